Background: an optimization exercise with open tools, aiming at small area, a short achievable clock period and few clock cycles per item. Do not read the settings as production practice.
At most, simulation tests tie the RTL to the original design; equivalence was not proved.
The runs stand in the order in which they began. Some may have run side by side, so a run need not build on the results above it, and the first need not be the original design.
Some runs may be left out. An edit can pass the tests and still lose a function that they never use.
For runs 3 to 5, only the layout was checked, not whether the RTL still works.

$ cat flow/run.sh
#!/bin/bash
# synth_recipe.tcl (not shown) runs the flow's synth.tcl, then flattens the netlist and writes it again
# the make line also repeats each setting of config.mk as NAME=value (left out here)
make -C /OpenROAD-flow-scripts/flow DESIGN_CONFIG=/design/flow/config.mk WORK_HOME=/design/flow/orfs CLKGATE_MAP_FILE= SYNTH_SCRIPT=/design/flow/synth_recipe.tcl finish
$ cat flow/config.mk
export PLATFORM = sky130hd
export DESIGN_NAME = stamp_interp
export DESIGN_NICKNAME = stamp_interp
export VERILOG_FILES = /design/flow/design.v
export SDC_FILE = /design/flow/constraint.sdc
export NUM_CORES = 4
export LEC_CHECK = 0
export CAP_MARGIN = 20
export CORE_MARGIN = 2
export CORE_UTILIZATION = 40
export SLEW_MARGIN = 20
export SYNTH_MEMORY_MAX_BITS = 16384
$ cat flow/constraint.sdc
create_clock -name core_clock -period 13.0 [get_ports {clk}]
set_input_delay 2.6000 -clock core_clock [delete_from_list [all_inputs] [get_ports {clk}]]
set_output_delay 2.6000 -clock core_clock [all_outputs]
set_load 0.01 [all_outputs]
$ cat flow/design.v
module stamp_interp (
    input  wire        clk,
    input  wire        rst,         
    input  wire        in_valid,
    output wire        in_ready,
    input  wire [15:0] y0,          
    input  wire [15:0] y1,          
    input  wire [15:0] y2,          
    input  wire [15:0] y3,          
    input  wire [23:0] dt,          
    input  wire [23:0] pout,        
    output wire        out_valid,
    input  wire        out_ready,
    output wire [15:0] angle
);
    localparam [2:0] S_IDLE  = 3'd0,
                     S_DIV   = 3'd1,
                     S_MAC   = 3'd2,
                     S_BLEND = 3'd3,
                     S_OUT   = 3'd4;
    function [63:0] coef(input [6:0] p);
        begin
            case (p)
      7'd0: coef = 64'h0000400000000000;  
      7'd1: coef = 64'hff843ff60088fffe;  
      7'd2: coef = 64'hff103fd9011ffff8;  
      7'd3: coef = 64'hfea33fa901c5ffef;  
      7'd4: coef = 64'hfe3e3f66027affe2;  
      7'd5: coef = 64'hfde03f12033cffd2;  
      7'd6: coef = 64'hfd893eac040cffbf;  
      7'd7: coef = 64'hfd393e3604e8ffa9;  
      7'd8: coef = 64'hfcf03db005d0ff90;  
      7'd9: coef = 64'hfcad3d1a06c4ff75;  
      7'd10: coef = 64'hfc713c7607c2ff57;  
      7'd11: coef = 64'hfc3a3bc308cbff38;  
      7'd12: coef = 64'hfc0a3b0209deff16;  
      7'd13: coef = 64'hfbdf3a340afafef3;  
      7'd14: coef = 64'hfbba39590c1ffece;  
      7'd15: coef = 64'hfb9b38720d4cfea7;  
      7'd16: coef = 64'hfb8037800e80fe80;  
      7'd17: coef = 64'hfb6a36830fbbfe58;  
      7'd18: coef = 64'hfb5a357b10fdfe2e;  
      7'd19: coef = 64'hfb4e34691245fe04;  
      7'd20: coef = 64'hfb46334e1392fdda;  
      7'd21: coef = 64'hfb43322a14e4fdaf;  
      7'd22: coef = 64'hfb4330fe163afd85;  
      7'd23: coef = 64'hfb482fcb1793fd5a;  
      7'd24: coef = 64'hfb502e9018f0fd30;  
      7'd25: coef = 64'hfb5c2d4f1a4ffd06;  
      7'd26: coef = 64'hfb6b2c081bb0fcdd;  
      7'd27: coef = 64'hfb7d2abb1d13fcb5;  
      7'd28: coef = 64'hfb92296a1e76fc8e;  
      7'd29: coef = 64'hfbaa28141fdafc68;  
      7'd30: coef = 64'hfbc426bb213dfc44;  
      7'd31: coef = 64'hfbe1255f229ffc21;  
      7'd32: coef = 64'hfc0024002400fc00;  
      7'd33: coef = 64'hfc21229f255ffbe1;  
      7'd34: coef = 64'hfc44213d26bbfbc4;  
      7'd35: coef = 64'hfc681fda2814fbaa;  
      7'd36: coef = 64'hfc8e1e76296afb92;  
      7'd37: coef = 64'hfcb51d132abbfb7d;  
      7'd38: coef = 64'hfcdd1bb02c08fb6b;  
      7'd39: coef = 64'hfd061a4f2d4ffb5c;  
      7'd40: coef = 64'hfd3018f02e90fb50;  
      7'd41: coef = 64'hfd5a17932fcbfb48;  
      7'd42: coef = 64'hfd85163a30fefb43;  
      7'd43: coef = 64'hfdaf14e4322afb43;  
      7'd44: coef = 64'hfdda1392334efb46;  
      7'd45: coef = 64'hfe0412453469fb4e;  
      7'd46: coef = 64'hfe2e10fd357bfb5a;  
      7'd47: coef = 64'hfe580fbb3683fb6a;  
      7'd48: coef = 64'hfe800e803780fb80;  
      7'd49: coef = 64'hfea70d4c3872fb9b;  
      7'd50: coef = 64'hfece0c1f3959fbba;  
      7'd51: coef = 64'hfef30afa3a34fbdf;  
      7'd52: coef = 64'hff1609de3b02fc0a;  
      7'd53: coef = 64'hff3808cb3bc3fc3a;  
      7'd54: coef = 64'hff5707c23c76fc71;  
      7'd55: coef = 64'hff7506c43d1afcad;  
      7'd56: coef = 64'hff9005d03db0fcf0;  
      7'd57: coef = 64'hffa904e83e36fd39;  
      7'd58: coef = 64'hffbf040c3eacfd89;  
      7'd59: coef = 64'hffd2033c3f12fde0;  
      7'd60: coef = 64'hffe2027a3f66fe3e;  
      7'd61: coef = 64'hffef01c53fa9fea3;  
      7'd62: coef = 64'hfff8011f3fd9ff10;  
      7'd63: coef = 64'hfffe00883ff6ff84;  
      7'd64: coef = 64'h0000000040000000;  
      default: coef = 64'h0;
            endcase
        end
    endfunction
    function signed [35:0] phase_sum(input [63:0] h,
                                     input [15:0] a, input [15:0] b,
                                     input [15:0] c, input [15:0] d);
        reg signed [35:0] p0, p1, p2, p3;
        begin
            p0 = $signed(h[63:48]) * $signed({1'b0, a});
            p1 = $signed(h[47:32]) * $signed({1'b0, b});
            p2 = $signed(h[31:16]) * $signed({1'b0, c});
            p3 = $signed(h[15:0])  * $signed({1'b0, d});
            phase_sum = p0 + p1 + p2 + p3;
        end
    endfunction
    reg  [2:0]  state;
    reg  [15:0] ry0, ry1, ry2, ry3;
    reg  [23:0] rp;
    reg  [23:0] rem;
    reg  [13:0] u;
    reg  [3:0]  step;
    reg  signed [35:0] va, vb;
    reg  [15:0] result;
    wire [24:0] rem2   = {rem, 1'b0};
    wire        ge     = rem2 >= {1'b0, rp};
    wire [24:0] rem_nx = ge ? rem2 - {1'b0, rp} : rem2;
    wire [5:0]  phi = u[13:8];
    wire [7:0]  r   = u[7:0];
    wire signed [47:0] blend = va * $signed({1'b0, 9'd256 - {1'b0, r}})
                             + vb * $signed({2'b0, r})
                             + 48'sd2097152;
    wire signed [25:0] shifted = blend[47:22];
    wire [15:0] sat = shifted < 0         ? 16'h0000 :
                      shifted > 26'sd65535 ? 16'hFFFF : shifted[15:0];
    always @(posedge clk) begin
        if (rst) begin
            state <= S_IDLE;
        end else begin
            case (state)
                S_IDLE: if (in_valid) begin
                    ry0   <= y0;
                    ry1   <= y1;
                    ry2   <= y2;
                    ry3   <= y3;
                    rp    <= pout;
                    rem   <= dt;
                    step  <= 4'd0;
                    state <= S_DIV;
                end
                S_DIV: begin
                    rem  <= rem_nx[23:0];
                    u    <= {u[12:0], ge};
                    step <= step + 4'd1;
                    if (step == 4'd13)
                        state <= S_MAC;
                end
                S_MAC: begin
                    va    <= phase_sum(coef({1'b0, phi}), ry0, ry1, ry2, ry3);
                    vb    <= phase_sum(coef({1'b0, phi} + 7'd1), ry0, ry1, ry2, ry3);
                    state <= S_BLEND;
                end
                S_BLEND: begin
                    result <= sat;
                    state  <= S_OUT;
                end
                S_OUT: if (out_ready)
                    state <= S_IDLE;
                default: state <= S_IDLE;
            endcase
        end
    end
    assign in_ready  = (state == S_IDLE);
    assign out_valid = (state == S_OUT);
    assign angle     = result;
endmodule
==> results of run 1 <==
worst max-delay path: cells and delay by family, from the launching register on:
| kind | cells | cell delay, ns |
|---|---|---|
| adders and majority gates | 11 | 5.10 |
| AOI/OAI and AO/OA | 11 | 2.99 |
| buffers and inverters | 11 | 1.29 |
| and+or+nand+nor | 5 | 1.09 |
| xor gates and xnor gates | 1 | 0.60 |
| DFF | 1 | 0.55 |
layer usage:
layer	wire length (um)	track usage [%]	part of all wire [%]
met5	138	0	0.039
met4	20500	13.6	5.8
met3	25600	4.90	7.2
met1	138000	32.8	39
met2	171000	46.0	48
synthesized netlist by cell type (all sizes together) (6+ instances only):
library cell / instances
a2111oi: 10
a211o: 12
a211oi: 59
a21boi: 6
a21o: 55
a21oi: 299
a221oi: 23
a22oi: 8
a311o: 8
a311oi: 53
a31o: 7
a31oi: 48
and2: 1120
and3: 20
buf: 138
clkbuf: 420
dfxtp: 53
edfxtp: 218
fa: 2436
ha: 1005
inv: 2833
mux2i: 29
nand2: 1481
nand2b: 41
nand3: 75
nand4: 24
nor2: 299
nor2b: 14
nor3: 68
nor4: 20
o2111ai: 9
o211ai: 51
o21a: 21
o21ai: 229
o21bai: 13
o221ai: 16
o22ai: 30
o311ai: 22
o31ai: 14
or2: 7
or3: 15
xnor2: 72
xor2: 42
cell type report:
type	instances	share of cell area (%)
clock buffers	49	0.918
repair buffers	361	2.80
diodes	10	0.0223
clock inverters	21	0.155
well taps	3515	3.92
multi-input cells	7829	75.9
flip-flops and latches	271	6.78
inverters	2836	9.48
metrics by stage:
step,cell area [um^2],cells,setup slack (ns),utilization [%]
6_report,112000,14900,1.10,42.8
4_1_cts,112000,14900,1.22,42.8
2_1_floorplan,105000,11500,2.19,-
5_1_grt,112000,14900,0.692,42.8
3_5_place_dp,111000,14800,1.18,42.3
3_3_place_gp,111000,14800,1.23,42.3
cell families (layout without fill, tap and decap cells):
| group | Yosys count | in the layout |
|---|---|---|
| mux | 34 | 34 |
| compound gates | 1033 | 1033 |
| flops | 271 | 271 |
| xor+xnor | 114 | 114 |
| fa+ha+maj | 3441 | 3441 |
| buf+inv | 3394 | 3267 |
| other cells | 0 | 10 |
| simple gates | 3207 | 3207 |
worst paths after layout:
| check | end | slack (ns) |
|---|---|---|
| worst max register to register | vb[33] | 1.10 |
| worst min-delay path | state[1] | 0.58 |
| worst max-delay path | vb[33] | 1.10 |
| worst min register to register | state[1] | 0.58 |
==> results.toml, run 1 <==
[status]
status = "timing/DRC/antenna clean"

[sta]
relSlewSlack_pct = 19.6
grt_setup_unrepaired = "no"
tightest_slew_ns = 1.20
min_period_over_period_pct = 91.6
fmax_mhz = 84.0
drv_slew = 0
tns_ns = 0
skew_ns = 0.0585
min_period_ns = 11.90
finalHoldViolCount = 0
finalSetupViolCount = 0
holdWs_ns = 0.576

[detailed_routing]
dr.pass1.iters = 6
dr.first_iter.drc_count = 5432
wire_per_inst_um = 23.8
avgViaCountPerCell = 5.33
drt_wl_total_mm = 355
num_vias = 79400
ant_nets = 0
drc = 0

[cts]
cts_tree = "built"
cts_setup_buffers = 0
cts_inserted_buffers = 39
clk_latency_ns = 0.71
cts_resized = 0
cts.htree.levels = 2
clk_pin_slew_worst_paths_ns = 0.07
cts_root_buffer = "clkbuf_16"
cts_sinks = 271
cts_buffer_depth = 3
cts_hold_buffers = 0

[final_layout]
regArea_mm2 = 0.00761
final_layout_size_suffix_gt1_share_pct = 3.29
fill_cells = 25400
final_common_cell = "inv_1"
synthToLayoutAreaGrowth_pct = 6.47
mostFrequentLayoutCells = "inv_1, fa_1, nand2_1, and2_1, ha_1"
multi_input_area_mm2 = 0.0853
layout.nets = 14900

[synthesis]
synth_top_area_share_pct = 46.2
ys_seq_elements = 271
synth_fp_nets = 15100
synth_fa_ha_area_share_pct = 58.2
yosysSeqAreaShare_pct = 7.21
synth_top_cell_by_area = "fa_1"
synth.area.mux_share_pct = 0.343
avgSynthCellArea_um2 = 9.18
synth_comb_area_leader = "adder cells"
synth-warning-count = 1
ys_types = 96
synthTopCellsByArea = "fa_1, ha_1, inv_1"
synthXorXnorAreaFrac_pct = 0.965
synth_edf_count = 218
synth_cells = 11500
synth-compound-area-share_pct = 6.35
synth_area_mm2 = 0.105
async_flop_share_pct = 0
yosys.area_share.simple_pct = 14.7
synth_ff_type = "edfxtp_1"

[setup_path]
path_max_fanout = 28
end_kind = "flop"
timing_worst_setup_path_type = "reg2reg"
path_common_cell = "fa_1"
cp_slowest_stage_delay_ns = 0.77
start_kind = "flop"
rr_startpoint = "u[8]"
crit_arrival_ns = 12.35
rr_worst_depth = 39
worstPathRequired_ns = 13.45
crit_path_start = "u[8]"
crit_path_top_delay_cell = "a211oi_4"

[global_route]
grt_use_total_pct = 27.0
grt_pass1_vias = 89500
grt_max_degree = 65
grt_remaining_overflow = 0
antenna_found_initial = 28
grt_pass1_wl_mm = 543

[place]
gp_congestion = 0.953
hpwlAfterDp_mm = 292
io_buffers = 133

[min_path]
hold_class = "reg2reg"
hold_path_startpoint = "state[2]"
min_path_cells = 1

[floorplanning]
die_w_um = 517
start_util_pct = 40.2
core_area_mm2 = 0.262
die_area_mm2 = 0.268
fp.dieH_um = 517
fp-row-count = 188
design.portCount = 134

[job]
maxCapViolCount = 0
Testbench counts, summed over its fixed seeds: cycles 57,600, items 3,200.
Power of run 1 is not shown: default switching activity piles up to over one toggle a cycle in this logic, so the estimate is an artifact.
==> run 2: too many edits to list; what changed since run 1 <==
flow/design.v: 164 -> 2639 lines; modules unchanged: 0
  stamp_interp: edited, 164 -> 2639 lines, shown in part
==> module stamp_interp, changes in run 2, first 49 of 2790 lines <==
@@ -1,164 +1,2639 @@
 module stamp_interp (
     input  wire        clk,
-    input  wire        rst,         
+    input  wire        rst,
     input  wire        in_valid,
     output wire        in_ready,
-    input  wire [15:0] y0,          
-    input  wire [15:0] y1,          
-    input  wire [15:0] y2,          
-    input  wire [15:0] y3,          
-    input  wire [23:0] dt,          
-    input  wire [23:0] pout,        
+    input  wire [15:0] y0,
+    input  wire [15:0] y1,
+    input  wire [15:0] y2,
+    input  wire [15:0] y3,
+    input  wire [23:0] dt,
+    input  wire [23:0] pout,
     output wire        out_valid,
     input  wire        out_ready,
     output wire [15:0] angle
 );
-    localparam [2:0] S_IDLE  = 3'd0,
-                     S_DIV   = 3'd1,
-                     S_MAC   = 3'd2,
-                     S_BLEND = 3'd3,
-                     S_OUT   = 3'd4;
-    function [63:0] coef(input [6:0] p);
-        begin
-            case (p)
-      7'd0: coef = 64'h0000400000000000;  
-      7'd1: coef = 64'hff843ff60088fffe;  
-      7'd2: coef = 64'hff103fd9011ffff8;  
-      7'd3: coef = 64'hfea33fa901c5ffef;  
-      7'd4: coef = 64'hfe3e3f66027affe2;  
-      7'd5: coef = 64'hfde03f12033cffd2;  
-      7'd6: coef = 64'hfd893eac040cffbf;  
-      7'd7: coef = 64'hfd393e3604e8ffa9;  
-      7'd8: coef = 64'hfcf03db005d0ff90;  
-      7'd9: coef = 64'hfcad3d1a06c4ff75;  
-      7'd10: coef = 64'hfc713c7607c2ff57;  
-      7'd11: coef = 64'hfc3a3bc308cbff38;  
-      7'd12: coef = 64'hfc0a3b0209deff16;  
-      7'd13: coef = 64'hfbdf3a340afafef3;  
-      7'd14: coef = 64'hfbba39590c1ffece;  
-      7'd15: coef = 64'hfb9b38720d4cfea7;  
-      7'd16: coef = 64'hfb8037800e80fe80;  
-      7'd17: coef = 64'hfb6a36830fbbfe58;  
--- a/flow/config.mk
+++ b/flow/config.mk
@@ -5,6 +5,7 @@
 export SDC_FILE = /design/flow/constraint.sdc
 export NUM_CORES = 4
 export LEC_CHECK = 0
+export ABC_CLOCK_PERIOD_IN_PS = 3500
 export CAP_MARGIN = 20
 export CORE_MARGIN = 2
 export CORE_UTILIZATION = 40
==> run 2 against run 1 <==
  * Via count is 1.1% higher
  * First-iteration DRC count is 37% higher
  * Sequential cell count increased by 1350
  * Still clean on timing, DRC and antenna
  * Worst setup slack improved by 4.3 ns
  * Critical endpoint is now hm0[0]
  * Worst hold slack worse by 0.32 ns
  * Clock-buffer cell count is 201 higher
  * Cell area grew 3.3%
  * Cell count fell by 1.4%
  * Highest routed layer unchanged
==> results.toml, run 2 <==
[place]
gp_congestion = 0.959
hpwlAfterDp_mm = 233
dp_worst_setup_slack_ns = 5.40
dp_cells = 14400
io_buffers = 133

[floorplanning]
fp.dieH_um = 518
die_area_mm2 = 0.269
die_w_um = 518
start_util_pct = 40.3
fp-row-count = 188
design.portCount = 134
core_area_mm2 = 0.263

[min_path]
min_path_cells = 0
hold_class = "reg2reg"

[global_route]
met3_usage_pct = 3.91
grt_use_total_pct = 22.7
grt-busiest-layer = "met2"
grt_pass1_vias = 78800
grt_pass1_wl_mm = 479
met1_usage_pct = 31.3
grt_max_degree = 97
grt_remaining_overflow = 0
antenna_found_initial = 6
use_met2_pct = 35.7

[sta]
setup_ws_ns = 5.39
relSlewSlack_pct = 23.2
drv_slew = 0
min_period_over_period_pct = 58.6
tns_ns = 0
holdWs_ns = 0.258
fmax_mhz = 131
min_period_ns = 7.61
grt_setup_unrepaired = "no"
skew_ns = 0.114
finalHoldViolCount = 0
tightest_slew_ns = 1.14
finalSetupViolCount = 0

[setup_path]
crit_arrival_ns = 8.32
timing_worst_setup_path_type = "reg2reg"
path_max_fanout = 48
rr_worst_depth = 23
start_kind = "flop"
worstPathRequired_ns = 13.71
end_kind = "flop"

[detailed_routing]
drt_wl_total_mm = 311
num_vias = 80300
dr.first_iter.drc_count = 7449
avgViaCountPerCell = 5.47
ant_nets = 0
dr.pass1.iters = 7
drc = 0
wire_per_inst_um = 21.2

[synthesis]
synth_most_common_cell = "dfxtp_1"
avgSynthCellArea_um2 = 9.31
ys_types = 93
synth_cells = 11400
synth-warning-count = 1
synth_top_cell_by_area = "dfxtp_1"
synth_fp_nets = 13100
synth_ff_type = "dfxtp_1"
yosysSeqAreaShare_pct = 32.5
synth_area_mm2 = 0.106
synth_top_area_share_pct = 27.0
synthTopCellsByArea = "dfxtp_1, fa_1, ha_1"
synth_commonest_cells = "dfxtp_1, inv_1, nand2_1"
synth_edf_count = 192
ys_seq_elements = 1621
async_flop_share_pct = 0

[cts]
cts_hold_buffers = 0
cts_root_buffer = "clkbuf_16"
cts.htree.levels = 4
cts_buffer_depth = 4
cts_setup_buffers = 0
cts_tree = "built"
cts_resized = 0
clk_pin_slew_worst_paths_ns = 0.07
clk_latency_ns = 0.88
cts_sinks = 1621
cts_inserted_buffers = 184

[final_layout]
reg_top3 = "mem: 176 flops, qes: 26 flops"
final_common_cell = "dfxtp_1"
layout.nets = 12700
top_register = "mem"
stdcell_count = 14700
final_layout_size_suffix_gt1_share_pct = 6.34
largest_register_ffs = 176
fill_cells = 25000
synthToLayoutAreaGrowth_pct = 9.68
mostFrequentLayoutCells = "dfxtp_1, inv_1, nand2_1, fa_1, a21oi_1"

[status]
status = "timing/DRC/antenna clean"

[job]
maxCapViolCount = 0
## run 2: final cells by class
cell class	instances	area [um^2]	share of cell area, %
tap	3515	4400	3.79
inverter	1250	4690	4.05
timing repair buffer	319	2750	2.37
clock inverter	78	878	0.757
sequential	1621	34400	29.7
antenna	3	7.51	0.00647
clock buffer	250	5120	4.41
multi-input combinational	7651	63700	54.9
## run 2: cell families (layout without fill, tap and decap cells)
group,Yosys count,count (layout),share of synthesized area [%]
multiplexers,291,291,2.98
AND/OR/NAND/NOR,2549,2549,10.6
AO/OA/AOI/OAI,2706,2706,15.6
adder cells (fa/ha/maj),1790,1790,28.2
XOR/XNOR,315,315,2.62
buffers and inverters,2086,1897,7.47
flip-flops,1621,1621,32.5
other,0,3,0
## run 2: critical path: stages, from the launching register on
cell	delay [ns]
dfxtp_1	0.30
ha_1	0.30
a211oi_1	0.24
o21ai_0	0.12
a311oi_1	0.27
a21oi_1	0.12
or3_1	0.34
nand2_1	0.41
nand2_1	0.18
or3_1	0.35
xor2_1	0.16
ha_1	0.32
o21a_1	0.16
a211o_1	0.33
a211oi_2	0.33
o211a_1	0.17
or3_1	0.10
buf_4	0.54
clkinv_2	0.66
buf_4	0.49
nand2_2	0.57
a21boi_0	0.37
o21ai_1	0.14
mux4_2	0.50
## run 2: metrics by stage
step,utilization (%),instance area [um^2]
global route,44.2,116000
finish,44.2,116000
global placement,41.8,110000
detailed placement,41.9,110000
CTS,44.1,116000
floorplan,-,106000
## run 2: worst paths after layout
path | end | startpoint | slack (ns)
max | hm0[0] | qes[6] | 5.39
min | h1[5] | qe1[5] | 0.26
max reg2reg | hm0[0] | qes[6] | 5.39
min reg2reg | h1[5] | qe1[5] | 0.26
## run 2: metal layers
| metal | vias up | wire length (um) |
|---|---|---|
| met4 | 2 | 12200 |
| met2 | 3254 | 138000 |
| met3 | 575 | 25200 |
| met5 | - | 17 |
| met1 | 39300 | 135000 |
| li1 | 37200 | - |
Testbench counts for the RTL of run 2, summed over its fixed seeds: cycles 3,288, items 3,200.
Power of run 2 is left out for the same reason.
--- run 3: outline of the changes from run 2 ---
flow/design.v: 2639 -> 4084 lines; modules unchanged: 0
  stamp_interp: edited, 2639 -> 4084 lines, shown in part
==> module stamp_interp, changes in run 3, first 49 of 5757 lines <==
@@ -439,35 +439,1056 @@
             endcase
         end
     endfunction
-    function [1:0] fq(input [4:0] a, input [4:0] b, input [4:0] c);
-        reg [4:0] s;
-        reg [3:0] k, est;
+    function [3:0] sel4(input [2:0] k, input [6:0] est);
         begin
-            s   = a ^ b ^ c;
-            k   = (a[3:0] & b[3:0]) | (a[3:0] & c[3:0]) | (b[3:0] & c[3:0]);
-            est = s[4:1] + k;
-            fq  = {~est[3], est[3] & ~(&est[2:0])};    
+            case ({k, est})
+            10'd64: sel4 = 4'b0001;
+            10'd65: sel4 = 4'b0001;
+            10'd66: sel4 = 4'b0001;
+            10'd67: sel4 = 4'b0001;
+            10'd68: sel4 = 4'b0001;
+            10'd69: sel4 = 4'b0001;
+            10'd70: sel4 = 4'b0001;
+            10'd71: sel4 = 4'b0001;
+            10'd72: sel4 = 4'b0001;
+            10'd73: sel4 = 4'b0001;
+            10'd74: sel4 = 4'b0001;
+            10'd75: sel4 = 4'b0001;
+            10'd76: sel4 = 4'b0001;
+            10'd77: sel4 = 4'b0001;
+            10'd78: sel4 = 4'b0001;
+            10'd79: sel4 = 4'b0001;
+            10'd80: sel4 = 4'b0001;
+            10'd81: sel4 = 4'b0001;
+            10'd82: sel4 = 4'b0001;
+            10'd83: sel4 = 4'b0001;
+            10'd84: sel4 = 4'b0001;
+            10'd85: sel4 = 4'b0001;
+            10'd86: sel4 = 4'b0001;
+            10'd87: sel4 = 4'b0001;
+            10'd88: sel4 = 4'b0001;
+            10'd89: sel4 = 4'b0001;
+            10'd90: sel4 = 4'b0001;
+            10'd91: sel4 = 4'b0001;
+            10'd92: sel4 = 4'b0001;
+            10'd93: sel4 = 4'b0001;
+            10'd94: sel4 = 4'b0001;
+            10'd95: sel4 = 4'b0001;
+            10'd96: sel4 = 4'b0001;
+            10'd97: sel4 = 4'b0001;
+            10'd98: sel4 = 4'b0001;
==> flow/config.mk (replaced) <==
export PLATFORM = sky130hd
export DESIGN_NAME = stamp_interp
export DESIGN_NICKNAME = stamp_interp
export VERILOG_FILES = /design/flow/design.v
export SDC_FILE = /design/flow/constraint.sdc
export NUM_CORES = 4
export LEC_CHECK = 0
export ABC_CLOCK_PERIOD_IN_PS = 3300
export CAP_MARGIN = 40
export CORE_MARGIN = 2
export CORE_UTILIZATION = 50
export PLACE_DENSITY = 0.7
export SLEW_MARGIN = 60
export SYNTH_MEMORY_MAX_BITS = 16384
==> run 3 against run 2 <==
  * Still clean
  * Synthesized area decreased by 1.9%
  * Via count decreased by 12%
  * Sequential cell count increased by 536
  * Critical path type unchanged
==> results.toml, run 3 <==
[final_layout]
final_common_cell = "dfxtp_1"
reg_top3 = "mem: 240 flops, sgs: 28 flops"
largest_register_ffs = 240
multi_input_area_mm2 = 0.0509
layout.nets = 11000
fill_cells = 17300
synthToLayoutAreaGrowth_pct = 11.0
mostFrequentLayoutCells = "dfxtp_1, inv_1, fa_1, a22oi_1, xnor2_1"
stdcell_count = 12600
regArea_mm2 = 0.0459
final_layout_size_suffix_gt1_share_pct = 7.64
top_register = "mem"

[job]
maxCapViolCount = 0

[setup_path]
cp_top_family = "adder cells"
crit_buf_inv = 3
crit_chain = "inv_1 > fa_1 > fa_1 > inv_1 > fa_1 > ha_1 > a2111o_1 > o211ai_1 > buf_2 > nand4b_1 > nand3_1 > o211ai_1 > a221oi_1 > a21oi_1 > a21oi_1 > xnor2_1"
crit_arrival_ns = 5.60
path_max_fanout = 3
worstPathRequired_ns = 13.80
crit_path_top_delay_cell = "fa_1"
cp_slowest_stage_delay_ns = 0.52
path_common_cell = "fa_1"
start_kind = "flop"
end_kind = "flop"
timing_worst_setup_path_type = "reg2reg"

[synthesis]
synth_ff_type = "dfxtp_1"
synth_commonest_cells = "dfxtp_1, inv_1, fa_1"
ys_seq_elements = 2157
synth_edf_count = 256
synth_most_common_cell = "dfxtp_1"
synth_top_area_share_pct = 36.7
avgSynthCellArea_um2 = 10.5
ys_types = 93
synth_fp_nets = 11100
async_flop_share_pct = 0
synth_area_mm2 = 0.104
synth_top_cell_by_area = "dfxtp_1"
synth-warning-count = 1
yosysSeqAreaShare_pct = 44.1
synth_cells = 9874
synthTopCellsByArea = "dfxtp_1, fa_1, edfxtp_1"

[detailed_routing]
wire_per_inst_um = 22.0
drt_wl_total_mm = 278
wl_met2_mm = 126
avgViaCountPerCell = 5.63
num_vias = 71100
dr.pass1.iters = 9
highest_layer = "met5"
wl_met1_mm = 115
drc = 0
met3_length_mm = 25.6
dr.first_iter.drc_count = 7592
ant_nets = 0

[floorplanning]
fp-row-count = 167
die_w_um = 459
design.portCount = 134
start_util_pct = 50.2
fp.dieH_um = 459
core_area_mm2 = 0.207
die_area_mm2 = 0.211

[place]
dp_cells = 12200
gp_congestion = 0.951
hpwlAfterDp_mm = 196
io_buffers = 133

[sta]
drv_slew = 0
finalHoldViolCount = 0
finalSetupViolCount = 0
tns_ns = 0
skew_ns = 0.0809
tightest_slew_ns = 0.635
min_period_over_period_pct = 36.9
min_period_ns = 4.79
grt_setup_unrepaired = "no"
fmax_mhz = 209
relSlewSlack_pct = 57.7

[cts]
clk_latency_ns = 0.89
cts_buffer_depth = 3
cts_tree = "built"
cts_setup_buffers = 0
cts_inserted_buffers = 205
clk_pin_slew_worst_paths_ns = 0.06
cts_hold_buffers = 0
cts.htree.levels = 4
cts_root_buffer = "clkbuf_16"
cts_sinks = 2157
cts_resized = 0

[global_route]
antenna_found_initial = 10
grt_pass1_vias = 71400
grt_remaining_overflow = 0
grt_pass1_wl_mm = 426
grt_use_total_pct = 26.0
grt_max_degree = 113

[min_path]
hold_class = "reg2reg"

[status]
status = "timing/DRC/antenna clean"
## run 3: cell types whose count changed after synthesis, moves of 194 or more
cell      previous run  this run
maj3_1             203         3
ha_1               529       335
o21ai_0            726       392
o22ai_1            226        23
clkbuf_1           670       464
xor2_1             130       400
a21oi_1            835       332
nand2_1           1104       512
nor2_1             733       400
dfxtp_1           1429      1901
a22oi_1            111       640
fa_1              1058       787
xnor2_1            184       530
## run 3: logic make-up (layout without fill, tap and decap cells)
| logic type | after synthesis | in the layout | synth area share [%] |
|---|---|---|---|
| simple gates | 1471 | 1471 | 6.46 |
| mux | 153 | 153 | 1.56 |
| compound gates | 2026 | 2026 | 13.4 |
| buf+inv | 2010 | 2056 | 7.35 |
| other cells | 0 | 4 | 0 |
| xor+xnor | 932 | 932 | 7.88 |
| flops | 2157 | 2157 | 44.1 |
| fa+ha+maj | 1125 | 1125 | 19.3 |
## run 3: final cells by class
type	count	share of cell area [%]
timing repair buffer	285	2.24
multi-input combinational	5707	44.2
clock buffer	296	5.21
sequential	2157	39.9
antenna	4	0.00870
clock inverter	87	0.972
tap	2704	2.94
inverter	1388	4.54
## run 3: path summary, 6_finish.rpt
check / endpoint / cells past startpoint / start / slack [ns]
worst max-delay path: sh[17] / 16 / t_8_3 / 8.21
worst min-delay path: d93[1] / 0 / sg3[1] / 0.27
worst max register to register: sh[17] / 16 / t_8_3 / 8.21
worst min register to register: d93[1] / 0 / sg3[1] / 0.27
## run 3: metrics by stage
stage	cell area (um^2)	hold WS [ns]	setup slack, ns	util [%]
after floorplan	104000	0.310	8.30	-
after global routing	115000	0.275	7.92	55.7
final	115000	0.268	8.21	55.7
after detailed placement	108000	0.312	8.22	52.1
after CTS	115000	0.269	8.21	55.5
after global placement	107000	0.311	7.97	51.8
## run 3: per-layer routing
metal	global-route usage, %	vias to the layer above
met5	0	-
met4	9.89	14
met3	5.93	728
met2	41.2	3395
met1	34.5	34600
li1	-	32300
Power of run 3 is left out for the same reason.
==> run 4: too many edits to list; what changed since run 3 <==
flow/design.v: 4084 -> 4231 lines; modules unchanged: 0
  stamp_interp: edited, 4084 -> 4231 lines, shown in part
==> module stamp_interp, changes in run 4, first 54 of 968 lines <==
@@ -439,6 +439,219 @@
             endcase
         end
     endfunction
+    function [9:0] tt0(input [5:0] p);
+        begin
+            case (p)
+            6'd0: tt0 = 10'd372;
+            6'd1: tt0 = 10'd348;
+            6'd2: tt0 = 10'd327;
+            6'd3: tt0 = 10'd303;
+            6'd4: tt0 = 10'd282;
+            6'd5: tt0 = 10'd261;
+            6'd6: tt0 = 10'd240;
+            6'd7: tt0 = 10'd219;
+            6'd8: tt0 = 10'd201;
+            6'd9: tt0 = 10'd180;
+            6'd10: tt0 = 10'd165;
+            6'd11: tt0 = 10'd144;
+            6'd12: tt0 = 10'd129;
+            6'd13: tt0 = 10'd111;
+            6'd14: tt0 = 10'd93;
+            6'd15: tt0 = 10'd81;
+            6'd16: tt0 = 10'd66;
+            6'd17: tt0 = 10'd48;
+            6'd18: tt0 = 10'd36;
+            6'd19: tt0 = 10'd24;
+            6'd20: tt0 = 10'd9;
+            6'd21: tt0 = 10'd0;
+            6'd22: tt0 = 10'd1009;
+            6'd23: tt0 = 10'd1000;
+            6'd24: tt0 = 10'd988;
+            6'd25: tt0 = 10'd979;
+            6'd26: tt0 = 10'd970;
+            6'd27: tt0 = 10'd961;
+            6'd28: tt0 = 10'd952;
+            6'd29: tt0 = 10'd946;
+            6'd30: tt0 = 10'd937;
+            6'd31: tt0 = 10'd931;
+            6'd32: tt0 = 10'd925;
+            6'd33: tt0 = 10'd919;
+            6'd34: tt0 = 10'd916;
+            6'd35: tt0 = 10'd910;
+            6'd36: tt0 = 10'd907;
+            6'd37: tt0 = 10'd904;
+            6'd38: tt0 = 10'd901;
+            6'd39: tt0 = 10'd898;
+            6'd40: tt0 = 10'd898;
+            6'd41: tt0 = 10'd895;
+            6'd42: tt0 = 10'd898;
+            6'd43: tt0 = 10'd895;
+            6'd44: tt0 = 10'd898;
+            6'd45: tt0 = 10'd898;
+            6'd46: tt0 = 10'd898;
==> run 4 against run 3 <==
  * Clock-buffer cell count down 1
  * Synthesized area rose by 1.1%
  * Worst setup slack improved by 0.15 ns
  * Cell count is 1.9% higher
  * Sequential share of layout area grew 0.35 points
  * Die area is 1.1% higher
  * Core utilization grew 0.30 points
  * Highest routed layer unchanged
==> results.toml, run 4 <==
[synthesis]
yosys.area_share.simple_pct = 6.41
synth_top_cell_by_area = "dfxtp_1"
synth_fp_nets = 11200
synth_cells = 10000
synth_ff_type = "dfxtp_1"
synth-warning-count = 1
synthTopCellsByArea = "dfxtp_1, fa_1, edfxtp_1"
synth_most_common_cell = "dfxtp_1"
synth_edf_count = 256
synth_comb_area_leader = "adder cells"
synth.area.mux_share_pct = 1.34
synth_commonest_cells = "dfxtp_1, inv_1, fa_1"
avgSynthCellArea_um2 = 10.5
async_flop_share_pct = 0
ys_types = 90
yosysSeqAreaShare_pct = 44.7
synth_fa_ha_area_share_pct = 18.5
synth_top_area_share_pct = 37.4
ys_seq_elements = 2215
synth-compound-area-share_pct = 14.7
synthXorXnorAreaFrac_pct = 6.88
synth_area_mm2 = 0.105

[sta]
finalHoldViolCount = 0
tightest_slew_ns = 0.657
min_period_over_period_pct = 35.8
drv_slew = 0
min_period_ns = 4.65
setup_ws_ns = 8.35
tns_ns = 0
finalSetupViolCount = 0
relSlewSlack_pct = 55.7
fmax_mhz = 215
skew_ns = 0.109
grt_setup_unrepaired = "no"

[setup_path]
cp_top_family = "adder cells"
crit_path_start = "rs1[1]"
path_common_cell = "fa_1"
crit_chain = "buf_4 > or2_2 > a22o_1 > fa_1 > inv_1 > fa_1 > fa_1 > inv_1 > ha_1 > and2_1 > a22o_1 > a311oi_2 > o31ai_1 > a2111o_1 > nand3_1"
timing_worst_setup_path_type = "reg2reg"
cp_slowest_stage_delay_ns = 0.51
end_kind = "flop"
crit_buf_inv = 3
endpoint = "g0[18]"
r2r-end = "g0[18]"
cp_num_cells = 15
start_kind = "flop"
worstPathRequired_ns = 13.82
ff2ff_setup_slack_ns = 8.35
crit_arrival_ns = 5.47
crit_path_top_delay_cell = "fa_1"
rr_worst_depth = 15
rr_startpoint = "rs1[1]"
path_max_fanout = 26

[global_route]
grt_pass1_wl_mm = 453
grt_remaining_overflow = 0
grt_use_total_pct = 27.8
antenna_found_initial = 13
grt_max_degree = 83
grt_pass1_vias = 73900

[detailed_routing]
dr.pass1.iters = 12
num_vias = 73900
ant_nets = 0
wire_per_inst_um = 23.4
dr.first_iter.drc_count = 8481
drc = 0
avgViaCountPerCell = 5.74
drt_wl_total_mm = 301

[final_layout]
largest_register_ffs = 240
reg_top3 = "mem: 240 flops, sgs: 28 flops"
fill_cells = 17700
mostFrequentLayoutCells = "dfxtp_1, inv_1, fa_1, a21oi_1, nand2_1"
synthToLayoutAreaGrowth_pct = 11.5
top_register = "mem"
final_layout_size_suffix_gt1_share_pct = 8.25
layout.nets = 11100
final_common_cell = "dfxtp_1"

[cts]
cts_hold_buffers = 0
cts_buffer_depth = 3
cts_setup_buffers = 0
clk_pin_slew_worst_paths_ns = 0.07
clk_latency_ns = 0.93
cts.htree.levels = 4
cts_inserted_buffers = 214
cts_tree = "built"
cts_root_buffer = "clkbuf_16"
cts_sinks = 2215
cts_resized = 0

[place]
io_buffers = 133
dp_worst_setup_slack_ns = 8.31
hpwlAfterDp_mm = 215
gp_congestion = 0.987

[floorplanning]
core_area_mm2 = 0.209
design.portCount = 134
die_w_um = 462
die_area_mm2 = 0.213
fp-row-count = 168
fp.dieH_um = 462
start_util_pct = 50.2

[min_path]
hold_class = "reg2reg"

[job]
maxCapViolCount = 0

[status]
status = "timing/DRC/antenna clean"
[run 4: cell types whose count changed after synthesis, sizes merged, moves of 38 or more]
cell and delta:
xnor2 -77, dfxtp +58, mux2i -66, a22oi -117
a221o -38, a222oi +84, nand2 +41, clkbuf +76
o21ai -61, a21oi +244, a221oi +106
[run 4: how the worst min path moves through the flow]
stage | cells after the start | slack [ns] | to | from
floorplan | 0 | 0.31 | b0[0] | a0[0]
global placement | 0 | 0.31 | sd1[13] | sc1[13]
detailed placement | 0 | 0.31 | b0[9] | a0[9]
CTS | 0 | 0.31 | sb3[6] | sa3[6]
global route | 0 | 0.32 | sa1[13] | b1[13]
finish | 0 | 0.32 | sf0[8] | se0[8]
[run 4: kinds of logic (layout without fill, tap and decap cells)]
kind of cell,Yosys count,after routing
compound gates,2267,2267
xor+xnor,823,823
fa+ha+maj,1090,1090
buf+inv,2052,2089
flops,2215,2215
mux,97,97
other cells,0,3
simple gates,1480,1480
[run 4: final cells by class]
cell class	count	area, um^2	area share, %
inverters	1387	5220	4.46
clock buffers	295	6180	5.28
well taps	2805	3510	3.00
multi-input cells	5757	50700	43.3
flip-flops and latches	2215	47100	40.3
repair buffers	297	2650	2.27
diodes	3	7.51	0.00642
clock inverters	110	1620	1.38
[run 4: through the flow]
stage / hold WS (ns) / util [%] / cells / area (um^2)
after floorplan: 0.310 / - / 10000 / 105000
after CTS: 0.312 / 55.9 / 12900 / 117000
final: 0.319 / 56.0 / 12900 / 117000
after global routing: 0.316 / 56.0 / 12900 / 117000
after detailed placement: 0.312 / 52.1 / 12500 / 109000
after global placement: 0.310 / 51.8 / 12400 / 108000
[run 4: routing by layer]
| metal | GRT usage, % | routed length, um | vias to the layer above |
|---|---|---|---|
| met2 | 42.8 | 131000 | 3965 |
| met1 | 37.1 | 124000 | 35800 |
| met5 | 0.113 | 141 | - |
| met3 | 7.14 | 30500 | 958 |
| met4 | 11.8 | 14200 | 14 |
| li1 | - | - | 33200 |
Power of run 4 is left out for the same reason.
==> run 5, diff against run 4 <==
--- a/flow/design.v
+++ b/flow/design.v
@@ -3638,534 +3638,465 @@
     wire mc444 = 1'b1 & mc346;
     wire ms445 = ~k0b8_neg ^ pp_k2_7_22 ^ pp_k2_8_20;
     wire mc445 = (~k0b8_neg & pp_k2_7_22) | (~k0b8_neg & pp_k2_8_20) | (pp_k2_7_22 & pp_k2_8_20);
-    reg t_0_0, t_0_1, t_0_2, t_0_3, t_0_4, t_0_5, t_1_0, t_1_1, t_1_2, t_2_0, t_2_1, t_2_2, t_2_3, t_2_4, t_2_5, t_3_0, t_3_1, t_3_2, t_3_3, t_3_4, t_3_5, t_4_0, t_4_1, t_4_2, t_4_3, t_4_4, t_4_5, t_5_0, t_5_1, t_5_2, t_5_3, t_5_4, t_5_5, t_6_0, t_6_1, t_6_2, t_6_3, t_6_4, t_6_5, t_7_0, t_7_1, t_7_2, t_7_3, t_7_4, t_7_5, t_8_0, t_8_1, t_8_2, t_8_3, t_8_4, t_8_5, t_9_0, t_9_1, t_9_2, t_9_3, t_9_4, t_9_5, t_10_0, t_10_1, t_10_2, t_10_3, t_10_4, t_10_5, t_11_0, t_11_1, t_11_2, t_11_3, t_11_4, t_11_5, t_12_0, t_12_1, t_12_2, t_12_3, t_12_4, t_12_5, t_13_0, t_13_1, t_13_2, t_13_3, t_13_4, t_13_5, t_14_0, t_14_1, t_14_2, t_14_3, t_14_4, t_14_5, t_15_0, t_15_1, t_15_2, t_15_3, t_15_4, t_15_5, t_16_0, t_16_1, t_16_2, t_16_3, t_16_4, t_16_5, t_17_0, t_17_1, t_17_2, t_17_3, t_17_4, t_17_5, t_18_0, t_18_1, t_18_2, t_18_3, t_18_4, t_18_5, t_19_0, t_19_1, t_19_2, t_19_3, t_19_4, t_19_5, t_20_0, t_20_1, t_20_2, t_20_3, t_20_4, t_20_5, t_21_0, t_21_1, t_21_2, t_21_3, t_21_4, t_21_5, t_22_0, t_22_1, t_22_2, t_22_3, t_22_4, t_22_5, t_23_0, t_23_1, t_23_2, t_23_3, t_23_4, t_23_5, t_24_0, t_24_1, t_24_2, t_24_3, t_24_4, t_24_5, t_25_0, t_25_1, t_25_2, t_25_3, t_25_4, t_25_5, t_26_0, t_26_1, t_26_2, t_26_3, t_26_4, t_26_5, t_27_0, t_27_1, t_27_2, t_27_3, t_27_4, t_27_5, t_28_0, t_28_1, t_28_2, t_28_3, t_28_4, t_28_5, t_29_0, t_29_1, t_29_2, t_29_3, t_29_4, t_29_5, t_30_0, t_30_1, t_30_2, t_30_3, t_30_4, t_30_5, t_31_0, t_31_1, t_31_2, t_31_3, t_31_4, t_31_5, t_32_0, t_32_1, t_32_2, t_32_3, t_32_4, t_32_5, t_33_0, t_33_1, t_33_2, t_33_3, t_33_4, t_33_5, t_34_0, t_34_1, t_34_2, t_34_3, t_34_4, t_34_5, t_35_0, t_35_1, t_35_2, t_35_3, t_35_4, t_35_5, t_36_0, t_36_1, t_36_2, t_36_3, t_36_4, t_36_5, t_37_0, t_37_1, t_37_2, t_37_4, t_38_0, t_39_0;
+    wire ms446 = pp_k0_0_0 ^ k0b0_neg ^ pp_k2_0_0;
+    wire mc446 = (pp_k0_0_0 & k0b0_neg) | (pp_k0_0_0 & pp_k2_0_0) | (k0b0_neg & pp_k2_0_0);
+    wire ms447 = k2b1_neg ^ pp_k3_0_2 ^ pp_k3_1_0;
+    wire mc447 = (k2b1_neg & pp_k3_0_2) | (k2b1_neg & pp_k3_1_0) | (pp_k3_0_2 & pp_k3_1_0);
+    wire ms448 = pp_k2_1_1 ^ pp_k3_0_3 ^ pp_k3_1_1;
+    wire mc448 = (pp_k2_1_1 & pp_k3_0_3) | (pp_k2_1_1 & pp_k3_1_1) | (pp_k3_0_3 & pp_k3_1_1);
+    wire ms449 = ms349 ^ mc347;
+    wire mc449 = ms349 & mc347;
+    wire ms450 = k3b2_neg ^ ms233 ^ ms234;
+    wire mc450 = (k3b2_neg & ms233) | (k3b2_neg & ms234) | (ms233 & ms234);
+    wire ms451 = ms350 ^ ms351 ^ mc349;
+    wire mc451 = (ms350 & ms351) | (ms350 & mc349) | (ms351 & mc349);
+    wire ms452 = mc234 ^ ms352 ^ ms353;
+    wire mc452 = (mc234 & ms352) | (mc234 & ms353) | (ms352 & ms353);
+    wire ms453 = ms354 ^ mc350 ^ mc351;
+    wire mc453 = (ms354 & mc350) | (ms354 & mc351) | (mc350 & mc351);
+    wire ms454 = ms355 ^ ms356 ^ ms357;
+    wire mc454 = (ms355 & ms356) | (ms355 & ms357) | (ms356 & ms357);
+    wire ms455 = mc352 ^ mc353 ^ mc354;
+    wire mc455 = (mc352 & mc353) | (mc352 & mc354) | (mc353 & mc354);
+    wire ms456 = ms358 ^ ms359 ^ ms360;
+    wire mc456 = (ms358 & ms359) | (ms358 & ms360) | (ms359 & ms360);
+    wire ms457 = mc355 ^ mc356 ^ mc357;
+    wire mc457 = (mc355 & mc356) | (mc355 & mc357) | (mc356 & mc357);
+    wire ms458 = ms361 ^ ms362 ^ ms363;
+    wire mc458 = (ms361 & ms362) | (ms361 & ms363) | (ms362 & ms363);
+    wire ms459 = mc358 ^ mc359 ^ mc360;
+    wire mc459 = (mc358 & mc359) | (mc358 & mc360) | (mc359 & mc360);
+    wire ms460 = ms364 ^ ms365 ^ ms366;
+    wire mc460 = (ms364 & ms365) | (ms364 & ms366) | (ms365 & ms366);
+    wire ms461 = mc361 ^ mc362 ^ mc363;
+    wire mc461 = (mc361 & mc362) | (mc361 & mc363) | (mc362 & mc363);
+    wire ms462 = ms367 ^ ms368 ^ ms369;
+    wire mc462 = (ms367 & ms368) | (ms367 & ms369) | (ms368 & ms369);
+    wire ms463 = mc364 ^ mc365 ^ mc366;
+    wire mc463 = (mc364 & mc365) | (mc364 & mc366) | (mc365 & mc366);
+    wire ms464 = ms370 ^ ms371 ^ ms372;
+    wire mc464 = (ms370 & ms371) | (ms370 & ms372) | (ms371 & ms372);
+    wire ms465 = mc367 ^ mc368 ^ mc369;
+    wire mc465 = (mc367 & mc368) | (mc367 & mc369) | (mc368 & mc369);
+    wire ms466 = ms373 ^ ms374 ^ ms375;
+    wire mc466 = (ms373 & ms374) | (ms373 & ms375) | (ms374 & ms375);
+    wire ms467 = mc370 ^ mc371 ^ mc372;
+    wire mc467 = (mc370 & mc371) | (mc370 & mc372) | (mc371 & mc372);
+    wire ms468 = ms376 ^ ms377 ^ ms378;
+    wire mc468 = (ms376 & ms377) | (ms376 & ms378) | (ms377 & ms378);
+    wire ms469 = mc373 ^ mc374 ^ mc375;
+    wire mc469 = (mc373 & mc374) | (mc373 & mc375) | (mc374 & mc375);
+    wire ms470 = ms379 ^ ms380 ^ ms381;
+    wire mc470 = (ms379 & ms380) | (ms379 & ms381) | (ms380 & ms381);
+    wire ms471 = mc376 ^ mc377 ^ mc378;
+    wire mc471 = (mc376 & mc377) | (mc376 & mc378) | (mc377 & mc378);
+    wire ms472 = ms382 ^ ms383 ^ ms384;
+    wire mc472 = (ms382 & ms383) | (ms382 & ms384) | (ms383 & ms384);
+    wire ms473 = mc379 ^ mc380 ^ mc381;
+    wire mc473 = (mc379 & mc380) | (mc379 & mc381) | (mc380 & mc381);
+    wire ms474 = ms385 ^ ms386 ^ ms387;
+    wire mc474 = (ms385 & ms386) | (ms385 & ms387) | (ms386 & ms387);
+    wire ms475 = mc382 ^ mc383 ^ mc384;
+    wire mc475 = (mc382 & mc383) | (mc382 & mc384) | (mc383 & mc384);
+    wire ms476 = ms388 ^ ms389 ^ ms390;
+    wire mc476 = (ms388 & ms389) | (ms388 & ms390) | (ms389 & ms390);
+    wire ms477 = mc385 ^ mc386 ^ mc387;
+    wire mc477 = (mc385 & mc386) | (mc385 & mc387) | (mc386 & mc387);
+    wire ms478 = ms391 ^ ms392 ^ ms393;
+    wire mc478 = (ms391 & ms392) | (ms391 & ms393) | (ms392 & ms393);
+    wire ms479 = mc388 ^ mc389 ^ mc390;
+    wire mc479 = (mc388 & mc389) | (mc388 & mc390) | (mc389 & mc390);
+    wire ms480 = ms394 ^ ms395 ^ ms396;
+    wire mc480 = (ms394 & ms395) | (ms394 & ms396) | (ms395 & ms396);
+    wire ms481 = mc391 ^ mc392 ^ mc393;
+    wire mc481 = (mc391 & mc392) | (mc391 & mc393) | (mc392 & mc393);
+    wire ms482 = ms397 ^ ms398 ^ ms399;
+    wire mc482 = (ms397 & ms398) | (ms397 & ms399) | (ms398 & ms399);
+    wire ms483 = mc394 ^ mc395 ^ mc396;
+    wire mc483 = (mc394 & mc395) | (mc394 & mc396) | (mc395 & mc396);
+    wire ms484 = ms400 ^ ms401 ^ ms402;
+    wire mc484 = (ms400 & ms401) | (ms400 & ms402) | (ms401 & ms402);
+    wire ms485 = mc397 ^ mc398 ^ mc399;
+    wire mc485 = (mc397 & mc398) | (mc397 & mc399) | (mc398 & mc399);
+    wire ms486 = ms403 ^ ms404 ^ ms405;
+    wire mc486 = (ms403 & ms404) | (ms403 & ms405) | (ms404 & ms405);
+    wire ms487 = mc400 ^ mc401 ^ mc402;
+    wire mc487 = (mc400 & mc401) | (mc400 & mc402) | (mc401 & mc402);
+    wire ms488 = ms406 ^ ms407 ^ ms408;
+    wire mc488 = (ms406 & ms407) | (ms406 & ms408) | (ms407 & ms408);
+    wire ms489 = mc403 ^ mc404 ^ mc405;
+    wire mc489 = (mc403 & mc404) | (mc403 & mc405) | (mc404 & mc405);
+    wire ms490 = ms409 ^ ms410 ^ ms411;
+    wire mc490 = (ms409 & ms410) | (ms409 & ms411) | (ms410 & ms411);
+    wire ms491 = mc406 ^ mc407 ^ mc408;
+    wire mc491 = (mc406 & mc407) | (mc406 & mc408) | (mc407 & mc408);
+    wire ms492 = ms412 ^ ms413 ^ ms414;
+    wire mc492 = (ms412 & ms413) | (ms412 & ms414) | (ms413 & ms414);
+    wire ms493 = mc409 ^ mc410 ^ mc411;
+    wire mc493 = (mc409 & mc410) | (mc409 & mc411) | (mc410 & mc411);
+    wire ms494 = ms415 ^ ms416 ^ ms417;
+    wire mc494 = (ms415 & ms416) | (ms415 & ms417) | (ms416 & ms417);
+    wire ms495 = mc412 ^ mc413 ^ mc414;
+    wire mc495 = (mc412 & mc413) | (mc412 & mc414) | (mc413 & mc414);
+    wire ms496 = ms418 ^ ms419 ^ ms420;
+    wire mc496 = (ms418 & ms419) | (ms418 & ms420) | (ms419 & ms420);
+    wire ms497 = mc415 ^ mc416 ^ mc417;
+    wire mc497 = (mc415 & mc416) | (mc415 & mc417) | (mc416 & mc417);
+    wire ms498 = ms421 ^ ms422 ^ ms423;
+    wire mc498 = (ms421 & ms422) | (ms421 & ms423) | (ms422 & ms423);
+    wire ms499 = mc418 ^ mc419 ^ mc420;
+    wire mc499 = (mc418 & mc419) | (mc418 & mc420) | (mc419 & mc420);
+    wire ms500 = ms424 ^ ms425 ^ ms426;
+    wire mc500 = (ms424 & ms425) | (ms424 & ms426) | (ms425 & ms426);
+    wire ms501 = mc421 ^ mc422 ^ mc423;
+    wire mc501 = (mc421 & mc422) | (mc421 & mc423) | (mc422 & mc423);
+    wire ms502 = ms427 ^ ms428 ^ ms429;
+    wire mc502 = (ms427 & ms428) | (ms427 & ms429) | (ms428 & ms429);
+    wire ms503 = mc424 ^ mc425 ^ mc426;
+    wire mc503 = (mc424 & mc425) | (mc424 & mc426) | (mc425 & mc426);
+    wire ms504 = ms430 ^ ms431 ^ ms432;
+    wire mc504 = (ms430 & ms431) | (ms430 & ms432) | (ms431 & ms432);
+    wire ms505 = mc427 ^ mc428 ^ mc429;
+    wire mc505 = (mc427 & mc428) | (mc427 & mc429) | (mc428 & mc429);
+    wire ms506 = ms433 ^ ms434 ^ ms435;
+    wire mc506 = (ms433 & ms434) | (ms433 & ms435) | (ms434 & ms435);
+    wire ms507 = mc430 ^ mc431 ^ mc432;
+    wire mc507 = (mc430 & mc431) | (mc430 & mc432) | (mc431 & mc432);
+    wire ms508 = ms436 ^ ms437 ^ ms438;
+    wire mc508 = (ms436 & ms437) | (ms436 & ms438) | (ms437 & ms438);
+    wire ms509 = mc433 ^ mc434 ^ mc435;
+    wire mc509 = (mc433 & mc434) | (mc433 & mc435) | (mc434 & mc435);
+    wire ms510 = ms439 ^ ms440 ^ ms441;
+    wire mc510 = (ms439 & ms440) | (ms439 & ms441) | (ms440 & ms441);
+    wire ms511 = mc436 ^ mc437 ^ mc438;
+    wire mc511 = (mc436 & mc437) | (mc436 & mc438) | (mc437 & mc438);
+    wire ms512 = ms442 ^ ms443 ^ ms444;
+    wire mc512 = (ms442 & ms443) | (ms442 & ms444) | (ms443 & ms444);
+    wire ms513 = mc439 ^ mc440 ^ mc441;
+    wire mc513 = (mc439 & mc440) | (mc439 & mc441) | (mc440 & mc441);
+    wire ms514 = ~k3b8_neg ^ k1[14] ^ ms445;
+    wire mc514 = (~k3b8_neg & k1[14]) | (~k3b8_neg & ms445) | (k1[14] & ms445);
+    wire ms515 = mc442 ^ mc443 ^ mc444;
+    wire mc515 = (mc442 & mc443) | (mc442 & mc444) | (mc443 & mc444);
+    wire ms516 = ~k2b7_neg ^ pp_k2_8_21 ^ k1[15];
+    wire mc516 = (~k2b7_neg & pp_k2_8_21) | (~k2b7_neg & k1[15]) | (pp_k2_8_21 & k1[15]);
+    wire ms517 = 1'b1 ^ mc445;
+    wire mc517 = 1'b1 & mc445;
+    reg t_0_0, t_0_1, t_0_2, t_0_3, t_1_0, t_1_1, t_1_2, t_1_3, t_2_0, t_2_1, t_2_2, t_2_3, t_3_0, t_3_1, t_3_2, t_3_3, t_4_0, t_4_1, t_4_2, t_4_3, t_5_0, t_5_1, t_5_2, t_5_3, t_6_0, t_6_1, t_6_2, t_6_3, t_7_0, t_7_1, t_7_2, t_7_3, t_8_0, t_8_1, t_8_2, t_8_3, t_9_0, t_9_1, t_9_2, t_9_3, t_10_0, t_10_1, t_10_2, t_10_3, t_11_0, t_11_1, t_11_2, t_11_3, t_12_0, t_12_1, t_12_2, t_12_3, t_13_0, t_13_1, t_13_2, t_13_3, t_14_0, t_14_1, t_14_2, t_14_3, t_15_0, t_15_1, t_15_2, t_15_3, t_16_0, t_16_1, t_16_2, t_16_3, t_17_0, t_17_1, t_17_2, t_17_3, t_18_0, t_18_1, t_18_2, t_18_3, t_19_0, t_19_1, t_19_2, t_19_3, t_20_0, t_20_1, t_20_2, t_20_3, t_21_0, t_21_1, t_21_2, t_21_3, t_22_0, t_22_1, t_22_2, t_22_3, t_23_0, t_23_1, t_23_2, t_23_3, t_24_0, t_24_1, t_24_2, t_24_3, t_25_0, t_25_1, t_25_2, t_25_3, t_26_0, t_26_1, t_26_2, t_26_3, t_27_0, t_27_1, t_27_2, t_27_3, t_28_0, t_28_1, t_28_2, t_28_3, t_29_0, t_29_1, t_29_2, t_29_3, t_30_0, t_30_1, t_30_2, t_30_3, t_31_0, t_31_1, t_31_2, t_31_3, t_32_0, t_32_1, t_32_2, t_32_3, t_33_0, t_33_1, t_33_2, t_33_3, t_34_0, t_34_1, t_34_2, t_34_3, t_35_0, t_35_1, t_35_2, t_35_3, t_36_0, t_36_1, t_36_2, t_36_3, t_37_0, t_37_1, t_37_2, t_37_3, t_38_0, t_38_1, t_38_2, t_39_0;
     always @(posedge clk) begin
-        t_0_0 <= pp_k0_0_0;
-        t_0_1 <= k0b0_neg;
-        t_0_2 <= pp_k2_0_0;
-        t_0_3 <= k2b0_neg;
-        t_0_4 <= pp_k3_0_0;
-        t_0_5 <= k3b0_neg;
+        t_0_0 <= k2b0_neg;
+        t_0_1 <= pp_k3_0_0;
+        t_0_2 <= k3b0_neg;
+        t_0_3 <= ms446;
         t_1_0 <= pp_k0_0_1;
         t_1_1 <= pp_k2_0_1;
         t_1_2 <= pp_k3_0_1;
-        t_2_0 <= k2b1_neg;
-        t_2_1 <= pp_k3_0_2;
-        t_2_2 <= pp_k3_1_0;
-        t_2_3 <= k3b1_neg;
-        t_2_4 <= ms347;
-        t_2_5 <= ms348;
-        t_3_0 <= pp_k2_1_1;
-        t_3_1 <= pp_k3_0_3;
-        t_3_2 <= pp_k3_1_1;
-        t_3_3 <= ms349;
-        t_3_4 <= mc347;
-        t_3_5 <= mc348;
-        t_4_0 <= k3b2_neg;
-        t_4_1 <= ms233;
-        t_4_2 <= ms234;
-        t_4_3 <= ms350;
-        t_4_4 <= ms351;
-        t_4_5 <= mc349;
-        t_5_0 <= mc234;
-        t_5_1 <= ms352;
-        t_5_2 <= ms353;
-        t_5_3 <= ms354;
-        t_5_4 <= mc350;
-        t_5_5 <= mc351;
-        t_6_0 <= ms355;
-        t_6_1 <= ms356;
-        t_6_2 <= ms357;
-        t_6_3 <= mc352;
-        t_6_4 <= mc353;
-        t_6_5 <= mc354;
-        t_7_0 <= ms358;
-        t_7_1 <= ms359;
-        t_7_2 <= ms360;
-        t_7_3 <= mc355;
-        t_7_4 <= mc356;
-        t_7_5 <= mc357;
-        t_8_0 <= ms361;
-        t_8_1 <= ms362;
-        t_8_2 <= ms363;
-        t_8_3 <= mc358;
-        t_8_4 <= mc359;
-        t_8_5 <= mc360;
-        t_9_0 <= ms364;
-        t_9_1 <= ms365;
-        t_9_2 <= ms366;
-        t_9_3 <= mc361;
-        t_9_4 <= mc362;
-        t_9_5 <= mc363;
-        t_10_0 <= ms367;
-        t_10_1 <= ms368;
-        t_10_2 <= ms369;
-        t_10_3 <= mc364;
-        t_10_4 <= mc365;
-        t_10_5 <= mc366;
-        t_11_0 <= ms370;
-        t_11_1 <= ms371;
-        t_11_2 <= ms372;
-        t_11_3 <= mc367;
-        t_11_4 <= mc368;
-        t_11_5 <= mc369;
-        t_12_0 <= ms373;
-        t_12_1 <= ms374;
-        t_12_2 <= ms375;
-        t_12_3 <= mc370;
-        t_12_4 <= mc371;
-        t_12_5 <= mc372;
-        t_13_0 <= ms376;
-        t_13_1 <= ms377;
-        t_13_2 <= ms378;
-        t_13_3 <= mc373;
-        t_13_4 <= mc374;
-        t_13_5 <= mc375;
-        t_14_0 <= ms379;
-        t_14_1 <= ms380;
-        t_14_2 <= ms381;
-        t_14_3 <= mc376;
-        t_14_4 <= mc377;
-        t_14_5 <= mc378;
-        t_15_0 <= ms382;
-        t_15_1 <= ms383;
-        t_15_2 <= ms384;
-        t_15_3 <= mc379;
-        t_15_4 <= mc380;
-        t_15_5 <= mc381;
-        t_16_0 <= ms385;
-        t_16_1 <= ms386;
-        t_16_2 <= ms387;
-        t_16_3 <= mc382;
-        t_16_4 <= mc383;
-        t_16_5 <= mc384;
-        t_17_0 <= ms388;
-        t_17_1 <= ms389;
-        t_17_2 <= ms390;
-        t_17_3 <= mc385;
-        t_17_4 <= mc386;
-        t_17_5 <= mc387;
-        t_18_0 <= ms391;
-        t_18_1 <= ms392;
-        t_18_2 <= ms393;
-        t_18_3 <= mc388;
-        t_18_4 <= mc389;
-        t_18_5 <= mc390;
-        t_19_0 <= ms394;
-        t_19_1 <= ms395;
-        t_19_2 <= ms396;
-        t_19_3 <= mc391;
-        t_19_4 <= mc392;
-        t_19_5 <= mc393;
-        t_20_0 <= ms397;
-        t_20_1 <= ms398;
-        t_20_2 <= ms399;
-        t_20_3 <= mc394;
-        t_20_4 <= mc395;
-        t_20_5 <= mc396;
-        t_21_0 <= ms400;
-        t_21_1 <= ms401;
-        t_21_2 <= ms402;
-        t_21_3 <= mc397;
-        t_21_4 <= mc398;
-        t_21_5 <= mc399;
-        t_22_0 <= ms403;
-        t_22_1 <= ms404;
-        t_22_2 <= ms405;
-        t_22_3 <= mc400;
-        t_22_4 <= mc401;
-        t_22_5 <= mc402;
-        t_23_0 <= ms406;
-        t_23_1 <= ms407;
-        t_23_2 <= ms408;
-        t_23_3 <= mc403;
-        t_23_4 <= mc404;
-        t_23_5 <= mc405;
-        t_24_0 <= ms409;
-        t_24_1 <= ms410;
-        t_24_2 <= ms411;
-        t_24_3 <= mc406;
-        t_24_4 <= mc407;
-        t_24_5 <= mc408;
-        t_25_0 <= ms412;
-        t_25_1 <= ms413;
-        t_25_2 <= ms414;
-        t_25_3 <= mc409;
-        t_25_4 <= mc410;
-        t_25_5 <= mc411;
-        t_26_0 <= ms415;
-        t_26_1 <= ms416;
-        t_26_2 <= ms417;
-        t_26_3 <= mc412;
-        t_26_4 <= mc413;
-        t_26_5 <= mc414;
-        t_27_0 <= ms418;
-        t_27_1 <= ms419;
-        t_27_2 <= ms420;
-        t_27_3 <= mc415;
-        t_27_4 <= mc416;
-        t_27_5 <= mc417;
-        t_28_0 <= ms421;
-        t_28_1 <= ms422;
-        t_28_2 <= ms423;
-        t_28_3 <= mc418;
-        t_28_4 <= mc419;
-        t_28_5 <= mc420;
-        t_29_0 <= ms424;
-        t_29_1 <= ms425;
-        t_29_2 <= ms426;
-        t_29_3 <= mc421;
-        t_29_4 <= mc422;
-        t_29_5 <= mc423;
-        t_30_0 <= ms427;
-        t_30_1 <= ms428;
-        t_30_2 <= ms429;
-        t_30_3 <= mc424;
-        t_30_4 <= mc425;
-        t_30_5 <= mc426;
-        t_31_0 <= ms430;
-        t_31_1 <= ms431;
-        t_31_2 <= ms432;
-        t_31_3 <= mc427;
-        t_31_4 <= mc428;
-        t_31_5 <= mc429;
-        t_32_0 <= ms433;
-        t_32_1 <= ms434;
-        t_32_2 <= ms435;
-        t_32_3 <= mc430;
-        t_32_4 <= mc431;
-        t_32_5 <= mc432;
-        t_33_0 <= ms436;
-        t_33_1 <= ms437;
-        t_33_2 <= ms438;
-        t_33_3 <= mc433;
-        t_33_4 <= mc434;
-        t_33_5 <= mc435;
-        t_34_0 <= ms439;
-        t_34_1 <= ms440;
-        t_34_2 <= ms441;
-        t_34_3 <= mc436;
-        t_34_4 <= mc437;
-        t_34_5 <= mc438;
-        t_35_0 <= ms442;
-        t_35_1 <= ms443;
-        t_35_2 <= ms444;
-        t_35_3 <= mc439;
-        t_35_4 <= mc440;
-        t_35_5 <= mc441;
-        t_36_0 <= ~k3b8_neg;
-        t_36_1 <= k1[14];
-        t_36_2 <= ms445;
-        t_36_3 <= mc442;
-        t_36_4 <= mc443;
-        t_36_5 <= mc444;
-        t_37_0 <= ~k2b7_neg;
-        t_37_1 <= pp_k2_8_21;
-        t_37_2 <= k1[15];
-        t_37_4 <= mc445;
+        t_1_3 <= mc446;
+        t_2_0 <= k3b1_neg;
+        t_2_1 <= ms347;
+        t_2_2 <= ms348;
+        t_2_3 <= ms447;
+        t_3_0 <= mc348;
+        t_3_1 <= ms448;
+        t_3_2 <= ms449;
+        t_3_3 <= mc447;
+        t_4_0 <= ms450;
+        t_4_1 <= ms451;
+        t_4_2 <= mc448;
+        t_4_3 <= mc449;
+        t_5_0 <= ms452;
+        t_5_1 <= ms453;
+        t_5_2 <= mc450;
+        t_5_3 <= mc451;
+        t_6_0 <= ms454;
+        t_6_1 <= ms455;
+        t_6_2 <= mc452;
+        t_6_3 <= mc453;
+        t_7_0 <= ms456;
+        t_7_1 <= ms457;
+        t_7_2 <= mc454;
+        t_7_3 <= mc455;
+        t_8_0 <= ms458;
+        t_8_1 <= ms459;
+        t_8_2 <= mc456;
+        t_8_3 <= mc457;
+        t_9_0 <= ms460;
+        t_9_1 <= ms461;
+        t_9_2 <= mc458;
+        t_9_3 <= mc459;
+        t_10_0 <= ms462;
+        t_10_1 <= ms463;
+        t_10_2 <= mc460;
+        t_10_3 <= mc461;
+        t_11_0 <= ms464;
+        t_11_1 <= ms465;
+        t_11_2 <= mc462;
+        t_11_3 <= mc463;
+        t_12_0 <= ms466;
+        t_12_1 <= ms467;
+        t_12_2 <= mc464;
+        t_12_3 <= mc465;
+        t_13_0 <= ms468;
+        t_13_1 <= ms469;
+        t_13_2 <= mc466;
+        t_13_3 <= mc467;
+        t_14_0 <= ms470;
+        t_14_1 <= ms471;
+        t_14_2 <= mc468;
+        t_14_3 <= mc469;
+        t_15_0 <= ms472;
+        t_15_1 <= ms473;
+        t_15_2 <= mc470;
+        t_15_3 <= mc471;
+        t_16_0 <= ms474;
+        t_16_1 <= ms475;
+        t_16_2 <= mc472;
+        t_16_3 <= mc473;
+        t_17_0 <= ms476;
+        t_17_1 <= ms477;
+        t_17_2 <= mc474;
+        t_17_3 <= mc475;
+        t_18_0 <= ms478;
+        t_18_1 <= ms479;
+        t_18_2 <= mc476;
+        t_18_3 <= mc477;
+        t_19_0 <= ms480;
+        t_19_1 <= ms481;
+        t_19_2 <= mc478;
+        t_19_3 <= mc479;
+        t_20_0 <= ms482;
+        t_20_1 <= ms483;
+        t_20_2 <= mc480;
+        t_20_3 <= mc481;
+        t_21_0 <= ms484;
+        t_21_1 <= ms485;
+        t_21_2 <= mc482;
+        t_21_3 <= mc483;
+        t_22_0 <= ms486;
+        t_22_1 <= ms487;
+        t_22_2 <= mc484;
+        t_22_3 <= mc485;
+        t_23_0 <= ms488;
+        t_23_1 <= ms489;
+        t_23_2 <= mc486;
+        t_23_3 <= mc487;
+        t_24_0 <= ms490;
+        t_24_1 <= ms491;
+        t_24_2 <= mc488;
+        t_24_3 <= mc489;
+        t_25_0 <= ms492;
+        t_25_1 <= ms493;
+        t_25_2 <= mc490;
+        t_25_3 <= mc491;
+        t_26_0 <= ms494;
+        t_26_1 <= ms495;
+        t_26_2 <= mc492;
+        t_26_3 <= mc493;
+        t_27_0 <= ms496;
+        t_27_1 <= ms497;
+        t_27_2 <= mc494;
+        t_27_3 <= mc495;
+        t_28_0 <= ms498;
+        t_28_1 <= ms499;
+        t_28_2 <= mc496;
+        t_28_3 <= mc497;
+        t_29_0 <= ms500;
+        t_29_1 <= ms501;
+        t_29_2 <= mc498;
+        t_29_3 <= mc499;
+        t_30_0 <= ms502;
+        t_30_1 <= ms503;
+        t_30_2 <= mc500;
+        t_30_3 <= mc501;
+        t_31_0 <= ms504;
+        t_31_1 <= ms505;
+        t_31_2 <= mc502;
+        t_31_3 <= mc503;
+        t_32_0 <= ms506;
+        t_32_1 <= ms507;
+        t_32_2 <= mc504;
+        t_32_3 <= mc505;
+        t_33_0 <= ms508;
+        t_33_1 <= ms509;
+        t_33_2 <= mc506;
+        t_33_3 <= mc507;
+        t_34_0 <= ms510;
+        t_34_1 <= ms511;
+        t_34_2 <= mc508;
+        t_34_3 <= mc509;
+        t_35_0 <= ms512;
+        t_35_1 <= ms513;
+        t_35_2 <= mc510;
+        t_35_3 <= mc511;
+        t_36_0 <= ms514;
+        t_36_1 <= ms515;
+        t_36_2 <= mc512;
+        t_36_3 <= mc513;
+        t_37_0 <= ms516;
+        t_37_1 <= ms517;
+        t_37_2 <= mc514;
+        t_37_3 <= mc515;
         t_38_0 <= pp_k2_8_22;
+        t_38_1 <= mc516;
+        t_38_2 <= mc517;
         t_39_0 <= ~k2b8_neg;
     end
-    wire ms446 = t_0_0 ^ t_0_1 ^ t_0_2;
-    wire mc446 = (t_0_0 & t_0_1) | (t_0_0 & t_0_2) | (t_0_1 & t_0_2);
-    wire ms447 = t_2_0 ^ t_2_1 ^ t_2_2;
-    wire mc447 = (t_2_0 & t_2_1) | (t_2_0 & t_2_2) | (t_2_1 & t_2_2);
-    wire ms448 = t_3_0 ^ t_3_1 ^ t_3_2;
-    wire mc448 = (t_3_0 & t_3_1) | (t_3_0 & t_3_2) | (t_3_1 & t_3_2);
-    wire ms449 = t_3_3 ^ t_3_4;
-    wire mc449 = t_3_3 & t_3_4;
-    wire ms450 = t_4_0 ^ t_4_1 ^ t_4_2;
-    wire mc450 = (t_4_0 & t_4_1) | (t_4_0 & t_4_2) | (t_4_1 & t_4_2);
-    wire ms451 = t_4_3 ^ t_4_4 ^ t_4_5;
-    wire mc451 = (t_4_3 & t_4_4) | (t_4_3 & t_4_5) | (t_4_4 & t_4_5);
-    wire ms452 = t_5_0 ^ t_5_1 ^ t_5_2;
-    wire mc452 = (t_5_0 & t_5_1) | (t_5_0 & t_5_2) | (t_5_1 & t_5_2);
-    wire ms453 = t_5_3 ^ t_5_4 ^ t_5_5;
-    wire mc453 = (t_5_3 & t_5_4) | (t_5_3 & t_5_5) | (t_5_4 & t_5_5);
-    wire ms454 = t_6_0 ^ t_6_1 ^ t_6_2;
-    wire mc454 = (t_6_0 & t_6_1) | (t_6_0 & t_6_2) | (t_6_1 & t_6_2);
-    wire ms455 = t_6_3 ^ t_6_4 ^ t_6_5;
-    wire mc455 = (t_6_3 & t_6_4) | (t_6_3 & t_6_5) | (t_6_4 & t_6_5);
-    wire ms456 = t_7_0 ^ t_7_1 ^ t_7_2;
-    wire mc456 = (t_7_0 & t_7_1) | (t_7_0 & t_7_2) | (t_7_1 & t_7_2);
-    wire ms457 = t_7_3 ^ t_7_4 ^ t_7_5;
-    wire mc457 = (t_7_3 & t_7_4) | (t_7_3 & t_7_5) | (t_7_4 & t_7_5);
-    wire ms458 = t_8_0 ^ t_8_1 ^ t_8_2;
-    wire mc458 = (t_8_0 & t_8_1) | (t_8_0 & t_8_2) | (t_8_1 & t_8_2);
-    wire ms459 = t_8_3 ^ t_8_4 ^ t_8_5;
-    wire mc459 = (t_8_3 & t_8_4) | (t_8_3 & t_8_5) | (t_8_4 & t_8_5);
-    wire ms460 = t_9_0 ^ t_9_1 ^ t_9_2;
-    wire mc460 = (t_9_0 & t_9_1) | (t_9_0 & t_9_2) | (t_9_1 & t_9_2);
-    wire ms461 = t_9_3 ^ t_9_4 ^ t_9_5;
-    wire mc461 = (t_9_3 & t_9_4) | (t_9_3 & t_9_5) | (t_9_4 & t_9_5);
-    wire ms462 = t_10_0 ^ t_10_1 ^ t_10_2;
-    wire mc462 = (t_10_0 & t_10_1) | (t_10_0 & t_10_2) | (t_10_1 & t_10_2);
-    wire ms463 = t_10_3 ^ t_10_4 ^ t_10_5;
-    wire mc463 = (t_10_3 & t_10_4) | (t_10_3 & t_10_5) | (t_10_4 & t_10_5);
-    wire ms464 = t_11_0 ^ t_11_1 ^ t_11_2;
-    wire mc464 = (t_11_0 & t_11_1) | (t_11_0 & t_11_2) | (t_11_1 & t_11_2);
-    wire ms465 = t_11_3 ^ t_11_4 ^ t_11_5;
-    wire mc465 = (t_11_3 & t_11_4) | (t_11_3 & t_11_5) | (t_11_4 & t_11_5);
-    wire ms466 = t_12_0 ^ t_12_1 ^ t_12_2;
-    wire mc466 = (t_12_0 & t_12_1) | (t_12_0 & t_12_2) | (t_12_1 & t_12_2);
-    wire ms467 = t_12_3 ^ t_12_4 ^ t_12_5;
-    wire mc467 = (t_12_3 & t_12_4) | (t_12_3 & t_12_5) | (t_12_4 & t_12_5);
-    wire ms468 = t_13_0 ^ t_13_1 ^ t_13_2;
-    wire mc468 = (t_13_0 & t_13_1) | (t_13_0 & t_13_2) | (t_13_1 & t_13_2);
-    wire ms469 = t_13_3 ^ t_13_4 ^ t_13_5;
-    wire mc469 = (t_13_3 & t_13_4) | (t_13_3 & t_13_5) | (t_13_4 & t_13_5);
-    wire ms470 = t_14_0 ^ t_14_1 ^ t_14_2;
-    wire mc470 = (t_14_0 & t_14_1) | (t_14_0 & t_14_2) | (t_14_1 & t_14_2);
-    wire ms471 = t_14_3 ^ t_14_4 ^ t_14_5;
-    wire mc471 = (t_14_3 & t_14_4) | (t_14_3 & t_14_5) | (t_14_4 & t_14_5);
-    wire ms472 = t_15_0 ^ t_15_1 ^ t_15_2;
-    wire mc472 = (t_15_0 & t_15_1) | (t_15_0 & t_15_2) | (t_15_1 & t_15_2);
-    wire ms473 = t_15_3 ^ t_15_4 ^ t_15_5;
-    wire mc473 = (t_15_3 & t_15_4) | (t_15_3 & t_15_5) | (t_15_4 & t_15_5);
-    wire ms474 = t_16_0 ^ t_16_1 ^ t_16_2;
-    wire mc474 = (t_16_0 & t_16_1) | (t_16_0 & t_16_2) | (t_16_1 & t_16_2);
-    wire ms475 = t_16_3 ^ t_16_4 ^ t_16_5;
-    wire mc475 = (t_16_3 & t_16_4) | (t_16_3 & t_16_5) | (t_16_4 & t_16_5);
-    wire ms476 = t_17_0 ^ t_17_1 ^ t_17_2;
-    wire mc476 = (t_17_0 & t_17_1) | (t_17_0 & t_17_2) | (t_17_1 & t_17_2);
-    wire ms477 = t_17_3 ^ t_17_4 ^ t_17_5;
-    wire mc477 = (t_17_3 & t_17_4) | (t_17_3 & t_17_5) | (t_17_4 & t_17_5);
-    wire ms478 = t_18_0 ^ t_18_1 ^ t_18_2;
-    wire mc478 = (t_18_0 & t_18_1) | (t_18_0 & t_18_2) | (t_18_1 & t_18_2);
-    wire ms479 = t_18_3 ^ t_18_4 ^ t_18_5;
-    wire mc479 = (t_18_3 & t_18_4) | (t_18_3 & t_18_5) | (t_18_4 & t_18_5);
-    wire ms480 = t_19_0 ^ t_19_1 ^ t_19_2;
-    wire mc480 = (t_19_0 & t_19_1) | (t_19_0 & t_19_2) | (t_19_1 & t_19_2);
-    wire ms481 = t_19_3 ^ t_19_4 ^ t_19_5;
-    wire mc481 = (t_19_3 & t_19_4) | (t_19_3 & t_19_5) | (t_19_4 & t_19_5);
-    wire ms482 = t_20_0 ^ t_20_1 ^ t_20_2;
-    wire mc482 = (t_20_0 & t_20_1) | (t_20_0 & t_20_2) | (t_20_1 & t_20_2);
-    wire ms483 = t_20_3 ^ t_20_4 ^ t_20_5;
-    wire mc483 = (t_20_3 & t_20_4) | (t_20_3 & t_20_5) | (t_20_4 & t_20_5);
-    wire ms484 = t_21_0 ^ t_21_1 ^ t_21_2;
-    wire mc484 = (t_21_0 & t_21_1) | (t_21_0 & t_21_2) | (t_21_1 & t_21_2);
-    wire ms485 = t_21_3 ^ t_21_4 ^ t_21_5;
-    wire mc485 = (t_21_3 & t_21_4) | (t_21_3 & t_21_5) | (t_21_4 & t_21_5);
-    wire ms486 = t_22_0 ^ t_22_1 ^ t_22_2;
-    wire mc486 = (t_22_0 & t_22_1) | (t_22_0 & t_22_2) | (t_22_1 & t_22_2);
-    wire ms487 = t_22_3 ^ t_22_4 ^ t_22_5;
-    wire mc487 = (t_22_3 & t_22_4) | (t_22_3 & t_22_5) | (t_22_4 & t_22_5);
-    wire ms488 = t_23_0 ^ t_23_1 ^ t_23_2;
-    wire mc488 = (t_23_0 & t_23_1) | (t_23_0 & t_23_2) | (t_23_1 & t_23_2);
-    wire ms489 = t_23_3 ^ t_23_4 ^ t_23_5;
-    wire mc489 = (t_23_3 & t_23_4) | (t_23_3 & t_23_5) | (t_23_4 & t_23_5);
-    wire ms490 = t_24_0 ^ t_24_1 ^ t_24_2;
-    wire mc490 = (t_24_0 & t_24_1) | (t_24_0 & t_24_2) | (t_24_1 & t_24_2);
-    wire ms491 = t_24_3 ^ t_24_4 ^ t_24_5;
-    wire mc491 = (t_24_3 & t_24_4) | (t_24_3 & t_24_5) | (t_24_4 & t_24_5);
-    wire ms492 = t_25_0 ^ t_25_1 ^ t_25_2;
-    wire mc492 = (t_25_0 & t_25_1) | (t_25_0 & t_25_2) | (t_25_1 & t_25_2);
-    wire ms493 = t_25_3 ^ t_25_4 ^ t_25_5;
-    wire mc493 = (t_25_3 & t_25_4) | (t_25_3 & t_25_5) | (t_25_4 & t_25_5);
-    wire ms494 = t_26_0 ^ t_26_1 ^ t_26_2;
-    wire mc494 = (t_26_0 & t_26_1) | (t_26_0 & t_26_2) | (t_26_1 & t_26_2);
-    wire ms495 = t_26_3 ^ t_26_4 ^ t_26_5;
-    wire mc495 = (t_26_3 & t_26_4) | (t_26_3 & t_26_5) | (t_26_4 & t_26_5);
-    wire ms496 = t_27_0 ^ t_27_1 ^ t_27_2;
-    wire mc496 = (t_27_0 & t_27_1) | (t_27_0 & t_27_2) | (t_27_1 & t_27_2);
-    wire ms497 = t_27_3 ^ t_27_4 ^ t_27_5;
-    wire mc497 = (t_27_3 & t_27_4) | (t_27_3 & t_27_5) | (t_27_4 & t_27_5);
-    wire ms498 = t_28_0 ^ t_28_1 ^ t_28_2;
-    wire mc498 = (t_28_0 & t_28_1) | (t_28_0 & t_28_2) | (t_28_1 & t_28_2);
-    wire ms499 = t_28_3 ^ t_28_4 ^ t_28_5;
-    wire mc499 = (t_28_3 & t_28_4) | (t_28_3 & t_28_5) | (t_28_4 & t_28_5);
-    wire ms500 = t_29_0 ^ t_29_1 ^ t_29_2;
-    wire mc500 = (t_29_0 & t_29_1) | (t_29_0 & t_29_2) | (t_29_1 & t_29_2);
-    wire ms501 = t_29_3 ^ t_29_4 ^ t_29_5;
-    wire mc501 = (t_29_3 & t_29_4) | (t_29_3 & t_29_5) | (t_29_4 & t_29_5);
-    wire ms502 = t_30_0 ^ t_30_1 ^ t_30_2;
-    wire mc502 = (t_30_0 & t_30_1) | (t_30_0 & t_30_2) | (t_30_1 & t_30_2);
-    wire ms503 = t_30_3 ^ t_30_4 ^ t_30_5;
-    wire mc503 = (t_30_3 & t_30_4) | (t_30_3 & t_30_5) | (t_30_4 & t_30_5);
-    wire ms504 = t_31_0 ^ t_31_1 ^ t_31_2;
-    wire mc504 = (t_31_0 & t_31_1) | (t_31_0 & t_31_2) | (t_31_1 & t_31_2);
-    wire ms505 = t_31_3 ^ t_31_4 ^ t_31_5;
-    wire mc505 = (t_31_3 & t_31_4) | (t_31_3 & t_31_5) | (t_31_4 & t_31_5);
-    wire ms506 = t_32_0 ^ t_32_1 ^ t_32_2;
-    wire mc506 = (t_32_0 & t_32_1) | (t_32_0 & t_32_2) | (t_32_1 & t_32_2);
-    wire ms507 = t_32_3 ^ t_32_4 ^ t_32_5;
-    wire mc507 = (t_32_3 & t_32_4) | (t_32_3 & t_32_5) | (t_32_4 & t_32_5);
-    wire ms508 = t_33_0 ^ t_33_1 ^ t_33_2;
-    wire mc508 = (t_33_0 & t_33_1) | (t_33_0 & t_33_2) | (t_33_1 & t_33_2);
-    wire ms509 = t_33_3 ^ t_33_4 ^ t_33_5;
-    wire mc509 = (t_33_3 & t_33_4) | (t_33_3 & t_33_5) | (t_33_4 & t_33_5);
-    wire ms510 = t_34_0 ^ t_34_1 ^ t_34_2;
-    wire mc510 = (t_34_0 & t_34_1) | (t_34_0 & t_34_2) | (t_34_1 & t_34_2);
-    wire ms511 = t_34_3 ^ t_34_4 ^ t_34_5;
-    wire mc511 = (t_34_3 & t_34_4) | (t_34_3 & t_34_5) | (t_34_4 & t_34_5);
-    wire ms512 = t_35_0 ^ t_35_1 ^ t_35_2;
-    wire mc512 = (t_35_0 & t_35_1) | (t_35_0 & t_35_2) | (t_35_1 & t_35_2);
-    wire ms513 = t_35_3 ^ t_35_4 ^ t_35_5;
-    wire mc513 = (t_35_3 & t_35_4) | (t_35_3 & t_35_5) | (t_35_4 & t_35_5);
-    wire ms514 = t_36_0 ^ t_36_1 ^ t_36_2;
-    wire mc514 = (t_36_0 & t_36_1) | (t_36_0 & t_36_2) | (t_36_1 & t_36_2);
-    wire ms515 = t_36_3 ^ t_36_4 ^ t_36_5;
-    wire mc515 = (t_36_3 & t_36_4) | (t_36_3 & t_36_5) | (t_36_4 & t_36_5);
-    wire ms516 = t_37_0 ^ t_37_1 ^ t_37_2;
-    wire mc516 = (t_37_0 & t_37_1) | (t_37_0 & t_37_2) | (t_37_1 & t_37_2);
-    wire ms517 = 1'b1 ^ t_37_4;
-    wire mc517 = 1'b1 & t_37_4;
-    wire ms518 = t_0_3 ^ t_0_4;
-    wire mc518 = t_0_3 & t_0_4;
+    wire ms518 = t_0_0 ^ t_0_1;
+    wire mc518 = t_0_0 & t_0_1;
     wire ms519 = t_1_0 ^ t_1_1 ^ t_1_2;
     wire mc519 = (t_1_0 & t_1_1) | (t_1_0 & t_1_2) | (t_1_1 & t_1_2);
-    wire ms520 = t_2_3 ^ t_2_4 ^ t_2_5;
-    wire mc520 = (t_2_3 & t_2_4) | (t_2_3 & t_2_5) | (t_2_4 & t_2_5);
-    wire ms521 = t_3_5 ^ ms448 ^ ms449;
-    wire mc521 = (t_3_5 & ms448) | (t_3_5 & ms449) | (ms448 & ms449);
-    wire ms522 = ms450 ^ ms451 ^ mc448;
-    wire mc522 = (ms450 & ms451) | (ms450 & mc448) | (ms451 & mc448);
-    wire ms523 = ms452 ^ ms453 ^ mc450;
-    wire mc523 = (ms452 & ms453) | (ms452 & mc450) | (ms453 & mc450);
-    wire ms524 = ms454 ^ ms455 ^ mc452;
-    wire mc524 = (ms454 & ms455) | (ms454 & mc452) | (ms455 & mc452);
-    wire ms525 = ms456 ^ ms457 ^ mc454;
-    wire mc525 = (ms456 & ms457) | (ms456 & mc454) | (ms457 & mc454);
-    wire ms526 = ms458 ^ ms459 ^ mc456;
-    wire mc526 = (ms458 & ms459) | (ms458 & mc456) | (ms459 & mc456);
-    wire ms527 = ms460 ^ ms461 ^ mc458;
-    wire mc527 = (ms460 & ms461) | (ms460 & mc458) | (ms461 & mc458);
-    wire ms528 = ms462 ^ ms463 ^ mc460;
-    wire mc528 = (ms462 & ms463) | (ms462 & mc460) | (ms463 & mc460);
-    wire ms529 = ms464 ^ ms465 ^ mc462;
-    wire mc529 = (ms464 & ms465) | (ms464 & mc462) | (ms465 & mc462);
-    wire ms530 = ms466 ^ ms467 ^ mc464;
-    wire mc530 = (ms466 & ms467) | (ms466 & mc464) | (ms467 & mc464);
-    wire ms531 = ms468 ^ ms469 ^ mc466;
-    wire mc531 = (ms468 & ms469) | (ms468 & mc466) | (ms469 & mc466);
-    wire ms532 = ms470 ^ ms471 ^ mc468;
-    wire mc532 = (ms470 & ms471) | (ms470 & mc468) | (ms471 & mc468);
-    wire ms533 = ms472 ^ ms473 ^ mc470;
-    wire mc533 = (ms472 & ms473) | (ms472 & mc470) | (ms473 & mc470);
-    wire ms534 = ms474 ^ ms475 ^ mc472;
-    wire mc534 = (ms474 & ms475) | (ms474 & mc472) | (ms475 & mc472);
-    wire ms535 = ms476 ^ ms477 ^ mc474;
-    wire mc535 = (ms476 & ms477) | (ms476 & mc474) | (ms477 & mc474);
-    wire ms536 = ms478 ^ ms479 ^ mc476;
-    wire mc536 = (ms478 & ms479) | (ms478 & mc476) | (ms479 & mc476);
-    wire ms537 = ms480 ^ ms481 ^ mc478;
-    wire mc537 = (ms480 & ms481) | (ms480 & mc478) | (ms481 & mc478);
-    wire ms538 = ms482 ^ ms483 ^ mc480;
-    wire mc538 = (ms482 & ms483) | (ms482 & mc480) | (ms483 & mc480);
-    wire ms539 = ms484 ^ ms485 ^ mc482;
-    wire mc539 = (ms484 & ms485) | (ms484 & mc482) | (ms485 & mc482);
-    wire ms540 = ms486 ^ ms487 ^ mc484;
-    wire mc540 = (ms486 & ms487) | (ms486 & mc484) | (ms487 & mc484);
-    wire ms541 = ms488 ^ ms489 ^ mc486;
-    wire mc541 = (ms488 & ms489) | (ms488 & mc486) | (ms489 & mc486);
-    wire ms542 = ms490 ^ ms491 ^ mc488;
-    wire mc542 = (ms490 & ms491) | (ms490 & mc488) | (ms491 & mc488);
-    wire ms543 = ms492 ^ ms493 ^ mc490;
-    wire mc543 = (ms492 & ms493) | (ms492 & mc490) | (ms493 & mc490);
-    wire ms544 = ms494 ^ ms495 ^ mc492;
-    wire mc544 = (ms494 & ms495) | (ms494 & mc492) | (ms495 & mc492);
-    wire ms545 = ms496 ^ ms497 ^ mc494;
-    wire mc545 = (ms496 & ms497) | (ms496 & mc494) | (ms497 & mc494);
-    wire ms546 = ms498 ^ ms499 ^ mc496;
-    wire mc546 = (ms498 & ms499) | (ms498 & mc496) | (ms499 & mc496);
-    wire ms547 = ms500 ^ ms501 ^ mc498;
-    wire mc547 = (ms500 & ms501) | (ms500 & mc498) | (ms501 & mc498);
-    wire ms548 = ms502 ^ ms503 ^ mc500;
-    wire mc548 = (ms502 & ms503) | (ms502 & mc500) | (ms503 & mc500);
-    wire ms549 = ms504 ^ ms505 ^ mc502;
-    wire mc549 = (ms504 & ms505) | (ms504 & mc502) | (ms505 & mc502);
-    wire ms550 = ms506 ^ ms507 ^ mc504;
-    wire mc550 = (ms506 & ms507) | (ms506 & mc504) | (ms507 & mc504);
-    wire ms551 = ms508 ^ ms509 ^ mc506;
-    wire mc551 = (ms508 & ms509) | (ms508 & mc506) | (ms509 & mc506);
-    wire ms552 = ms510 ^ ms511 ^ mc508;
-    wire mc552 = (ms510 & ms511) | (ms510 & mc508) | (ms511 & mc508);
-    wire ms553 = ms512 ^ ms513 ^ mc510;
-    wire mc553 = (ms512 & ms513) | (ms512 & mc510) | (ms513 & mc510);
-    wire ms554 = ms514 ^ ms515 ^ mc512;
-    wire mc554 = (ms514 & ms515) | (ms514 & mc512) | (ms515 & mc512);
-    wire ms555 = ms516 ^ ms517 ^ mc514;
-    wire mc555 = (ms516 & ms517) | (ms516 & mc514) | (ms517 & mc514);
-    wire ms556 = t_38_0 ^ mc516;
-    wire mc556 = t_38_0 & mc516;
-    wire ms557 = t_0_5 ^ ms446;
-    wire mc557 = t_0_5 & ms446;
-    wire ms558 = mc446 ^ ms519 ^ mc518;
-    wire mc558 = (mc446 & ms519) | (mc446 & mc518) | (ms519 & mc518);
-    wire ms559 = ms447 ^ ms520 ^ mc519;
-    wire mc559 = (ms447 & ms520) | (ms447 & mc519) | (ms520 & mc519);
-    wire ms560 = mc447 ^ ms521 ^ mc520;
-    wire mc560 = (mc447 & ms521) | (mc447 & mc520) | (ms521 & mc520);
-    wire ms561 = mc449 ^ ms522 ^ mc521;
-    wire mc561 = (mc449 & ms522) | (mc449 & mc521) | (ms522 & mc521);
-    wire ms562 = mc451 ^ ms523 ^ mc522;
-    wire mc562 = (mc451 & ms523) | (mc451 & mc522) | (ms523 & mc522);
-    wire ms563 = mc453 ^ ms524 ^ mc523;
-    wire mc563 = (mc453 & ms524) | (mc453 & mc523) | (ms524 & mc523);
-    wire ms564 = mc455 ^ ms525 ^ mc524;
-    wire mc564 = (mc455 & ms525) | (mc455 & mc524) | (ms525 & mc524);
-    wire ms565 = mc457 ^ ms526 ^ mc525;
-    wire mc565 = (mc457 & ms526) | (mc457 & mc525) | (ms526 & mc525);
-    wire ms566 = mc459 ^ ms527 ^ mc526;
-    wire mc566 = (mc459 & ms527) | (mc459 & mc526) | (ms527 & mc526);
-    wire ms567 = mc461 ^ ms528 ^ mc527;
-    wire mc567 = (mc461 & ms528) | (mc461 & mc527) | (ms528 & mc527);
-    wire ms568 = mc463 ^ ms529 ^ mc528;
-    wire mc568 = (mc463 & ms529) | (mc463 & mc528) | (ms529 & mc528);
-    wire ms569 = mc465 ^ ms530 ^ mc529;
-    wire mc569 = (mc465 & ms530) | (mc465 & mc529) | (ms530 & mc529);
-    wire ms570 = mc467 ^ ms531 ^ mc530;
-    wire mc570 = (mc467 & ms531) | (mc467 & mc530) | (ms531 & mc530);
-    wire ms571 = mc469 ^ ms532 ^ mc531;
-    wire mc571 = (mc469 & ms532) | (mc469 & mc531) | (ms532 & mc531);
-    wire ms572 = mc471 ^ ms533 ^ mc532;
-    wire mc572 = (mc471 & ms533) | (mc471 & mc532) | (ms533 & mc532);
-    wire ms573 = mc473 ^ ms534 ^ mc533;
-    wire mc573 = (mc473 & ms534) | (mc473 & mc533) | (ms534 & mc533);
-    wire ms574 = mc475 ^ ms535 ^ mc534;
-    wire mc574 = (mc475 & ms535) | (mc475 & mc534) | (ms535 & mc534);
-    wire ms575 = mc477 ^ ms536 ^ mc535;
-    wire mc575 = (mc477 & ms536) | (mc477 & mc535) | (ms536 & mc535);
-    wire ms576 = mc479 ^ ms537 ^ mc536;
-    wire mc576 = (mc479 & ms537) | (mc479 & mc536) | (ms537 & mc536);
-    wire ms577 = mc481 ^ ms538 ^ mc537;
-    wire mc577 = (mc481 & ms538) | (mc481 & mc537) | (ms538 & mc537);
-    wire ms578 = mc483 ^ ms539 ^ mc538;
-    wire mc578 = (mc483 & ms539) | (mc483 & mc538) | (ms539 & mc538);
-    wire ms579 = mc485 ^ ms540 ^ mc539;
-    wire mc579 = (mc485 & ms540) | (mc485 & mc539) | (ms540 & mc539);
-    wire ms580 = mc487 ^ ms541 ^ mc540;
-    wire mc580 = (mc487 & ms541) | (mc487 & mc540) | (ms541 & mc540);
-    wire ms581 = mc489 ^ ms542 ^ mc541;
-    wire mc581 = (mc489 & ms542) | (mc489 & mc541) | (ms542 & mc541);
-    wire ms582 = mc491 ^ ms543 ^ mc542;
-    wire mc582 = (mc491 & ms543) | (mc491 & mc542) | (ms543 & mc542);
-    wire ms583 = mc493 ^ ms544 ^ mc543;
-    wire mc583 = (mc493 & ms544) | (mc493 & mc543) | (ms544 & mc543);
-    wire ms584 = mc495 ^ ms545 ^ mc544;
-    wire mc584 = (mc495 & ms545) | (mc495 & mc544) | (ms545 & mc544);
-    wire ms585 = mc497 ^ ms546 ^ mc545;
-    wire mc585 = (mc497 & ms546) | (mc497 & mc545) | (ms546 & mc545);
-    wire ms586 = mc499 ^ ms547 ^ mc546;
-    wire mc586 = (mc499 & ms547) | (mc499 & mc546) | (ms547 & mc546);
-    wire ms587 = mc501 ^ ms548 ^ mc547;
-    wire mc587 = (mc501 & ms548) | (mc501 & mc547) | (ms548 & mc547);
-    wire ms588 = mc503 ^ ms549 ^ mc548;
-    wire mc588 = (mc503 & ms549) | (mc503 & mc548) | (ms549 & mc548);
-    wire ms589 = mc505 ^ ms550 ^ mc549;
-    wire mc589 = (mc505 & ms550) | (mc505 & mc549) | (ms550 & mc549);
-    wire ms590 = mc507 ^ ms551 ^ mc550;
-    wire mc590 = (mc507 & ms551) | (mc507 & mc550) | (ms551 & mc550);
-    wire ms591 = mc509 ^ ms552 ^ mc551;
-    wire mc591 = (mc509 & ms552) | (mc509 & mc551) | (ms552 & mc551);
-    wire ms592 = mc511 ^ ms553 ^ mc552;
-    wire mc592 = (mc511 & ms553) | (mc511 & mc552) | (ms553 & mc552);
-    wire ms593 = mc513 ^ ms554 ^ mc553;
-    wire mc593 = (mc513 & ms554) | (mc513 & mc553) | (ms554 & mc553);
-    wire ms594 = mc515 ^ ms555 ^ mc554;
-    wire mc594 = (mc515 & ms555) | (mc515 & mc554) | (ms555 & mc554);
-    wire ms595 = mc517 ^ ms556 ^ mc555;
-    wire mc595 = (mc517 & ms556) | (mc517 & mc555) | (ms556 & mc555);
+    wire ms520 = t_2_0 ^ t_2_1 ^ t_2_2;
+    wire mc520 = (t_2_0 & t_2_1) | (t_2_0 & t_2_2) | (t_2_1 & t_2_2);
+    wire ms521 = t_3_0 ^ t_3_1 ^ t_3_2;
+    wire mc521 = (t_3_0 & t_3_1) | (t_3_0 & t_3_2) | (t_3_1 & t_3_2);
+    wire ms522 = t_4_0 ^ t_4_1 ^ t_4_2;
+    wire mc522 = (t_4_0 & t_4_1) | (t_4_0 & t_4_2) | (t_4_1 & t_4_2);
+    wire ms523 = t_5_0 ^ t_5_1 ^ t_5_2;
+    wire mc523 = (t_5_0 & t_5_1) | (t_5_0 & t_5_2) | (t_5_1 & t_5_2);
+    wire ms524 = t_6_0 ^ t_6_1 ^ t_6_2;
+    wire mc524 = (t_6_0 & t_6_1) | (t_6_0 & t_6_2) | (t_6_1 & t_6_2);
+    wire ms525 = t_7_0 ^ t_7_1 ^ t_7_2;
+    wire mc525 = (t_7_0 & t_7_1) | (t_7_0 & t_7_2) | (t_7_1 & t_7_2);
+    wire ms526 = t_8_0 ^ t_8_1 ^ t_8_2;
+    wire mc526 = (t_8_0 & t_8_1) | (t_8_0 & t_8_2) | (t_8_1 & t_8_2);
+    wire ms527 = t_9_0 ^ t_9_1 ^ t_9_2;
+    wire mc527 = (t_9_0 & t_9_1) | (t_9_0 & t_9_2) | (t_9_1 & t_9_2);
+    wire ms528 = t_10_0 ^ t_10_1 ^ t_10_2;
+    wire mc528 = (t_10_0 & t_10_1) | (t_10_0 & t_10_2) | (t_10_1 & t_10_2);
+    wire ms529 = t_11_0 ^ t_11_1 ^ t_11_2;
+    wire mc529 = (t_11_0 & t_11_1) | (t_11_0 & t_11_2) | (t_11_1 & t_11_2);
+    wire ms530 = t_12_0 ^ t_12_1 ^ t_12_2;
+    wire mc530 = (t_12_0 & t_12_1) | (t_12_0 & t_12_2) | (t_12_1 & t_12_2);
+    wire ms531 = t_13_0 ^ t_13_1 ^ t_13_2;
+    wire mc531 = (t_13_0 & t_13_1) | (t_13_0 & t_13_2) | (t_13_1 & t_13_2);
+    wire ms532 = t_14_0 ^ t_14_1 ^ t_14_2;
+    wire mc532 = (t_14_0 & t_14_1) | (t_14_0 & t_14_2) | (t_14_1 & t_14_2);
+    wire ms533 = t_15_0 ^ t_15_1 ^ t_15_2;
+    wire mc533 = (t_15_0 & t_15_1) | (t_15_0 & t_15_2) | (t_15_1 & t_15_2);
+    wire ms534 = t_16_0 ^ t_16_1 ^ t_16_2;
+    wire mc534 = (t_16_0 & t_16_1) | (t_16_0 & t_16_2) | (t_16_1 & t_16_2);
+    wire ms535 = t_17_0 ^ t_17_1 ^ t_17_2;
+    wire mc535 = (t_17_0 & t_17_1) | (t_17_0 & t_17_2) | (t_17_1 & t_17_2);
+    wire ms536 = t_18_0 ^ t_18_1 ^ t_18_2;
+    wire mc536 = (t_18_0 & t_18_1) | (t_18_0 & t_18_2) | (t_18_1 & t_18_2);
+    wire ms537 = t_19_0 ^ t_19_1 ^ t_19_2;
+    wire mc537 = (t_19_0 & t_19_1) | (t_19_0 & t_19_2) | (t_19_1 & t_19_2);
+    wire ms538 = t_20_0 ^ t_20_1 ^ t_20_2;
+    wire mc538 = (t_20_0 & t_20_1) | (t_20_0 & t_20_2) | (t_20_1 & t_20_2);
+    wire ms539 = t_21_0 ^ t_21_1 ^ t_21_2;
+    wire mc539 = (t_21_0 & t_21_1) | (t_21_0 & t_21_2) | (t_21_1 & t_21_2);
+    wire ms540 = t_22_0 ^ t_22_1 ^ t_22_2;
+    wire mc540 = (t_22_0 & t_22_1) | (t_22_0 & t_22_2) | (t_22_1 & t_22_2);
+    wire ms541 = t_23_0 ^ t_23_1 ^ t_23_2;
+    wire mc541 = (t_23_0 & t_23_1) | (t_23_0 & t_23_2) | (t_23_1 & t_23_2);
+    wire ms542 = t_24_0 ^ t_24_1 ^ t_24_2;
+    wire mc542 = (t_24_0 & t_24_1) | (t_24_0 & t_24_2) | (t_24_1 & t_24_2);
+    wire ms543 = t_25_0 ^ t_25_1 ^ t_25_2;
+    wire mc543 = (t_25_0 & t_25_1) | (t_25_0 & t_25_2) | (t_25_1 & t_25_2);
+    wire ms544 = t_26_0 ^ t_26_1 ^ t_26_2;
+    wire mc544 = (t_26_0 & t_26_1) | (t_26_0 & t_26_2) | (t_26_1 & t_26_2);
+    wire ms545 = t_27_0 ^ t_27_1 ^ t_27_2;
+    wire mc545 = (t_27_0 & t_27_1) | (t_27_0 & t_27_2) | (t_27_1 & t_27_2);
+    wire ms546 = t_28_0 ^ t_28_1 ^ t_28_2;
+    wire mc546 = (t_28_0 & t_28_1) | (t_28_0 & t_28_2) | (t_28_1 & t_28_2);
+    wire ms547 = t_29_0 ^ t_29_1 ^ t_29_2;
+    wire mc547 = (t_29_0 & t_29_1) | (t_29_0 & t_29_2) | (t_29_1 & t_29_2);
+    wire ms548 = t_30_0 ^ t_30_1 ^ t_30_2;
+    wire mc548 = (t_30_0 & t_30_1) | (t_30_0 & t_30_2) | (t_30_1 & t_30_2);
+    wire ms549 = t_31_0 ^ t_31_1 ^ t_31_2;
+    wire mc549 = (t_31_0 & t_31_1) | (t_31_0 & t_31_2) | (t_31_1 & t_31_2);
+    wire ms550 = t_32_0 ^ t_32_1 ^ t_32_2;
+    wire mc550 = (t_32_0 & t_32_1) | (t_32_0 & t_32_2) | (t_32_1 & t_32_2);
+    wire ms551 = t_33_0 ^ t_33_1 ^ t_33_2;
+    wire mc551 = (t_33_0 & t_33_1) | (t_33_0 & t_33_2) | (t_33_1 & t_33_2);
+    wire ms552 = t_34_0 ^ t_34_1 ^ t_34_2;
+    wire mc552 = (t_34_0 & t_34_1) | (t_34_0 & t_34_2) | (t_34_1 & t_34_2);
+    wire ms553 = t_35_0 ^ t_35_1 ^ t_35_2;
+    wire mc553 = (t_35_0 & t_35_1) | (t_35_0 & t_35_2) | (t_35_1 & t_35_2);
+    wire ms554 = t_36_0 ^ t_36_1 ^ t_36_2;
+    wire mc554 = (t_36_0 & t_36_1) | (t_36_0 & t_36_2) | (t_36_1 & t_36_2);
+    wire ms555 = t_37_0 ^ t_37_1 ^ t_37_2;
+    wire mc555 = (t_37_0 & t_37_1) | (t_37_0 & t_37_2) | (t_37_1 & t_37_2);
+    wire ms556 = t_38_0 ^ t_38_1;
+    wire mc556 = t_38_0 & t_38_1;
+    wire ms557 = t_0_2 ^ t_0_3;
+    wire mc557 = t_0_2 & t_0_3;
+    wire ms558 = t_1_3 ^ ms519 ^ mc518;
+    wire mc558 = (t_1_3 & ms519) | (t_1_3 & mc518) | (ms519 & mc518);
+    wire ms559 = t_2_3 ^ ms520 ^ mc519;
+    wire mc559 = (t_2_3 & ms520) | (t_2_3 & mc519) | (ms520 & mc519);
+    wire ms560 = t_3_3 ^ ms521 ^ mc520;
+    wire mc560 = (t_3_3 & ms521) | (t_3_3 & mc520) | (ms521 & mc520);
+    wire ms561 = t_4_3 ^ ms522 ^ mc521;
+    wire mc561 = (t_4_3 & ms522) | (t_4_3 & mc521) | (ms522 & mc521);
+    wire ms562 = t_5_3 ^ ms523 ^ mc522;
+    wire mc562 = (t_5_3 & ms523) | (t_5_3 & mc522) | (ms523 & mc522);
+    wire ms563 = t_6_3 ^ ms524 ^ mc523;
+    wire mc563 = (t_6_3 & ms524) | (t_6_3 & mc523) | (ms524 & mc523);
+    wire ms564 = t_7_3 ^ ms525 ^ mc524;
+    wire mc564 = (t_7_3 & ms525) | (t_7_3 & mc524) | (ms525 & mc524);
+    wire ms565 = t_8_3 ^ ms526 ^ mc525;
+    wire mc565 = (t_8_3 & ms526) | (t_8_3 & mc525) | (ms526 & mc525);
+    wire ms566 = t_9_3 ^ ms527 ^ mc526;
+    wire mc566 = (t_9_3 & ms527) | (t_9_3 & mc526) | (ms527 & mc526);
+    wire ms567 = t_10_3 ^ ms528 ^ mc527;
+    wire mc567 = (t_10_3 & ms528) | (t_10_3 & mc527) | (ms528 & mc527);
+    wire ms568 = t_11_3 ^ ms529 ^ mc528;
+    wire mc568 = (t_11_3 & ms529) | (t_11_3 & mc528) | (ms529 & mc528);
+    wire ms569 = t_12_3 ^ ms530 ^ mc529;
+    wire mc569 = (t_12_3 & ms530) | (t_12_3 & mc529) | (ms530 & mc529);
+    wire ms570 = t_13_3 ^ ms531 ^ mc530;
+    wire mc570 = (t_13_3 & ms531) | (t_13_3 & mc530) | (ms531 & mc530);
+    wire ms571 = t_14_3 ^ ms532 ^ mc531;
+    wire mc571 = (t_14_3 & ms532) | (t_14_3 & mc531) | (ms532 & mc531);
+    wire ms572 = t_15_3 ^ ms533 ^ mc532;
+    wire mc572 = (t_15_3 & ms533) | (t_15_3 & mc532) | (ms533 & mc532);
+    wire ms573 = t_16_3 ^ ms534 ^ mc533;
+    wire mc573 = (t_16_3 & ms534) | (t_16_3 & mc533) | (ms534 & mc533);
+    wire ms574 = t_17_3 ^ ms535 ^ mc534;
+    wire mc574 = (t_17_3 & ms535) | (t_17_3 & mc534) | (ms535 & mc534);
+    wire ms575 = t_18_3 ^ ms536 ^ mc535;
+    wire mc575 = (t_18_3 & ms536) | (t_18_3 & mc535) | (ms536 & mc535);
+    wire ms576 = t_19_3 ^ ms537 ^ mc536;
+    wire mc576 = (t_19_3 & ms537) | (t_19_3 & mc536) | (ms537 & mc536);
+    wire ms577 = t_20_3 ^ ms538 ^ mc537;
+    wire mc577 = (t_20_3 & ms538) | (t_20_3 & mc537) | (ms538 & mc537);
+    wire ms578 = t_21_3 ^ ms539 ^ mc538;
+    wire mc578 = (t_21_3 & ms539) | (t_21_3 & mc538) | (ms539 & mc538);
+    wire ms579 = t_22_3 ^ ms540 ^ mc539;
+    wire mc579 = (t_22_3 & ms540) | (t_22_3 & mc539) | (ms540 & mc539);
+    wire ms580 = t_23_3 ^ ms541 ^ mc540;
+    wire mc580 = (t_23_3 & ms541) | (t_23_3 & mc540) | (ms541 & mc540);
+    wire ms581 = t_24_3 ^ ms542 ^ mc541;
+    wire mc581 = (t_24_3 & ms542) | (t_24_3 & mc541) | (ms542 & mc541);
+    wire ms582 = t_25_3 ^ ms543 ^ mc542;
+    wire mc582 = (t_25_3 & ms543) | (t_25_3 & mc542) | (ms543 & mc542);
+    wire ms583 = t_26_3 ^ ms544 ^ mc543;
+    wire mc583 = (t_26_3 & ms544) | (t_26_3 & mc543) | (ms544 & mc543);
+    wire ms584 = t_27_3 ^ ms545 ^ mc544;
+    wire mc584 = (t_27_3 & ms545) | (t_27_3 & mc544) | (ms545 & mc544);
+    wire ms585 = t_28_3 ^ ms546 ^ mc545;
+    wire mc585 = (t_28_3 & ms546) | (t_28_3 & mc545) | (ms546 & mc545);
+    wire ms586 = t_29_3 ^ ms547 ^ mc546;
+    wire mc586 = (t_29_3 & ms547) | (t_29_3 & mc546) | (ms547 & mc546);
+    wire ms587 = t_30_3 ^ ms548 ^ mc547;
+    wire mc587 = (t_30_3 & ms548) | (t_30_3 & mc547) | (ms548 & mc547);
+    wire ms588 = t_31_3 ^ ms549 ^ mc548;
+    wire mc588 = (t_31_3 & ms549) | (t_31_3 & mc548) | (ms549 & mc548);
+    wire ms589 = t_32_3 ^ ms550 ^ mc549;
+    wire mc589 = (t_32_3 & ms550) | (t_32_3 & mc549) | (ms550 & mc549);
+    wire ms590 = t_33_3 ^ ms551 ^ mc550;
+    wire mc590 = (t_33_3 & ms551) | (t_33_3 & mc550) | (ms551 & mc550);
+    wire ms591 = t_34_3 ^ ms552 ^ mc551;
+    wire mc591 = (t_34_3 & ms552) | (t_34_3 & mc551) | (ms552 & mc551);
+    wire ms592 = t_35_3 ^ ms553 ^ mc552;
+    wire mc592 = (t_35_3 & ms553) | (t_35_3 & mc552) | (ms553 & mc552);
+    wire ms593 = t_36_3 ^ ms554 ^ mc553;
+    wire mc593 = (t_36_3 & ms554) | (t_36_3 & mc553) | (ms554 & mc553);
+    wire ms594 = t_37_3 ^ ms555 ^ mc554;
+    wire mc594 = (t_37_3 & ms555) | (t_37_3 & mc554) | (ms555 & mc554);
+    wire ms595 = t_38_2 ^ ms556 ^ mc555;
+    wire mc595 = (t_38_2 & ms556) | (t_38_2 & mc555) | (ms556 & mc555);
     wire ms596 = t_39_0 ^ mc556;
     wire mc596 = t_39_0 & mc556;
     wire [39:0] ta = {ms596, ms595, ms594, ms593, ms592, ms591, ms590, ms589, ms588, ms587, ms586, ms585, ms584, ms583, ms582, ms581, ms580, ms579, ms578, ms577, ms576, ms575, ms574, ms573, ms572, ms571, ms570, ms569, ms568, ms567, ms566, ms565, ms564, ms563, ms562, ms561, ms560, ms559, ms558, ms518};
==> run 5 against run 4 <==
  * Maximum frequency up 0.72%
  * Clock-buffer cell count down 19
  * First-iteration DRC count rose by 2.8%
  * Die area is 2.2% lower
  * Cell count is 3.3% lower
  * Non-clock buffer count grew 3
  * Clock skew fell by 0.027 ns
==> results.toml, run 5 <==
[status]
status = "timing/DRC/antenna clean"

[setup_path]
crit_chain = "buf_4 > or2_2 > a22o_1 > fa_1 > inv_1 > fa_1 > fa_1 > inv_1 > ha_1 > and2_1 > a22o_1 > a311oi_1 > o31ai_1 > a2111o_1 > nand3_1"
rr_startpoint = "rs1[1]"
end_kind = "flop"
cp_slowest_stage_delay_ns = 0.54
crit_arrival_ns = 5.39
path_common_cell = "fa_1"
start_kind = "flop"
worstPathRequired_ns = 13.77
r2r-end = "g0[18]"
path_max_fanout = 26
ff2ff_setup_slack_ns = 8.39
crit_path_top_delay_cell = "fa_1"
timing_worst_setup_path_type = "reg2reg"
rr_worst_depth = 15

[floorplanning]
fp.dieH_um = 457
start_util_pct = 50.2
core_area_mm2 = 0.204
design.portCount = 134
fp-row-count = 166
die_area_mm2 = 0.209
die_w_um = 457

[global_route]
antenna_found_initial = 8
grt_pass1_wl_mm = 429
grt_use_total_pct = 26.4
grt_pass1_vias = 72400
grt_remaining_overflow = 0
grt_max_degree = 81

[sta]
setup_ws_ns = 8.39
tns_ns = 0
fmax_mhz = 217
drv_slew = 0
relSlewSlack_pct = 54.3
min_period_ns = 4.61
finalHoldViolCount = 0
grt_setup_unrepaired = "no"
min_period_over_period_pct = 35.5
skew_ns = 0.0820
tightest_slew_ns = 0.678
finalSetupViolCount = 0

[final_layout]
antenna_cells = 0
top_register = "mem"
stdcell_count = 12400
final_cell_area_mm2 = 0.114
fill_cells = 16900
final_common_cell = "dfxtp_1"
layout.nets = 10800
reg_top3 = "mem: 240 flops, sgs: 28 flops"
mostFrequentLayoutCells = "dfxtp_1, inv_1, fa_1, a21oi_1, a22oi_1"
largest_register_ffs = 240
synthToLayoutAreaGrowth_pct = 11.1
final_layout_size_suffix_gt1_share_pct = 7.97

[synthesis]
synth_ff_type = "dfxtp_1"
synth_commonest_cells = "dfxtp_1, inv_1, fa_1"
ys_types = 83
synth_top_area_share_pct = 36.9
synth_edf_count = 256
synth_fp_nets = 10900
synth_area_mm2 = 0.103
async_flop_share_pct = 0
synth_cells = 9733
synth_most_common_cell = "dfxtp_1"
synth_top_cell_by_area = "dfxtp_1"
yosysSeqAreaShare_pct = 44.4
synth-warning-count = 1
synthTopCellsByArea = "dfxtp_1, fa_1, edfxtp_1"
ys_seq_elements = 2146
avgSynthCellArea_um2 = 10.5

[min_path]
hold_path_startpoint = "se1[12]"
worstHoldEndpoint = "sf1[12]"
min_path_cells = 0
hold_class = "reg2reg"

[place]
dp_worst_setup_slack_ns = 8.33
gp_congestion = 0.968
io_buffers = 133
hpwlAfterDp_mm = 196
postPlaceCellArea_mm2 = 0.106
dp_cells = 12100

[cts]
clk_pin_slew_worst_paths_ns = 0.06
cts.htree.levels = 4
cts_resized = 0
cts_setup_buffers = 0
clk_latency_ns = 0.87
cts_sinks = 2146
cts_root_buffer = "clkbuf_16"
cts_buffer_depth = 3
cts_inserted_buffers = 206
cts_tree = "built"
cts_hold_buffers = 0

[detailed_routing]
dr.first_iter.drc_count = 8718
wire_per_inst_um = 22.5
ant_nets = 0
drt_wl_total_mm = 280
drc = 0
num_vias = 72200
avgViaCountPerCell = 5.80
dr.pass1.iters = 10

[job]
maxCapViolCount = 0
## run 5: cell count changes after synthesis, sizes merged, moves of 11 or more
cell and delta:
nor2 -16, xor2 +38, a21o +20, nand2 -39, a21oi -18, inv -145
nor3 +18, o21ai +11, dfxtp -69, xnor2 -45
## run 5: worst max-delay path by stage
stage / start / end / slack, ns / depth (start not counted)
2_1_floorplan: k2b7_neg / t_21_0 / 8.77 / 12
3_3_place_gp: out_ready / cnt[2] / 7.80 / 8
3_5_place_dp: in_valid / tot[4] / 8.33 / 8
4_1_cts: rs1[1] / g0[18] / 8.40 / 15
5_1_grt: bq[1] / sag[2] / 8.17 / 18
6_report: rs1[1] / g0[18] / 8.39 / 15
## run 5: worst max-delay path: cells and delay by family (launching register included)
kind | cells | cell delay (ns)
AOI/OAI and AO/OA | 5 | 1.40
adders and majority gates | 4 | 1.87
buffers and inverters | 3 | 0.34
and+or+nand+nor | 3 | 0.63
DFF | 1 | 0.30
## run 5: metal layers
layer | vias to the layer above | part of all wire [%] | GRT usage, %
met4 | 8 | 5.1 | 12.1
li1 | 32400 | - | -
met5 | - | 0.042 | 0
met1 | 35000 | 39 | 33.9
met3 | 886 | 10 | 6.76
met2 | 3799 | 45 | 42.0
## run 5: final cells by class
cell class | instances | area [um^2] | share of cell area, %
tap | 2688 | 3360 | 2.95
clock inverter | 104 | 1270 | 1.12
clock buffer | 276 | 5860 | 5.15
timing repair buffer | 300 | 2740 | 2.41
inverter | 1241 | 4660 | 4.09
sequential | 2146 | 45700 | 40.1
multi-input combinational | 5690 | 50300 | 44.2
## run 5: cells by family after synthesis
family,count (synthesis),synth area share (%)
compound gates,2224,14.7
xor+xnor,816,6.98
fa+ha+maj,1088,18.9
buf+inv,1897,6.99
flops,2146,44.4
mux,113,1.53
simple gates,1449,6.49
## run 5: per-stage QoR
step | utilization, % | hold WS, ns
after CTS | 55.6 | 0.284
final | 55.8 | 0.292
after detailed placement | 52.1 | 0.312
after global placement | 51.9 | 0.310
after global routing | 55.8 | 0.304
after floorplan | - | 0.310
Power of run 5 is left out for the same reason.
==> run 6, diff against run 5 <==
--- a/flow/design.v
+++ b/flow/design.v
@@ -1843,7 +1843,7 @@
     reg  [8:0]  he2;
     reg  [9:0]  ht0, ht3;
     reg  [10:0] ht2;
-    reg  [3:0]  rs1, rs2, rs3;    
+    reg  [3:0]  rs1_0, rs2_0, rs3_0, rs1_2, rs2_2, rs3_2, rs1_3, rs2_3, rs3_3;
     reg  [16:0] h0, h2, h3;
     reg  [15:0] h1;
     integer n;
@@ -1852,52 +1852,58 @@
         he0 <= te0(u9[13:8]); he2 <= te2(u9[13:8]); he3 <= te3(u9[13:8]);
         ht0 <= tt0(u9[13:8]); ht2 <= tt2(u9[13:8]); ht3 <= tt3(u9[13:8]);
         for (n = 0; n < 4; n = n + 1) begin
-            rs1[n] <= (u9[2*n +: 2] == 2'd1);
-            rs2[n] <= (u9[2*n +: 2] == 2'd2);
-            rs3[n] <= (u9[2*n +: 2] == 2'd3);
+            rs1_0[n] <= (u9[2*n +: 2] == 2'd1);
+            rs2_0[n] <= (u9[2*n +: 2] == 2'd2);
+            rs3_0[n] <= (u9[2*n +: 2] == 2'd3);
+            rs1_2[n] <= ~u9[2*n+1] & u9[2*n];
+            rs2_2[n] <= u9[2*n+1] & ~u9[2*n];
+            rs3_2[n] <= u9[2*n+1] & u9[2*n];
+            rs1_3[n] <= ~(u9[2*n+1] | ~u9[2*n]);
+            rs2_3[n] <= ~(~u9[2*n+1] | u9[2*n]);
+            rs3_3[n] <= ~(~u9[2*n+1] | ~u9[2*n]);
         end
         h0 <= d90; h2 <= d92; h3 <= d93; h1 <= d91;
     end
-    wire wg0s0 = hm0[0] ^ ((rs1[0] & he0[7]) | (rs3[0] & ht0[8]) | (rs2[0] & he0[7]));
-    wire wg0c0 = hm0[0] & ((rs1[0] & he0[7]) | (rs3[0] & ht0[8]) | (rs2[0] & he0[7]));
-    wire wg0s1 = hm0[1] ^ ~(((rs1[0] & he0[7]) | (rs3[0] & ht0[9]) | (rs2[0] & he0[7]))) ^ ((rs1[1] & he0[7]) | (rs3[1] & ht0[7]) | (rs2[1] & he0[6]));
-    wire wg0c1 = (hm0[1] & ~(((rs1[0] & he0[7]) | (rs3[0] & ht0[9]) | (rs2[0] & he0[7])))) | (hm0[1] & ((rs1[1] & he0[7]) | (rs3[1] & ht0[7]) | (rs2[1] & he0[6]))) | (~(((rs1[0] & he0[7]) | (rs3[0] & ht0[9]) | (rs2[0] & he0[7]))) & ((rs1[1] & he0[7]) | (rs3[1] & ht0[7]) | (rs2[1] & he0[6])));
-    wire wg0s2 = ((rs1[2] & he0[5]) | (rs3[2] & ht0[5]) | (rs2[2] & he0[4])) ^ ((rs1[3] & he0[3]) | (rs3[3] & ht0[3]) | (rs2[3] & he0[2]));
-    wire wg0c2 = ((rs1[2] & he0[5]) | (rs3[2] & ht0[5]) | (rs2[2] & he0[4])) & ((rs1[3] & he0[3]) | (rs3[3] & ht0[3]) | (rs2[3] & he0[2]));
-    wire wg0s3 = hm0[2] ^ ((rs1[1] & he0[7]) | (rs3[1] & ht0[8]) | (rs2[1] & he0[7])) ^ ((rs1[2] & he0[6]) | (rs3[2] & ht0[6]) | (rs2[2] & he0[5]));
-    wire wg0c3 = (hm0[2] & ((rs1[1] & he0[7]) | (rs3[1] & ht0[8]) | (rs2[1] & he0[7]))) | (hm0[2] & ((rs1[2] & he0[6]) | (rs3[2] & ht0[6]) | (rs2[2] & he0[5]))) | (((rs1[1] & he0[7]) | (rs3[1] & ht0[8]) | (rs2[1] & he0[7])) & ((rs1[2] & he0[6]) | (rs3[2] & ht0[6]) | (rs2[2] & he0[5])));
-    wire wg0s4 = ((rs1[3] & he0[4]) | (rs3[3] & ht0[4]) | (rs2[3] & he0[3])) ^ 1'b1;
-    wire wg0c4 = ((rs1[3] & he0[4]) | (rs3[3] & ht0[4]) | (rs2[3] & he0[3])) & 1'b1;
-    wire wg0s5 = hm0[3] ^ ~(((rs1[1] & he0[7]) | (rs3[1] & ht0[9]) | (rs2[1] & he0[7]))) ^ ((rs1[2] & he0[7]) | (rs3[2] & ht0[7]) | (rs2[2] & he0[6]));
-    wire wg0c5 = (hm0[3] & ~(((rs1[1] & he0[7]) | (rs3[1] & ht0[9]) | (rs2[1] & he0[7])))) | (hm0[3] & ((rs1[2] & he0[7]) | (rs3[2] & ht0[7]) | (rs2[2] & he0[6]))) | (~(((rs1[1] & he0[7]) | (rs3[1] & ht0[9]) | (rs2[1] & he0[7]))) & ((rs1[2] & he0[7]) | (rs3[2] & ht0[7]) | (rs2[2] & he0[6])));
-    wire wg0s6 = hm0[4] ^ ((rs1[2] & he0[7]) | (rs3[2] & ht0[8]) | (rs2[2] & he0[7]));
-    wire wg0c6 = hm0[4] & ((rs1[2] & he0[7]) | (rs3[2] & ht0[8]) | (rs2[2] & he0[7]));
-    wire wg0s7 = ((rs1[0] & he0[6]) | (rs3[0] & ht0[6]) | (rs2[0] & he0[5])) ^ ((rs1[1] & he0[4]) | (rs3[1] & ht0[4]) | (rs2[1] & he0[3]));
-    wire wg0c7 = ((rs1[0] & he0[6]) | (rs3[0] & ht0[6]) | (rs2[0] & he0[5])) & ((rs1[1] & he0[4]) | (rs3[1] & ht0[4]) | (rs2[1] & he0[3]));
-    wire wg0s8 = ((rs1[0] & he0[7]) | (rs3[0] & ht0[7]) | (rs2[0] & he0[6])) ^ ((rs1[1] & he0[5]) | (rs3[1] & ht0[5]) | (rs2[1] & he0[4])) ^ ((rs1[2] & he0[3]) | (rs3[2] & ht0[3]) | (rs2[2] & he0[2]));
-    wire wg0c8 = (((rs1[0] & he0[7]) | (rs3[0] & ht0[7]) | (rs2[0] & he0[6])) & ((rs1[1] & he0[5]) | (rs3[1] & ht0[5]) | (rs2[1] & he0[4]))) | (((rs1[0] & he0[7]) | (rs3[0] & ht0[7]) | (rs2[0] & he0[6])) & ((rs1[2] & he0[3]) | (rs3[2] & ht0[3]) | (rs2[2] & he0[2]))) | (((rs1[1] & he0[5]) | (rs3[1] & ht0[5]) | (rs2[1] & he0[4])) & ((rs1[2] & he0[3]) | (rs3[2] & ht0[3]) | (rs2[2] & he0[2])));
-    wire wg0s9 = ((rs1[1] & he0[6]) | (rs3[1] & ht0[6]) | (rs2[1] & he0[5])) ^ ((rs1[2] & he0[4]) | (rs3[2] & ht0[4]) | (rs2[2] & he0[3])) ^ ((rs1[3] & he0[2]) | (rs3[3] & ht0[2]) | (rs2[3] & he0[1]));
-    wire wg0c9 = (((rs1[1] & he0[6]) | (rs3[1] & ht0[6]) | (rs2[1] & he0[5])) & ((rs1[2] & he0[4]) | (rs3[2] & ht0[4]) | (rs2[2] & he0[3]))) | (((rs1[1] & he0[6]) | (rs3[1] & ht0[6]) | (rs2[1] & he0[5])) & ((rs1[3] & he0[2]) | (rs3[3] & ht0[2]) | (rs2[3] & he0[1]))) | (((rs1[2] & he0[4]) | (rs3[2] & ht0[4]) | (rs2[2] & he0[3])) & ((rs1[3] & he0[2]) | (rs3[3] & ht0[2]) | (rs2[3] & he0[1])));
+    wire wg0s0 = hm0[0] ^ ((rs1_0[0] & he0[7]) | (rs3_0[0] & ht0[8]) | (rs2_0[0] & he0[7]));
+    wire wg0c0 = hm0[0] & ((rs1_0[0] & he0[7]) | (rs3_0[0] & ht0[8]) | (rs2_0[0] & he0[7]));
+    wire wg0s1 = hm0[1] ^ ~(((rs1_0[0] & he0[7]) | (rs3_0[0] & ht0[9]) | (rs2_0[0] & he0[7]))) ^ ((rs1_0[1] & he0[7]) | (rs3_0[1] & ht0[7]) | (rs2_0[1] & he0[6]));
+    wire wg0c1 = (hm0[1] & ~(((rs1_0[0] & he0[7]) | (rs3_0[0] & ht0[9]) | (rs2_0[0] & he0[7])))) | (hm0[1] & ((rs1_0[1] & he0[7]) | (rs3_0[1] & ht0[7]) | (rs2_0[1] & he0[6]))) | (~(((rs1_0[0] & he0[7]) | (rs3_0[0] & ht0[9]) | (rs2_0[0] & he0[7]))) & ((rs1_0[1] & he0[7]) | (rs3_0[1] & ht0[7]) | (rs2_0[1] & he0[6])));
+    wire wg0s2 = ((rs1_0[2] & he0[5]) | (rs3_0[2] & ht0[5]) | (rs2_0[2] & he0[4])) ^ ((rs1_0[3] & he0[3]) | (rs3_0[3] & ht0[3]) | (rs2_0[3] & he0[2]));
+    wire wg0c2 = ((rs1_0[2] & he0[5]) | (rs3_0[2] & ht0[5]) | (rs2_0[2] & he0[4])) & ((rs1_0[3] & he0[3]) | (rs3_0[3] & ht0[3]) | (rs2_0[3] & he0[2]));
+    wire wg0s3 = hm0[2] ^ ((rs1_0[1] & he0[7]) | (rs3_0[1] & ht0[8]) | (rs2_0[1] & he0[7])) ^ ((rs1_0[2] & he0[6]) | (rs3_0[2] & ht0[6]) | (rs2_0[2] & he0[5]));
+    wire wg0c3 = (hm0[2] & ((rs1_0[1] & he0[7]) | (rs3_0[1] & ht0[8]) | (rs2_0[1] & he0[7]))) | (hm0[2] & ((rs1_0[2] & he0[6]) | (rs3_0[2] & ht0[6]) | (rs2_0[2] & he0[5]))) | (((rs1_0[1] & he0[7]) | (rs3_0[1] & ht0[8]) | (rs2_0[1] & he0[7])) & ((rs1_0[2] & he0[6]) | (rs3_0[2] & ht0[6]) | (rs2_0[2] & he0[5])));
+    wire wg0s4 = ((rs1_0[3] & he0[4]) | (rs3_0[3] & ht0[4]) | (rs2_0[3] & he0[3])) ^ 1'b1;
+    wire wg0c4 = ((rs1_0[3] & he0[4]) | (rs3_0[3] & ht0[4]) | (rs2_0[3] & he0[3])) & 1'b1;
+    wire wg0s5 = hm0[3] ^ ~(((rs1_0[1] & he0[7]) | (rs3_0[1] & ht0[9]) | (rs2_0[1] & he0[7]))) ^ ((rs1_0[2] & he0[7]) | (rs3_0[2] & ht0[7]) | (rs2_0[2] & he0[6]));
+    wire wg0c5 = (hm0[3] & ~(((rs1_0[1] & he0[7]) | (rs3_0[1] & ht0[9]) | (rs2_0[1] & he0[7])))) | (hm0[3] & ((rs1_0[2] & he0[7]) | (rs3_0[2] & ht0[7]) | (rs2_0[2] & he0[6]))) | (~(((rs1_0[1] & he0[7]) | (rs3_0[1] & ht0[9]) | (rs2_0[1] & he0[7]))) & ((rs1_0[2] & he0[7]) | (rs3_0[2] & ht0[7]) | (rs2_0[2] & he0[6])));
+    wire wg0s6 = hm0[4] ^ ((rs1_0[2] & he0[7]) | (rs3_0[2] & ht0[8]) | (rs2_0[2] & he0[7]));
+    wire wg0c6 = hm0[4] & ((rs1_0[2] & he0[7]) | (rs3_0[2] & ht0[8]) | (rs2_0[2] & he0[7]));
+    wire wg0s7 = ((rs1_0[0] & he0[6]) | (rs3_0[0] & ht0[6]) | (rs2_0[0] & he0[5])) ^ ((rs1_0[1] & he0[4]) | (rs3_0[1] & ht0[4]) | (rs2_0[1] & he0[3]));
+    wire wg0c7 = ((rs1_0[0] & he0[6]) | (rs3_0[0] & ht0[6]) | (rs2_0[0] & he0[5])) & ((rs1_0[1] & he0[4]) | (rs3_0[1] & ht0[4]) | (rs2_0[1] & he0[3]));
+    wire wg0s8 = ((rs1_0[0] & he0[7]) | (rs3_0[0] & ht0[7]) | (rs2_0[0] & he0[6])) ^ ((rs1_0[1] & he0[5]) | (rs3_0[1] & ht0[5]) | (rs2_0[1] & he0[4])) ^ ((rs1_0[2] & he0[3]) | (rs3_0[2] & ht0[3]) | (rs2_0[2] & he0[2]));
+    wire wg0c8 = (((rs1_0[0] & he0[7]) | (rs3_0[0] & ht0[7]) | (rs2_0[0] & he0[6])) & ((rs1_0[1] & he0[5]) | (rs3_0[1] & ht0[5]) | (rs2_0[1] & he0[4]))) | (((rs1_0[0] & he0[7]) | (rs3_0[0] & ht0[7]) | (rs2_0[0] & he0[6])) & ((rs1_0[2] & he0[3]) | (rs3_0[2] & ht0[3]) | (rs2_0[2] & he0[2]))) | (((rs1_0[1] & he0[5]) | (rs3_0[1] & ht0[5]) | (rs2_0[1] & he0[4])) & ((rs1_0[2] & he0[3]) | (rs3_0[2] & ht0[3]) | (rs2_0[2] & he0[2])));
+    wire wg0s9 = ((rs1_0[1] & he0[6]) | (rs3_0[1] & ht0[6]) | (rs2_0[1] & he0[5])) ^ ((rs1_0[2] & he0[4]) | (rs3_0[2] & ht0[4]) | (rs2_0[2] & he0[3])) ^ ((rs1_0[3] & he0[2]) | (rs3_0[3] & ht0[2]) | (rs2_0[3] & he0[1]));
+    wire wg0c9 = (((rs1_0[1] & he0[6]) | (rs3_0[1] & ht0[6]) | (rs2_0[1] & he0[5])) & ((rs1_0[2] & he0[4]) | (rs3_0[2] & ht0[4]) | (rs2_0[2] & he0[3]))) | (((rs1_0[1] & he0[6]) | (rs3_0[1] & ht0[6]) | (rs2_0[1] & he0[5])) & ((rs1_0[3] & he0[2]) | (rs3_0[3] & ht0[2]) | (rs2_0[3] & he0[1]))) | (((rs1_0[2] & he0[4]) | (rs3_0[2] & ht0[4]) | (rs2_0[2] & he0[3])) & ((rs1_0[3] & he0[2]) | (rs3_0[3] & ht0[2]) | (rs2_0[3] & he0[1])));
     wire wg0s10 = 1'b1 ^ wg0s1 ^ wg0s2;
     wire wg0c10 = (1'b1 & wg0s1) | (1'b1 & wg0s2) | (wg0s1 & wg0s2);
     wire wg0s11 = wg0s3 ^ wg0s4 ^ wg0c1;
     wire wg0c11 = (wg0s3 & wg0s4) | (wg0s3 & wg0c1) | (wg0s4 & wg0c1);
-    wire wg0s12 = ((rs1[3] & he0[5]) | (rs3[3] & ht0[5]) | (rs2[3] & he0[4])) ^ wg0s5 ^ wg0c3;
-    wire wg0c12 = (((rs1[3] & he0[5]) | (rs3[3] & ht0[5]) | (rs2[3] & he0[4])) & wg0s5) | (((rs1[3] & he0[5]) | (rs3[3] & ht0[5]) | (rs2[3] & he0[4])) & wg0c3) | (wg0s5 & wg0c3);
-    wire wg0s13 = ((rs1[3] & he0[6]) | (rs3[3] & ht0[6]) | (rs2[3] & he0[5])) ^ 1'b1 ^ wg0s6;
-    wire wg0c13 = (((rs1[3] & he0[6]) | (rs3[3] & ht0[6]) | (rs2[3] & he0[5])) & 1'b1) | (((rs1[3] & he0[6]) | (rs3[3] & ht0[6]) | (rs2[3] & he0[5])) & wg0s6) | (1'b1 & wg0s6);
-    wire wg0s14 = hm0[5] ^ ~(((rs1[2] & he0[7]) | (rs3[2] & ht0[9]) | (rs2[2] & he0[7]))) ^ ((rs1[3] & he0[7]) | (rs3[3] & ht0[7]) | (rs2[3] & he0[6]));
-    wire wg0c14 = (hm0[5] & ~(((rs1[2] & he0[7]) | (rs3[2] & ht0[9]) | (rs2[2] & he0[7])))) | (hm0[5] & ((rs1[3] & he0[7]) | (rs3[3] & ht0[7]) | (rs2[3] & he0[6]))) | (~(((rs1[2] & he0[7]) | (rs3[2] & ht0[9]) | (rs2[2] & he0[7]))) & ((rs1[3] & he0[7]) | (rs3[3] & ht0[7]) | (rs2[3] & he0[6])));
-    wire wg0s15 = hm0[6] ^ ((rs1[3] & he0[7]) | (rs3[3] & ht0[8]) | (rs2[3] & he0[7]));
-    wire wg0c15 = hm0[6] & ((rs1[3] & he0[7]) | (rs3[3] & ht0[8]) | (rs2[3] & he0[7]));
-    wire wg0s16 = ((rs1[0] & he0[4]) | (rs3[0] & ht0[4]) | (rs2[0] & he0[3])) ^ ((rs1[1] & he0[2]) | (rs3[1] & ht0[2]) | (rs2[1] & he0[1]));
-    wire wg0c16 = ((rs1[0] & he0[4]) | (rs3[0] & ht0[4]) | (rs2[0] & he0[3])) & ((rs1[1] & he0[2]) | (rs3[1] & ht0[2]) | (rs2[1] & he0[1]));
-    wire wg0s17 = ((rs1[0] & he0[5]) | (rs3[0] & ht0[5]) | (rs2[0] & he0[4])) ^ ((rs1[1] & he0[3]) | (rs3[1] & ht0[3]) | (rs2[1] & he0[2])) ^ ((rs1[2] & he0[1]) | (rs3[2] & ht0[1]) | (rs2[2] & he0[0]));
-    wire wg0c17 = (((rs1[0] & he0[5]) | (rs3[0] & ht0[5]) | (rs2[0] & he0[4])) & ((rs1[1] & he0[3]) | (rs3[1] & ht0[3]) | (rs2[1] & he0[2]))) | (((rs1[0] & he0[5]) | (rs3[0] & ht0[5]) | (rs2[0] & he0[4])) & ((rs1[2] & he0[1]) | (rs3[2] & ht0[1]) | (rs2[2] & he0[0]))) | (((rs1[1] & he0[3]) | (rs3[1] & ht0[3]) | (rs2[1] & he0[2])) & ((rs1[2] & he0[1]) | (rs3[2] & ht0[1]) | (rs2[2] & he0[0])));
-    wire wg0s18 = ((rs1[2] & he0[2]) | (rs3[2] & ht0[2]) | (rs2[2] & he0[1])) ^ ((rs1[3] & he0[0]) | (rs3[3] & ht0[0])) ^ wg0s7;
-    wire wg0c18 = (((rs1[2] & he0[2]) | (rs3[2] & ht0[2]) | (rs2[2] & he0[1])) & ((rs1[3] & he0[0]) | (rs3[3] & ht0[0]))) | (((rs1[2] & he0[2]) | (rs3[2] & ht0[2]) | (rs2[2] & he0[1])) & wg0s7) | (((rs1[3] & he0[0]) | (rs3[3] & ht0[0])) & wg0s7);
-    wire wg0s19 = ((rs1[3] & he0[1]) | (rs3[3] & ht0[1]) | (rs2[3] & he0[0])) ^ wg0s8 ^ wg0c7;
-    wire wg0c19 = (((rs1[3] & he0[1]) | (rs3[3] & ht0[1]) | (rs2[3] & he0[0])) & wg0s8) | (((rs1[3] & he0[1]) | (rs3[3] & ht0[1]) | (rs2[3] & he0[0])) & wg0c7) | (wg0s8 & wg0c7);
+    wire wg0s12 = ((rs1_0[3] & he0[5]) | (rs3_0[3] & ht0[5]) | (rs2_0[3] & he0[4])) ^ wg0s5 ^ wg0c3;
+    wire wg0c12 = (((rs1_0[3] & he0[5]) | (rs3_0[3] & ht0[5]) | (rs2_0[3] & he0[4])) & wg0s5) | (((rs1_0[3] & he0[5]) | (rs3_0[3] & ht0[5]) | (rs2_0[3] & he0[4])) & wg0c3) | (wg0s5 & wg0c3);
+    wire wg0s13 = ((rs1_0[3] & he0[6]) | (rs3_0[3] & ht0[6]) | (rs2_0[3] & he0[5])) ^ 1'b1 ^ wg0s6;
+    wire wg0c13 = (((rs1_0[3] & he0[6]) | (rs3_0[3] & ht0[6]) | (rs2_0[3] & he0[5])) & 1'b1) | (((rs1_0[3] & he0[6]) | (rs3_0[3] & ht0[6]) | (rs2_0[3] & he0[5])) & wg0s6) | (1'b1 & wg0s6);
+    wire wg0s14 = hm0[5] ^ ~(((rs1_0[2] & he0[7]) | (rs3_0[2] & ht0[9]) | (rs2_0[2] & he0[7]))) ^ ((rs1_0[3] & he0[7]) | (rs3_0[3] & ht0[7]) | (rs2_0[3] & he0[6]));
+    wire wg0c14 = (hm0[5] & ~(((rs1_0[2] & he0[7]) | (rs3_0[2] & ht0[9]) | (rs2_0[2] & he0[7])))) | (hm0[5] & ((rs1_0[3] & he0[7]) | (rs3_0[3] & ht0[7]) | (rs2_0[3] & he0[6]))) | (~(((rs1_0[2] & he0[7]) | (rs3_0[2] & ht0[9]) | (rs2_0[2] & he0[7]))) & ((rs1_0[3] & he0[7]) | (rs3_0[3] & ht0[7]) | (rs2_0[3] & he0[6])));
+    wire wg0s15 = hm0[6] ^ ((rs1_0[3] & he0[7]) | (rs3_0[3] & ht0[8]) | (rs2_0[3] & he0[7]));
+    wire wg0c15 = hm0[6] & ((rs1_0[3] & he0[7]) | (rs3_0[3] & ht0[8]) | (rs2_0[3] & he0[7]));
+    wire wg0s16 = ((rs1_0[0] & he0[4]) | (rs3_0[0] & ht0[4]) | (rs2_0[0] & he0[3])) ^ ((rs1_0[1] & he0[2]) | (rs3_0[1] & ht0[2]) | (rs2_0[1] & he0[1]));
+    wire wg0c16 = ((rs1_0[0] & he0[4]) | (rs3_0[0] & ht0[4]) | (rs2_0[0] & he0[3])) & ((rs1_0[1] & he0[2]) | (rs3_0[1] & ht0[2]) | (rs2_0[1] & he0[1]));
+    wire wg0s17 = ((rs1_0[0] & he0[5]) | (rs3_0[0] & ht0[5]) | (rs2_0[0] & he0[4])) ^ ((rs1_0[1] & he0[3]) | (rs3_0[1] & ht0[3]) | (rs2_0[1] & he0[2])) ^ ((rs1_0[2] & he0[1]) | (rs3_0[2] & ht0[1]) | (rs2_0[2] & he0[0]));
+    wire wg0c17 = (((rs1_0[0] & he0[5]) | (rs3_0[0] & ht0[5]) | (rs2_0[0] & he0[4])) & ((rs1_0[1] & he0[3]) | (rs3_0[1] & ht0[3]) | (rs2_0[1] & he0[2]))) | (((rs1_0[0] & he0[5]) | (rs3_0[0] & ht0[5]) | (rs2_0[0] & he0[4])) & ((rs1_0[2] & he0[1]) | (rs3_0[2] & ht0[1]) | (rs2_0[2] & he0[0]))) | (((rs1_0[1] & he0[3]) | (rs3_0[1] & ht0[3]) | (rs2_0[1] & he0[2])) & ((rs1_0[2] & he0[1]) | (rs3_0[2] & ht0[1]) | (rs2_0[2] & he0[0])));
+    wire wg0s18 = ((rs1_0[2] & he0[2]) | (rs3_0[2] & ht0[2]) | (rs2_0[2] & he0[1])) ^ ((rs1_0[3] & he0[0]) | (rs3_0[3] & ht0[0])) ^ wg0s7;
+    wire wg0c18 = (((rs1_0[2] & he0[2]) | (rs3_0[2] & ht0[2]) | (rs2_0[2] & he0[1])) & ((rs1_0[3] & he0[0]) | (rs3_0[3] & ht0[0]))) | (((rs1_0[2] & he0[2]) | (rs3_0[2] & ht0[2]) | (rs2_0[2] & he0[1])) & wg0s7) | (((rs1_0[3] & he0[0]) | (rs3_0[3] & ht0[0])) & wg0s7);
+    wire wg0s19 = ((rs1_0[3] & he0[1]) | (rs3_0[3] & ht0[1]) | (rs2_0[3] & he0[0])) ^ wg0s8 ^ wg0c7;
+    wire wg0c19 = (((rs1_0[3] & he0[1]) | (rs3_0[3] & ht0[1]) | (rs2_0[3] & he0[0])) & wg0s8) | (((rs1_0[3] & he0[1]) | (rs3_0[3] & ht0[1]) | (rs2_0[3] & he0[0])) & wg0c7) | (wg0s8 & wg0c7);
     wire wg0s20 = wg0s0 ^ wg0s9 ^ wg0c8;
     wire wg0c20 = (wg0s0 & wg0s9) | (wg0s0 & wg0c8) | (wg0s9 & wg0c8);
     wire wg0s21 = wg0c0 ^ wg0s10 ^ wg0c9;
@@ -1912,64 +1918,64 @@
     wire wg0c25 = (wg0c6 & wg0s14) | (wg0c6 & wg0c13) | (wg0s14 & wg0c13);
     wire wg0s26 = 1'b1 ^ wg0s15 ^ wg0c14;
     wire wg0c26 = (1'b1 & wg0s15) | (1'b1 & wg0c14) | (wg0s15 & wg0c14);
-    wire wg0s27 = hm0[7] ^ ~(((rs1[3] & he0[7]) | (rs3[3] & ht0[9]) | (rs2[3] & he0[7]))) ^ wg0c15;
-    wire wg0c27 = (hm0[7] & ~(((rs1[3] & he0[7]) | (rs3[3] & ht0[9]) | (rs2[3] & he0[7])))) | (hm0[7] & wg0c15) | (~(((rs1[3] & he0[7]) | (rs3[3] & ht0[9]) | (rs2[3] & he0[7]))) & wg0c15);
+    wire wg0s27 = hm0[7] ^ ~(((rs1_0[3] & he0[7]) | (rs3_0[3] & ht0[9]) | (rs2_0[3] & he0[7]))) ^ wg0c15;
+    wire wg0c27 = (hm0[7] & ~(((rs1_0[3] & he0[7]) | (rs3_0[3] & ht0[9]) | (rs2_0[3] & he0[7])))) | (hm0[7] & wg0c15) | (~(((rs1_0[3] & he0[7]) | (rs3_0[3] & ht0[9]) | (rs2_0[3] & he0[7]))) & wg0c15);
     wire wg0s28 = hm0[8] ^ 1'b1;
     wire wg0c28 = hm0[8] & 1'b1;
     wire wg0s29 = hm0[9] ^ 1'b1;
     wire wg0c29 = hm0[9] & 1'b1;
     wire wg0s30 = hm0[10] ^ 1'b1;
     wire wg0c30 = hm0[10] & 1'b1;
-    wire [18:0] g0a = {wg0s30, wg0s29, wg0s28, wg0s27, wg0s26, wg0s25, wg0s24, wg0s23, wg0s22, wg0s21, wg0s20, wg0s19, wg0s18, wg0s17, ((rs1[2] & he0[0]) | (rs3[2] & ht0[0])), ((rs1[0] & he0[3]) | (rs3[0] & ht0[3]) | (rs2[0] & he0[2])), ((rs1[0] & he0[2]) | (rs3[0] & ht0[2]) | (rs2[0] & he0[1])), ((rs1[0] & he0[1]) | (rs3[0] & ht0[1]) | (rs2[0] & he0[0])), ((rs1[0] & he0[0]) | (rs3[0] & ht0[0]))};
-    wire [18:0] g0b = {wg0c29, wg0c28, wg0c27, wg0c26, wg0c25, wg0c24, wg0c23, wg0c22, wg0c21, wg0c20, wg0c19, wg0c18, wg0c17, wg0c16, wg0s16, ((rs1[1] & he0[1]) | (rs3[1] & ht0[1]) | (rs2[1] & he0[0])), ((rs1[1] & he0[0]) | (rs3[1] & ht0[0])), 1'b0, 1'b0};
-    wire wg2s0 = hm2[0] ^ ((rs1[0] & he2[8]) | (rs3[0] & ht2[8]) | (rs2[0] & he2[7]));
-    wire wg2c0 = hm2[0] & ((rs1[0] & he2[8]) | (rs3[0] & ht2[8]) | (rs2[0] & he2[7]));
-    wire wg2s1 = hm2[1] ^ ((rs1[0] & 1'b0) | (rs3[0] & ht2[9]) | (rs2[0] & he2[8])) ^ ((rs1[1] & he2[7]) | (rs3[1] & ht2[7]) | (rs2[1] & he2[6]));
-    wire wg2c1 = (hm2[1] & ((rs1[0] & 1'b0) | (rs3[0] & ht2[9]) | (rs2[0] & he2[8]))) | (hm2[1] & ((rs1[1] & he2[7]) | (rs3[1] & ht2[7]) | (rs2[1] & he2[6]))) | (((rs1[0] & 1'b0) | (rs3[0] & ht2[9]) | (rs2[0] & he2[8])) & ((rs1[1] & he2[7]) | (rs3[1] & ht2[7]) | (rs2[1] & he2[6])));
-    wire wg2s2 = hm2[2] ^ ((rs1[0] & 1'b0) | (rs3[0] & ht2[10]) | (rs2[0] & 1'b0)) ^ ((rs1[1] & he2[8]) | (rs3[1] & ht2[8]) | (rs2[1] & he2[7]));
-    wire wg2c2 = (hm2[2] & ((rs1[0] & 1'b0) | (rs3[0] & ht2[10]) | (rs2[0] & 1'b0))) | (hm2[2] & ((rs1[1] & he2[8]) | (rs3[1] & ht2[8]) | (rs2[1] & he2[7]))) | (((rs1[0] & 1'b0) | (rs3[0] & ht2[10]) | (rs2[0] & 1'b0)) & ((rs1[1] & he2[8]) | (rs3[1] & ht2[8]) | (rs2[1] & he2[7])));
-    wire wg2s3 = hm2[3] ^ ~(((rs1[0] & 1'b0) | (rs3[0] & 1'b0) | (rs2[0] & 1'b0))) ^ ((rs1[1] & 1'b0) | (rs3[1] & ht2[9]) | (rs2[1] & he2[8]));
-    wire wg2c3 = (hm2[3] & ~(((rs1[0] & 1'b0) | (rs3[0] & 1'b0) | (rs2[0] & 1'b0)))) | (hm2[3] & ((rs1[1] & 1'b0) | (rs3[1] & ht2[9]) | (rs2[1] & he2[8]))) | (~(((rs1[0] & 1'b0) | (rs3[0] & 1'b0) | (rs2[0] & 1'b0))) & ((rs1[1] & 1'b0) | (rs3[1] & ht2[9]) | (rs2[1] & he2[8])));
-    wire wg2s4 = ((rs1[2] & he2[7]) | (rs3[2] & ht2[7]) | (rs2[2] & he2[6])) ^ ((rs1[3] & he2[5]) | (rs3[3] & ht2[5]) | (rs2[3] & he2[4]));
-    wire wg2c4 = ((rs1[2] & he2[7]) | (rs3[2] & ht2[7]) | (rs2[2] & he2[6])) & ((rs1[3] & he2[5]) | (rs3[3] & ht2[5]) | (rs2[3] & he2[4]));
-    wire wg2s5 = hm2[4] ^ ((rs1[1] & 1'b0) | (rs3[1] & ht2[10]) | (rs2[1] & 1'b0)) ^ ((rs1[2] & he2[8]) | (rs3[2] & ht2[8]) | (rs2[2] & he2[7]));
-    wire wg2c5 = (hm2[4] & ((rs1[1] & 1'b0) | (rs3[1] & ht2[10]) | (rs2[1] & 1'b0))) | (hm2[4] & ((rs1[2] & he2[8]) | (rs3[2] & ht2[8]) | (rs2[2] & he2[7]))) | (((rs1[1] & 1'b0) | (rs3[1] & ht2[10]) | (rs2[1] & 1'b0)) & ((rs1[2] & he2[8]) | (rs3[2] & ht2[8]) | (rs2[2] & he2[7])));
-    wire wg2s6 = ((rs1[3] & he2[6]) | (rs3[3] & ht2[6]) | (rs2[3] & he2[5])) ^ 1'b1;
-    wire wg2c6 = ((rs1[3] & he2[6]) | (rs3[3] & ht2[6]) | (rs2[3] & he2[5])) & 1'b1;
-    wire wg2s7 = hm2[5] ^ ~(((rs1[1] & 1'b0) | (rs3[1] & 1'b0) | (rs2[1] & 1'b0))) ^ ((rs1[2] & 1'b0) | (rs3[2] & ht2[9]) | (rs2[2] & he2[8]));
-    wire wg2c7 = (hm2[5] & ~(((rs1[1] & 1'b0) | (rs3[1] & 1'b0) | (rs2[1] & 1'b0)))) | (hm2[5] & ((rs1[2] & 1'b0) | (rs3[2] & ht2[9]) | (rs2[2] & he2[8]))) | (~(((rs1[1] & 1'b0) | (rs3[1] & 1'b0) | (rs2[1] & 1'b0))) & ((rs1[2] & 1'b0) | (rs3[2] & ht2[9]) | (rs2[2] & he2[8])));
-    wire wg2s8 = hm2[6] ^ ((rs1[2] & 1'b0) | (rs3[2] & ht2[10]) | (rs2[2] & 1'b0));
-    wire wg2c8 = hm2[6] & ((rs1[2] & 1'b0) | (rs3[2] & ht2[10]) | (rs2[2] & 1'b0));
-    wire wg2s9 = ((rs1[0] & he2[6]) | (rs3[0] & ht2[6]) | (rs2[0] & he2[5])) ^ ((rs1[1] & he2[4]) | (rs3[1] & ht2[4]) | (rs2[1] & he2[3]));
-    wire wg2c9 = ((rs1[0] & he2[6]) | (rs3[0] & ht2[6]) | (rs2[0] & he2[5])) & ((rs1[1] & he2[4]) | (rs3[1] & ht2[4]) | (rs2[1] & he2[3]));
-    wire wg2s10 = ((rs1[0] & he2[7]) | (rs3[0] & ht2[7]) | (rs2[0] & he2[6])) ^ ((rs1[1] & he2[5]) | (rs3[1] & ht2[5]) | (rs2[1] & he2[4])) ^ ((rs1[2] & he2[3]) | (rs3[2] & ht2[3]) | (rs2[2] & he2[2]));
-    wire wg2c10 = (((rs1[0] & he2[7]) | (rs3[0] & ht2[7]) | (rs2[0] & he2[6])) & ((rs1[1] & he2[5]) | (rs3[1] & ht2[5]) | (rs2[1] & he2[4]))) | (((rs1[0] & he2[7]) | (rs3[0] & ht2[7]) | (rs2[0] & he2[6])) & ((rs1[2] & he2[3]) | (rs3[2] & ht2[3]) | (rs2[2] & he2[2]))) | (((rs1[1] & he2[5]) | (rs3[1] & ht2[5]) | (rs2[1] & he2[4])) & ((rs1[2] & he2[3]) | (rs3[2] & ht2[3]) | (rs2[2] & he2[2])));
-    wire wg2s11 = ((rs1[1] & he2[6]) | (rs3[1] & ht2[6]) | (rs2[1] & he2[5])) ^ ((rs1[2] & he2[4]) | (rs3[2] & ht2[4]) | (rs2[2] & he2[3])) ^ ((rs1[3] & he2[2]) | (rs3[3] & ht2[2]) | (rs2[3] & he2[1]));
-    wire wg2c11 = (((rs1[1] & he2[6]) | (rs3[1] & ht2[6]) | (rs2[1] & he2[5])) & ((rs1[2] & he2[4]) | (rs3[2] & ht2[4]) | (rs2[2] & he2[3]))) | (((rs1[1] & he2[6]) | (rs3[1] & ht2[6]) | (rs2[1] & he2[5])) & ((rs1[3] & he2[2]) | (rs3[3] & ht2[2]) | (rs2[3] & he2[1]))) | (((rs1[2] & he2[4]) | (rs3[2] & ht2[4]) | (rs2[2] & he2[3])) & ((rs1[3] & he2[2]) | (rs3[3] & ht2[2]) | (rs2[3] & he2[1])));
-    wire wg2s12 = ((rs1[2] & he2[5]) | (rs3[2] & ht2[5]) | (rs2[2] & he2[4])) ^ ((rs1[3] & he2[3]) | (rs3[3] & ht2[3]) | (rs2[3] & he2[2])) ^ wg2s1;
-    wire wg2c12 = (((rs1[2] & he2[5]) | (rs3[2] & ht2[5]) | (rs2[2] & he2[4])) & ((rs1[3] & he2[3]) | (rs3[3] & ht2[3]) | (rs2[3] & he2[2]))) | (((rs1[2] & he2[5]) | (rs3[2] & ht2[5]) | (rs2[2] & he2[4])) & wg2s1) | (((rs1[3] & he2[3]) | (rs3[3] & ht2[3]) | (rs2[3] & he2[2])) & wg2s1);
-    wire wg2s13 = ((rs1[2] & he2[6]) | (rs3[2] & ht2[6]) | (rs2[2] & he2[5])) ^ ((rs1[3] & he2[4]) | (rs3[3] & ht2[4]) | (rs2[3] & he2[3])) ^ wg2s2;
-    wire wg2c13 = (((rs1[2] & he2[6]) | (rs3[2] & ht2[6]) | (rs2[2] & he2[5])) & ((rs1[3] & he2[4]) | (rs3[3] & ht2[4]) | (rs2[3] & he2[3]))) | (((rs1[2] & he2[6]) | (rs3[2] & ht2[6]) | (rs2[2] & he2[5])) & wg2s2) | (((rs1[3] & he2[4]) | (rs3[3] & ht2[4]) | (rs2[3] & he2[3])) & wg2s2);
+    wire [18:0] g0a = {wg0s30, wg0s29, wg0s28, wg0s27, wg0s26, wg0s25, wg0s24, wg0s23, wg0s22, wg0s21, wg0s20, wg0s19, wg0s18, wg0s17, ((rs1_0[2] & he0[0]) | (rs3_0[2] & ht0[0])), ((rs1_0[0] & he0[3]) | (rs3_0[0] & ht0[3]) | (rs2_0[0] & he0[2])), ((rs1_0[0] & he0[2]) | (rs3_0[0] & ht0[2]) | (rs2_0[0] & he0[1])), ((rs1_0[0] & he0[1]) | (rs3_0[0] & ht0[1]) | (rs2_0[0] & he0[0])), ((rs1_0[0] & he0[0]) | (rs3_0[0] & ht0[0]))};
+    wire [18:0] g0b = {wg0c29, wg0c28, wg0c27, wg0c26, wg0c25, wg0c24, wg0c23, wg0c22, wg0c21, wg0c20, wg0c19, wg0c18, wg0c17, wg0c16, wg0s16, ((rs1_0[1] & he0[1]) | (rs3_0[1] & ht0[1]) | (rs2_0[1] & he0[0])), ((rs1_0[1] & he0[0]) | (rs3_0[1] & ht0[0])), 1'b0, 1'b0};
+    wire wg2s0 = hm2[0] ^ ((rs1_2[0] & he2[8]) | (rs3_2[0] & ht2[8]) | (rs2_2[0] & he2[7]));
+    wire wg2c0 = hm2[0] & ((rs1_2[0] & he2[8]) | (rs3_2[0] & ht2[8]) | (rs2_2[0] & he2[7]));
+    wire wg2s1 = hm2[1] ^ ((rs1_2[0] & 1'b0) | (rs3_2[0] & ht2[9]) | (rs2_2[0] & he2[8])) ^ ((rs1_2[1] & he2[7]) | (rs3_2[1] & ht2[7]) | (rs2_2[1] & he2[6]));
+    wire wg2c1 = (hm2[1] & ((rs1_2[0] & 1'b0) | (rs3_2[0] & ht2[9]) | (rs2_2[0] & he2[8]))) | (hm2[1] & ((rs1_2[1] & he2[7]) | (rs3_2[1] & ht2[7]) | (rs2_2[1] & he2[6]))) | (((rs1_2[0] & 1'b0) | (rs3_2[0] & ht2[9]) | (rs2_2[0] & he2[8])) & ((rs1_2[1] & he2[7]) | (rs3_2[1] & ht2[7]) | (rs2_2[1] & he2[6])));
+    wire wg2s2 = hm2[2] ^ ((rs1_2[0] & 1'b0) | (rs3_2[0] & ht2[10]) | (rs2_2[0] & 1'b0)) ^ ((rs1_2[1] & he2[8]) | (rs3_2[1] & ht2[8]) | (rs2_2[1] & he2[7]));
+    wire wg2c2 = (hm2[2] & ((rs1_2[0] & 1'b0) | (rs3_2[0] & ht2[10]) | (rs2_2[0] & 1'b0))) | (hm2[2] & ((rs1_2[1] & he2[8]) | (rs3_2[1] & ht2[8]) | (rs2_2[1] & he2[7]))) | (((rs1_2[0] & 1'b0) | (rs3_2[0] & ht2[10]) | (rs2_2[0] & 1'b0)) & ((rs1_2[1] & he2[8]) | (rs3_2[1] & ht2[8]) | (rs2_2[1] & he2[7])));
+    wire wg2s3 = hm2[3] ^ ~(((rs1_2[0] & 1'b0) | (rs3_2[0] & 1'b0) | (rs2_2[0] & 1'b0))) ^ ((rs1_2[1] & 1'b0) | (rs3_2[1] & ht2[9]) | (rs2_2[1] & he2[8]));
+    wire wg2c3 = (hm2[3] & ~(((rs1_2[0] & 1'b0) | (rs3_2[0] & 1'b0) | (rs2_2[0] & 1'b0)))) | (hm2[3] & ((rs1_2[1] & 1'b0) | (rs3_2[1] & ht2[9]) | (rs2_2[1] & he2[8]))) | (~(((rs1_2[0] & 1'b0) | (rs3_2[0] & 1'b0) | (rs2_2[0] & 1'b0))) & ((rs1_2[1] & 1'b0) | (rs3_2[1] & ht2[9]) | (rs2_2[1] & he2[8])));
+    wire wg2s4 = ((rs1_2[2] & he2[7]) | (rs3_2[2] & ht2[7]) | (rs2_2[2] & he2[6])) ^ ((rs1_2[3] & he2[5]) | (rs3_2[3] & ht2[5]) | (rs2_2[3] & he2[4]));
+    wire wg2c4 = ((rs1_2[2] & he2[7]) | (rs3_2[2] & ht2[7]) | (rs2_2[2] & he2[6])) & ((rs1_2[3] & he2[5]) | (rs3_2[3] & ht2[5]) | (rs2_2[3] & he2[4]));
+    wire wg2s5 = hm2[4] ^ ((rs1_2[1] & 1'b0) | (rs3_2[1] & ht2[10]) | (rs2_2[1] & 1'b0)) ^ ((rs1_2[2] & he2[8]) | (rs3_2[2] & ht2[8]) | (rs2_2[2] & he2[7]));
+    wire wg2c5 = (hm2[4] & ((rs1_2[1] & 1'b0) | (rs3_2[1] & ht2[10]) | (rs2_2[1] & 1'b0))) | (hm2[4] & ((rs1_2[2] & he2[8]) | (rs3_2[2] & ht2[8]) | (rs2_2[2] & he2[7]))) | (((rs1_2[1] & 1'b0) | (rs3_2[1] & ht2[10]) | (rs2_2[1] & 1'b0)) & ((rs1_2[2] & he2[8]) | (rs3_2[2] & ht2[8]) | (rs2_2[2] & he2[7])));
+    wire wg2s6 = ((rs1_2[3] & he2[6]) | (rs3_2[3] & ht2[6]) | (rs2_2[3] & he2[5])) ^ 1'b1;
+    wire wg2c6 = ((rs1_2[3] & he2[6]) | (rs3_2[3] & ht2[6]) | (rs2_2[3] & he2[5])) & 1'b1;
+    wire wg2s7 = hm2[5] ^ ~(((rs1_2[1] & 1'b0) | (rs3_2[1] & 1'b0) | (rs2_2[1] & 1'b0))) ^ ((rs1_2[2] & 1'b0) | (rs3_2[2] & ht2[9]) | (rs2_2[2] & he2[8]));
+    wire wg2c7 = (hm2[5] & ~(((rs1_2[1] & 1'b0) | (rs3_2[1] & 1'b0) | (rs2_2[1] & 1'b0)))) | (hm2[5] & ((rs1_2[2] & 1'b0) | (rs3_2[2] & ht2[9]) | (rs2_2[2] & he2[8]))) | (~(((rs1_2[1] & 1'b0) | (rs3_2[1] & 1'b0) | (rs2_2[1] & 1'b0))) & ((rs1_2[2] & 1'b0) | (rs3_2[2] & ht2[9]) | (rs2_2[2] & he2[8])));
+    wire wg2s8 = hm2[6] ^ ((rs1_2[2] & 1'b0) | (rs3_2[2] & ht2[10]) | (rs2_2[2] & 1'b0));
+    wire wg2c8 = hm2[6] & ((rs1_2[2] & 1'b0) | (rs3_2[2] & ht2[10]) | (rs2_2[2] & 1'b0));
+    wire wg2s9 = ((rs1_2[0] & he2[6]) | (rs3_2[0] & ht2[6]) | (rs2_2[0] & he2[5])) ^ ((rs1_2[1] & he2[4]) | (rs3_2[1] & ht2[4]) | (rs2_2[1] & he2[3]));
+    wire wg2c9 = ((rs1_2[0] & he2[6]) | (rs3_2[0] & ht2[6]) | (rs2_2[0] & he2[5])) & ((rs1_2[1] & he2[4]) | (rs3_2[1] & ht2[4]) | (rs2_2[1] & he2[3]));
+    wire wg2s10 = ((rs1_2[0] & he2[7]) | (rs3_2[0] & ht2[7]) | (rs2_2[0] & he2[6])) ^ ((rs1_2[1] & he2[5]) | (rs3_2[1] & ht2[5]) | (rs2_2[1] & he2[4])) ^ ((rs1_2[2] & he2[3]) | (rs3_2[2] & ht2[3]) | (rs2_2[2] & he2[2]));
+    wire wg2c10 = (((rs1_2[0] & he2[7]) | (rs3_2[0] & ht2[7]) | (rs2_2[0] & he2[6])) & ((rs1_2[1] & he2[5]) | (rs3_2[1] & ht2[5]) | (rs2_2[1] & he2[4]))) | (((rs1_2[0] & he2[7]) | (rs3_2[0] & ht2[7]) | (rs2_2[0] & he2[6])) & ((rs1_2[2] & he2[3]) | (rs3_2[2] & ht2[3]) | (rs2_2[2] & he2[2]))) | (((rs1_2[1] & he2[5]) | (rs3_2[1] & ht2[5]) | (rs2_2[1] & he2[4])) & ((rs1_2[2] & he2[3]) | (rs3_2[2] & ht2[3]) | (rs2_2[2] & he2[2])));
+    wire wg2s11 = ((rs1_2[1] & he2[6]) | (rs3_2[1] & ht2[6]) | (rs2_2[1] & he2[5])) ^ ((rs1_2[2] & he2[4]) | (rs3_2[2] & ht2[4]) | (rs2_2[2] & he2[3])) ^ ((rs1_2[3] & he2[2]) | (rs3_2[3] & ht2[2]) | (rs2_2[3] & he2[1]));
+    wire wg2c11 = (((rs1_2[1] & he2[6]) | (rs3_2[1] & ht2[6]) | (rs2_2[1] & he2[5])) & ((rs1_2[2] & he2[4]) | (rs3_2[2] & ht2[4]) | (rs2_2[2] & he2[3]))) | (((rs1_2[1] & he2[6]) | (rs3_2[1] & ht2[6]) | (rs2_2[1] & he2[5])) & ((rs1_2[3] & he2[2]) | (rs3_2[3] & ht2[2]) | (rs2_2[3] & he2[1]))) | (((rs1_2[2] & he2[4]) | (rs3_2[2] & ht2[4]) | (rs2_2[2] & he2[3])) & ((rs1_2[3] & he2[2]) | (rs3_2[3] & ht2[2]) | (rs2_2[3] & he2[1])));
+    wire wg2s12 = ((rs1_2[2] & he2[5]) | (rs3_2[2] & ht2[5]) | (rs2_2[2] & he2[4])) ^ ((rs1_2[3] & he2[3]) | (rs3_2[3] & ht2[3]) | (rs2_2[3] & he2[2])) ^ wg2s1;
+    wire wg2c12 = (((rs1_2[2] & he2[5]) | (rs3_2[2] & ht2[5]) | (rs2_2[2] & he2[4])) & ((rs1_2[3] & he2[3]) | (rs3_2[3] & ht2[3]) | (rs2_2[3] & he2[2]))) | (((rs1_2[2] & he2[5]) | (rs3_2[2] & ht2[5]) | (rs2_2[2] & he2[4])) & wg2s1) | (((rs1_2[3] & he2[3]) | (rs3_2[3] & ht2[3]) | (rs2_2[3] & he2[2])) & wg2s1);
+    wire wg2s13 = ((rs1_2[2] & he2[6]) | (rs3_2[2] & ht2[6]) | (rs2_2[2] & he2[5])) ^ ((rs1_2[3] & he2[4]) | (rs3_2[3] & ht2[4]) | (rs2_2[3] & he2[3])) ^ wg2s2;
+    wire wg2c13 = (((rs1_2[2] & he2[6]) | (rs3_2[2] & ht2[6]) | (rs2_2[2] & he2[5])) & ((rs1_2[3] & he2[4]) | (rs3_2[3] & ht2[4]) | (rs2_2[3] & he2[3]))) | (((rs1_2[2] & he2[6]) | (rs3_2[2] & ht2[6]) | (rs2_2[2] & he2[5])) & wg2s2) | (((rs1_2[3] & he2[4]) | (rs3_2[3] & ht2[4]) | (rs2_2[3] & he2[3])) & wg2s2);
     wire wg2s14 = 1'b1 ^ wg2s3 ^ wg2s4;
     wire wg2c14 = (1'b1 & wg2s3) | (1'b1 & wg2s4) | (wg2s3 & wg2s4);
     wire wg2s15 = wg2s5 ^ wg2s6 ^ wg2c3;
     wire wg2c15 = (wg2s5 & wg2s6) | (wg2s5 & wg2c3) | (wg2s6 & wg2c3);
-    wire wg2s16 = ((rs1[3] & he2[7]) | (rs3[3] & ht2[7]) | (rs2[3] & he2[6])) ^ wg2s7 ^ wg2c5;
-    wire wg2c16 = (((rs1[3] & he2[7]) | (rs3[3] & ht2[7]) | (rs2[3] & he2[6])) & wg2s7) | (((rs1[3] & he2[7]) | (rs3[3] & ht2[7]) | (rs2[3] & he2[6])) & wg2c5) | (wg2s7 & wg2c5);
-    wire wg2s17 = ((rs1[3] & he2[8]) | (rs3[3] & ht2[8]) | (rs2[3] & he2[7])) ^ 1'b1 ^ wg2s8;
-    wire wg2c17 = (((rs1[3] & he2[8]) | (rs3[3] & ht2[8]) | (rs2[3] & he2[7])) & 1'b1) | (((rs1[3] & he2[8]) | (rs3[3] & ht2[8]) | (rs2[3] & he2[7])) & wg2s8) | (1'b1 & wg2s8);
-    wire wg2s18 = hm2[7] ^ ~(((rs1[2] & 1'b0) | (rs3[2] & 1'b0) | (rs2[2] & 1'b0))) ^ ((rs1[3] & 1'b0) | (rs3[3] & ht2[9]) | (rs2[3] & he2[8]));
-    wire wg2c18 = (hm2[7] & ~(((rs1[2] & 1'b0) | (rs3[2] & 1'b0) | (rs2[2] & 1'b0)))) | (hm2[7] & ((rs1[3] & 1'b0) | (rs3[3] & ht2[9]) | (rs2[3] & he2[8]))) | (~(((rs1[2] & 1'b0) | (rs3[2] & 1'b0) | (rs2[2] & 1'b0))) & ((rs1[3] & 1'b0) | (rs3[3] & ht2[9]) | (rs2[3] & he2[8])));
-    wire wg2s19 = hm2[8] ^ ((rs1[3] & 1'b0) | (rs3[3] & ht2[10]) | (rs2[3] & 1'b0));
-    wire wg2c19 = hm2[8] & ((rs1[3] & 1'b0) | (rs3[3] & ht2[10]) | (rs2[3] & 1'b0));
-    wire wg2s20 = ((rs1[0] & he2[4]) | (rs3[0] & ht2[4]) | (rs2[0] & he2[3])) ^ ((rs1[1] & he2[2]) | (rs3[1] & ht2[2]) | (rs2[1] & he2[1]));
-    wire wg2c20 = ((rs1[0] & he2[4]) | (rs3[0] & ht2[4]) | (rs2[0] & he2[3])) & ((rs1[1] & he2[2]) | (rs3[1] & ht2[2]) | (rs2[1] & he2[1]));
-    wire wg2s21 = ((rs1[0] & he2[5]) | (rs3[0] & ht2[5]) | (rs2[0] & he2[4])) ^ ((rs1[1] & he2[3]) | (rs3[1] & ht2[3]) | (rs2[1] & he2[2])) ^ ((rs1[2] & he2[1]) | (rs3[2] & ht2[1]) | (rs2[2] & he2[0]));
-    wire wg2c21 = (((rs1[0] & he2[5]) | (rs3[0] & ht2[5]) | (rs2[0] & he2[4])) & ((rs1[1] & he2[3]) | (rs3[1] & ht2[3]) | (rs2[1] & he2[2]))) | (((rs1[0] & he2[5]) | (rs3[0] & ht2[5]) | (rs2[0] & he2[4])) & ((rs1[2] & he2[1]) | (rs3[2] & ht2[1]) | (rs2[2] & he2[0]))) | (((rs1[1] & he2[3]) | (rs3[1] & ht2[3]) | (rs2[1] & he2[2])) & ((rs1[2] & he2[1]) | (rs3[2] & ht2[1]) | (rs2[2] & he2[0])));
-    wire wg2s22 = ((rs1[2] & he2[2]) | (rs3[2] & ht2[2]) | (rs2[2] & he2[1])) ^ ((rs1[3] & he2[0]) | (rs3[3] & ht2[0])) ^ wg2s9;
-    wire wg2c22 = (((rs1[2] & he2[2]) | (rs3[2] & ht2[2]) | (rs2[2] & he2[1])) & ((rs1[3] & he2[0]) | (rs3[3] & ht2[0]))) | (((rs1[2] & he2[2]) | (rs3[2] & ht2[2]) | (rs2[2] & he2[1])) & wg2s9) | (((rs1[3] & he2[0]) | (rs3[3] & ht2[0])) & wg2s9);
-    wire wg2s23 = ((rs1[3] & he2[1]) | (rs3[3] & ht2[1]) | (rs2[3] & he2[0])) ^ wg2s10 ^ wg2c9;
-    wire wg2c23 = (((rs1[3] & he2[1]) | (rs3[3] & ht2[1]) | (rs2[3] & he2[0])) & wg2s10) | (((rs1[3] & he2[1]) | (rs3[3] & ht2[1]) | (rs2[3] & he2[0])) & wg2c9) | (wg2s10 & wg2c9);
+    wire wg2s16 = ((rs1_2[3] & he2[7]) | (rs3_2[3] & ht2[7]) | (rs2_2[3] & he2[6])) ^ wg2s7 ^ wg2c5;
+    wire wg2c16 = (((rs1_2[3] & he2[7]) | (rs3_2[3] & ht2[7]) | (rs2_2[3] & he2[6])) & wg2s7) | (((rs1_2[3] & he2[7]) | (rs3_2[3] & ht2[7]) | (rs2_2[3] & he2[6])) & wg2c5) | (wg2s7 & wg2c5);
+    wire wg2s17 = ((rs1_2[3] & he2[8]) | (rs3_2[3] & ht2[8]) | (rs2_2[3] & he2[7])) ^ 1'b1 ^ wg2s8;
+    wire wg2c17 = (((rs1_2[3] & he2[8]) | (rs3_2[3] & ht2[8]) | (rs2_2[3] & he2[7])) & 1'b1) | (((rs1_2[3] & he2[8]) | (rs3_2[3] & ht2[8]) | (rs2_2[3] & he2[7])) & wg2s8) | (1'b1 & wg2s8);
+    wire wg2s18 = hm2[7] ^ ~(((rs1_2[2] & 1'b0) | (rs3_2[2] & 1'b0) | (rs2_2[2] & 1'b0))) ^ ((rs1_2[3] & 1'b0) | (rs3_2[3] & ht2[9]) | (rs2_2[3] & he2[8]));
+    wire wg2c18 = (hm2[7] & ~(((rs1_2[2] & 1'b0) | (rs3_2[2] & 1'b0) | (rs2_2[2] & 1'b0)))) | (hm2[7] & ((rs1_2[3] & 1'b0) | (rs3_2[3] & ht2[9]) | (rs2_2[3] & he2[8]))) | (~(((rs1_2[2] & 1'b0) | (rs3_2[2] & 1'b0) | (rs2_2[2] & 1'b0))) & ((rs1_2[3] & 1'b0) | (rs3_2[3] & ht2[9]) | (rs2_2[3] & he2[8])));
+    wire wg2s19 = hm2[8] ^ ((rs1_2[3] & 1'b0) | (rs3_2[3] & ht2[10]) | (rs2_2[3] & 1'b0));
+    wire wg2c19 = hm2[8] & ((rs1_2[3] & 1'b0) | (rs3_2[3] & ht2[10]) | (rs2_2[3] & 1'b0));
+    wire wg2s20 = ((rs1_2[0] & he2[4]) | (rs3_2[0] & ht2[4]) | (rs2_2[0] & he2[3])) ^ ((rs1_2[1] & he2[2]) | (rs3_2[1] & ht2[2]) | (rs2_2[1] & he2[1]));
+    wire wg2c20 = ((rs1_2[0] & he2[4]) | (rs3_2[0] & ht2[4]) | (rs2_2[0] & he2[3])) & ((rs1_2[1] & he2[2]) | (rs3_2[1] & ht2[2]) | (rs2_2[1] & he2[1]));
+    wire wg2s21 = ((rs1_2[0] & he2[5]) | (rs3_2[0] & ht2[5]) | (rs2_2[0] & he2[4])) ^ ((rs1_2[1] & he2[3]) | (rs3_2[1] & ht2[3]) | (rs2_2[1] & he2[2])) ^ ((rs1_2[2] & he2[1]) | (rs3_2[2] & ht2[1]) | (rs2_2[2] & he2[0]));
+    wire wg2c21 = (((rs1_2[0] & he2[5]) | (rs3_2[0] & ht2[5]) | (rs2_2[0] & he2[4])) & ((rs1_2[1] & he2[3]) | (rs3_2[1] & ht2[3]) | (rs2_2[1] & he2[2]))) | (((rs1_2[0] & he2[5]) | (rs3_2[0] & ht2[5]) | (rs2_2[0] & he2[4])) & ((rs1_2[2] & he2[1]) | (rs3_2[2] & ht2[1]) | (rs2_2[2] & he2[0]))) | (((rs1_2[1] & he2[3]) | (rs3_2[1] & ht2[3]) | (rs2_2[1] & he2[2])) & ((rs1_2[2] & he2[1]) | (rs3_2[2] & ht2[1]) | (rs2_2[2] & he2[0])));
+    wire wg2s22 = ((rs1_2[2] & he2[2]) | (rs3_2[2] & ht2[2]) | (rs2_2[2] & he2[1])) ^ ((rs1_2[3] & he2[0]) | (rs3_2[3] & ht2[0])) ^ wg2s9;
+    wire wg2c22 = (((rs1_2[2] & he2[2]) | (rs3_2[2] & ht2[2]) | (rs2_2[2] & he2[1])) & ((rs1_2[3] & he2[0]) | (rs3_2[3] & ht2[0]))) | (((rs1_2[2] & he2[2]) | (rs3_2[2] & ht2[2]) | (rs2_2[2] & he2[1])) & wg2s9) | (((rs1_2[3] & he2[0]) | (rs3_2[3] & ht2[0])) & wg2s9);
+    wire wg2s23 = ((rs1_2[3] & he2[1]) | (rs3_2[3] & ht2[1]) | (rs2_2[3] & he2[0])) ^ wg2s10 ^ wg2c9;
+    wire wg2c23 = (((rs1_2[3] & he2[1]) | (rs3_2[3] & ht2[1]) | (rs2_2[3] & he2[0])) & wg2s10) | (((rs1_2[3] & he2[1]) | (rs3_2[3] & ht2[1]) | (rs2_2[3] & he2[0])) & wg2c9) | (wg2s10 & wg2c9);
     wire wg2s24 = wg2s0 ^ wg2s11 ^ wg2c10;
     wire wg2c24 = (wg2s0 & wg2s11) | (wg2s0 & wg2c10) | (wg2s11 & wg2c10);
     wire wg2s25 = wg2c0 ^ wg2s12 ^ wg2c11;
@@ -1988,8 +1994,8 @@
     wire wg2c31 = (wg2c8 & wg2s18) | (wg2c8 & wg2c17) | (wg2s18 & wg2c17);
     wire wg2s32 = 1'b1 ^ wg2s19 ^ wg2c18;
     wire wg2c32 = (1'b1 & wg2s19) | (1'b1 & wg2c18) | (wg2s19 & wg2c18);
-    wire wg2s33 = hm2[9] ^ ~(((rs1[3] & 1'b0) | (rs3[3] & 1'b0) | (rs2[3] & 1'b0))) ^ wg2c19;
-    wire wg2c33 = (hm2[9] & ~(((rs1[3] & 1'b0) | (rs3[3] & 1'b0) | (rs2[3] & 1'b0)))) | (hm2[9] & wg2c19) | (~(((rs1[3] & 1'b0) | (rs3[3] & 1'b0) | (rs2[3] & 1'b0))) & wg2c19);
+    wire wg2s33 = hm2[9] ^ ~(((rs1_2[3] & 1'b0) | (rs3_2[3] & 1'b0) | (rs2_2[3] & 1'b0))) ^ wg2c19;
+    wire wg2c33 = (hm2[9] & ~(((rs1_2[3] & 1'b0) | (rs3_2[3] & 1'b0) | (rs2_2[3] & 1'b0)))) | (hm2[9] & wg2c19) | (~(((rs1_2[3] & 1'b0) | (rs3_2[3] & 1'b0) | (rs2_2[3] & 1'b0))) & wg2c19);
     wire wg2s34 = hm2[10] ^ 1'b1;
     wire wg2c34 = hm2[10] & 1'b1;
     wire wg2s35 = hm2[11] ^ 1'b1;
@@ -1998,48 +2004,48 @@
     wire wg2c36 = hm2[12] & 1'b1;
     wire wg2s37 = hm2[13] ^ 1'b1;
     wire wg2c37 = hm2[13] & 1'b1;
-    wire [21:0] g2a = {wg2s37, wg2s36, wg2s35, wg2s34, wg2s33, wg2s32, wg2s31, wg2s30, wg2s29, wg2s28, wg2s27, wg2s26, wg2s25, wg2s24, wg2s23, wg2s22, wg2s21, ((rs1[2] & he2[0]) | (rs3[2] & ht2[0])), ((rs1[0] & he2[3]) | (rs3[0] & ht2[3]) | (rs2[0] & he2[2])), ((rs1[0] & he2[2]) | (rs3[0] & ht2[2]) | (rs2[0] & he2[1])), ((rs1[0] & he2[1]) | (rs3[0] & ht2[1]) | (rs2[0] & he2[0])), ((rs1[0] & he2[0]) | (rs3[0] & ht2[0]))};
-    wire [21:0] g2b = {wg2c36, wg2c35, wg2c34, wg2c33, wg2c32, wg2c31, wg2c30, wg2c29, wg2c28, wg2c27, wg2c26, wg2c25, wg2c24, wg2c23, wg2c22, wg2c21, wg2c20, wg2s20, ((rs1[1] & he2[1]) | (rs3[1] & ht2[1]) | (rs2[1] & he2[0])), ((rs1[1] & he2[0]) | (rs3[1] & ht2[0])), 1'b0, 1'b0};
-    wire wg3s0 = hm3[0] ^ ((rs1[0] & he3[7]) | (rs3[0] & ht3[8]) | (rs2[0] & he3[7]));
-    wire wg3c0 = hm3[0] & ((rs1[0] & he3[7]) | (rs3[0] & ht3[8]) | (rs2[0] & he3[7]));
-    wire wg3s1 = hm3[1] ^ ~(((rs1[0] & he3[7]) | (rs3[0] & ht3[9]) | (rs2[0] & he3[7]))) ^ ((rs1[1] & he3[7]) | (rs3[1] & ht3[7]) | (rs2[1] & he3[6]));
-    wire wg3c1 = (hm3[1] & ~(((rs1[0] & he3[7]) | (rs3[0] & ht3[9]) | (rs2[0] & he3[7])))) | (hm3[1] & ((rs1[1] & he3[7]) | (rs3[1] & ht3[7]) | (rs2[1] & he3[6]))) | (~(((rs1[0] & he3[7]) | (rs3[0] & ht3[9]) | (rs2[0] & he3[7]))) & ((rs1[1] & he3[7]) | (rs3[1] & ht3[7]) | (rs2[1] & he3[6])));
-    wire wg3s2 = ((rs1[2] & he3[5]) | (rs3[2] & ht3[5]) | (rs2[2] & he3[4])) ^ ((rs1[3] & he3[3]) | (rs3[3] & ht3[3]) | (rs2[3] & he3[2]));
-    wire wg3c2 = ((rs1[2] & he3[5]) | (rs3[2] & ht3[5]) | (rs2[2] & he3[4])) & ((rs1[3] & he3[3]) | (rs3[3] & ht3[3]) | (rs2[3] & he3[2]));
-    wire wg3s3 = hm3[2] ^ ((rs1[1] & he3[7]) | (rs3[1] & ht3[8]) | (rs2[1] & he3[7])) ^ ((rs1[2] & he3[6]) | (rs3[2] & ht3[6]) | (rs2[2] & he3[5]));
-    wire wg3c3 = (hm3[2] & ((rs1[1] & he3[7]) | (rs3[1] & ht3[8]) | (rs2[1] & he3[7]))) | (hm3[2] & ((rs1[2] & he3[6]) | (rs3[2] & ht3[6]) | (rs2[2] & he3[5]))) | (((rs1[1] & he3[7]) | (rs3[1] & ht3[8]) | (rs2[1] & he3[7])) & ((rs1[2] & he3[6]) | (rs3[2] & ht3[6]) | (rs2[2] & he3[5])));
-    wire wg3s4 = ((rs1[3] & he3[4]) | (rs3[3] & ht3[4]) | (rs2[3] & he3[3])) ^ 1'b1;
-    wire wg3c4 = ((rs1[3] & he3[4]) | (rs3[3] & ht3[4]) | (rs2[3] & he3[3])) & 1'b1;
-    wire wg3s5 = hm3[3] ^ ~(((rs1[1] & he3[7]) | (rs3[1] & ht3[9]) | (rs2[1] & he3[7]))) ^ ((rs1[2] & he3[7]) | (rs3[2] & ht3[7]) | (rs2[2] & he3[6]));
-    wire wg3c5 = (hm3[3] & ~(((rs1[1] & he3[7]) | (rs3[1] & ht3[9]) | (rs2[1] & he3[7])))) | (hm3[3] & ((rs1[2] & he3[7]) | (rs3[2] & ht3[7]) | (rs2[2] & he3[6]))) | (~(((rs1[1] & he3[7]) | (rs3[1] & ht3[9]) | (rs2[1] & he3[7]))) & ((rs1[2] & he3[7]) | (rs3[2] & ht3[7]) | (rs2[2] & he3[6])));
-    wire wg3s6 = hm3[4] ^ ((rs1[2] & he3[7]) | (rs3[2] & ht3[8]) | (rs2[2] & he3[7]));
-    wire wg3c6 = hm3[4] & ((rs1[2] & he3[7]) | (rs3[2] & ht3[8]) | (rs2[2] & he3[7]));
-    wire wg3s7 = ((rs1[0] & he3[6]) | (rs3[0] & ht3[6]) | (rs2[0] & he3[5])) ^ ((rs1[1] & he3[4]) | (rs3[1] & ht3[4]) | (rs2[1] & he3[3]));
-    wire wg3c7 = ((rs1[0] & he3[6]) | (rs3[0] & ht3[6]) | (rs2[0] & he3[5])) & ((rs1[1] & he3[4]) | (rs3[1] & ht3[4]) | (rs2[1] & he3[3]));
-    wire wg3s8 = ((rs1[0] & he3[7]) | (rs3[0] & ht3[7]) | (rs2[0] & he3[6])) ^ ((rs1[1] & he3[5]) | (rs3[1] & ht3[5]) | (rs2[1] & he3[4])) ^ ((rs1[2] & he3[3]) | (rs3[2] & ht3[3]) | (rs2[2] & he3[2]));
-    wire wg3c8 = (((rs1[0] & he3[7]) | (rs3[0] & ht3[7]) | (rs2[0] & he3[6])) & ((rs1[1] & he3[5]) | (rs3[1] & ht3[5]) | (rs2[1] & he3[4]))) | (((rs1[0] & he3[7]) | (rs3[0] & ht3[7]) | (rs2[0] & he3[6])) & ((rs1[2] & he3[3]) | (rs3[2] & ht3[3]) | (rs2[2] & he3[2]))) | (((rs1[1] & he3[5]) | (rs3[1] & ht3[5]) | (rs2[1] & he3[4])) & ((rs1[2] & he3[3]) | (rs3[2] & ht3[3]) | (rs2[2] & he3[2])));
-    wire wg3s9 = ((rs1[1] & he3[6]) | (rs3[1] & ht3[6]) | (rs2[1] & he3[5])) ^ ((rs1[2] & he3[4]) | (rs3[2] & ht3[4]) | (rs2[2] & he3[3])) ^ ((rs1[3] & he3[2]) | (rs3[3] & ht3[2]) | (rs2[3] & he3[1]));
-    wire wg3c9 = (((rs1[1] & he3[6]) | (rs3[1] & ht3[6]) | (rs2[1] & he3[5])) & ((rs1[2] & he3[4]) | (rs3[2] & ht3[4]) | (rs2[2] & he3[3]))) | (((rs1[1] & he3[6]) | (rs3[1] & ht3[6]) | (rs2[1] & he3[5])) & ((rs1[3] & he3[2]) | (rs3[3] & ht3[2]) | (rs2[3] & he3[1]))) | (((rs1[2] & he3[4]) | (rs3[2] & ht3[4]) | (rs2[2] & he3[3])) & ((rs1[3] & he3[2]) | (rs3[3] & ht3[2]) | (rs2[3] & he3[1])));
+    wire [21:0] g2a = {wg2s37, wg2s36, wg2s35, wg2s34, wg2s33, wg2s32, wg2s31, wg2s30, wg2s29, wg2s28, wg2s27, wg2s26, wg2s25, wg2s24, wg2s23, wg2s22, wg2s21, ((rs1_2[2] & he2[0]) | (rs3_2[2] & ht2[0])), ((rs1_2[0] & he2[3]) | (rs3_2[0] & ht2[3]) | (rs2_2[0] & he2[2])), ((rs1_2[0] & he2[2]) | (rs3_2[0] & ht2[2]) | (rs2_2[0] & he2[1])), ((rs1_2[0] & he2[1]) | (rs3_2[0] & ht2[1]) | (rs2_2[0] & he2[0])), ((rs1_2[0] & he2[0]) | (rs3_2[0] & ht2[0]))};
+    wire [21:0] g2b = {wg2c36, wg2c35, wg2c34, wg2c33, wg2c32, wg2c31, wg2c30, wg2c29, wg2c28, wg2c27, wg2c26, wg2c25, wg2c24, wg2c23, wg2c22, wg2c21, wg2c20, wg2s20, ((rs1_2[1] & he2[1]) | (rs3_2[1] & ht2[1]) | (rs2_2[1] & he2[0])), ((rs1_2[1] & he2[0]) | (rs3_2[1] & ht2[0])), 1'b0, 1'b0};
+    wire wg3s0 = hm3[0] ^ ((rs1_3[0] & he3[7]) | (rs3_3[0] & ht3[8]) | (rs2_3[0] & he3[7]));
+    wire wg3c0 = hm3[0] & ((rs1_3[0] & he3[7]) | (rs3_3[0] & ht3[8]) | (rs2_3[0] & he3[7]));
+    wire wg3s1 = hm3[1] ^ ~(((rs1_3[0] & he3[7]) | (rs3_3[0] & ht3[9]) | (rs2_3[0] & he3[7]))) ^ ((rs1_3[1] & he3[7]) | (rs3_3[1] & ht3[7]) | (rs2_3[1] & he3[6]));
+    wire wg3c1 = (hm3[1] & ~(((rs1_3[0] & he3[7]) | (rs3_3[0] & ht3[9]) | (rs2_3[0] & he3[7])))) | (hm3[1] & ((rs1_3[1] & he3[7]) | (rs3_3[1] & ht3[7]) | (rs2_3[1] & he3[6]))) | (~(((rs1_3[0] & he3[7]) | (rs3_3[0] & ht3[9]) | (rs2_3[0] & he3[7]))) & ((rs1_3[1] & he3[7]) | (rs3_3[1] & ht3[7]) | (rs2_3[1] & he3[6])));
+    wire wg3s2 = ((rs1_3[2] & he3[5]) | (rs3_3[2] & ht3[5]) | (rs2_3[2] & he3[4])) ^ ((rs1_3[3] & he3[3]) | (rs3_3[3] & ht3[3]) | (rs2_3[3] & he3[2]));
+    wire wg3c2 = ((rs1_3[2] & he3[5]) | (rs3_3[2] & ht3[5]) | (rs2_3[2] & he3[4])) & ((rs1_3[3] & he3[3]) | (rs3_3[3] & ht3[3]) | (rs2_3[3] & he3[2]));
+    wire wg3s3 = hm3[2] ^ ((rs1_3[1] & he3[7]) | (rs3_3[1] & ht3[8]) | (rs2_3[1] & he3[7])) ^ ((rs1_3[2] & he3[6]) | (rs3_3[2] & ht3[6]) | (rs2_3[2] & he3[5]));
+    wire wg3c3 = (hm3[2] & ((rs1_3[1] & he3[7]) | (rs3_3[1] & ht3[8]) | (rs2_3[1] & he3[7]))) | (hm3[2] & ((rs1_3[2] & he3[6]) | (rs3_3[2] & ht3[6]) | (rs2_3[2] & he3[5]))) | (((rs1_3[1] & he3[7]) | (rs3_3[1] & ht3[8]) | (rs2_3[1] & he3[7])) & ((rs1_3[2] & he3[6]) | (rs3_3[2] & ht3[6]) | (rs2_3[2] & he3[5])));
+    wire wg3s4 = ((rs1_3[3] & he3[4]) | (rs3_3[3] & ht3[4]) | (rs2_3[3] & he3[3])) ^ 1'b1;
+    wire wg3c4 = ((rs1_3[3] & he3[4]) | (rs3_3[3] & ht3[4]) | (rs2_3[3] & he3[3])) & 1'b1;
+    wire wg3s5 = hm3[3] ^ ~(((rs1_3[1] & he3[7]) | (rs3_3[1] & ht3[9]) | (rs2_3[1] & he3[7]))) ^ ((rs1_3[2] & he3[7]) | (rs3_3[2] & ht3[7]) | (rs2_3[2] & he3[6]));
+    wire wg3c5 = (hm3[3] & ~(((rs1_3[1] & he3[7]) | (rs3_3[1] & ht3[9]) | (rs2_3[1] & he3[7])))) | (hm3[3] & ((rs1_3[2] & he3[7]) | (rs3_3[2] & ht3[7]) | (rs2_3[2] & he3[6]))) | (~(((rs1_3[1] & he3[7]) | (rs3_3[1] & ht3[9]) | (rs2_3[1] & he3[7]))) & ((rs1_3[2] & he3[7]) | (rs3_3[2] & ht3[7]) | (rs2_3[2] & he3[6])));
+    wire wg3s6 = hm3[4] ^ ((rs1_3[2] & he3[7]) | (rs3_3[2] & ht3[8]) | (rs2_3[2] & he3[7]));
+    wire wg3c6 = hm3[4] & ((rs1_3[2] & he3[7]) | (rs3_3[2] & ht3[8]) | (rs2_3[2] & he3[7]));
+    wire wg3s7 = ((rs1_3[0] & he3[6]) | (rs3_3[0] & ht3[6]) | (rs2_3[0] & he3[5])) ^ ((rs1_3[1] & he3[4]) | (rs3_3[1] & ht3[4]) | (rs2_3[1] & he3[3]));
+    wire wg3c7 = ((rs1_3[0] & he3[6]) | (rs3_3[0] & ht3[6]) | (rs2_3[0] & he3[5])) & ((rs1_3[1] & he3[4]) | (rs3_3[1] & ht3[4]) | (rs2_3[1] & he3[3]));
+    wire wg3s8 = ((rs1_3[0] & he3[7]) | (rs3_3[0] & ht3[7]) | (rs2_3[0] & he3[6])) ^ ((rs1_3[1] & he3[5]) | (rs3_3[1] & ht3[5]) | (rs2_3[1] & he3[4])) ^ ((rs1_3[2] & he3[3]) | (rs3_3[2] & ht3[3]) | (rs2_3[2] & he3[2]));
+    wire wg3c8 = (((rs1_3[0] & he3[7]) | (rs3_3[0] & ht3[7]) | (rs2_3[0] & he3[6])) & ((rs1_3[1] & he3[5]) | (rs3_3[1] & ht3[5]) | (rs2_3[1] & he3[4]))) | (((rs1_3[0] & he3[7]) | (rs3_3[0] & ht3[7]) | (rs2_3[0] & he3[6])) & ((rs1_3[2] & he3[3]) | (rs3_3[2] & ht3[3]) | (rs2_3[2] & he3[2]))) | (((rs1_3[1] & he3[5]) | (rs3_3[1] & ht3[5]) | (rs2_3[1] & he3[4])) & ((rs1_3[2] & he3[3]) | (rs3_3[2] & ht3[3]) | (rs2_3[2] & he3[2])));
+    wire wg3s9 = ((rs1_3[1] & he3[6]) | (rs3_3[1] & ht3[6]) | (rs2_3[1] & he3[5])) ^ ((rs1_3[2] & he3[4]) | (rs3_3[2] & ht3[4]) | (rs2_3[2] & he3[3])) ^ ((rs1_3[3] & he3[2]) | (rs3_3[3] & ht3[2]) | (rs2_3[3] & he3[1]));
+    wire wg3c9 = (((rs1_3[1] & he3[6]) | (rs3_3[1] & ht3[6]) | (rs2_3[1] & he3[5])) & ((rs1_3[2] & he3[4]) | (rs3_3[2] & ht3[4]) | (rs2_3[2] & he3[3]))) | (((rs1_3[1] & he3[6]) | (rs3_3[1] & ht3[6]) | (rs2_3[1] & he3[5])) & ((rs1_3[3] & he3[2]) | (rs3_3[3] & ht3[2]) | (rs2_3[3] & he3[1]))) | (((rs1_3[2] & he3[4]) | (rs3_3[2] & ht3[4]) | (rs2_3[2] & he3[3])) & ((rs1_3[3] & he3[2]) | (rs3_3[3] & ht3[2]) | (rs2_3[3] & he3[1])));
     wire wg3s10 = 1'b1 ^ wg3s1 ^ wg3s2;
     wire wg3c10 = (1'b1 & wg3s1) | (1'b1 & wg3s2) | (wg3s1 & wg3s2);
     wire wg3s11 = wg3s3 ^ wg3s4 ^ wg3c1;
     wire wg3c11 = (wg3s3 & wg3s4) | (wg3s3 & wg3c1) | (wg3s4 & wg3c1);
-    wire wg3s12 = ((rs1[3] & he3[5]) | (rs3[3] & ht3[5]) | (rs2[3] & he3[4])) ^ wg3s5 ^ wg3c3;
-    wire wg3c12 = (((rs1[3] & he3[5]) | (rs3[3] & ht3[5]) | (rs2[3] & he3[4])) & wg3s5) | (((rs1[3] & he3[5]) | (rs3[3] & ht3[5]) | (rs2[3] & he3[4])) & wg3c3) | (wg3s5 & wg3c3);
-    wire wg3s13 = ((rs1[3] & he3[6]) | (rs3[3] & ht3[6]) | (rs2[3] & he3[5])) ^ 1'b1 ^ wg3s6;
-    wire wg3c13 = (((rs1[3] & he3[6]) | (rs3[3] & ht3[6]) | (rs2[3] & he3[5])) & 1'b1) | (((rs1[3] & he3[6]) | (rs3[3] & ht3[6]) | (rs2[3] & he3[5])) & wg3s6) | (1'b1 & wg3s6);
-    wire wg3s14 = hm3[5] ^ ~(((rs1[2] & he3[7]) | (rs3[2] & ht3[9]) | (rs2[2] & he3[7]))) ^ ((rs1[3] & he3[7]) | (rs3[3] & ht3[7]) | (rs2[3] & he3[6]));
-    wire wg3c14 = (hm3[5] & ~(((rs1[2] & he3[7]) | (rs3[2] & ht3[9]) | (rs2[2] & he3[7])))) | (hm3[5] & ((rs1[3] & he3[7]) | (rs3[3] & ht3[7]) | (rs2[3] & he3[6]))) | (~(((rs1[2] & he3[7]) | (rs3[2] & ht3[9]) | (rs2[2] & he3[7]))) & ((rs1[3] & he3[7]) | (rs3[3] & ht3[7]) | (rs2[3] & he3[6])));
-    wire wg3s15 = hm3[6] ^ ((rs1[3] & he3[7]) | (rs3[3] & ht3[8]) | (rs2[3] & he3[7]));
-    wire wg3c15 = hm3[6] & ((rs1[3] & he3[7]) | (rs3[3] & ht3[8]) | (rs2[3] & he3[7]));
-    wire wg3s16 = ((rs1[0] & he3[4]) | (rs3[0] & ht3[4]) | (rs2[0] & he3[3])) ^ ((rs1[1] & he3[2]) | (rs3[1] & ht3[2]) | (rs2[1] & he3[1]));
-    wire wg3c16 = ((rs1[0] & he3[4]) | (rs3[0] & ht3[4]) | (rs2[0] & he3[3])) & ((rs1[1] & he3[2]) | (rs3[1] & ht3[2]) | (rs2[1] & he3[1]));
-    wire wg3s17 = ((rs1[0] & he3[5]) | (rs3[0] & ht3[5]) | (rs2[0] & he3[4])) ^ ((rs1[1] & he3[3]) | (rs3[1] & ht3[3]) | (rs2[1] & he3[2])) ^ ((rs1[2] & he3[1]) | (rs3[2] & ht3[1]) | (rs2[2] & he3[0]));
-    wire wg3c17 = (((rs1[0] & he3[5]) | (rs3[0] & ht3[5]) | (rs2[0] & he3[4])) & ((rs1[1] & he3[3]) | (rs3[1] & ht3[3]) | (rs2[1] & he3[2]))) | (((rs1[0] & he3[5]) | (rs3[0] & ht3[5]) | (rs2[0] & he3[4])) & ((rs1[2] & he3[1]) | (rs3[2] & ht3[1]) | (rs2[2] & he3[0]))) | (((rs1[1] & he3[3]) | (rs3[1] & ht3[3]) | (rs2[1] & he3[2])) & ((rs1[2] & he3[1]) | (rs3[2] & ht3[1]) | (rs2[2] & he3[0])));
-    wire wg3s18 = ((rs1[2] & he3[2]) | (rs3[2] & ht3[2]) | (rs2[2] & he3[1])) ^ ((rs1[3] & he3[0]) | (rs3[3] & ht3[0])) ^ wg3s7;
-    wire wg3c18 = (((rs1[2] & he3[2]) | (rs3[2] & ht3[2]) | (rs2[2] & he3[1])) & ((rs1[3] & he3[0]) | (rs3[3] & ht3[0]))) | (((rs1[2] & he3[2]) | (rs3[2] & ht3[2]) | (rs2[2] & he3[1])) & wg3s7) | (((rs1[3] & he3[0]) | (rs3[3] & ht3[0])) & wg3s7);
-    wire wg3s19 = ((rs1[3] & he3[1]) | (rs3[3] & ht3[1]) | (rs2[3] & he3[0])) ^ wg3s8 ^ wg3c7;
-    wire wg3c19 = (((rs1[3] & he3[1]) | (rs3[3] & ht3[1]) | (rs2[3] & he3[0])) & wg3s8) | (((rs1[3] & he3[1]) | (rs3[3] & ht3[1]) | (rs2[3] & he3[0])) & wg3c7) | (wg3s8 & wg3c7);
+    wire wg3s12 = ((rs1_3[3] & he3[5]) | (rs3_3[3] & ht3[5]) | (rs2_3[3] & he3[4])) ^ wg3s5 ^ wg3c3;
+    wire wg3c12 = (((rs1_3[3] & he3[5]) | (rs3_3[3] & ht3[5]) | (rs2_3[3] & he3[4])) & wg3s5) | (((rs1_3[3] & he3[5]) | (rs3_3[3] & ht3[5]) | (rs2_3[3] & he3[4])) & wg3c3) | (wg3s5 & wg3c3);
+    wire wg3s13 = ((rs1_3[3] & he3[6]) | (rs3_3[3] & ht3[6]) | (rs2_3[3] & he3[5])) ^ 1'b1 ^ wg3s6;
+    wire wg3c13 = (((rs1_3[3] & he3[6]) | (rs3_3[3] & ht3[6]) | (rs2_3[3] & he3[5])) & 1'b1) | (((rs1_3[3] & he3[6]) | (rs3_3[3] & ht3[6]) | (rs2_3[3] & he3[5])) & wg3s6) | (1'b1 & wg3s6);
+    wire wg3s14 = hm3[5] ^ ~(((rs1_3[2] & he3[7]) | (rs3_3[2] & ht3[9]) | (rs2_3[2] & he3[7]))) ^ ((rs1_3[3] & he3[7]) | (rs3_3[3] & ht3[7]) | (rs2_3[3] & he3[6]));
+    wire wg3c14 = (hm3[5] & ~(((rs1_3[2] & he3[7]) | (rs3_3[2] & ht3[9]) | (rs2_3[2] & he3[7])))) | (hm3[5] & ((rs1_3[3] & he3[7]) | (rs3_3[3] & ht3[7]) | (rs2_3[3] & he3[6]))) | (~(((rs1_3[2] & he3[7]) | (rs3_3[2] & ht3[9]) | (rs2_3[2] & he3[7]))) & ((rs1_3[3] & he3[7]) | (rs3_3[3] & ht3[7]) | (rs2_3[3] & he3[6])));
+    wire wg3s15 = hm3[6] ^ ((rs1_3[3] & he3[7]) | (rs3_3[3] & ht3[8]) | (rs2_3[3] & he3[7]));
+    wire wg3c15 = hm3[6] & ((rs1_3[3] & he3[7]) | (rs3_3[3] & ht3[8]) | (rs2_3[3] & he3[7]));
+    wire wg3s16 = ((rs1_3[0] & he3[4]) | (rs3_3[0] & ht3[4]) | (rs2_3[0] & he3[3])) ^ ((rs1_3[1] & he3[2]) | (rs3_3[1] & ht3[2]) | (rs2_3[1] & he3[1]));
+    wire wg3c16 = ((rs1_3[0] & he3[4]) | (rs3_3[0] & ht3[4]) | (rs2_3[0] & he3[3])) & ((rs1_3[1] & he3[2]) | (rs3_3[1] & ht3[2]) | (rs2_3[1] & he3[1]));
+    wire wg3s17 = ((rs1_3[0] & he3[5]) | (rs3_3[0] & ht3[5]) | (rs2_3[0] & he3[4])) ^ ((rs1_3[1] & he3[3]) | (rs3_3[1] & ht3[3]) | (rs2_3[1] & he3[2])) ^ ((rs1_3[2] & he3[1]) | (rs3_3[2] & ht3[1]) | (rs2_3[2] & he3[0]));
+    wire wg3c17 = (((rs1_3[0] & he3[5]) | (rs3_3[0] & ht3[5]) | (rs2_3[0] & he3[4])) & ((rs1_3[1] & he3[3]) | (rs3_3[1] & ht3[3]) | (rs2_3[1] & he3[2]))) | (((rs1_3[0] & he3[5]) | (rs3_3[0] & ht3[5]) | (rs2_3[0] & he3[4])) & ((rs1_3[2] & he3[1]) | (rs3_3[2] & ht3[1]) | (rs2_3[2] & he3[0]))) | (((rs1_3[1] & he3[3]) | (rs3_3[1] & ht3[3]) | (rs2_3[1] & he3[2])) & ((rs1_3[2] & he3[1]) | (rs3_3[2] & ht3[1]) | (rs2_3[2] & he3[0])));
+    wire wg3s18 = ((rs1_3[2] & he3[2]) | (rs3_3[2] & ht3[2]) | (rs2_3[2] & he3[1])) ^ ((rs1_3[3] & he3[0]) | (rs3_3[3] & ht3[0])) ^ wg3s7;
+    wire wg3c18 = (((rs1_3[2] & he3[2]) | (rs3_3[2] & ht3[2]) | (rs2_3[2] & he3[1])) & ((rs1_3[3] & he3[0]) | (rs3_3[3] & ht3[0]))) | (((rs1_3[2] & he3[2]) | (rs3_3[2] & ht3[2]) | (rs2_3[2] & he3[1])) & wg3s7) | (((rs1_3[3] & he3[0]) | (rs3_3[3] & ht3[0])) & wg3s7);
+    wire wg3s19 = ((rs1_3[3] & he3[1]) | (rs3_3[3] & ht3[1]) | (rs2_3[3] & he3[0])) ^ wg3s8 ^ wg3c7;
+    wire wg3c19 = (((rs1_3[3] & he3[1]) | (rs3_3[3] & ht3[1]) | (rs2_3[3] & he3[0])) & wg3s8) | (((rs1_3[3] & he3[1]) | (rs3_3[3] & ht3[1]) | (rs2_3[3] & he3[0])) & wg3c7) | (wg3s8 & wg3c7);
     wire wg3s20 = wg3s0 ^ wg3s9 ^ wg3c8;
     wire wg3c20 = (wg3s0 & wg3s9) | (wg3s0 & wg3c8) | (wg3s9 & wg3c8);
     wire wg3s21 = wg3c0 ^ wg3s10 ^ wg3c9;
@@ -2054,16 +2060,16 @@
     wire wg3c25 = (wg3c6 & wg3s14) | (wg3c6 & wg3c13) | (wg3s14 & wg3c13);
     wire wg3s26 = 1'b1 ^ wg3s15 ^ wg3c14;
     wire wg3c26 = (1'b1 & wg3s15) | (1'b1 & wg3c14) | (wg3s15 & wg3c14);
-    wire wg3s27 = hm3[7] ^ ~(((rs1[3] & he3[7]) | (rs3[3] & ht3[9]) | (rs2[3] & he3[7]))) ^ wg3c15;
-    wire wg3c27 = (hm3[7] & ~(((rs1[3] & he3[7]) | (rs3[3] & ht3[9]) | (rs2[3] & he3[7])))) | (hm3[7] & wg3c15) | (~(((rs1[3] & he3[7]) | (rs3[3] & ht3[9]) | (rs2[3] & he3[7]))) & wg3c15);
+    wire wg3s27 = hm3[7] ^ ~(((rs1_3[3] & he3[7]) | (rs3_3[3] & ht3[9]) | (rs2_3[3] & he3[7]))) ^ wg3c15;
+    wire wg3c27 = (hm3[7] & ~(((rs1_3[3] & he3[7]) | (rs3_3[3] & ht3[9]) | (rs2_3[3] & he3[7])))) | (hm3[7] & wg3c15) | (~(((rs1_3[3] & he3[7]) | (rs3_3[3] & ht3[9]) | (rs2_3[3] & he3[7]))) & wg3c15);
     wire wg3s28 = hm3[8] ^ 1'b1;
     wire wg3c28 = hm3[8] & 1'b1;
     wire wg3s29 = hm3[9] ^ 1'b1;
     wire wg3c29 = hm3[9] & 1'b1;
     wire wg3s30 = hm3[10] ^ 1'b1;
     wire wg3c30 = hm3[10] & 1'b1;
-    wire [18:0] g3a = {wg3s30, wg3s29, wg3s28, wg3s27, wg3s26, wg3s25, wg3s24, wg3s23, wg3s22, wg3s21, wg3s20, wg3s19, wg3s18, wg3s17, ((rs1[2] & he3[0]) | (rs3[2] & ht3[0])), ((rs1[0] & he3[3]) | (rs3[0] & ht3[3]) | (rs2[0] & he3[2])), ((rs1[0] & he3[2]) | (rs3[0] & ht3[2]) | (rs2[0] & he3[1])), ((rs1[0] & he3[1]) | (rs3[0] & ht3[1]) | (rs2[0] & he3[0])), ((rs1[0] & he3[0]) | (rs3[0] & ht3[0]))};
-    wire [18:0] g3b = {wg3c29, wg3c28, wg3c27, wg3c26, wg3c25, wg3c24, wg3c23, wg3c22, wg3c21, wg3c20, wg3c19, wg3c18, wg3c17, wg3c16, wg3s16, ((rs1[1] & he3[1]) | (rs3[1] & ht3[1]) | (rs2[1] & he3[0])), ((rs1[1] & he3[0]) | (rs3[1] & ht3[0])), 1'b0, 1'b0};
+    wire [18:0] g3a = {wg3s30, wg3s29, wg3s28, wg3s27, wg3s26, wg3s25, wg3s24, wg3s23, wg3s22, wg3s21, wg3s20, wg3s19, wg3s18, wg3s17, ((rs1_3[2] & he3[0]) | (rs3_3[2] & ht3[0])), ((rs1_3[0] & he3[3]) | (rs3_3[0] & ht3[3]) | (rs2_3[0] & he3[2])), ((rs1_3[0] & he3[2]) | (rs3_3[0] & ht3[2]) | (rs2_3[0] & he3[1])), ((rs1_3[0] & he3[1]) | (rs3_3[0] & ht3[1]) | (rs2_3[0] & he3[0])), ((rs1_3[0] & he3[0]) | (rs3_3[0] & ht3[0]))};
+    wire [18:0] g3b = {wg3c29, wg3c28, wg3c27, wg3c26, wg3c25, wg3c24, wg3c23, wg3c22, wg3c21, wg3c20, wg3c19, wg3c18, wg3c17, wg3c16, wg3s16, ((rs1_3[1] & he3[1]) | (rs3_3[1] & ht3[1]) | (rs2_3[1] & he3[0])), ((rs1_3[1] & he3[0]) | (rs3_3[1] & ht3[0])), 1'b0, 1'b0};
     reg  [18:0] g0, g3;
     reg  [21:0] g2;
     reg  [15:0] k1;
--- a/flow/config.mk
+++ b/flow/config.mk
@@ -9,6 +9,8 @@
 export CAP_MARGIN = 40
 export CORE_MARGIN = 2
 export CORE_UTILIZATION = 50
+export CTS_CLUSTER_DIAMETER = 80
+export CTS_CLUSTER_SIZE = 24
 export PLACE_DENSITY = 0.7
 export SLEW_MARGIN = 60
 export SYNTH_MEMORY_MAX_BITS = 16384
==> run 6 against run 5 <==
  * Synthesized area rose by 0.19%
  * Critical endpoint is now bq[1]
  * Worst setup slack improved by 0.17 ns
  * Worst hold slack improved by 0.023 ns
==> results.toml, run 6 <==
[status]
status = "timing/DRC/antenna clean"

[setup_path]
cp_slowest_stage_delay_ns = 0.67
crit_buf_inv = 2
crit_path_top_delay_cell = "mux4_2"
end_kind = "flop"
crit_chain = "buf_6 > mux4_2 > mux4_2 > inv_1 > ha_1 > a21o_1 > a21oi_1 > o21bai_1 > a21oi_1 > xor2_2 > nand2_1 > or4_1 > nand2_1"
ff2ff_setup_slack_ns = 8.56
start_kind = "flop"
crit_arrival_ns = 5.18
worstPathRequired_ns = 13.73
timing_worst_setup_path_type = "reg2reg"
cp_top_family = "multiplexers"
path_max_fanout = 55

[floorplanning]
fp-row-count = 166
design.portCount = 134
start_util_pct = 50.2
die_area_mm2 = 0.209
core_area_mm2 = 0.204
fp.dieH_um = 457
die_w_um = 457

[synthesis]
synth_fp_nets = 11000
yosysSeqAreaShare_pct = 44.3
synthTopCellsByArea = "dfxtp_1, fa_1, edfxtp_1"
synth_cells = 9841
synth_most_common_cell = "dfxtp_1"
ys_types = 85
avgSynthCellArea_um2 = 10.4
synth_area_mm2 = 0.103
ys_seq_elements = 2146
synth_commonest_cells = "dfxtp_1, inv_1, fa_1"
synth_top_area_share_pct = 36.8
synth_edf_count = 256
synth-warning-count = 1
synth_top_cell_by_area = "dfxtp_1"
synth_ff_type = "dfxtp_1"
async_flop_share_pct = 0

[final_layout]
reg_top3 = "mem: 240 flops, sgs: 28 flops"
largest_register_ffs = 240
mostFrequentLayoutCells = "dfxtp_1, inv_1, fa_1, nand2_1, a21oi_1"
layout.nets = 10800
synthToLayoutAreaGrowth_pct = 7.67
multi_input_area_mm2 = 0.0504
antenna_cells = 0
final_common_cell = "dfxtp_1"
final_layout_size_suffix_gt1_share_pct = 6.00
fill_cells = 17600
regArea_mm2 = 0.0457
top_register = "mem"

[sta]
relSlewSlack_pct = 51.8
grt_setup_unrepaired = "no"
finalHoldViolCount = 0
tightest_slew_ns = 0.718
min_period_over_period_pct = 34.2
fmax_mhz = 225
min_period_ns = 4.44
tns_ns = 0
holdWs_ns = 0.316
drv_slew = 0
finalSetupViolCount = 0
skew_ns = 0.0959

[global_route]
grt_pass1_wl_mm = 432
antenna_found_initial = 6
grt_pass1_vias = 71800
grt_use_total_pct = 26.7
grt_remaining_overflow = 0
grt_max_degree = 85

[place]
gp_congestion = 0.957
hpwlAfterDp_mm = 202
io_buffers = 133

[cts]
cts_root_buffer = "clkbuf_16"
cts.htree.levels = 3
cts_tree = "built"
cts_resized = 0
cts_buffer_depth = 3
clk_pin_slew_worst_paths_ns = 0.09
cts_sinks = 2146
cts_inserted_buffers = 116
cts_hold_buffers = 0
clk_latency_ns = 0.83
cts_setup_buffers = 0

[min_path]
hold_class = "reg2reg"

[detailed_routing]
wire_per_inst_um = 23.0
ant_nets = 0
dr.pass1.iters = 13
drc = 0
avgViaCountPerCell = 5.81
num_vias = 71700
drt_wl_total_mm = 284
dr.first_iter.drc_count = 7695

[job]
maxCapViolCount = 0
[run 6: final timing paths]
path | end | startpoint | cells after the start
setup / recovery | bq[1] | alz[1] | 13
hold / removal | sb0[4] | sa0[4] | 0
setup reg to reg | bq[1] | alz[1] | 13
hold reg to reg | sb0[4] | sa0[4] | 0
[run 6: cell type report]
type / count / area share, %
multi-input cells: 5784 / 45.6
repair buffers: 295 / 2.43
clock inverters: 40 / 0.605
flip-flops and latches: 2146 / 41.3
well taps: 2688 / 3.04
clock buffers: 136 / 2.73
inverters: 1253 / 4.26
[run 6: worst register-to-register path, cell delays in order, from the launching register on]
cell      delay, ns
dfxtp_2        0.33
buf_6          0.42
mux4_2         0.69
mux4_2         0.67
inv_1          0.15
ha_1           0.24
a21o_1         0.18
a21oi_1        0.40
o21bai_1       0.12
a21oi_1        0.25
xor2_2         0.23
nand2_1        0.12
or4_1          0.53
nand2_1        0.07
[run 6: metrics by stage]
| stage | util (%) | instance area [um^2] | cells | worst slack, ns |
|---|---|---|---|---|
| global placement | 51.9 | 106000 | 12200 | 8.15 |
| CTS | 53.9 | 110000 | 12300 | 8.51 |
| finish | 54.1 | 111000 | 12300 | 8.56 |
| global route | 54.1 | 111000 | 12300 | 8.22 |
| floorplan | - | 103000 | 9841 | 8.72 |
| detailed placement | 52.1 | 107000 | 12200 | 8.33 |
[run 6: kinds of logic after synthesis]
group | after synthesis | share of synthesized area [%]
AOI/OAI and AO/OA | 2200 | 14.5
xor gates and xnor gates | 814 | 6.95
adders and majority gates | 1089 | 18.9
buffers and inverters | 1911 | 7.06
DFF | 2146 | 44.3
muxes | 94 | 1.20
and+or+nand+nor | 1587 | 7.06
[run 6: layer usage]
metal	part of all wire [%]	global-route usage, %
met2	46	43.1
met1	40	34.8
met3	9.6	6.21
met4	4.6	10.6
met5	0.0095	0
Testbench counts for the RTL of run 6, summed over its fixed seeds: cycles 3,320, items 3,200.
Power of run 6 is left out for the same reason.
==> run 7, diff against run 6 <==
--- a/flow/config.mk
+++ b/flow/config.mk
@@ -8,9 +8,9 @@
 export ABC_CLOCK_PERIOD_IN_PS = 3300
 export CAP_MARGIN = 40
 export CORE_MARGIN = 2
-export CORE_UTILIZATION = 50
+export CORE_UTILIZATION = 60
 export CTS_CLUSTER_DIAMETER = 80
 export CTS_CLUSTER_SIZE = 24
-export PLACE_DENSITY = 0.7
+export PLACE_DENSITY = 0.75
 export SLEW_MARGIN = 60
 export SYNTH_MEMORY_MAX_BITS = 16384
==> run 7 against run 6 <==
  * Maximum frequency decreased by 1.9%
  * Largest cell class unchanged
  * First-iteration DRC count grew 13%
  * Synthesized area did not move
  * Wire length increased by 2.9%
  * Core utilization up 11 points
  * Worst hold slack got worse by 0.018 ns
  * Global-route usage up 6.3 points
  * Still clean
  * Synthesized cell count unchanged
==> results.toml, run 7 <==
[sta]
fmax_mhz = 221
setup_ws_ns = 8.47
min_period_ns = 4.53
min_period_over_period_pct = 34.8
relSlewSlack_pct = 55.3
tightest_slew_ns = 0.669
finalHoldViolCount = 0
grt_setup_unrepaired = "no"
finalSetupViolCount = 0
skew_ns = 0.0806
tns_ns = 0
holdWs_ns = 0.297
drv_slew = 0

[cts]
cts_inserted_buffers = 112
clk_latency_ns = 0.81
clk_pin_slew_worst_paths_ns = 0.09
cts_resized = 0
cts_tree = "built"
cts_root_buffer = "clkbuf_16"
cts_sinks = 2146
cts_setup_buffers = 0
cts_buffer_depth = 3
cts_hold_buffers = 0
cts.htree.levels = 3

[setup_path]
ff2ff_setup_slack_ns = 8.47
rr_startpoint = "alz[0]"
path_common_cell = "a21oi_1"
start_kind = "flop"
crit_path_top_delay_cell = "clkinv_2"
cp_slowest_stage_delay_ns = 0.54
end_kind = "flop"
crit_path_start = "alz[0]"
cp_top_family = "compound AO/OA/AOI/OAI gates"
timing_worst_setup_path_type = "reg2reg"
crit_chain = "buf_4 > clkinv_2 > nand2_1 > o31a_1 > a21oi_1 > a21oi_1 > ha_1 > inv_1 > fa_1 > inv_1 > a21oi_1 > o21bai_1 > xnor2_2 > nor2_1 > a221oi_1 > or4_1 > nand2_1"
r2r-end = "bq[1]"
worstPathRequired_ns = 13.75
rr_worst_depth = 17
path_max_fanout = 42
crit_arrival_ns = 5.27
crit_buf_inv = 4

[global_route]
grt_remaining_overflow = 0
grt_pass1_wl_mm = 440
grt_max_degree = 127
antenna_found_initial = 23
grt_use_total_pct = 33.1
grt_pass1_vias = 72600

[synthesis]
synth_cells = 9841
synth_fp_nets = 11000
ys_seq_elements = 2146
synthTopCellsByArea = "dfxtp_1, fa_1, edfxtp_1"
synth_ff_type = "dfxtp_1"
synth_area_mm2 = 0.103
synth_edf_count = 256
synth_commonest_cells = "dfxtp_1, inv_1, fa_1"
synth_top_area_share_pct = 36.8
ys_types = 85
async_flop_share_pct = 0
synth-warning-count = 1
synth_top_cell_by_area = "dfxtp_1"
yosysSeqAreaShare_pct = 44.3
avgSynthCellArea_um2 = 10.4
synth_most_common_cell = "dfxtp_1"

[detailed_routing]
drc = 0
ant_nets = 0
avgViaCountPerCell = 6.14
wire_per_inst_um = 24.6
dr.first_iter.drc_count = 8661
dr.pass1.iters = 15
drt_wl_total_mm = 292
num_vias = 73000

[final_layout]
mostFrequentLayoutCells = "dfxtp_1, inv_1, fa_1, nand2_1, a21oi_1"
layout.nets = 10800
final_layout_size_suffix_gt1_share_pct = 5.95
largest_register_ffs = 240
top_register = "mem"
final_common_cell = "dfxtp_1"
reg_top3 = "mem: 240 flops, sgs: 28 flops"
utilization_pct = 64.9
synthToLayoutAreaGrowth_pct = 7.17

[floorplanning]
die_area_mm2 = 0.174
start_util_pct = 60.5
die_w_um = 418
fp.dieH_um = 418
core_area_mm2 = 0.170
design.portCount = 134
fp-row-count = 151

[place]
gp_congestion = 0.989
dp_worst_setup_slack_ns = 8.19
io_buffers = 133
hpwlAfterDp_mm = 207

[min_path]
hold_class = "reg2reg"
hold_path_startpoint = "h1[15]"
worstHoldEndpoint = "k1[15]"
min_path_cells = 0

[job]
maxCapViolCount = 0

[status]
status = "timing/DRC/antenna clean"
run 7: cell counts after synthesis:
No cell type changed its count.
run 7: how the worst max path moves through the flow:
stage,to,slack (ns),cells past startpoint
after floorplan,g2[20],8.72,17
after detailed placement,head[0],8.19,7
after global routing,bq[1],8.14,17
after global placement,bq[1],8.15,13
after CTS,bq[1],8.57,17
final,bq[1],8.47,17
run 7: cell type report:
type	instances	area (um^2)
multi-input combinational	5784	50500
clock buffer	130	2900
fill	13200	59600
tap	2218	2780
clock inverter	37	681
antenna	14	35.0
timing repair buffer	315	2800
sequential	2146	45700
inverter	1253	4710
run 7: stage by stage:
step	instance area, um^2	instances
3_3_place_gp	106000	11700
6_report	110000	11900
4_1_cts	110000	11900
3_5_place_dp	106000	11700
2_1_floorplan	103000	9841
5_1_grt	110000	11900
run 7: metal layers:
metal / global-route usage (%) / part of all wire [%] / vias up / wire length, um
li1: - / - / 32500 / -
met1: 44.0 / 39 / 35500 / 115000
met2: 52.0 / 45 / 4115 / 132000
met3: 7.79 / 11 / 943 / 30700
met4: 13.9 / 5.0 / 6 / 14500
met5: 0 / 0.015 / - / 43
run 7: cells by family after synthesis:
kind of cell | count (synthesis) | share of synthesized area (%)
AO/OA/AOI/OAI | 2200 | 14.5
flip-flops | 2146 | 44.3
XOR/XNOR | 814 | 6.95
adder cells (fa/ha/maj) | 1089 | 18.9
buffers and inverters | 1911 | 7.06
AND/OR/NAND/NOR | 1587 | 7.06
multiplexers | 94 | 1.20
Power of run 7 is left out for the same reason.

[what the ideal ports hide]
No port has a modelled driver above. Below, the same layouts with a new extraction and two added sets of constraints.
Step 1 (the two cells are an assumption about what drives the block):
set clk [get_ports {clk}]
set_driving_cell -lib_cell sky130_fd_sc_hd__clkbuf_16 $clk
set_driving_cell -lib_cell sky130_fd_sc_hd__buf_2 [delete_from_list [all_inputs] $clk]
Step 2 also shifts input and output timing later by t, the mid clock arrival at the registers, as if the neighbouring blocks saw the same clock.
Slacks: ideal ports / drivers / drivers and shift; pairs: ideal ports / drivers.
run | shift t [ns] | slack for setup (ns) | hold WS [ns] | worst register clock-pin slew, ns
run 1 | 0.783 | 1.097 / 1.097 / 1.097 | 0.576 / 0.576 / 0.576 | 0.08 / 0.08
run 2 | 0.931 | 5.388 / 5.388 / 5.388 | 0.258 / 0.258 / 0.258 | 0.07 / 0.07
run 3 | 0.933 | 8.205 / 8.205 / 8.205 | 0.268 / 0.268 / 0.268 | 0.07 / 0.07
run 4 | 0.967 | 8.352 / 8.352 / 8.260 | 0.319 / 0.319 / 0.319 | 0.07 / 0.07
run 5 | 0.912 | 8.385 / 8.385 / 8.346 | 0.292 / 0.292 / 0.292 | 0.07 / 0.07
run 6 | 0.867 | 8.557 / 8.536 / 8.338 | 0.316 / 0.316 / 0.316 | 0.10 / 0.10
run 7 | 0.878 | 8.473 / 8.473 / 8.223 | 0.297 / 0.297 / 0.297 | 0.10 / 0.10
After both steps setup and hold are still met in every run listed. For run 7, which loses most, drivers alone change the setup slack by 0.000 ns; drivers and shift together by -0.250 ns.
